What follows belongs to an exercise in optimizing a design on an open flow for small area, a short achievable clock period and few clock cycles; a production flow would make more cautious choices. Function was checked by simulation only, so behaviour that the tests miss may differ from the original. Order is by start time. A run may have started before the one above it ended, and the first run may already hold edits. Not every run is shown, and edits may drop behaviour that the tests do not exercise.

File: config.mk
export PLATFORM = sky130hd
export DESIGN_NAME = chk_block
export DESIGN_NICKNAME = chk_block
export VERILOG_FILES = /design/flow/design.v
export SDC_FILE = /design/flow/constraint.sdc
export NUM_CORES = 4
export LEC_CHECK = 0
export CAP_MARGIN = 20
export CORE_MARGIN = 2
export CORE_UTILIZATION = 30
export SLEW_MARGIN = 20
File: constraint.sdc
create_clock -name core_clock -period 20.0 [get_ports {clk}]
set_input_delay 4.0000 -clock core_clock [delete_from_list [all_inputs] [get_ports {clk}]]
set_output_delay 4.0000 -clock core_clock [all_outputs]
set_load 0.01 [all_outputs]
File: design.v
module ck_unit (
    input  wire [31:0] run_in,
    input  wire [7:0]  byte_in,
    input  wire [5:0]  width,
    input  wire [31:0] poly,
    input  wire        refin,
    input  wire        refout,
    input  wire [31:0] xorout,
    output reg  [31:0] run_out,
    output reg  [31:0] value
);
    reg [31:0] mask;
    reg [4:0]  top;
    reg [7:0]  b;
    reg        fb;
    reg [31:0] v;
    integer i;
    always @* begin
        mask = (width >= 6'd32) ? 32'hFFFF_FFFF : ((32'd1 << width) - 32'd1);
        top  = width[4:0] - 5'd1;
        for (i = 0; i < 8; i = i + 1)
            b[i] = refin ? byte_in[7-i] : byte_in[i];
        run_out = run_in;
        for (i = 7; i >= 0; i = i - 1) begin
            fb = run_out[top] ^ b[i];
            run_out = ((run_out << 1) & mask) ^ (fb ? poly : 32'd0);
        end
        v = run_in;
        if (refout) begin
            for (i = 0; i < 32; i = i + 1)
                v[i] = run_in[31-i];
            v = v >> (6'd32 - width);
        end
        value = (v ^ xorout) & mask;
    end
endmodule
module chk_block (
    input  wire        clk,
    input  wire        rst,
    input  wire        req_valid,
    output wire        req_ready,
    input  wire [1:0]  req_op,
    input  wire [5:0]  req_addr,
    input  wire [2:0]  req_tenant,
    input  wire [31:0] req_wdata,
    input  wire [5:0]  wv_width,
    input  wire        wv_refin,
    input  wire        wv_refout,
    input  wire [2:0]  wv_fowner,
    input  wire [31:0] wv_poly,
    input  wire [31:0] wv_init,
    input  wire [31:0] wv_xorout,
    input  wire [31:0] wv_ref,
    output reg         rsp_valid,
    output reg  [1:0]  rsp_status,
    output reg  [31:0] rsp_rdata
);
    localparam S_IDLE = 2'd0, S_FEED = 2'd1, S_TEST = 2'd2;
    reg [5:0]  width  [0:3];
    reg        refin  [0:3];
    reg        refout [0:3];
    reg [2:0]  fowner [0:3];
    reg [31:0] poly   [0:3];
    reg [31:0] init   [0:3];
    reg [31:0] xorout [0:3];
    reg [31:0] refv   [0:3];
    reg [31:0] run    [0:3];
    reg [1:0]  state;
    reg [1:0]  cu;           
    reg [23:0] fbytes;
    reg [1:0]  fcount;
    reg [3:0]  tidx;
    reg [5:0]  s_width;
    reg        s_refin, s_refout;
    reg [2:0]  s_fowner;
    reg [31:0] s_poly, s_init, s_xorout, s_ref, s_run;
    assign req_ready = (state == S_IDLE);
    wire accept = req_valid && (state == S_IDLE);
    wire [1:0] u = req_addr[5:4];
    wire [3:0] r = req_addr[3:0];
    wire allowed = (req_tenant == 3'd4) || (req_tenant == fowner[u]);
    function [31:0] wmask(input [5:0] w);
        wmask = (w >= 6'd32) ? 32'hFFFF_FFFF : ((32'd1 << w) - 32'd1);
    endfunction
    wire wv_static_ok =
        (wv_width >= 6'd3) && (wv_width <= 6'd32) && wv_poly[0] &&
        ((wv_poly   & ~wmask(wv_width)) == 32'd0) &&
        ((wv_init   & ~wmask(wv_width)) == 32'd0) &&
        ((wv_xorout & ~wmask(wv_width)) == 32'd0) &&
        ((wv_fowner <= 3'd4) || (wv_fowner == 3'd7));
    wire        testing = (state == S_TEST);
    wire [1:0]  du      = (state == S_IDLE) ? u : cu;
    wire [31:0] d_run   = testing ? s_run    : run[du];
    wire [7:0]  d_byte  = testing ? (8'h31 + {4'd0, tidx}) : fbytes[7:0];
    wire [5:0]  d_width = testing ? s_width  : width[du];
    wire [31:0] d_poly  = testing ? s_poly   : poly[du];
    wire        d_refin = testing ? s_refin  : refin[du];
    wire        d_refout= testing ? s_refout : refout[du];
    wire [31:0] d_xor   = testing ? s_xorout : xorout[du];
    wire [31:0] d_next, d_value;
    ck_unit u_dp (
        .run_in(d_run), .byte_in(d_byte), .width(d_width), .poly(d_poly),
        .refin(d_refin), .refout(d_refout), .xorout(d_xor),
        .run_out(d_next), .value(d_value)
    );
    integer k;
    always @(posedge clk) begin
        if (rst) begin
            for (k = 0; k < 4; k = k + 1) begin
                width[k] <= 6'd0; refin[k] <= 1'b0; refout[k] <= 1'b0;
                fowner[k] <= 3'd7; poly[k] <= 32'd0; init[k] <= 32'd0;
                xorout[k] <= 32'd0; refv[k] <= 32'd0; run[k] <= 32'd0;
            end
            state <= S_IDLE;
            rsp_valid <= 1'b0;
            rsp_status <= 2'd0;
            rsp_rdata <= 32'd0;
        end else begin
            rsp_valid <= 1'b0;
            case (state)
            S_IDLE: if (accept) begin
                cu <= u;
                rsp_status <= 2'd0;
                rsp_rdata <= 32'd0;
                case (req_op)
                2'd0: begin
                    rsp_valid <= 1'b1;
                    case (r)
                    4'h0: rsp_rdata <= {21'd0, fowner[u], refout[u], refin[u], width[u]};
                    4'h1: rsp_rdata <= poly[u];
                    4'h2: rsp_rdata <= init[u];
                    4'h3: rsp_rdata <= xorout[u];
                    4'hD: rsp_rdata <= refv[u];
                    4'h4: if (!allowed) rsp_status <= 2'd1; else rsp_rdata <= run[u];
                    4'h7: if (!allowed) rsp_status <= 2'd1;
                          else if (width[u] != 6'd0) rsp_rdata <= d_value;
                    default: ;
                    endcase
                end
                2'd1: begin
                    if (r == 4'h4 || r == 4'h5 || r == 4'h6) begin
                        if (!allowed || width[u] == 6'd0 ||
                            (r == 4'h5 && req_wdata[25:24] == 2'd0)) begin
                            rsp_status <= 2'd1;
                            rsp_valid <= 1'b1;
                        end else if (r == 4'h4) begin
                            run[u] <= req_wdata & wmask(width[u]);
                            rsp_valid <= 1'b1;
                        end else if (r == 4'h6) begin
                            if (req_wdata[0]) run[u] <= init[u];
                            rsp_valid <= 1'b1;
                        end else begin
                            fbytes <= req_wdata[23:0];
                            fcount <= req_wdata[25:24];
                            state <= S_FEED;
                        end
                    end else begin
                        rsp_valid <= 1'b1;
                    end
                end
                default: begin
                    if (!wv_static_ok) begin
                        rsp_status <= 2'd2;
                        rsp_valid <= 1'b1;
                    end else begin
                        s_width <= wv_width; s_refin <= wv_refin; s_refout <= wv_refout;
                        s_fowner <= wv_fowner; s_poly <= wv_poly; s_init <= wv_init;
                        s_xorout <= wv_xorout; s_ref <= wv_ref; s_run <= wv_init;
                        tidx <= 4'd0;
                        state <= S_TEST;
                    end
                end
                endcase
            end
            S_FEED: begin
                run[cu] <= d_next;
                fbytes <= {8'd0, fbytes[23:8]};
                fcount <= fcount - 2'd1;
                if (fcount == 2'd1) begin
                    rsp_valid <= 1'b1;
                    state <= S_IDLE;
                end
            end
            S_TEST: begin
                if (tidx == 4'd9) begin
                    rsp_valid <= 1'b1;
                    state <= S_IDLE;
                    if (d_value == s_ref) begin
                        width[cu] <= s_width; refin[cu] <= s_refin; refout[cu] <= s_refout;
                        fowner[cu] <= s_fowner; poly[cu] <= s_poly; init[cu] <= s_init;
                        xorout[cu] <= s_xorout; refv[cu] <= s_ref; run[cu] <= s_init;
                    end else begin
                        rsp_status <= 2'd2;
                    end
                end else begin
                    s_run <= d_next;
                    tidx <= tidx + 4'd1;
                end
            end
            default: state <= S_IDLE;
            endcase
        end
    end
endmodule
File: run.sh
#!/bin/bash
# synth_recipe.tcl (not shown) runs the flow's synth.tcl, then flattens the netlist and writes it again
# the make line also repeats each setting of config.mk as NAME=value (left out here)
make -C /OpenROAD-flow-scripts/flow DESIGN_CONFIG=/design/flow/config.mk WORK_HOME=/design/flow/orfs CLKGATE_MAP_FILE= SYNTH_SCRIPT=/design/flow/synth_recipe.tcl finish
==> results_dict.tcl, run 1 <==
set metrics [dict create \
    synth_edf_count 887 \
    dp_slack_ps -1433 \
    ctsRootBufferMaster "clkbuf_16" \
    maxSlewViolCount 0 \
    yosysUniqueCellTypes 112 \
    skew_ps 79.77 \
    antenna_left 0 \
    syn-num-nets 5894 \
    maxCapViolCount 0 \
    syn_inst 5702 \
    final_cell_mix "edfxtp_1, buf_4, nand2_1" \
    numPortBuffers 220 \
    synthArstFlopShare_pct 0 \
    io_pins 221 \
    drc 0 \
    yosys_most_used_dff "edfxtp_1" \
    cts_tree "done" \
    hold_viol_final 0 \
    area_growth_pct 25.34 \
    cp-start-kind "input pin" \
    finalSetupViolations 0 \
    grt_max_degree 111 \
    dieArea_um2 202700 \
    synth-seq-cells 924 \
    grt_pass1_vias 52220 \
    crit_type "in2reg" \
    finalCriticalPeriod_ps 19630 \
    die_h_um 450.3 \
    rows 163 \
    dp_hpwl_um 247000 \
    htree_levels 3 \
    first_pass_iters 7 \
    timing.fmax_ghz 0.05095 \
    die_x_um 450.3 \
    tightest_slew_ps 1277 \
    run_status "finished clean" \
    layout_commonest_cell "edfxtp_1" \
    cp.arrival_ps 20040 \
    antenna_found_initial 33 \
    cts_buffer_depth 3 \
    clkTransAtPathRegs_ps 60 \
    path_max_fanout 19 \
    yosysWarnings 2 \
    avgSynthCellArea_um2 10.48 \
    fin_crit_sh_pct 98.13 \
    fin_nets 6701 \
    routabilityCongestion 1.075 \
    finalWorstSetupSlack_ps 374.4 \
    required_ps 20410 \
    wl_um 327500 \
    cts.sinks 924 \
    ys_seq_area_share_pct 45.82 \
    cp_slowest_cell "mux4_2" \
    dr_total_vias 56540 \
    critPathMaxStageDelay_ps 580 \
    viasPerCell 6.110 \
    start_util_pct 30.23 \
    drtIter0Drc 8813 \
    relSlewSlack_pct 13.96 \
    core_area_um2 197600 \
    critPathMostFrequentCell "buf_4" \
    grt_pass1_wl_um 439400 \
    overflow 0 \
    grt_use_total_pct 31.10 \
    wl_per_cell_um 35.39 \
    end_kind "flop" \
    synth_area_um2 59740 \
    insertion_delay_ps 780 \
    holdBufCountCts 0 \
    cts_made_buffers 99 \
    drive_gt1_share_pct 22.45 \
    hp-class "reg2reg" \
]
==> kinds of logic (layout without fill, tap and decap cells) <==
logic type      count (synthesis)  in the layout  synth area share (%)
simple gates                 2315           2315                 19.34
compound gates               1239           1239                 14.26
flops                         924            924                 45.82
buf+inv                       460           1351                 3.146
mux                           457            457                 12.85
xor+xnor                      299            299                 4.421
fa+ha+maj                       8              8                0.1633
other cells                     0             20                     0
==> worst max-delay path, delay by kind of cell <==
| kind | cells | cell delay, ps |
|---|---|---|
| mux | 5 | 1530 |
| buf+inv | 21 | 3810 |
| xor+xnor | 4 | 650 |
| compound gates | 26 | 6130 |
| simple gates | 15 | 3810 |
==> worst paths after layout <==
| kind | from | to | slack, ps | cells after the start |
|---|---|---|---|---|
| worst max-delay path | req_addr[4] | run[0][2] | 370 | 71 |
| worst min-delay path | rsp_status[1] | rsp_status[1] | 480 | 2 |
| worst max register to register | state[1] | run[0][2] | 2610 | 69 |
| worst min register to register | rsp_status[1] | rsp_status[1] | 480 | 2 |
==> area by class of cell <==
class | count | area (um^2)
antenna | 20 | 50.05
timing repair buffer | 1127 | 9405
inverter | 39 | 146.4
sequential | 924 | 27380
tap | 2640 | 3303
multi-input combinational | 4318 | 31210
clock buffer | 120 | 2606
fill | 19550 | 122700
clock inverter | 65 | 782.0
==> state kept, by name (all words and copies together), names as in the netlist, 128 cells and up <==
signal / count
refv: 128
poly: 128
xorout: 128
init: 128
run: 128
==> per-stage QoR <==
stage / util, % / instance area, um^2 / setup TNS [ps] / hold slack, ps / std cells
after floorplan: - / 59740 / 0 / 475.5 / 5702
after global placement: 35.82 / 70790 / -170530 / 467.4 / 9039
after detailed placement: 35.82 / 70800 / -180050 / 471.6 / 9039
after CTS: 37.60 / 74300 / 0 / 480.1 / 9224
after global routing: 37.87 / 74830 / -771.5 / 499.0 / 9233
final: 37.89 / 74880 / 0 / 479.2 / 9253
==> cell usage after synthesis, types with 20 or more instances <==
cell | instances | area share (%)
edfxtp_1 | 887 | 45
nand2_1 | 694 | 4.4
and2_1 | 574 | 6.0
nor2_1 | 428 | 2.7
clkbuf_1 | 312 | 2.0
a21oi_1 | 267 | 2.2
mux4_2 | 246 | 9.3
mux2i_1 | 191 | 3.2
xnor2_1 | 189 | 2.8
o21ai_0 | 141 | 1.2
nor3_1 | 117 | 0.98
nand3_1 | 115 | 0.96
xor2_1 | 107 | 1.6
a22oi_1 | 98 | 1.2
a211oi_1 | 84 | 1.1
a31oi_1 | 84 | 0.88
o21ai_1 | 81 | 0.68
and3_1 | 79 | 0.83
or3_1 | 71 | 0.74
buf_1 | 52 | 0.33
o31ai_1 | 47 | 0.59
nand2b_1 | 46 | 0.48
nand4_1 | 44 | 0.46
buf_2 | 38 | 0.32
dfxtp_1 | 37 | 1.2
nor4_1 | 37 | 0.39
inv_1 | 36 | 0.23
o211ai_1 | 34 | 0.43
o22ai_1 | 32 | 0.34
o21a_1 | 30 | 0.38
o31a_1 | 29 | 0.43
o2111ai_1 | 26 | 0.38
a221oi_1 | 21 | 0.31
or4_1 | 20 | 0.25
==> repair_timing <==
action / 4_1_cts / 5_1_grt
cloned: 0 / 2
setup endpoints to repair: 160 / 160
setup buffers: 0 / 6
gates resized for setup: 21 / 67
pin swaps: 0 / 13
hold endpoints to repair: 0 / 0
==> metal layers <==
| layer | share of wire, % | track usage, % | vias up |
|---|---|---|---|
| met4 | 8.4 | 21.04 | 34 |
| met2 | 42 | 45.20 | 4169 |
| li1 | - | - | 23170 |
| met3 | 12 | 9.065 | 961 |
| met5 | 0.16 | 0 | - |
| met1 | 37 | 39.84 | 28210 |
Testbench counts, summed over its fixed seeds: cycles 13,922.
Power of run 1 is not shown: the default activity estimate is doubtful for this run.
==> run 2, diff against run 1 <==
==> design.v (replaced) <==
module ck_unit (
    input  wire [31:0] rl,
    input  wire [31:0] pl,
    input  wire [23:1] q,
    input  wire [23:0] dat,      
    input  wire [1:0]  cnt,
    output wire [31:0] rl_out
);
    wire [23:0] hi = (cnt == 2'd3 ? rl[31:8] :
                      cnt == 2'd2 ? {8'd0, rl[31:16]} : {16'd0, rl[31:24]}) ^ dat;
    wire [31:0] lo = cnt == 2'd3 ? {rl[7:0], 24'd0} :
                     cnt == 2'd2 ? {rl[15:0], 16'd0} : {rl[23:0], 8'd0};
    wire [23:0] qq = {q, 1'b1};
    wire [23:0] quo;
    genvar i, j, b;
    generate
        for (i = 0; i < 24; i = i + 1) begin : g_quo
            wire [23-i:0] t;
            for (j = 0; j <= 23 - i; j = j + 1) begin : g_t
                assign t[j] = qq[j] & hi[i+j];
            end
            assign quo[i] = ^t;
        end
        for (b = 0; b < 32; b = b + 1) begin : g_prod
            localparam integer N = (b < 24) ? b + 1 : 24;
            wire [N-1:0] t;
            for (j = 0; j < N; j = j + 1) begin : g_t
                assign t[j] = quo[j] & pl[b-j];
            end
            assign rl_out[b] = lo[b] ^ (^t);
        end
    endgenerate
endmodule
module ck_qinv (
    input  wire [31:0] pl,
    output wire [23:1] q
);
    function [23:0] pmul(input [23:0] a, input [23:0] b);
        integer k, m;
        reg [23:0] t;
        begin
            for (k = 0; k < 24; k = k + 1) begin
                t = 24'd0;
                for (m = 0; m <= k; m = m + 1)
                    t[m] = a[m] & b[k-m];
                pmul[k] = ^t;
            end
        end
    endfunction
    reg [23:0] f0, f1, f2, f3, f4;
    integer k;
    always @* begin
        f0 = 24'd1; f1 = 24'd1; f2 = 24'd1; f3 = 24'd1; f4 = 24'd1;
        for (k = 1; k < 24; k = k + 1) begin
            f0[k] = pl[32-k];
            if (2*k < 24) f1[2*k] = pl[32-k];
            if (4*k < 24) f2[4*k] = pl[32-k];
            if (8*k < 24) f3[8*k] = pl[32-k];
            if (16*k < 24) f4[16*k] = pl[32-k];
        end
    end
    wire [23:0] p01  = pmul(f0, f1);
    wire [23:0] p234 = pmul(pmul(f2, f3), f4);
    wire [23:0] qf   = pmul(p01, p234);
    assign q = qf[23:1];
endmodule
module chk_block (
    input  wire        clk,
    input  wire        rst,
    input  wire        req_valid,
    output wire        req_ready,
    input  wire [1:0]  req_op,
    input  wire [5:0]  req_addr,
    input  wire [2:0]  req_tenant,
    input  wire [31:0] req_wdata,
    input  wire [5:0]  wv_width,
    input  wire        wv_refin,
    input  wire        wv_refout,
    input  wire [2:0]  wv_fowner,
    input  wire [31:0] wv_poly,
    input  wire [31:0] wv_init,
    input  wire [31:0] wv_xorout,
    input  wire [31:0] wv_ref,
    output reg         rsp_valid,
    output reg  [1:0]  rsp_status,
    output wire [31:0] rsp_rdata
);
    localparam S_IDLE = 3'd0, S_PREP = 3'd1, S_FOLD = 3'd2, S_CMP = 3'd3, S_RFIN = 3'd4;
    localparam K_RUNW = 2'd0, K_FEED = 2'd1, K_CTRL = 2'd2;
    function [31:0] rev32(input [31:0] x);
        integer i;
        for (i = 0; i < 32; i = i + 1) rev32[i] = x[31-i];
    endfunction
    function [7:0] rev8(input [7:0] x);
        integer i;
        for (i = 0; i < 8; i = i + 1) rev8[i] = x[7-i];
    endfunction
    function [31:0] wmask(input [5:0] w);
        wmask = (w >= 6'd32) ? 32'hFFFF_FFFF : ((32'd1 << w) - 32'd1);
    endfunction
    function [31:0] vword(input [31:0] r, input [31:0] xl, input ro);
        vword = ro ? rev32(r ^ xl) : (r ^ xl);
    endfunction
    reg        u_def [0:3];
    reg [5:0]  u_w   [0:3];
    reg        u_ri  [0:3];
    reg        u_ro  [0:3];
    reg [2:0]  u_fo  [0:3];
    reg [31:0] u_pl  [0:3];
    reg [31:0] u_il  [0:3];
    reg [31:0] u_xl  [0:3];
    reg [31:0] u_rl  [0:3];
    reg [23:1] u_q   [0:3];
    reg [5:0]  s_w;
    reg        s_ri, s_ro;
    reg [2:0]  s_fo;
    reg [31:0] s_pl, s_il, s_xl, s_ref, s_run;
    reg [23:1] s_q;
    reg        s_bad;
    reg        s_isref;      
    reg [1:0]  s_u;          
    reg [1:0]  fcnt;
    reg [2:0]  state;
    reg        p_do;
    reg [1:0]  p_kind;
    reg [1:0]  p_u;
    reg [31:0] p_wd;
    reg [31:0] o_word;
    reg [4:0]  o_s;
    wire [31:0] sh_out = o_word >> o_s;
    assign rsp_rdata = sh_out;
    assign req_ready = (state == S_IDLE);
    wire accept = req_valid && (state == S_IDLE);
    wire [1:0] u = req_addr[5:4];
    wire [3:0] r = req_addr[3:0];
    wire        m_def = u_def[u];
    wire [5:0]  m_w   = u_w[u];
    wire        m_ri  = u_ri[u];
    wire        m_ro  = u_ro[u];
    wire [2:0]  m_fo  = u_fo[u];
    wire [31:0] m_pl  = u_pl[u];
    wire [31:0] m_il  = u_il[u];
    wire [31:0] m_xl  = u_xl[u];
    wire [31:0] m_rl  = u_rl[u];
    wire [23:1] m_q   = u_q[u];
    wire [4:0]  m_s   = 5'd0 - m_w[4:0];
    wire [2:0]  m_foe = m_def ? m_fo : 3'd7;
    wire allowed = (req_tenant == 3'd4) || (req_tenant == m_foe);
    wire        eng_stage = (state == S_FOLD);
    wire [31:0] e_rl = eng_stage ? s_run : u_rl[p_u];
    wire [31:0] e_pl = eng_stage ? s_pl  : u_pl[p_u];
    wire [23:1] e_q  = eng_stage ? s_q   : u_q[p_u];
    wire        e_ri = eng_stage ? s_ri  : u_ri[p_u];
    wire [1:0]  e_cnt = eng_stage ? 2'd3 : p_wd[25:24];
    reg [23:0] e_dat;
    always @* begin
        if (eng_stage) begin
            case (fcnt)
            2'd0:    e_dat = {8'h31, 8'h32, 8'h33};
            2'd1:    e_dat = {8'h34, 8'h35, 8'h36};
            default: e_dat = {8'h37, 8'h38, 8'h39};
            endcase
            if (e_ri) e_dat = {rev8(e_dat[23:16]), rev8(e_dat[15:8]), rev8(e_dat[7:0])};
        end else begin
            case (p_wd[25:24])
            2'd3:    e_dat = {p_wd[7:0], p_wd[15:8], p_wd[23:16]};
            2'd2:    e_dat = {8'd0, p_wd[7:0], p_wd[15:8]};
            default: e_dat = {16'd0, p_wd[7:0]};
            endcase
            if (e_ri) e_dat = {rev8(e_dat[23:16]), rev8(e_dat[15:8]), rev8(e_dat[7:0])};
        end
    end
    wire [31:0] fold_out;
    ck_unit u_eng (
        .rl(e_rl), .pl(e_pl), .q(e_q), .dat(e_dat), .cnt(e_cnt), .rl_out(fold_out)
    );
    wire [4:0]  p_s   = 5'd0 - u_w[p_u][4:0];
    wire [4:0]  st_s  = 5'd0 - s_w[4:0];
    wire [31:0] shl_in = (state == S_IDLE) ? p_wd : (state == S_PREP) ? s_pl : s_ref;
    wire [4:0]  shl_n  = (state == S_IDLE) ? p_s : st_s;
    wire [31:0] shl_out = shl_in << shl_n;
    wire [31:0] new_rl = (p_kind == K_RUNW) ? shl_out :
                         (p_kind == K_CTRL) ? u_il[p_u] : fold_out;
    wire [23:1] prep_q;
    ck_qinv u_qinv (.pl(shl_out), .q(prep_q));
    wire        hazard = p_do && (p_u == u);
    wire [31:0] m_rle  = hazard ? new_rl : m_rl;
    wire [31:0] s_mask = wmask(s_w);
    wire static_ok =
        (s_w >= 6'd3) && (s_w <= 6'd32) && s_pl[0] &&
        ((s_pl & ~s_mask) == 32'd0) &&
        ((s_il & ~s_mask) == 32'd0) &&
        ((s_xl & ~s_mask) == 32'd0) &&
        ((s_fo <= 3'd4) || (s_fo == 3'd7));
    wire cmp_ok = !s_bad && ((s_run ^ s_xl) == s_ref);
    integer k;
    always @(posedge clk) begin
        if (rst) begin
            for (k = 0; k < 4; k = k + 1) u_def[k] <= 1'b0;
            state <= S_IDLE;
            rsp_valid <= 1'b0;
            p_do <= 1'b0;
        end else begin
            rsp_valid <= 1'b0;
            p_do <= 1'b0;
            if (p_do) u_rl[p_u] <= new_rl;
            case (state)
            S_IDLE: if (accept) begin
                rsp_status <= 2'd0;
                o_word <= 32'd0;
                o_s <= 5'd0;
                if (req_op == 2'd0) begin
                    rsp_valid <= 1'b1;
                    case (r)
                    4'h0: o_word <= {21'd0, m_foe, m_ro & m_def, m_ri & m_def,
                                     m_def ? m_w : 6'd0};
                    4'h1: begin o_word <= m_def ? m_pl : 32'd0; o_s <= m_s; end
                    4'h2: begin o_word <= m_def ? m_il : 32'd0; o_s <= m_s; end
                    4'h3: begin
                        o_word <= m_def ? vword(32'd0, m_xl, m_ro) : 32'd0;
                        o_s <= m_ro ? 5'd0 : m_s;
                    end
                    4'h4: if (!allowed) rsp_status <= 2'd1;
                          else begin o_word <= m_def ? m_rle : 32'd0; o_s <= m_s; end
                    4'h7: if (!allowed) rsp_status <= 2'd1;
                          else begin
                              o_word <= m_def ? vword(m_rle, m_xl, m_ro) : 32'd0;
                              o_s <= m_ro ? 5'd0 : m_s;
                          end
                    4'hD: if (m_def) begin
                        rsp_valid <= 1'b0;
                        s_run <= m_il; s_pl <= m_pl; s_q <= m_q; s_xl <= m_xl;
                        s_ri <= m_ri; s_ro <= m_ro; s_w <= m_w;
                        s_isref <= 1'b1;
                        fcnt <= 2'd0;
                        state <= S_FOLD;
                    end
                    default: ;
                    endcase
                end else if (req_op == 2'd1) begin
                    rsp_valid <= 1'b1;
                    if (r == 4'h4 || r == 4'h5 || r == 4'h6) begin
                        if (!allowed || !m_def || (r == 4'h5 && req_wdata[25:24] == 2'd0))
                            rsp_status <= 2'd1;
                        else begin
                            p_do <= (r != 4'h6) || req_wdata[0];
                            p_kind <= (r == 4'h4) ? K_RUNW : (r == 4'h5) ? K_FEED : K_CTRL;
                            p_u <= u;
                            p_wd <= req_wdata;
                        end
                    end
                end else begin
                    s_w <= wv_width; s_ri <= wv_refin; s_ro <= wv_refout;
                    s_fo <= wv_fowner; s_pl <= wv_poly; s_il <= wv_init;
                    s_xl <= wv_xorout; s_ref <= wv_ref;
                    s_u <= u;
                    s_isref <= 1'b0;
                    o_word <= rev32(wv_init);
                    o_s <= 5'd0 - wv_width[4:0];
                    state <= S_PREP;
                end
            end
            S_PREP: begin
                if (!static_ok) begin
                    rsp_valid <= 1'b1;
                    rsp_status <= 2'd2;
                    o_word <= 32'd0;
                    state <= S_IDLE;
                end else begin
                    s_pl <= shl_out;
                    s_q <= prep_q;
                    s_il <= rev32(sh_out);
                    s_run <= rev32(sh_out);
                    o_word <= rev32(s_xl);
                    o_s <= st_s;
                    fcnt <= 2'd0;
                    state <= S_FOLD;
                end
            end
            S_FOLD: begin
                s_run <= fold_out;
                fcnt <= fcnt + 2'd1;
                if (!s_isref && fcnt == 2'd0) begin
                    s_xl <= s_ro ? rev32(s_xl) : rev32(sh_out);
                    s_ref <= s_ro ? rev32(s_ref) : shl_out;
                    s_bad <= (s_ref & ~s_mask) != 32'd0;
                end
                if (fcnt == 2'd2) state <= s_isref ? S_RFIN : S_CMP;
            end
            S_CMP: begin
                rsp_valid <= 1'b1;
                rsp_status <= cmp_ok ? 2'd0 : 2'd2;
                o_word <= 32'd0;
                if (cmp_ok) begin
                    u_def[s_u] <= 1'b1;
                    u_w[s_u] <= s_w; u_ri[s_u] <= s_ri; u_ro[s_u] <= s_ro;
                    u_fo[s_u] <= s_fo; u_pl[s_u] <= s_pl; u_il[s_u] <= s_il;
                    u_xl[s_u] <= s_xl; u_rl[s_u] <= s_il; u_q[s_u] <= s_q;
                end
                state <= S_IDLE;
            end
            S_RFIN: begin
                rsp_valid <= 1'b1;
                rsp_status <= 2'd0;
                o_word <= vword(s_run, s_xl, s_ro);
                o_s <= s_ro ? 5'd0 : st_s;
                state <= S_IDLE;
            end
            default: state <= S_IDLE;
            endcase
        end
    end
endmodule
==> run 2 against run 1 <==
Compared with the run above: die area increased by 12%; clock-buffer cell count rose by 1; maximum frequency rose by 110%; final area rose by 2.4%; cell count is 2.1% higher; critical path type is now reg2reg; critical endpoint is now o_word[20].
==> results_dict.tcl, run 2 <==
set metrics [dict create \
    run_status "finished clean" \
    grt_pass1_vias 51860 \
    wl_per_cell_um 34.19 \
    syn_inst 6281 \
    layout_commonest_cell "nor2_1" \
    synth-seq-cells 934 \
    rows 173 \
    yosysTopAreaCell "edfxtp_1" \
    synth_area_um2 66980 \
    yosys_most_used_dff "edfxtp_1" \
    fin_crit_sh_pct 46.19 \
    setup_tns_ps 0 \
    cts_made_buffers 105 \
    finalSetupViolations 0 \
    die_x_um 476.5 \
    cts_tree "done" \
    synth_top_area_share_pct 41.56 \
    dr_total_vias 55810 \
    area_growth_pct 14.51 \
    io_pins 221 \
    cts.sinks 934 \
    final_cell_mix "nor2_1, edfxtp_1, nand2_1" \
    ctsResizeCount 0 \
    viasPerCell 5.910 \
    synth_most_common_cell "nor2_1" \
    synth_common_cells "nor2_1, edfxtp_1, xnor2_1" \
    numPortBuffers 220 \
    timing.fmax_ghz 0.1082 \
    multi_input_area_um2 37280 \
    relSlewSlack_pct 16.34 \
    start_util_pct 30.16 \
    cp_slowest_cell "xnor3_2" \
    core_area_um2 222100 \
    seq_area_um2 27990 \
    grt_use_total_pct 27.42 \
    antenna_left 0 \
    cp.arrival_ps 9730 \
    overflow 0 \
    yosysUniqueCellTypes 94 \
    syn-num-nets 6491 \
    placedCellCount 9216 \
    utilization_pct 34.54 \
    drive_gt1_share_pct 15.76 \
    drc 0 \
    top_usage_layer "met2" \
    skew_ps 44.89 \
    htree_levels 3 \
    n_fill_cell 22130 \
    synth_area_leaders "edfxtp_1, mux4_2, xnor2_1" \
    required_ps 20490 \
    grt_use_met2_pct 41.21 \
    synth_edf_count 927 \
    drtIter0Drc 8866 \
    avgSynthCellArea_um2 10.66 \
    holdBufCountCts 0 \
    end_kind "flop" \
    maxCapViolCount 0 \
    critPathMostFrequentCell "xnor3_1" \
    postCtsSetupBuffers 0 \
    final_cell_count_no_fill 9443 \
    insertion_delay_ps 790 \
    use_met3_pct 6.183 \
    die_h_um 476.5 \
    met1_usage_pct 35.03 \
    crit_chain "buf_4, buf_4, buf_4, mux4_2, a31oi_1, nand3_1, xnor2_1, xor3_1, xnor3_1, xnor3_2, nor2_1, xnor3_1, xnor3_1, xnor3_1, a21oi_1, mux2i_1, xnor2_1, nand2_1, a221oi_1" \
    grt_pass1_wl_um 438700 \
    fin_nets 6561 \
    critPathMaxStageDelay_ps 780 \
    antenna_found_initial 22 \
    dp_hpwl_um 235300 \
    rsz0062_at_grt "false" \
    finalCriticalPeriod_ps 9239 \
    maxSlewViolCount 0 \
    cts_buffer_depth 3 \
    cp-start-kind "flop" \
    grt_max_degree 109 \
    ctsRootBufferMaster "clkbuf_16" \
    routabilityCongestion 1.014 \
    dieArea_um2 227100 \
    yosysWarnings 2 \
    synthArstFlopShare_pct 0 \
    wl_um 322900 \
    clkTransAtPathRegs_ps 60 \
    crit_type "reg2reg" \
    hp-class "reg2reg" \
    tightest_slew_ps 1246 \
    path_max_fanout 37 \
    ys_seq_area_share_pct 41.77 \
    first_pass_iters 8 \
    hold_viol_final 0 \
]
## run 2: cell count changes in the layout (fill, tap and decap cells not counted), sizes merged, moves of 105 or more
cell | previous run | this run
nor2 | 430 | 970
mux2i | 191 | 296
xor2 | 107 | 217
buf | 907 | 219
and2 | 575 | 34
xnor2 | 192 | 679
mux2 | 20 | 201
## run 2: through the flow
step	setup slack [ps]	hold WS [ps]	cell area (um^2)
detailed placement	10860	522.8	73000
global route	10540	562.2	76660
finish	10760	528.1	76700
CTS	11030	534.1	76540
floorplan	8820	479.8	66980
global placement	10960	507.9	72990
## run 2: logic make-up after synthesis
family / Yosys count / share of synthesized area [%]
AOI/OAI and AO/OA: 1034 / 9.834
xor gates and xnor gates: 974 / 14.40
buffers and inverters: 536 / 3.237
DFF: 934 / 41.77
muxes: 801 / 18.06
and+or+nand+nor: 1977 / 12.24
adders and majority gates: 25 / 0.4670
## run 2: final cells by class
class                   instances  area share, %
multi-input cells            4811          48.61
flip-flops and latches        934          36.49
repair buffers                436          5.042
well taps                    2975          4.853
clock buffers                 121          3.504
clock inverters                76          1.106
inverters                      63         0.3083
diodes                         27        0.08809
## run 2: final timing paths
check / to / slack [ps] / from / depth (start not counted)
worst max-delay path: o_word[20] / 10760 / flop / 19
worst min-delay path: u_q[2][16] / 530 / s_q[17] / 0
worst max register to register: o_word[20] / 10760 / flop / 19
worst min register to register: u_q[2][16] / 530 / s_q[17] / 0
## run 2: worst max-delay path, delay by kind of cell (launching register included)
kind | cells | cell delay, ps
AO/OA/AOI/OAI | 3 | 1220
XOR/XNOR | 8 | 3440
buffers and inverters | 3 | 1780
flip-flops | 1 | 710
multiplexers | 2 | 1240
AND/OR/NAND/NOR | 3 | 410
## run 2: layer usage
layer	share of wire (%)	routed length [um]
met1	38	121100
met2	44	141000
met3	11	34710
met4	8.0	25990
met5	0.018	59
Testbench counts for the RTL of run 2, summed over its fixed seeds: cycles 6,497.
Power of run 2 is not shown: the default activity estimate is doubtful for this run.
==> run 3, diff against run 2 <==
--- a/design.v
+++ b/design.v
@@ -124,7 +124,6 @@
     reg        p_do;
     reg [1:0]  p_kind;
     reg [1:0]  p_u;
-    reg [31:0] p_wd;
     reg [31:0] o_word;
     reg [4:0]  o_s;
     wire [31:0] sh_out = o_word >> o_s;
@@ -147,11 +146,7 @@
     wire [2:0]  m_foe = m_def ? m_fo : 3'd7;
     wire allowed = (req_tenant == 3'd4) || (req_tenant == m_foe);
     wire        eng_stage = (state == S_FOLD);
-    wire [31:0] e_rl = eng_stage ? s_run : u_rl[p_u];
-    wire [31:0] e_pl = eng_stage ? s_pl  : u_pl[p_u];
-    wire [23:1] e_q  = eng_stage ? s_q   : u_q[p_u];
-    wire        e_ri = eng_stage ? s_ri  : u_ri[p_u];
-    wire [1:0]  e_cnt = eng_stage ? 2'd3 : p_wd[25:24];
+    wire [1:0]  e_cnt = eng_stage ? 2'd3 : s_ref[25:24];
     reg [23:0] e_dat;
     always @* begin
         if (eng_stage) begin
@@ -160,27 +155,25 @@
             2'd1:    e_dat = {8'h34, 8'h35, 8'h36};
             default: e_dat = {8'h37, 8'h38, 8'h39};
             endcase
-            if (e_ri) e_dat = {rev8(e_dat[23:16]), rev8(e_dat[15:8]), rev8(e_dat[7:0])};
+            if (s_ri) e_dat = {rev8(e_dat[23:16]), rev8(e_dat[15:8]), rev8(e_dat[7:0])};
         end else begin
-            case (p_wd[25:24])
-            2'd3:    e_dat = {p_wd[7:0], p_wd[15:8], p_wd[23:16]};
-            2'd2:    e_dat = {8'd0, p_wd[7:0], p_wd[15:8]};
-            default: e_dat = {16'd0, p_wd[7:0]};
+            case (s_ref[25:24])
+            2'd3:    e_dat = {s_ref[7:0], s_ref[15:8], s_ref[23:16]};
+            2'd2:    e_dat = {8'd0, s_ref[7:0], s_ref[15:8]};
+            default: e_dat = {16'd0, s_ref[7:0]};
             endcase
-            if (e_ri) e_dat = {rev8(e_dat[23:16]), rev8(e_dat[15:8]), rev8(e_dat[7:0])};
+            if (s_ri) e_dat = {rev8(e_dat[23:16]), rev8(e_dat[15:8]), rev8(e_dat[7:0])};
         end
     end
     wire [31:0] fold_out;
     ck_unit u_eng (
-        .rl(e_rl), .pl(e_pl), .q(e_q), .dat(e_dat), .cnt(e_cnt), .rl_out(fold_out)
+        .rl(s_run), .pl(s_pl), .q(s_q), .dat(e_dat), .cnt(e_cnt), .rl_out(fold_out)
     );
-    wire [4:0]  p_s   = 5'd0 - u_w[p_u][4:0];
     wire [4:0]  st_s  = 5'd0 - s_w[4:0];
-    wire [31:0] shl_in = (state == S_IDLE) ? p_wd : (state == S_PREP) ? s_pl : s_ref;
-    wire [4:0]  shl_n  = (state == S_IDLE) ? p_s : st_s;
-    wire [31:0] shl_out = shl_in << shl_n;
+    wire [31:0] shl_in = (state == S_PREP) ? s_pl : s_ref;
+    wire [31:0] shl_out = shl_in << st_s;
     wire [31:0] new_rl = (p_kind == K_RUNW) ? shl_out :
-                         (p_kind == K_CTRL) ? u_il[p_u] : fold_out;
+                         (p_kind == K_CTRL) ? s_il : fold_out;
     wire [23:1] prep_q;
     ck_qinv u_qinv (.pl(shl_out), .q(prep_q));
     wire        hazard = p_do && (p_u == u);
@@ -246,7 +239,9 @@
                             p_do <= (r != 4'h6) || req_wdata[0];
                             p_kind <= (r == 4'h4) ? K_RUNW : (r == 4'h5) ? K_FEED : K_CTRL;
                             p_u <= u;
-                            p_wd <= req_wdata;
+                            s_ref <= req_wdata;
+                            s_run <= m_rle; s_pl <= m_pl; s_q <= m_q;
+                            s_ri <= m_ri; s_w <= m_w; s_il <= m_il;
                         end
                     end
                 end else begin
==> run 3 against run 2 <==
Compared with the run above: global-route usage down 0.81 points; sequential cell count down 34; via count decreased by 4.7%; area after synthesis down 4.6%; cell count decreased by 4.4%; die area down 4.6%; wire length shrank 7.9%; critical path type unchanged; largest cell class unchanged.
==> results_dict.tcl, run 3 <==
set metrics [dict create \
    end_kind "flop" \
    dp_hpwl_um 209700 \
    seq_area_um2 26980 \
    dr_total_vias 53210 \
    yosysTopAreaCell "edfxtp_1" \
    clkTransAtPathRegs_ps 70 \
    synth_edf_count 895 \
    path_max_fanout 65 \
    synth_area_um2 63900 \
    antenna_found_initial 17 \
    crit_chain "buf_4, nor3b_4, buf_4, buf_4, a32o_1, or3_1, nand3_1, xnor3_1, xnor3_1, xnor3_1, xnor3_1, buf_4, nand2_1, xnor3_1, xnor3_1, xor2_1, o21ai_1, mux2_2, xor2_1, a2111oi_0, a211oi_1" \
    synthArstFlopShare_pct 0 \
    die_x_um 465.5 \
    yosys_most_used_dff "edfxtp_1" \
    viasPerCell 5.891 \
    crit_type "reg2reg" \
    synth_area_leaders "edfxtp_1, xnor2_1, nand2_1" \
    cp_top_family "XOR/XNOR gates" \
    drive_gt1_share_pct 13.38 \
    avgSynthCellArea_um2 10.50 \
    finalCriticalPeriod_ps 8684 \
    holdBufCountCts 0 \
    finalSetupViolations 0 \
    fin_crit_sh_pct 43.42 \
    grt_pass1_wl_um 408300 \
    rsz0062_at_grt "false" \
    n_fill_cell 21240 \
    grt_max_degree 132 \
    drtIter0Drc 8227 \
    wl_um 297400 \
    run_status "finished clean" \
    grt_use_total_pct 26.61 \
    yosysWarnings 2 \
    grt_use_met2_pct 39.11 \
    relSlewSlack_pct 13.24 \
    required_ps 20480 \
    insertion_delay_ps 770 \
    timing.fmax_ghz 0.1152 \
    start_util_pct 30.16 \
    fin_nets 6329 \
    met1_usage_pct 33.38 \
    yosysUniqueCellTypes 102 \
    syn-num-nets 6293 \
    holdWs_ps 547.4 \
    tightest_slew_ps 1301 \
    ctsRootBufferMaster "clkbuf_16" \
    core_area_um2 211900 \
    critPathMostFrequentCell "xnor3_1" \
    die_h_um 465.5 \
    grt_pass1_vias 50460 \
    io_pins 221 \
    placed_area_um2 69580 \
    ctsResizeCount 0 \
    overflow 0 \
    top_usage_layer "met2" \
    synth_top_area_share_pct 42.06 \
    cp_slowest_cell "nor3b_4" \
    antenna_left 0 \
    dieArea_um2 216700 \
    synth_most_common_cell "nand2_1" \
    cp.arrival_ps 9160 \
    rows 169 \
    first_pass_iters 7 \
    use_met3_pct 6.978 \
    hp-class "reg2reg" \
    cts.sinks 900 \
    numPortBuffers 220 \
    maxCapViolCount 0 \
    area_growth_pct 14.09 \
    drc 0 \
    cts_tree "done" \
    layout_commonest_cell "nand2_1" \
    hold_viol_final 0 \
    ys_seq_area_share_pct 42.22 \
    routabilityCongestion 1.028 \
    multi_input_area_um2 34980 \
    final_cell_mix "nand2_1, edfxtp_1, xnor2_1" \
    syn_inst 6086 \
    maxSlewViolCount 0 \
    cp-start-kind "flop" \
    setup_tns_ps 0 \
    cts_made_buffers 101 \
    critPathMaxStageDelay_ps 930 \
    synth-seq-cells 900 \
    wl_per_cell_um 32.92 \
    postCtsSetupBuffers 0 \
    synth_common_cells "nand2_1, edfxtp_1, xnor2_1" \
    skew_ps 36.09 \
    cts_buffer_depth 3 \
    htree_levels 3 \
    r2r_slack_ps 11320 \
    stdcell_area_um2 72900 \
    critPathBufInv 4 \
]
[run 3: cell count changes in the layout (fill, tap and decap cells not counted), moves of 26 or more]
cell | before | now
o21ai_0 | 236 | 269
mux2i_1 | 268 | 335
a211oi_1 | 53 | 79
nor2_1 | 957 | 311
a21o_1 | 37 | 6
nand2_1 | 675 | 1187
a31oi_1 | 94 | 67
xnor2_1 | 673 | 578
nand3_1 | 55 | 124
mux2_2 | 200 | 165
mux4_2 | 304 | 185
xnor3_1 | 71 | 124
edfxtp_1 | 927 | 895
[run 3: through the flow]
stage | setup WS [ps] | cells | util [%]
6_report | 11320 | 9032 | 34.41
5_1_grt | 11200 | 9025 | 34.40
4_1_cts | 11640 | 9025 | 34.39
3_5_place_dp | 11540 | 8840 | 32.84
3_3_place_gp | 11530 | 8840 | 32.83
2_1_floorplan | 9685 | 6086 | -
[run 3: final cells by class]
type / count / share of cell area [%]
tap: 2821 / 4.842
multi-input combinational: 4626 / 47.99
timing repair buffer: 447 / 5.391
antenna: 7 / 0.02403
inverter: 46 / 0.2368
clock buffer: 122 / 3.663
clock inverter: 63 / 0.8530
sequential: 900 / 37.00
[run 3: path summary, 6_finish.rpt]
| check | startpoint | to | cells after the start |
|---|---|---|---|
| worst max-delay path | state[1] | o_word[20] | 21 |
| worst min-delay path | s_fo[0] | u_fo[3][0] | 0 |
| worst max register to register | state[1] | o_word[20] | 21 |
| worst min register to register | s_fo[0] | u_fo[3][0] | 0 |
[run 3: cells by family after synthesis]
family | count (synthesis) | share of synthesized area, %
multiplexers | 693 | 14.82
AO/OA/AOI/OAI | 1056 | 10.58
buffers and inverters | 560 | 3.484
XOR/XNOR | 928 | 15.73
adder cells (fa/ha/maj) | 22 | 0.4308
AND/OR/NAND/NOR | 1927 | 12.73
flip-flops | 900 | 42.22
[run 3: routing by layer]
metal | vias to the layer above | wire [um]
li1 | 22120 | -
met1 | 26550 | 110500
met2 | 3599 | 125900
met3 | 923 | 33170
met4 | 16 | 27630
met5 | - | 105
Testbench counts for the RTL of run 3, summed over its fixed seeds: cycles 6,497.
Power of run 3 is not shown: the default activity estimate is doubtful for this run.
==> run 4, diff against run 3 <==
==> flow/run.sh (new file) <==
#!/bin/bash
# Standard layout, with timing repair aimed at a tighter clock than the
# 20 ns constraint (repair stops once setup slack reaches the margin).
set -euo pipefail
bash standard.sh SETUP_SLACK_MARGIN=13.5 finish > standard.log 2>&1
==> standard.sh (new file) <==
#!/bin/bash
# synth_recipe.tcl (not shown) runs the flow's synth.tcl, then flattens the netlist and writes it again
# the make line also repeats each setting of config.mk as NAME=value (left out here)
make -C /OpenROAD-flow-scripts/flow DESIGN_CONFIG=/design/flow/config.mk WORK_HOME=/design/flow/orfs CLKGATE_MAP_FILE= SYNTH_SCRIPT=/design/flow/synth_recipe.tcl "${@:-finish}"
removed: run.sh
==> run 4 against run 3 <==
Compared with the run above: worst setup slack better by 1700 ps; non-clock buffer count up 173; hold slack better by 6.4 ps; sequential share of layout area decreased by 2.1 points; global-route usage is 1.0 points higher; register-to-register slack gained 2100 ps; critical path type is now reg2out; critical endpoint is now rsp_rdata[0]; still clean on timing, DRC and antenna; area after synthesis is the same; synthesized cell count unchanged; die area is the same.
==> results_dict.tcl, run 4 <==
set metrics [dict create \
    holdBufCountCts 0 \
    wl_per_cell_um 34.03 \
    rsz0062_at_grt "true" \
    die_h_um 465.5 \
    grt_pass1_wl_um 422100 \
    path_max_fanout 5 \
    wl_um 313800 \
    numPortBuffers 220 \
    viasPerCell 5.996 \
    synth_area_leaders "edfxtp_1, xnor2_1, nand2_1" \
    ctsRootBufferMaster "clkbuf_16" \
    grt_use_total_pct 27.61 \
    timing.fmax_ghz 0.1442 \
    cts_buffer_depth 3 \
    maxCapViolCount 0 \
    area_growth_pct 20.85 \
    htree_levels 3 \
    synth_top_area_share_pct 42.06 \
    rows 169 \
    synth-seq-cells 900 \
    holdWs_ps 553.8 \
    dieArea_um2 216700 \
    overflow 0 \
    cp.arrival_ps 2940 \
    dp_hpwl_um 210300 \
    drive_gt1_share_pct 20.38 \
    run_status "finished clean" \
    start_util_pct 30.16 \
    ys_seq_area_share_pct 42.22 \
    yosysUniqueCellTypes 102 \
    routabilityCongestion 1.024 \
    dp_slack_ps 11570 \
    cts_tree "done" \
    finalCriticalPeriod_ps 6936 \
    layout_commonest_cell "nand2_1" \
    drtIter0Drc 8326 \
    avgSynthCellArea_um2 10.50 \
    fin_nets 6512 \
    clkTransAtPathRegs_ps 60 \
    hold_viol_final 0 \
    required_ps 16000 \
    die_x_um 465.5 \
    skew_ps 55.08 \
    yosysTopAreaCell "edfxtp_1" \
    synth_most_common_cell "nand2_1" \
    antenna_found_initial 30 \
    cts_made_buffers 101 \
    first_pass_iters 8 \
    grt_pass1_vias 51630 \
    core_area_um2 211900 \
    yosysWarnings 2 \
    relSlewSlack_pct 19.03 \
    insertion_delay_ps 810 \
    cts.sinks 900 \
    hp-class "reg2reg" \
    synth_edf_count 895 \
    maxSlewViolCount 0 \
    yosys_most_used_dff "edfxtp_1" \
    antenna_left 0 \
    finalSetupViolations 0 \
    io_pins 221 \
    fin_crit_sh_pct 34.68 \
    crit_type "reg2out" \
    end_kind "output pin" \
    drc 0 \
    synth_area_um2 63900 \
    tightest_slew_ps 1202 \
    syn-num-nets 6293 \
    dr_total_vias 55290 \
    grt_max_degree 113 \
    final_cell_mix "nand2_1, edfxtp_1, xnor2_1" \
    cp-start-kind "flop" \
    setup_tns_ps 0 \
    syn_inst 6086 \
    synth_common_cells "nand2_1, edfxtp_1, xnor2_1" \
    finalWorstSetupSlack_ps 13060 \
    synthArstFlopShare_pct 0 \
]
run 4: through the flow:
stage | instances | utilization [%] | cell area, um^2
after global placement | 8820 | 32.80 | 69500
final | 9221 | 36.44 | 77220
after floorplan | 6086 | - | 64180
after detailed placement | 8820 | 32.80 | 69500
after CTS | 9110 | 35.49 | 75190
after global routing | 9212 | 36.43 | 77190
run 4: final timing paths:
| path | from | to | slack (ps) | cells past startpoint |
|---|---|---|---|---|
| max | o_s[0] | rsp_rdata[0] | 13060 | 8 |
| min | s_fo[0] | u_fo[2][0] | 550 | 0 |
| max reg2reg | state[1] | o_word[8] | 13410 | 21 |
| min reg2reg | s_fo[0] | u_fo[2][0] | 550 | 0 |
run 4: logic make-up after synthesis:
| kind of cell | after synthesis | share of synthesized area [%] |
|---|---|---|
| and+or+nand+nor | 1927 | 12.73 |
| DFF | 900 | 42.22 |
| adders and majority gates | 22 | 0.4308 |
| buffers and inverters | 560 | 3.484 |
| xor gates and xnor gates | 928 | 15.73 |
| muxes | 693 | 14.82 |
| AOI/OAI and AO/OA | 1056 | 10.58 |
run 4: worst max-delay path, stage by stage, from the launching register on:
cell and delay (ps):
edfxtp_1 410, buf_12 160, buf_16 140, clkinvlp_4 190
mux2i_4 330, mux2i_4 120, mux2_4 330, mux2i_4 270
buf_6 160
run 4: what timing repair did:
action                     4_1_cts  5_1_grt
setup buffers                   90       80
cloned                          13       19
gates resized for setup        451      213
pin swaps                       37       60
hold endpoints to repair         0        0
setup endpoints to repair      432      305
run 4: cell type report:
class	instances	area (um^2)
antenna	11	27.53
clock buffer	119	2595
clock inverter	68	853.3
fill	20880	134700
inverter	46	201.4
multi-input combinational	4635	36730
sequential	900	26980
tap	2821	3530
timing repair buffer	620	6291
timing repair inverter	1	7.507
run 4: routing by layer:
layer	track usage, %	routed length, um	vias to the layer above
li1	-	-	22540
met1	34.60	113500	27600
met2	40.43	131900	4054
met3	7.583	38120	1072
met4	20.85	30050	26
met5	0	168	-
Power of run 4 is not shown: the default activity estimate is doubtful for this run.
==> run 5, diff against run 4 <==
--- a/design.v
+++ b/design.v
@@ -120,13 +120,36 @@
     reg        s_isref;      
     reg [1:0]  s_u;          
     reg [1:0]  fcnt;
+    reg        s_val;        
+    reg [23:0] d_dat;
+    reg [1:0]  d_cnt;
     reg [2:0]  state;
     reg        p_do;
     reg [1:0]  p_kind;
     reg [1:0]  p_u;
     reg [31:0] o_word;
-    reg [4:0]  o_s;
-    wire [31:0] sh_out = o_word >> o_s;
+    reg [11:0] o_sh;
+    function [11:0] shdec(input [4:0] n);
+        begin
+            shdec = 12'd0;
+            shdec[8 + n[4:3]] = 1'b1;
+            shdec[n[2:0]] = 1'b1;
+        end
+    endfunction
+    reg [31:0] sh_mid, sh_out;
+    integer i2, j2;
+    always @* begin
+        for (i2 = 0; i2 < 32; i2 = i2 + 1) begin
+            sh_mid[i2] = 1'b0;
+            for (j2 = 0; j2 < 4; j2 = j2 + 1)
+                if (i2 + 8*j2 < 32) sh_mid[i2] = sh_mid[i2] | (o_sh[8+j2] & o_word[i2+8*j2]);
+        end
+        for (i2 = 0; i2 < 32; i2 = i2 + 1) begin
+            sh_out[i2] = 1'b0;
+            for (j2 = 0; j2 < 8; j2 = j2 + 1)
+                if (i2 + j2 < 32) sh_out[i2] = sh_out[i2] | (o_sh[j2] & sh_mid[i2+j2]);
+        end
+    end
     assign rsp_rdata = sh_out;
     assign req_ready = (state == S_IDLE);
     wire accept = req_valid && (state == S_IDLE);
@@ -143,31 +166,36 @@
     wire [31:0] m_rl  = u_rl[u];
     wire [23:1] m_q   = u_q[u];
     wire [4:0]  m_s   = 5'd0 - m_w[4:0];
+    wire [11:0] m_sh  = shdec(m_s);
     wire [2:0]  m_foe = m_def ? m_fo : 3'd7;
     wire allowed = (req_tenant == 3'd4) || (req_tenant == m_foe);
-    wire        eng_stage = (state == S_FOLD);
-    wire [1:0]  e_cnt = eng_stage ? 2'd3 : s_ref[25:24];
-    reg [23:0] e_dat;
-    always @* begin
-        if (eng_stage) begin
-            case (fcnt)
-            2'd0:    e_dat = {8'h31, 8'h32, 8'h33};
-            2'd1:    e_dat = {8'h34, 8'h35, 8'h36};
-            default: e_dat = {8'h37, 8'h38, 8'h39};
+    function [23:0] chk_bytes(input [1:0] n, input ri);
+        begin
+            case (n)
+            2'd0:    chk_bytes = {8'h31, 8'h32, 8'h33};
+            2'd1:    chk_bytes = {8'h34, 8'h35, 8'h36};
+            default: chk_bytes = {8'h37, 8'h38, 8'h39};
             endcase
-            if (s_ri) e_dat = {rev8(e_dat[23:16]), rev8(e_dat[15:8]), rev8(e_dat[7:0])};
-        end else begin
-            case (s_ref[25:24])
-            2'd3:    e_dat = {s_ref[7:0], s_ref[15:8], s_ref[23:16]};
-            2'd2:    e_dat = {8'd0, s_ref[7:0], s_ref[15:8]};
-            default: e_dat = {16'd0, s_ref[7:0]};
+            if (ri) chk_bytes = {rev8(chk_bytes[23:16]), rev8(chk_bytes[15:8]),
+                                 rev8(chk_bytes[7:0])};
+        end
+    endfunction
+    function [23:0] feed_bytes(input [25:0] wd, input ri);
+        reg [7:0] b0, b1, b2;
+        begin
+            b0 = ri ? rev8(wd[7:0])   : wd[7:0];
+            b1 = ri ? rev8(wd[15:8])  : wd[15:8];
+            b2 = ri ? rev8(wd[23:16]) : wd[23:16];
+            case (wd[25:24])
+            2'd3:    feed_bytes = {b0, b1, b2};
+            2'd2:    feed_bytes = {8'd0, b0, b1};
+            default: feed_bytes = {16'd0, b0};
             endcase
-            if (s_ri) e_dat = {rev8(e_dat[23:16]), rev8(e_dat[15:8]), rev8(e_dat[7:0])};
         end
-    end
+    endfunction
     wire [31:0] fold_out;
     ck_unit u_eng (
-        .rl(s_run), .pl(s_pl), .q(s_q), .dat(e_dat), .cnt(e_cnt), .rl_out(fold_out)
+        .rl(s_run), .pl(s_pl), .q(s_q), .dat(d_dat), .cnt(d_cnt), .rl_out(fold_out)
     );
     wire [4:0]  st_s  = 5'd0 - s_w[4:0];
     wire [31:0] shl_in = (state == S_PREP) ? s_pl : s_ref;
@@ -201,30 +229,39 @@
             S_IDLE: if (accept) begin
                 rsp_status <= 2'd0;
                 o_word <= 32'd0;
-                o_s <= 5'd0;
+                o_sh <= shdec(5'd0);
                 if (req_op == 2'd0) begin
                     rsp_valid <= 1'b1;
                     case (r)
                     4'h0: o_word <= {21'd0, m_foe, m_ro & m_def, m_ri & m_def,
                                      m_def ? m_w : 6'd0};
-                    4'h1: begin o_word <= m_def ? m_pl : 32'd0; o_s <= m_s; end
-                    4'h2: begin o_word <= m_def ? m_il : 32'd0; o_s <= m_s; end
+                    4'h1: begin o_word <= m_def ? m_pl : 32'd0; o_sh <= m_sh; end
+                    4'h2: begin o_word <= m_def ? m_il : 32'd0; o_sh <= m_sh; end
                     4'h3: begin
                         o_word <= m_def ? vword(32'd0, m_xl, m_ro) : 32'd0;
-                        o_s <= m_ro ? 5'd0 : m_s;
+                        o_sh <= m_ro ? shdec(5'd0) : m_sh;
                     end
-                    4'h4: if (!allowed) rsp_status <= 2'd1;
-                          else begin o_word <= m_def ? m_rle : 32'd0; o_s <= m_s; end
-                    4'h7: if (!allowed) rsp_status <= 2'd1;
-                          else begin
-                              o_word <= m_def ? vword(m_rle, m_xl, m_ro) : 32'd0;
-                              o_s <= m_ro ? 5'd0 : m_s;
+                    4'h4, 4'h7: if (!allowed) rsp_status <= 2'd1;
+                          else if (hazard) begin
+                              rsp_valid <= 1'b0;
+                              s_run <= new_rl; s_xl <= m_xl; s_ro <= m_ro; s_w <= m_w;
+                              s_val <= r[0];
+                              state <= S_RFIN;
+                          end else if (r[0]) begin
+                              o_word <= m_def ? vword(m_rl, m_xl, m_ro) : 32'd0;
+                              o_sh <= m_ro ? shdec(5'd0) : m_sh;
+                          end else begin
+                              o_word <= m_def ? m_rl : 32'd0;
+                              o_sh <= m_sh;
                           end
                     4'hD: if (m_def) begin
                         rsp_valid <= 1'b0;
                         s_run <= m_il; s_pl <= m_pl; s_q <= m_q; s_xl <= m_xl;
                         s_ri <= m_ri; s_ro <= m_ro; s_w <= m_w;
                         s_isref <= 1'b1;
+                        s_val <= 1'b1;
+                        d_dat <= chk_bytes(2'd0, m_ri);
+                        d_cnt <= 2'd3;
                         fcnt <= 2'd0;
                         state <= S_FOLD;
                     end
@@ -241,7 +278,9 @@
                             p_u <= u;
                             s_ref <= req_wdata;
                             s_run <= m_rle; s_pl <= m_pl; s_q <= m_q;
-                            s_ri <= m_ri; s_w <= m_w; s_il <= m_il;
+                            s_w <= m_w; s_il <= m_il;
+                            d_dat <= feed_bytes(req_wdata[25:0], m_ri);
+                            d_cnt <= req_wdata[25:24];
                         end
                     end
                 end else begin
@@ -251,7 +290,7 @@
                     s_u <= u;
                     s_isref <= 1'b0;
                     o_word <= rev32(wv_init);
-                    o_s <= 5'd0 - wv_width[4:0];
+                    o_sh <= shdec(5'd0 - wv_width[4:0]);
                     state <= S_PREP;
                 end
             end
@@ -267,7 +306,9 @@
                     s_il <= rev32(sh_out);
                     s_run <= rev32(sh_out);
                     o_word <= rev32(s_xl);
-                    o_s <= st_s;
+                    o_sh <= shdec(st_s);
+                    d_dat <= chk_bytes(2'd0, s_ri);
+                    d_cnt <= 2'd3;
                     fcnt <= 2'd0;
                     state <= S_FOLD;
                 end
@@ -275,6 +316,7 @@
             S_FOLD: begin
                 s_run <= fold_out;
                 fcnt <= fcnt + 2'd1;
+                d_dat <= chk_bytes(fcnt + 2'd1, s_ri);
                 if (!s_isref && fcnt == 2'd0) begin
                     s_xl <= s_ro ? rev32(s_xl) : rev32(sh_out);
                     s_ref <= s_ro ? rev32(s_ref) : shl_out;
@@ -297,8 +339,8 @@
             S_RFIN: begin
                 rsp_valid <= 1'b1;
                 rsp_status <= 2'd0;
-                o_word <= vword(s_run, s_xl, s_ro);
-                o_s <= s_ro ? 5'd0 : st_s;
+                o_word <= s_val ? vword(s_run, s_xl, s_ro) : s_run;
+                o_sh <= shdec((s_ro && s_val) ? 5'd0 : st_s);
                 state <= S_IDLE;
             end
             default: state <= S_IDLE;
==> flow/run.sh (replaced) <==
#!/bin/bash
# Standard layout, with timing repair aimed at a tighter clock than the
# 20 ns constraint (repair stops once setup slack reaches the margin).
set -euo pipefail
bash standard.sh SETUP_SLACK_MARGIN=14 finish > standard.log 2>&1
==> run 5 against run 4 <==
Compared with the run above: still clean on timing, DRC and antenna; via count is 11% higher; area after synthesis increased by 4.8%; first-iteration DRC count grew 22%; largest cell class unchanged.
==> results_dict.tcl, run 5 <==
set metrics [dict create \
    synth-seq-cells 934 \
    timing.fmax_ghz 0.1471 \
    crit_start "o_word[25]" \
    cp-start-kind "flop" \
    hp-class "reg2reg" \
    r2r-end "u_rl[0][21]" \
    synth_edf_count 929 \
    synth_most_common_cell "nand2_1" \
    setup_tns_ps 0 \
    grt_use_total_pct 29.30 \
    fin_nets 7057 \
    grt_pass1_vias 56330 \
    yosysWarnings 2 \
    cp.arrival_ps 2800 \
    syn_inst 6576 \
    skew_ps 62.51 \
    start_util_pct 30.15 \
    rows 173 \
    synth_common_cells "nand2_1, edfxtp_1, xnor2_1" \
    wl_per_cell_um 35.19 \
    viasPerCell 6.200 \
    cts_buffer_depth 3 \
    drtIter0Drc 10160 \
    cts_tree "done" \
    yosys_most_used_dff "edfxtp_1" \
    grt_max_degree 93 \
    maxCapViolCount 0 \
    numPortBuffers 220 \
    synthArstFlopShare_pct 0 \
    required_ps 16000 \
    insertion_delay_ps 810 \
    antenna_found_initial 36 \
    layout_commonest_cell "nand2_1" \
    grt_pass1_wl_um 470100 \
    antenna_left 0 \
    r2r_slack_ps 13930 \
    holdBufCountCts 0 \
    synth_area_um2 66960 \
    dieArea_um2 227000 \
    yosysTopAreaCell "edfxtp_1" \
    rsz0062_at_grt "true" \
    finalCriticalPeriod_ps 6800 \
    dp_hpwl_um 226800 \
    worstRegToRegCells 14 \
    htree_levels 3 \
    run_status "finished clean" \
    routabilityCongestion 1.022 \
    dr_total_vias 61500 \
    end_kind "output pin" \
    path_max_fanout 8 \
    avgSynthCellArea_um2 10.18 \
    overflow 0 \
    synth_area_leaders "edfxtp_1, xnor2_1, nand2_1" \
    syn-num-nets 6794 \
    ys_seq_area_share_pct 41.81 \
    fin_crit_sh_pct 34.00 \
    maxSlewViolCount 0 \
    ctsRootBufferMaster "clkbuf_16" \
    hold_viol_final 0 \
    final_cell_mix "nand2_1, edfxtp_1, xnor2_1" \
    crit_type "reg2out" \
    die_x_um 476.4 \
    endpoint "rsp_rdata[17]" \
    yosysUniqueCellTypes 100 \
    core_area_um2 222100 \
    wl_um 349100 \
    first_pass_iters 8 \
    finalSetupViolations 0 \
    reg2reg_from "s_run[12]" \
    cts_made_buffers 101 \
    tightest_slew_ps 1230 \
    relSlewSlack_pct 17.99 \
    area_growth_pct 22.37 \
    cts.sinks 934 \
    drc 0 \
    die_h_um 476.4 \
    io_pins 221 \
    drive_gt1_share_pct 20.46 \
    clkTransAtPathRegs_ps 70 \
    synth_top_area_share_pct 41.66 \
]
==> run 5: area by class of cell <==
cell class	count	area, um^2
antenna	20	50.05
clock buffer	121	2603
clock inverter	68	877.1
fill	21820	140200
inverter	78	331.6
multi-input combinational	4997	38530
sequential	934	28010
tap	2975	3722
timing repair buffer	727	7810
==> run 5: worst max-delay path, cell delays in order, from the launching register on <==
cell	delay, ps
edfxtp_1	590
buf_4	230
a22o_4	260
a32o_1	220
a221oi_2	180
and3_4	240
inv_1	50
clkdlybuf4s15_2	220
==> run 5: how the worst min path moves through the flow <==
stage            start          to  slack (ps)  cells after the start
6_report       s_fo[0]  u_fo[2][0]         560                      0
5_1_grt        s_fo[0]  u_fo[3][0]         600                      0
4_1_cts        s_fo[0]  u_fo[3][0]         570                      0
3_3_place_gp   s_fo[0]  u_fo[2][0]         520                      0
3_5_place_dp   s_fo[0]  u_fo[2][0]         550                      0
2_1_floorplan  s_q[16]  u_q[0][15]         480                      0
==> run 5: kinds of logic (layout without fill, tap and decap cells) <==
| kind of cell | count (synthesis) | count (layout) | share of synthesized area, % |
|---|---|---|---|
| and+or+nand+nor | 2082 | 2090 | 13.14 |
| AOI/OAI and AO/OA | 1477 | 1478 | 14.35 |
| DFF | 934 | 934 | 41.81 |
| xor gates and xnor gates | 892 | 892 | 14.55 |
| buffers and inverters | 656 | 994 | 4.085 |
| muxes | 502 | 504 | 11.44 |
| adders and majority gates | 33 | 33 | 0.6167 |
| other | 0 | 20 | 0 |
==> run 5: per-layer routing <==
| layer | track usage [%] | vias to the layer above | wire length, um |
|---|---|---|---|
| met5 | 0.2731 | - | 97 |
| met1 | 34.92 | 30290 | 120100 |
| met2 | 42.86 | 5091 | 145900 |
| met3 | 9.626 | 1486 | 45040 |
| met4 | 24.13 | 18 | 37970 |
| li1 | - | 24620 | - |
==> run 5: what timing repair did <==
item,CTS,global route
cloned,32,15
resized for setup,440,225
hold endpoints to repair,0,0
pin swaps,97,112
setup buffers,170,89
endpoints found under the setup margin,758,464
==> run 5: stage by stage <==
stage               cells  cell area (um^2)  worst slack [ps]  hold WS, ps  utilization (%)
floorplan            6576             67680             13000        476.4                -
global placement     9401             72620             11670        518.8            32.70
detailed placement   9401             72620             11610        552.2            32.70
CTS                  9792             79670             13310        567.4            35.88
global route         9901             81890             13180        595.0            36.87
finish               9920             81930             13200        556.9            36.89
Testbench counts for the RTL of run 5, summed over its fixed seeds: cycles 6,631.
Power of run 5 is not shown: the default activity estimate is doubtful for this run.
==> run 6, diff against run 5 <==
--- a/design.v
+++ b/design.v
@@ -85,7 +85,7 @@
     output reg  [1:0]  rsp_status,
     output wire [31:0] rsp_rdata
 );
-    localparam S_IDLE = 3'd0, S_PREP = 3'd1, S_FOLD = 3'd2, S_CMP = 3'd3, S_RFIN = 3'd4;
+    localparam S_IDLE = 3'd0, S_PREP = 3'd1, S_FOLD = 3'd2, S_RFIN = 3'd4;
     localparam K_RUNW = 2'd0, K_FEED = 2'd1, K_CTRL = 2'd2;
     function [31:0] rev32(input [31:0] x);
         integer i;
@@ -206,14 +206,15 @@
     ck_qinv u_qinv (.pl(shl_out), .q(prep_q));
     wire        hazard = p_do && (p_u == u);
     wire [31:0] m_rle  = hazard ? new_rl : m_rl;
-    wire [31:0] s_mask = wmask(s_w);
+    wire [31:0] wv_mask = wmask(wv_width);
     wire static_ok =
-        (s_w >= 6'd3) && (s_w <= 6'd32) && s_pl[0] &&
-        ((s_pl & ~s_mask) == 32'd0) &&
-        ((s_il & ~s_mask) == 32'd0) &&
-        ((s_xl & ~s_mask) == 32'd0) &&
-        ((s_fo <= 3'd4) || (s_fo == 3'd7));
-    wire cmp_ok = !s_bad && ((s_run ^ s_xl) == s_ref);
+        (wv_width >= 6'd3) && (wv_width <= 6'd32) && wv_poly[0] &&
+        ((wv_poly   & ~wv_mask) == 32'd0) &&
+        ((wv_init   & ~wv_mask) == 32'd0) &&
+        ((wv_xorout & ~wv_mask) == 32'd0) &&
+        ((wv_fowner <= 3'd4) || (wv_fowner == 3'd7));
+    wire [31:0] s_mask = wmask(s_w);
+    wire cmp_ok = !s_bad && ((fold_out ^ s_xl) == s_ref);
     integer k;
     always @(posedge clk) begin
         if (rst) begin
@@ -283,6 +284,9 @@
                             d_cnt <= req_wdata[25:24];
                         end
                     end
+                end else if (!static_ok) begin
+                    rsp_valid <= 1'b1;
+                    rsp_status <= 2'd2;
                 end else begin
                     s_w <= wv_width; s_ri <= wv_refin; s_ro <= wv_refout;
                     s_fo <= wv_fowner; s_pl <= wv_poly; s_il <= wv_init;
@@ -295,12 +299,7 @@
                 end
             end
             S_PREP: begin
-                if (!static_ok) begin
-                    rsp_valid <= 1'b1;
-                    rsp_status <= 2'd2;
-                    o_word <= 32'd0;
-                    state <= S_IDLE;
-                end else begin
+                begin
                     s_pl <= shl_out;
                     s_q <= prep_q;
                     s_il <= rev32(sh_out);
@@ -322,24 +321,29 @@
                     s_ref <= s_ro ? rev32(s_ref) : shl_out;
                     s_bad <= (s_ref & ~s_mask) != 32'd0;
                 end
-                if (fcnt == 2'd2) state <= s_isref ? S_RFIN : S_CMP;
-            end
-            S_CMP: begin
-                rsp_valid <= 1'b1;
-                rsp_status <= cmp_ok ? 2'd0 : 2'd2;
-                o_word <= 32'd0;
-                if (cmp_ok) begin
-                    u_def[s_u] <= 1'b1;
-                    u_w[s_u] <= s_w; u_ri[s_u] <= s_ri; u_ro[s_u] <= s_ro;
-                    u_fo[s_u] <= s_fo; u_pl[s_u] <= s_pl; u_il[s_u] <= s_il;
-                    u_xl[s_u] <= s_xl; u_rl[s_u] <= s_il; u_q[s_u] <= s_q;
+                if (fcnt == 2'd2) begin
+                    rsp_valid <= 1'b1;
+                    state <= S_IDLE;
+                    if (s_isref) begin
+                        rsp_status <= 2'd0;
+                        o_word <= vword(fold_out, s_xl, s_ro);
+                        o_sh <= shdec(s_ro ? 5'd0 : st_s);
+                    end else begin
+                        rsp_status <= cmp_ok ? 2'd0 : 2'd2;
+                        o_word <= 32'd0;
+                        if (cmp_ok) begin
+                            u_def[s_u] <= 1'b1;
+                            u_w[s_u] <= s_w; u_ri[s_u] <= s_ri; u_ro[s_u] <= s_ro;
+                            u_fo[s_u] <= s_fo; u_pl[s_u] <= s_pl; u_il[s_u] <= s_il;
+                            u_xl[s_u] <= s_xl; u_rl[s_u] <= s_il; u_q[s_u] <= s_q;
+                        end
+                    end
                 end
-                state <= S_IDLE;
             end
             S_RFIN: begin
                 rsp_valid <= 1'b1;
                 rsp_status <= 2'd0;
-                o_word <= s_val ? vword(s_run, s_xl, s_ro) : s_run;
+                o_word <= s_val ? vword(s_run, s_xl, s_ro) : s_run;   
                 o_sh <= shdec((s_ro && s_val) ? 5'd0 : st_s);
                 state <= S_IDLE;
             end
==> run 6 against run 5 <==
Compared with the run above: non-clock buffer count increased by 457; maximum frequency down 9.4%; first-iteration DRC count grew 18%; hold slack worse by 45 ps; die area increased by 2.9%; register-to-register slack got worse by 880 ps; critical path depth up 8; global-route usage up 3.5 points; worst setup slack worse by 700 ps; critical path type is now in2reg; critical endpoint is now s_il[6].
==> results_dict.tcl, run 6 <==
set metrics [dict create \
    cts_made_buffers 102 \
    area_growth_pct 35.48 \
    synth_edf_count 929 \
    ys_seq_area_share_pct 40.61 \
    relSlewSlack_pct 4.571 \
    drive_gt1_share_pct 29.17 \
    syn-num-nets 7012 \
    run_status "finished clean" \
    avgSynthCellArea_um2 10.16 \
    die_x_um 483.4 \
    seq_area_um2 28010 \
    die_h_um 483.4 \
    ctsRootBufferMaster "clkbuf_16" \
    wl_um 404800 \
    yosysTopAreaCell "edfxtp_1" \
    core_area_um2 227900 \
    cts_tree "done" \
    first_pass_iters 8 \
    clkTransAtPathRegs_ps 60 \
    timing.fmax_ghz 0.1333 \
    maxCapViolCount 0 \
    setup_tns_ps 0 \
    insertion_delay_ps 850 \
    synth-seq-cells 934 \
    hp-class "reg2reg" \
    yosysUniqueCellTypes 102 \
    overflow 0 \
    fin_nets 7731 \
    drtIter0Drc 12000 \
    skew_ps 98.93 \
    numPortBuffers 220 \
    top_usage_layer "met2" \
    routabilityCongestion 1.058 \
    io_pins 221 \
    synthArstFlopShare_pct 0 \
    drc 0 \
    n_fill_cell 21230 \
    synth_top_area_share_pct 40.46 \
    hold_viol_final 0 \
    multi_input_area_um2 42900 \
    utilization_pct 40.98 \
    use_met3_pct 14.00 \
    antenna_left 0 \
    path_max_fanout 8 \
    grt_pass1_wl_um 530500 \
    tightest_slew_ps 1431 \
    viasPerCell 6.273 \
    rsz0062_at_grt "true" \
    holdBufCountCts 0 \
    layout_commonest_cell "nand2_1" \
    final_cell_mix "nand2_1, edfxtp_1, xnor2_1" \
    grt_use_met2_pct 44.67 \
    cts.sinks 934 \
    required_ps 20480 \
    dp_hpwl_um 252500 \
    cp-start-kind "input pin" \
    cts_buffer_depth 3 \
    start_util_pct 30.25 \
    grt_use_total_pct 32.78 \
    synth_area_um2 68940 \
    crit_type "in2reg" \
    antenna_found_initial 41 \
    synth_area_leaders "edfxtp_1, nand2_1, xnor2_1" \
    grt_pass1_vias 59950 \
    wl_per_cell_um 38.13 \
    synth_common_cells "nand2_1, edfxtp_1, xnor2_1" \
    finalSetupViolations 0 \
    finalCriticalPeriod_ps 7503 \
    yosys_most_used_dff "edfxtp_1" \
    grt_max_degree 98 \
    cp.arrival_ps 7980 \
    synth_most_common_cell "nand2_1" \
    rows 175 \
    yosysWarnings 2 \
    maxSlewViolCount 0 \
    end_kind "flop" \
    fin_crit_sh_pct 37.51 \
    met1_usage_pct 40.65 \
    syn_inst 6788 \
    dieArea_um2 233700 \
    htree_levels 3 \
    dr_total_vias 66600 \
]
## run 6: cell types whose count changed after synthesis, moves of 39 or more
cell,delta
nand2_1,+176
nor2_1,-96
mux2i_1,+79
a22oi_1,-69
nand3_1,+59
a31oi_1,-43
buf_2,-40
xor2_1,+39
## run 6: worst max-delay path, stage by stage
cell,delay (ps)
clkdlybuf4s50_1,710
nor3_1,980
a221oi_1,220
nor3_1,230
o21ai_1,90
nor4_1,340
o211ai_1,160
a21oi_2,150
buf_6,160
nand2_8,60
and2_4,190
nor2b_4,140
nor2_4,160
buf_8,180
buf_12,170
## run 6: what timing repair did
item | 4_1_cts | 5_1_grt
gates resized for setup | 1051 | 408
setup buffers | 447 | 178
pin swaps | 164 | 188
endpoints found under the setup margin | 1222 | 1147
endpoints found under the hold margin | 0 | 0
cloned | 141 | 18
## run 6: kinds of logic after synthesis
logic type / count (synthesis) / synth area share [%]
flip-flops: 934 / 40.61
AO/OA/AOI/OAI: 1325 / 12.43
AND/OR/NAND/NOR: 2266 / 14.05
buffers and inverters: 658 / 3.976
multiplexers: 624 / 12.74
adder cells (fa/ha/maj): 39 / 0.7078
XOR/XNOR: 942 / 15.48
## run 6: final timing paths
check,start,end,slack [ps],cells past startpoint
setup / recovery,wv_init[6],s_il[6],12500,15
hold reg to reg,s_fo[0],u_fo[1][0],510,0
setup reg to reg,s_run[30],o_word[24],13050,31
hold / removal,s_fo[0],u_fo[1][0],510,0
## run 6: layer usage
| metal | wire length (um) | vias to the layer above |
|---|---|---|
| li1 | - | 26220 |
| met1 | 141500 | 32820 |
| met2 | 158500 | 6035 |
| met3 | 64410 | 1502 |
| met4 | 40000 | 26 |
| met5 | 427 | - |
## run 6: through the flow
stage                     hold WS, ps  instance area [um^2]  instances  worst slack, ps
after floorplan                 458.7                 70340       6788            12270
after detailed placement        492.1                 74930       9625             9877
after global routing            526.4                 93370      10600            12460
after global placement          473.6                 74930       9625            10040
after CTS                       506.7                 89550      10400            12740
final                           511.7                 93400      10620            12500
## run 6: cell type report
class	instances	share of cell area (%)
clock inverters	66	0.8546
repair inverters	2	0.01607
inverters	60	0.3295
diodes	19	0.05090
multi-input cells	5223	45.93
repair buffers	1184	15.97
well taps	3009	4.031
clock buffers	120	2.837
flip-flops and latches	934	29.98
Testbench counts for the RTL of run 6, summed over its fixed seeds: cycles 6,216.
Power of run 6 is not shown: the default activity estimate is doubtful for this run.
==> run 7, diff against run 6 <==
--- a/design.v
+++ b/design.v
@@ -85,7 +85,7 @@
     output reg  [1:0]  rsp_status,
     output wire [31:0] rsp_rdata
 );
-    localparam S_IDLE = 3'd0, S_PREP = 3'd1, S_FOLD = 3'd2, S_RFIN = 3'd4;
+    localparam S_IDLE = 3'd0, S_PREP = 3'd1, S_FOLD = 3'd2, S_CMP = 3'd3, S_RFIN = 3'd4;
     localparam K_RUNW = 2'd0, K_FEED = 2'd1, K_CTRL = 2'd2;
     function [31:0] rev32(input [31:0] x);
         integer i;
@@ -165,8 +165,14 @@
     wire [31:0] m_xl  = u_xl[u];
     wire [31:0] m_rl  = u_rl[u];
     wire [23:1] m_q   = u_q[u];
-    wire [4:0]  m_s   = 5'd0 - m_w[4:0];
-    wire [11:0] m_sh  = shdec(m_s);
+    wire [11:0] u_shd [0:3];
+    genvar gu;
+    generate
+        for (gu = 0; gu < 4; gu = gu + 1) begin : g_shd
+            assign u_shd[gu] = shdec(5'd0 - u_w[gu][4:0]);
+        end
+    endgenerate
+    wire [11:0] m_sh  = u_shd[u];
     wire [2:0]  m_foe = m_def ? m_fo : 3'd7;
     wire allowed = (req_tenant == 3'd4) || (req_tenant == m_foe);
     function [23:0] chk_bytes(input [1:0] n, input ri);
@@ -214,7 +220,28 @@
         ((wv_xorout & ~wv_mask) == 32'd0) &&
         ((wv_fowner <= 3'd4) || (wv_fowner == 3'd7));
     wire [31:0] s_mask = wmask(s_w);
-    wire cmp_ok = !s_bad && ((fold_out ^ s_xl) == s_ref);
+    wire cmp_ok = !s_bad && ((s_run ^ s_xl) == s_ref);
+    wire guarded_rd = (r == 4'h4) || (r == 4'h7);
+    wire run_wr     = (r == 4'h4) || (r == 4'h5) || (r == 4'h6);
+    reg [31:0] rd_word;
+    reg [11:0] rd_sh;
+    always @* begin
+        rd_word = m_rl;
+        rd_sh = 12'd0;
+        case (r)
+        4'h0: begin
+            rd_word = {21'd0, m_foe, m_ro & m_def, m_ri & m_def, m_def ? m_w : 6'd0};
+            rd_sh = shdec(5'd0);
+        end
+        4'h1: begin rd_word = m_pl; rd_sh = m_sh; end
+        4'h2: begin rd_word = m_il; rd_sh = m_sh; end
+        4'h3: begin rd_word = vword(32'd0, m_xl, m_ro); rd_sh = m_ro ? shdec(5'd0) : m_sh; end
+        4'h4: begin rd_word = m_rl; rd_sh = m_sh; end
+        4'h7: begin rd_word = vword(m_rl, m_xl, m_ro); rd_sh = m_ro ? shdec(5'd0) : m_sh; end
+        default: ;
+        endcase
+        if ((!m_def && r != 4'h0) || (guarded_rd && !allowed) || r == 4'hD) rd_sh = 12'd0;
+    end
     integer k;
     always @(posedge clk) begin
         if (rst) begin
@@ -225,130 +252,118 @@
         end else begin
             rsp_valid <= 1'b0;
             p_do <= 1'b0;
-            if (p_do) u_rl[p_u] <= new_rl;
             case (state)
-            S_IDLE: if (accept) begin
+            S_IDLE: begin
                 rsp_status <= 2'd0;
-                o_word <= 32'd0;
-                o_sh <= shdec(5'd0);
-                if (req_op == 2'd0) begin
-                    rsp_valid <= 1'b1;
-                    case (r)
-                    4'h0: o_word <= {21'd0, m_foe, m_ro & m_def, m_ri & m_def,
-                                     m_def ? m_w : 6'd0};
-                    4'h1: begin o_word <= m_def ? m_pl : 32'd0; o_sh <= m_sh; end
-                    4'h2: begin o_word <= m_def ? m_il : 32'd0; o_sh <= m_sh; end
-                    4'h3: begin
-                        o_word <= m_def ? vword(32'd0, m_xl, m_ro) : 32'd0;
-                        o_sh <= m_ro ? shdec(5'd0) : m_sh;
-                    end
-                    4'h4, 4'h7: if (!allowed) rsp_status <= 2'd1;
-                          else if (hazard) begin
-                              rsp_valid <= 1'b0;
-                              s_run <= new_rl; s_xl <= m_xl; s_ro <= m_ro; s_w <= m_w;
-                              s_val <= r[0];
-                              state <= S_RFIN;
-                          end else if (r[0]) begin
-                              o_word <= m_def ? vword(m_rl, m_xl, m_ro) : 32'd0;
-                              o_sh <= m_ro ? shdec(5'd0) : m_sh;
-                          end else begin
-                              o_word <= m_def ? m_rl : 32'd0;
-                              o_sh <= m_sh;
-                          end
-                    4'hD: if (m_def) begin
-                        rsp_valid <= 1'b0;
-                        s_run <= m_il; s_pl <= m_pl; s_q <= m_q; s_xl <= m_xl;
-                        s_ri <= m_ri; s_ro <= m_ro; s_w <= m_w;
-                        s_isref <= 1'b1;
-                        s_val <= 1'b1;
-                        d_dat <= chk_bytes(2'd0, m_ri);
-                        d_cnt <= 2'd3;
-                        fcnt <= 2'd0;
-                        state <= S_FOLD;
-                    end
-                    default: ;
-                    endcase
-                end else if (req_op == 2'd1) begin
-                    rsp_valid <= 1'b1;
-                    if (r == 4'h4 || r == 4'h5 || r == 4'h6) begin
-                        if (!allowed || !m_def || (r == 4'h5 && req_wdata[25:24] == 2'd0))
+                if (accept) begin
+                    if (req_op == 2'd0) begin
+                        rsp_valid <= 1'b1;
+                        if (guarded_rd && !allowed)
                             rsp_status <= 2'd1;
-                        else begin
-                            p_do <= (r != 4'h6) || req_wdata[0];
-                            p_kind <= (r == 4'h4) ? K_RUNW : (r == 4'h5) ? K_FEED : K_CTRL;
-                            p_u <= u;
-                            s_ref <= req_wdata;
-                            s_run <= m_rle; s_pl <= m_pl; s_q <= m_q;
-                            s_w <= m_w; s_il <= m_il;
-                            d_dat <= feed_bytes(req_wdata[25:0], m_ri);
-                            d_cnt <= req_wdata[25:24];
+                        else if (guarded_rd && hazard) begin
+                            rsp_valid <= 1'b0;
+                            state <= S_RFIN;
+                        end else if (r == 4'hD && m_def) begin
+                            rsp_valid <= 1'b0;
+                            state <= S_FOLD;
                         end
-                    end
-                end else if (!static_ok) begin
-                    rsp_valid <= 1'b1;
-                    rsp_status <= 2'd2;
-                end else begin
-                    s_w <= wv_width; s_ri <= wv_refin; s_ro <= wv_refout;
-                    s_fo <= wv_fowner; s_pl <= wv_poly; s_il <= wv_init;
-                    s_xl <= wv_xorout; s_ref <= wv_ref;
-                    s_u <= u;
-                    s_isref <= 1'b0;
-                    o_word <= rev32(wv_init);
-                    o_sh <= shdec(5'd0 - wv_width[4:0]);
-                    state <= S_PREP;
-                end
-            end
-            S_PREP: begin
-                begin
-                    s_pl <= shl_out;
-                    s_q <= prep_q;
-                    s_il <= rev32(sh_out);
-                    s_run <= rev32(sh_out);
-                    o_word <= rev32(s_xl);
-                    o_sh <= shdec(st_s);
-                    d_dat <= chk_bytes(2'd0, s_ri);
-                    d_cnt <= 2'd3;
-                    fcnt <= 2'd0;
-                    state <= S_FOLD;
-                end
-            end
-            S_FOLD: begin
-                s_run <= fold_out;
-                fcnt <= fcnt + 2'd1;
-                d_dat <= chk_bytes(fcnt + 2'd1, s_ri);
-                if (!s_isref && fcnt == 2'd0) begin
-                    s_xl <= s_ro ? rev32(s_xl) : rev32(sh_out);
-                    s_ref <= s_ro ? rev32(s_ref) : shl_out;
-                    s_bad <= (s_ref & ~s_mask) != 32'd0;
-                end
-                if (fcnt == 2'd2) begin
-                    rsp_valid <= 1'b1;
-                    state <= S_IDLE;
-                    if (s_isref) begin
-                        rsp_status <= 2'd0;
-                        o_word <= vword(fold_out, s_xl, s_ro);
-                        o_sh <= shdec(s_ro ? 5'd0 : st_s);
-                    end else begin
-                        rsp_status <= cmp_ok ? 2'd0 : 2'd2;
-                        o_word <= 32'd0;
-                        if (cmp_ok) begin
-                            u_def[s_u] <= 1'b1;
-                            u_w[s_u] <= s_w; u_ri[s_u] <= s_ri; u_ro[s_u] <= s_ro;
-                            u_fo[s_u] <= s_fo; u_pl[s_u] <= s_pl; u_il[s_u] <= s_il;
-                            u_xl[s_u] <= s_xl; u_rl[s_u] <= s_il; u_q[s_u] <= s_q;
+                    end else if (req_op == 2'd1) begin
+                        rsp_valid <= 1'b1;
+                        if (run_wr) begin
+                            if (!allowed || !m_def || (r == 4'h5 && req_wdata[25:24] == 2'd0))
+                                rsp_status <= 2'd1;
+                            else
+                                p_do <= (r != 4'h6) || req_wdata[0];
                         end
+                    end else if (!static_ok) begin
+                        rsp_valid <= 1'b1;
+                        rsp_status <= 2'd2;
+                    end else begin
+                        state <= S_PREP;
                     end
                 end
             end
+            S_PREP: state <= S_FOLD;
+            S_FOLD: if (fcnt == 2'd2) state <= s_isref ? S_RFIN : S_CMP;
+            S_CMP: begin
+                rsp_valid <= 1'b1;
+                rsp_status <= cmp_ok ? 2'd0 : 2'd2;
+                if (cmp_ok) u_def[s_u] <= 1'b1;
+                state <= S_IDLE;
+            end
             S_RFIN: begin
                 rsp_valid <= 1'b1;
                 rsp_status <= 2'd0;
-                o_word <= s_val ? vword(s_run, s_xl, s_ro) : s_run;   
-                o_sh <= shdec((s_ro && s_val) ? 5'd0 : st_s);
                 state <= S_IDLE;
             end
             default: state <= S_IDLE;
             endcase
         end
     end
+    always @(posedge clk) begin
+        if (p_do) u_rl[p_u] <= new_rl;
+        o_word <= rd_word;
+        o_sh <= 12'd0;
+        s_run <= fold_out;
+        d_dat <= chk_bytes(fcnt + 2'd1, s_ri);
+        d_cnt <= 2'd3;
+        case (state)
+        S_IDLE: begin
+            s_w   <= req_op[1] ? wv_width  : m_w;
+            s_ri  <= req_op[1] ? wv_refin  : m_ri;
+            s_ro  <= req_op[1] ? wv_refout : m_ro;
+            s_pl  <= req_op[1] ? wv_poly   : m_pl;
+            s_il  <= req_op[1] ? wv_init   : m_il;
+            s_xl  <= req_op[1] ? wv_xorout : m_xl;
+            s_ref <= req_op[1] ? wv_ref    : req_wdata;
+            s_fo  <= wv_fowner;
+            s_q   <= m_q;
+            s_run <= r[3] ? m_il : m_rle;
+            s_u   <= u;
+            s_val <= r[0];
+            s_isref <= !req_op[1];
+            d_dat <= r[3] ? chk_bytes(2'd0, m_ri) : feed_bytes(req_wdata[25:0], m_ri);
+            d_cnt <= r[3] ? 2'd3 : req_wdata[25:24];
+            fcnt  <= 2'd0;
+            p_kind <= (r == 4'h4) ? K_RUNW : (r == 4'h5) ? K_FEED : K_CTRL;
+            p_u   <= u;
+            if (req_op[1]) begin
+                o_word <= rev32(wv_init);
+                o_sh <= static_ok ? shdec(5'd0 - wv_width[4:0]) : 12'd0;
+            end else begin
+                o_word <= rd_word;
+                o_sh <= req_op[0] ? 12'd0 : rd_sh;
+            end
+        end
+        S_PREP: begin
+            s_pl <= shl_out;
+            s_q <= prep_q;
+            s_il <= rev32(sh_out);
+            s_run <= rev32(sh_out);
+            o_word <= rev32(s_xl);
+            o_sh <= shdec(st_s);
+            d_dat <= chk_bytes(2'd0, s_ri);
+        end
+        S_FOLD: begin
+            fcnt <= fcnt + 2'd1;
+            if (!s_isref && fcnt == 2'd0) begin
+                s_xl <= s_ro ? rev32(s_xl) : rev32(sh_out);
+                s_ref <= s_ro ? rev32(s_ref) : shl_out;
+                s_bad <= (s_ref & ~s_mask) != 32'd0;
+            end
+        end
+        S_CMP: begin
+            if (cmp_ok) begin
+                u_w[s_u] <= s_w; u_ri[s_u] <= s_ri; u_ro[s_u] <= s_ro;
+                u_fo[s_u] <= s_fo; u_pl[s_u] <= s_pl; u_il[s_u] <= s_il;
+                u_xl[s_u] <= s_xl; u_rl[s_u] <= s_il; u_q[s_u] <= s_q;
+            end
+        end
+        S_RFIN: begin
+            o_word <= s_val ? vword(s_run, s_xl, s_ro) : s_run;
+            o_sh <= shdec((s_ro && s_val) ? 5'd0 : st_s);
+        end
+        default: ;
+        endcase
+    end
 endmodule
==> flow/run.sh (replaced) <==
#!/bin/bash
# Standard layout, with timing repair aimed at a tighter clock than the
# 20 ns constraint (repair stops once setup slack reaches the margin).
set -euo pipefail
bash standard.sh SETUP_SLACK_MARGIN=13.5 finish > standard.log 2>&1
==> run 7 against run 6 <==
Compared with the run above: area after synthesis down 5.4%; global-route usage shrank 5.0 points; critical path depth down 5; sequential cell count shrank 2; synthesized cell count decreased by 4.1%; cell count is 8.4% lower; maximum frequency up 5.2%; critical path type unchanged.
==> results_dict.tcl, run 7 <==
set metrics [dict create \
    critPathBufInv 2 \
    cp.arrival_ps 7750 \
    n_fill_cell 21250 \
    synth_top_area_share_pct 38.00 \
    synth_area_leaders "edfxtp_1, xnor2_1, nand2_1" \
    drc 0 \
    overflow 0 \
    finalCriticalPeriod_ps 7134 \
    antenna_left 0 \
    htree_levels 3 \
    dr_total_vias 58740 \
    ctsRootBufferMaster "clkbuf_16" \
    yosysTopAreaCell "edfxtp_1" \
    dieArea_um2 221100 \
    synth_common_cells "nand2_1, edfxtp_1, xnor2_1" \
    grt_max_degree 110 \
    grt_use_total_pct 27.76 \
    final_cell_mix "nand2_1, edfxtp_1, xnor2_1" \
    crit_chain "clkdlybuf4s50_1, nor3_1, o22ai_2, a2111oi_4, a41oi_2, or4_4, nor2_4, buf_6, a211oi_2, o31a_1" \
    start_util_pct 30.11 \
    hp-class "reg2reg" \
    clkTransAtPathRegs_ps 60 \
    die_x_um 470.2 \
    syn-num-nets 6740 \
    cts_made_buffers 103 \
    path_max_fanout 3 \
    cts_tree "done" \
    die_h_um 470.2 \
    timing.fmax_ghz 0.1402 \
    first_pass_iters 14 \
    synth-seq-cells 932 \
    holdWs_ps 526.7 \
    rsz0062_at_grt "true" \
    numPortBuffers 220 \
    yosysUniqueCellTypes 96 \
    fin_nets 7001 \
    dp_hpwl_um 220400 \
    antenna_found_initial 36 \
    critPathMaxStageDelay_ps 950 \
    drtIter0Drc 10320 \
    yosysWarnings 2 \
    layout_commonest_cell "nand2_1" \
    maxCapViolCount 0 \
    insertion_delay_ps 780 \
    synthArstFlopShare_pct 0 \
    ys_seq_area_share_pct 41.28 \
    relSlewSlack_pct 10.38 \
    finalSetupViolations 0 \
    area_growth_pct 20.18 \
    synth_area_um2 65200 \
    cp-start-kind "input pin" \
    end_kind "flop" \
    grt_pass1_wl_um 437700 \
    drive_gt1_share_pct 17.86 \
    yosys_most_used_dff "edfxtp_1" \
    core_area_um2 216500 \
    fin_crit_sh_pct 35.67 \
    routabilityCongestion 1.019 \
    skew_ps 66.58 \
    maxSlewViolCount 0 \
    tightest_slew_ps 1334 \
    avgSynthCellArea_um2 10.02 \
    wl_um 320900 \
    cp_top_family "simple AND/OR/NAND/NOR gates" \
    cts.sinks 932 \
    setup_tns_ps 0 \
    viasPerCell 6.038 \
    crit_type "in2reg" \
    io_pins 221 \
    cts_buffer_depth 3 \
    syn_inst 6507 \
    rows 171 \
    hold_viol_final 0 \
    run_status "finished clean" \
    cp_slowest_cell "nor3_1" \
    required_ps 20610 \
    grt_pass1_vias 54380 \
    synth_edf_count 825 \
    synth_most_common_cell "nand2_1" \
    wl_per_cell_um 32.98 \
]
-- run 7: metal layers --
layer	share of wire [%]	routed length, um	global-route usage [%]	up-vias
li1	-	-	-	24120
met1	36	117000	34.82	28950
met2	41	132300	39.78	4573
met3	14	43610	9.714	1083
met4	8.7	27780	19.19	26
met5	0.068	218	0.1298	-
-- run 7: final timing paths --
kind / startpoint / endpoint / slack [ps] / depth (start not counted)
hold reg to reg: s_il[29] / u_il[0][29] / 530 / 0
setup reg to reg: o_sh[8] / s_xl[29] / 13330 / 47
hold / removal: s_il[29] / u_il[0][29] / 530 / 0
setup / recovery: wv_init[17] / rsp_valid / 12870 / 10
-- run 7: layout make-up --
type                    count  area [um^2]  area share [%]
diodes                     18        45.04         0.05749
inverters                  64        284.0          0.3625
clock buffers             133         2844           3.630
multi-input cells        4952        37150           47.41
repair inverters            2        13.76         0.01756
well taps                2854         3571           4.557
repair buffers            713         6765           8.634
flip-flops and latches    932        26950           34.39
clock inverters            61        738.2          0.9421
-- run 7: per-stage QoR --
stage | std cells | worst slack (ps) | util [%] | instance area [um^2]
finish | 9729 | 12870 | 36.19 | 78360
global route | 9719 | 12820 | 36.18 | 78330
CTS | 9641 | 12940 | 35.61 | 77100
detailed placement | 9215 | 10560 | 32.59 | 70560
global placement | 9215 | 10450 | 32.59 | 70560
floorplan | 6507 | 11500 | - | 65470
-- run 7: cell families (layout without fill, tap and decap cells) --
family                   after synthesis  count (layout)  share of synthesized area [%]
AND/OR/NAND/NOR                     2101            2101                          13.65
flip-flops                           932             932                          41.28
XOR/XNOR                             963             963                          15.32
buffers and inverters                623             973                          4.013
other                                  0              18                              0
AO/OA/AOI/OAI                       1349            1349                          13.41
adder cells (fa/ha/maj)               48              48                         0.9212
multiplexers                         491             491                          11.40
-- run 7: what timing repair did --
| item | 4_1_cts | 5_1_grt |
|---|---|---|
| pin swaps | 90 | 77 |
| resized for setup | 321 | 184 |
| setup buffers | 223 | 67 |
| gates cloned | 9 | 3 |
| hold buffers | 0 | 0 |
| endpoints found under the setup margin | 123 | 103 |
Testbench counts for the RTL of run 7, summed over its fixed seeds: cycles 6,540.
Power of run 7 is not shown: default switching activity piles up to over one toggle a cycle in this logic, so the estimate is an artifact.
==> run 8, diff against run 7 <==
--- a/design.v
+++ b/design.v
@@ -96,7 +96,8 @@
         for (i = 0; i < 8; i = i + 1) rev8[i] = x[7-i];
     endfunction
     function [31:0] wmask(input [5:0] w);
-        wmask = (w >= 6'd32) ? 32'hFFFF_FFFF : ((32'd1 << w) - 32'd1);
+        integer i;
+        for (i = 0; i < 32; i = i + 1) wmask[i] = (w > i);
     endfunction
     function [31:0] vword(input [31:0] r, input [31:0] xl, input ro);
         vword = ro ? rev32(r ^ xl) : (r ^ xl);
@@ -106,7 +107,7 @@
     reg        u_ri  [0:3];
     reg        u_ro  [0:3];
     reg [2:0]  u_fo  [0:3];
-    reg [31:0] u_pl  [0:3];
+    reg [8:0]  u_pl  [0:3];      
     reg [31:0] u_il  [0:3];
     reg [31:0] u_xl  [0:3];
     reg [31:0] u_rl  [0:3];
@@ -120,7 +121,7 @@
     reg        s_isref;      
     reg [1:0]  s_u;          
     reg [1:0]  fcnt;
-    reg        s_val;        
+    reg [1:0]  s_rd;         
     reg [23:0] d_dat;
     reg [1:0]  d_cnt;
     reg [2:0]  state;
@@ -160,7 +161,7 @@
     wire        m_ri  = u_ri[u];
     wire        m_ro  = u_ro[u];
     wire [2:0]  m_fo  = u_fo[u];
-    wire [31:0] m_pl  = u_pl[u];
+    wire [8:0]  m_pl  = u_pl[u];
     wire [31:0] m_il  = u_il[u];
     wire [31:0] m_xl  = u_xl[u];
     wire [31:0] m_rl  = u_rl[u];
@@ -201,23 +202,36 @@
     endfunction
     wire [31:0] fold_out;
     ck_unit u_eng (
-        .rl(s_run), .pl(s_pl), .q(s_q), .dat(d_dat), .cnt(d_cnt), .rl_out(fold_out)
+        .rl(s_run), .pl(e_pl), .q(s_q), .dat(d_dat), .cnt(d_cnt), .rl_out(fold_out)
     );
     wire [4:0]  st_s  = 5'd0 - s_w[4:0];
     wire [31:0] shl_in = (state == S_PREP) ? s_pl : s_ref;
     wire [31:0] shl_out = shl_in << st_s;
     wire [31:0] new_rl = (p_kind == K_RUNW) ? shl_out :
                          (p_kind == K_CTRL) ? s_il : fold_out;
-    wire [23:1] prep_q;
-    ck_qinv u_qinv (.pl(shl_out), .q(prep_q));
+    reg  [31:0] qv_in;
+    integer j1;
+    always @* begin
+        qv_in = shl_out;
+        if (state != S_PREP) begin
+            qv_in[8:0] = 9'd0;
+            for (j1 = 1; j1 < 24; j1 = j1 + 1) qv_in[32-j1] = s_q[j1];
+        end
+    end
+    wire [23:1] qv_out;
+    ck_qinv u_qinv (.pl(qv_in), .q(qv_out));
+    wire [23:1] prep_q = qv_out;
+    reg  [31:0] e_pl;        
+    always @* begin
+        e_pl = {23'd0, s_pl[8:0]};
+        for (j1 = 1; j1 < 24; j1 = j1 + 1) e_pl[32-j1] = qv_out[j1];
+    end
     wire        hazard = p_do && (p_u == u);
     wire [31:0] m_rle  = hazard ? new_rl : m_rl;
     wire [31:0] wv_mask = wmask(wv_width);
     wire static_ok =
         (wv_width >= 6'd3) && (wv_width <= 6'd32) && wv_poly[0] &&
-        ((wv_poly   & ~wv_mask) == 32'd0) &&
-        ((wv_init   & ~wv_mask) == 32'd0) &&
-        ((wv_xorout & ~wv_mask) == 32'd0) &&
+        (((wv_poly | wv_init | wv_xorout) & ~wv_mask) == 32'd0) &&
         ((wv_fowner <= 3'd4) || (wv_fowner == 3'd7));
     wire [31:0] s_mask = wmask(s_w);
     wire cmp_ok = !s_bad && ((s_run ^ s_xl) == s_ref);
@@ -233,14 +247,15 @@
             rd_word = {21'd0, m_foe, m_ro & m_def, m_ri & m_def, m_def ? m_w : 6'd0};
             rd_sh = shdec(5'd0);
         end
-        4'h1: begin rd_word = m_pl; rd_sh = m_sh; end
+        4'h1: ;      
         4'h2: begin rd_word = m_il; rd_sh = m_sh; end
         4'h3: begin rd_word = vword(32'd0, m_xl, m_ro); rd_sh = m_ro ? shdec(5'd0) : m_sh; end
         4'h4: begin rd_word = m_rl; rd_sh = m_sh; end
         4'h7: begin rd_word = vword(m_rl, m_xl, m_ro); rd_sh = m_ro ? shdec(5'd0) : m_sh; end
         default: ;
         endcase
-        if ((!m_def && r != 4'h0) || (guarded_rd && !allowed) || r == 4'hD) rd_sh = 12'd0;
+        if ((!m_def && r != 4'h0) || (guarded_rd && !allowed) || r == 4'hD || r == 4'h1)
+            rd_sh = 12'd0;
     end
     integer k;
     always @(posedge clk) begin
@@ -263,6 +278,9 @@
                         else if (guarded_rd && hazard) begin
                             rsp_valid <= 1'b0;
                             state <= S_RFIN;
+                        end else if (r == 4'h1 && m_def) begin
+                            rsp_valid <= 1'b0;
+                            state <= S_RFIN;
                         end else if (r == 4'hD && m_def) begin
                             rsp_valid <= 1'b0;
                             state <= S_FOLD;
@@ -312,7 +330,7 @@
             s_w   <= req_op[1] ? wv_width  : m_w;
             s_ri  <= req_op[1] ? wv_refin  : m_ri;
             s_ro  <= req_op[1] ? wv_refout : m_ro;
-            s_pl  <= req_op[1] ? wv_poly   : m_pl;
+            s_pl  <= req_op[1] ? wv_poly   : {23'd0, m_pl};
             s_il  <= req_op[1] ? wv_init   : m_il;
             s_xl  <= req_op[1] ? wv_xorout : m_xl;
             s_ref <= req_op[1] ? wv_ref    : req_wdata;
@@ -320,7 +338,7 @@
             s_q   <= m_q;
             s_run <= r[3] ? m_il : m_rle;
             s_u   <= u;
-            s_val <= r[0];
+            s_rd  <= (r == 4'h1) ? 2'd2 : {1'b0, r[0]};
             s_isref <= !req_op[1];
             d_dat <= r[3] ? chk_bytes(2'd0, m_ri) : feed_bytes(req_wdata[25:0], m_ri);
             d_cnt <= r[3] ? 2'd3 : req_wdata[25:24];
@@ -355,13 +373,17 @@
         S_CMP: begin
             if (cmp_ok) begin
                 u_w[s_u] <= s_w; u_ri[s_u] <= s_ri; u_ro[s_u] <= s_ro;
-                u_fo[s_u] <= s_fo; u_pl[s_u] <= s_pl; u_il[s_u] <= s_il;
+                u_fo[s_u] <= s_fo; u_pl[s_u] <= s_pl[8:0]; u_il[s_u] <= s_il;
                 u_xl[s_u] <= s_xl; u_rl[s_u] <= s_il; u_q[s_u] <= s_q;
             end
         end
         S_RFIN: begin
-            o_word <= s_val ? vword(s_run, s_xl, s_ro) : s_run;
-            o_sh <= shdec((s_ro && s_val) ? 5'd0 : st_s);
+            case (s_rd)
+            2'd0:    o_word <= s_run;
+            2'd1:    o_word <= vword(s_run, s_xl, s_ro);
+            default: o_word <= e_pl;
+            endcase
+            o_sh <= shdec((s_ro && s_rd == 2'd1) ? 5'd0 : st_s);
         end
         default: ;
         endcase
==> run 8 against run 7 <==
Compared with the run above: via count fell by 0.74%; utilization rose by 1.4 points; register-to-register slack got worse by 370 ps; non-clock buffer count fell by 2; highest routed layer unchanged; critical path depth rose by 19; sequential share of layout area fell by 2.5 points.
==> results_dict.tcl, run 8 <==
set metrics [dict create \
    run_status "finished clean" \
    grt_pass1_vias 53680 \
    path_max_fanout 19 \
    clkTransAtPathRegs_ps 60 \
    setup_tns_ps 0 \
    rsz0062_at_grt "true" \
    cp.arrival_ps 7530 \
    dp_hpwl_um 222100 \
    core_area_um2 202500 \
    wl_per_cell_um 35.44 \
    dp_slack_ps 10070 \
    yosysUniqueCellTypes 100 \
    grt_use_total_pct 30.55 \
    tightest_slew_ps 1296 \
    synth_most_common_cell "nand2_1" \
    grt_max_degree 89 \
    top_layer "met5" \
    min_from "s_fo[1]" \
    fin_nets 6791 \
    syn-num-nets 6483 \
    timing.fmax_ghz 0.1420 \
    finalSetupViolations 0 \
    critPathMostFrequentCell "buf_4" \
    synth-seq-cells 841 \
    io_pins 221 \
    overflow 0 \
    insertion_delay_ps 760 \
    htree_levels 3 \
    antenna_left 0 \
    numPortBuffers 220 \
    cp-start-kind "flop" \
    cp_slowest_cell "mux4_2" \
    synthArstFlopShare_pct 0 \
    end_kind "flop" \
    route.met2.wl_um 135000 \
    stdcell_area_um2 76140 \
    maxSlewViolCount 0 \
    crit_type "reg2reg" \
    relSlewSlack_pct 13.31 \
    cts_tree "done" \
    cts.sinks 841 \
    die_h_um 455.8 \
    ys_seq_area_share_pct 39.50 \
    avgSynthCellArea_um2 9.783 \
    layout_commonest_cell "nand2_1" \
    placed_area_um2 67170 \
    reg2reg_from "s_w[0]" \
    drive_gt1_share_pct 21.79 \
    die_x_um 455.8 \
    maxCapViolCount 0 \
    synth_common_cells "nand2_1, edfxtp_1, xnor2_1" \
    dr_total_vias 58310 \
    rows 165 \
    fin_crit_sh_pct 35.21 \
    skew_ps 34.28 \
    wl_um 330800 \
    hp-class "reg2reg" \
    hold_viol_final 0 \
    start_util_pct 30.23 \
    ctsRootBufferMaster "clkbuf_16" \
    dieArea_um2 207700 \
    syn_inst 6258 \
    holdBufCountCts 0 \
    synth_area_um2 61220 \
    crit_start "s_w[0]" \
    drt-met1-wl_um 112400 \
    synth_edf_count 734 \
    required_ps 20490 \
    drtIter0Drc 9775 \
    finalCriticalPeriod_ps 7043 \
    synth_area_leaders "edfxtp_1, xnor2_1, nand2_1" \
    yosysTopAreaCell "edfxtp_1" \
    utilization_pct 37.59 \
    finalWorstSetupSlack_ps 12960 \
    final_cell_mix "nand2_1, edfxtp_1, xnor2_1" \
    yosys_most_used_dff "edfxtp_1" \
    yosysWarnings 2 \
    grt_pass1_wl_um 448700 \
    routabilityCongestion 1.070 \
    drc 0 \
    top_regs "u_il x128, u_rl x128, u_xl x128" \
    antenna_found_initial 36 \
    viasPerCell 6.247 \
    area_growth_pct 24.36 \
    n_fill_cell 19700 \
    first_pass_iters 8 \
    cts_buffer_depth 3 \
    synth_top_area_share_pct 36.00 \
    cts_made_buffers 95 \
    critPathMaxStageDelay_ps 500 \
    routed-wl-met3_um 47660 \
]
-- run 8: metal layers --
layer / track usage, % / vias to the layer above
met1: 36.26 / 28520
met4: 25.06 / 38
met3: 11.36 / 1416
met5: 0 / -
met2: 43.94 / 5022
li1: - / 23310
-- run 8: cells by family after synthesis --
group / share of synthesized area, %
XOR/XNOR: 15.79
buffers and inverters: 3.760
flip-flops: 39.50
multiplexers: 11.50
AND/OR/NAND/NOR: 14.48
adder cells (fa/ha/maj): 0.8175
AO/OA/AOI/OAI: 14.16
-- run 8: critical path: cells and delay by family, from the launching register on --
kind,cells,cell delay (ps)
XOR/XNOR,6,1800
AO/OA/AOI/OAI,7,1660
buffers and inverters,8,1070
AND/OR/NAND/NOR,4,680
multiplexers,2,600
adder cells (fa/ha/maj),2,550
flip-flops,1,390
-- run 8: path summary, 6_finish.rpt --
| path | endpoint | cells past startpoint | slack, ps |
|---|---|---|---|
| max | u_rl[3][25] | 29 | 12960 |
| max reg2reg | u_rl[3][25] | 29 | 12960 |
| min | u_fo[2][1] | 0 | 520 |
| min reg2reg | u_fo[2][1] | 0 | 520 |
-- run 8: what timing repair did --
item	4_1_cts	5_1_grt
resized for setup	496	293
setup endpoints to repair	229	212
setup buffers	203	65
cloned	25	6
pin swaps	139	141
-- run 8: metrics by stage --
step                hold WS, ps  instances
global placement          470.4       8840
CTS                       516.8       9246
detailed placement        488.0       8841
floorplan                 458.7       6258
global route              542.1       9324
finish                    522.0       9334
-- run 8: layout make-up --
| class | instances | area (um^2) | share of cell area [%] |
|---|---|---|---|
| well taps | 2672 | 3343 | 4.391 |
| repair buffers | 711 | 7122 | 9.354 |
| clock inverters | 56 | 588.1 | 0.7724 |
| repair inverters | 1 | 16.27 | 0.02136 |
| flip-flops and latches | 841 | 24250 | 31.85 |
| diodes | 16 | 40.04 | 0.05259 |
| multi-input cells | 4847 | 37910 | 49.79 |
| inverters | 69 | 335.3 | 0.4404 |
| clock buffers | 121 | 2537 | 3.333 |
Testbench counts for the RTL of run 8, summed over its fixed seeds: cycles 6,554.
Power of run 8 is not shown: the default activity estimate is doubtful for this run.
==> run 9, diff against run 8 <==
--- a/design.v
+++ b/design.v
@@ -205,14 +205,14 @@
         .rl(s_run), .pl(e_pl), .q(s_q), .dat(d_dat), .cnt(d_cnt), .rl_out(fold_out)
     );
     wire [4:0]  st_s  = 5'd0 - s_w[4:0];
-    wire [31:0] shl_in = (state == S_PREP) ? s_pl : s_ref;
+    wire [31:0] shl_in = (state == S_PREP) ? s_il : s_ref;
     wire [31:0] shl_out = shl_in << st_s;
     wire [31:0] new_rl = (p_kind == K_RUNW) ? shl_out :
                          (p_kind == K_CTRL) ? s_il : fold_out;
     reg  [31:0] qv_in;
     integer j1;
     always @* begin
-        qv_in = shl_out;
+        qv_in = rev32(sh_out);
         if (state != S_PREP) begin
             qv_in[8:0] = 9'd0;
             for (j1 = 1; j1 < 24; j1 = j1 + 1) qv_in[32-j1] = s_q[j1];
@@ -226,7 +226,8 @@
         e_pl = {23'd0, s_pl[8:0]};
         for (j1 = 1; j1 < 24; j1 = j1 + 1) e_pl[32-j1] = qv_out[j1];
     end
-    wire        hazard = p_do && (p_u == u);
+    wire [3:0]  hz = {4{p_do}} & (4'd1 << p_u);
+    wire        hazard = hz[u];
     wire [31:0] m_rle  = hazard ? new_rl : m_rl;
     wire [31:0] wv_mask = wmask(wv_width);
     wire static_ok =
@@ -346,7 +347,7 @@
             p_kind <= (r == 4'h4) ? K_RUNW : (r == 4'h5) ? K_FEED : K_CTRL;
             p_u   <= u;
             if (req_op[1]) begin
-                o_word <= rev32(wv_init);
+                o_word <= rev32(wv_poly);
                 o_sh <= static_ok ? shdec(5'd0 - wv_width[4:0]) : 12'd0;
             end else begin
                 o_word <= rd_word;
@@ -354,10 +355,10 @@
             end
         end
         S_PREP: begin
-            s_pl <= shl_out;
+            s_pl <= rev32(sh_out);
             s_q <= prep_q;
-            s_il <= rev32(sh_out);
-            s_run <= rev32(sh_out);
+            s_il <= shl_out;
+            s_run <= shl_out;
             o_word <= rev32(s_xl);
             o_sh <= shdec(st_s);
             d_dat <= chk_bytes(2'd0, s_ri);
==> run 9 against run 8 <==
Compared with the run above: utilization is 1.1 points lower; die area fell by 3.2%; worst setup slack gained 160 ps; clock-buffer cell count down 9; register-to-register slack improved by 490 ps; first-iteration DRC count shrank 18%; critical path type is now reg2out; critical endpoint is now rsp_rdata[2].
==> results_dict.tcl, run 9 <==
set metrics [dict create \
    syn_inst 6051 \
    numPortBuffers 220 \
    synth_top_area_share_pct 36.05 \
    grt_use_total_pct 30.14 \
    die_h_um 448.3 \
    start_util_pct 30.10 \
    top_regs "u_il x128, u_rl x128, u_xl x128" \
    synthArstFlopShare_pct 0 \
    rows 163 \
    cts.sinks 818 \
    layout_commonest_cell "nand2_1" \
    avgSynthCellArea_um2 9.788 \
    reg2reg_from "o_sh[9]" \
    holdWs_ps 508.9 \
    final_cell_mix "nand2_1, edfxtp_1, xnor2_1" \
    finalCriticalPeriod_ps 6879 \
    holdBufCountCts 0 \
    wl_per_cell_um 34.52 \
    wl_um 312000 \
    drtIter0Drc 8042 \
    end_kind "output pin" \
    dp_slack_ps 11240 \
    cts_buffer_depth 3 \
    path_max_fanout 11 \
    hp-class "reg2reg" \
    dp_hpwl_um 216400 \
    yosysTopAreaCell "edfxtp_1" \
    dr_total_vias 54350 \
    htree_levels 3 \
    overflow 0 \
    drive_gt1_share_pct 18.32 \
    relSlewSlack_pct 7.742 \
    yosysUniqueCellTypes 96 \
    cts_tree "done" \
    finalSetupViolations 0 \
    first_pass_iters 10 \
    grt_max_degree 109 \
    synth_most_common_cell "nand2_1" \
    required_ps 16000 \
    synth_common_cells "nand2_1, edfxtp_1, xnor2_1" \
    r2r-end "u_rl[2][23]" \
    insertion_delay_ps 770 \
    rsz0062_at_grt "true" \
    synth-seq-cells 818 \
    finalWorstSetupSlack_ps 13120 \
    utilization_pct 36.51 \
    cts_made_buffers 90 \
    drc 0 \
    fin_crit_sh_pct 34.40 \
    worstRegToRegCells 30 \
    viasPerCell 6.013 \
    skew_ps 68.78 \
    tightest_slew_ps 1384 \
    hold_viol_final 0 \
    yosys_most_used_dff "edfxtp_1" \
    cp-start-kind "flop" \
    clkTransAtPathRegs_ps 60 \
    setup_tns_ps 0 \
    die_x_um 448.3 \
    antenna_left 0 \
    dieArea_um2 201000 \
    io_pins 221 \
    area_growth_pct 21.33 \
    fin_nets 6537 \
    grt_pass1_wl_um 421900 \
    synth_area_leaders "edfxtp_1, xnor2_1, nand2_1" \
    crit_start "o_sh[9]" \
    maxSlewViolCount 0 \
    synth_edf_count 711 \
    cp.arrival_ps 2880 \
    run_status "finished clean" \
    timing.fmax_ghz 0.1454 \
    core_area_um2 196800 \
    syn-num-nets 6278 \
    ys_seq_area_share_pct 39.66 \
    maxCapViolCount 0 \
    crit_type "reg2out" \
    r2r_slack_ps 13450 \
    ctsRootBufferMaster "clkbuf_16" \
    yosysWarnings 2 \
    grt_pass1_vias 50580 \
    antenna_found_initial 24 \
    routabilityCongestion 1.081 \
    endpoint "rsp_rdata[2]" \
    synth_area_um2 59230 \
]
run 9: cell types whose count changed after synthesis, moves of 22 or more:
cell      change
xnor3_1      +22
nor2_1      +138
nand3_1      -30
inv_1        +27
o211ai_1     -23
nand2_1     -243
a21oi_1      +55
edfxtp_1     -23
xnor2_1      -44
o21ai_0      +44
mux4_2       -29
nand2b_1     -37
a221oi_1     -31
a31oi_1      +30
run 9: stage by stage:
stage	area, um^2	cells
after floorplan	59350	6051
after global placement	64640	8629
after detailed placement	64650	8630
after CTS	70310	8951
after global routing	71840	9030
final	71860	9039
run 9: cell families (layout without fill, tap and decap cells):
kind of cell / Yosys count / count (layout) / share of synthesized area (%)
fa+ha+maj: 44 / 44 / 0.9210
compound gates: 1318 / 1318 / 14.39
buf+inv: 577 / 909 / 3.819
xor+xnor: 961 / 962 / 16.84
other cells: 0 / 12 / 0
simple gates: 1883 / 1884 / 13.57
mux: 450 / 452 / 10.79
flops: 818 / 818 / 39.66
run 9: routing by layer:
metal | vias to the layer above | GRT usage (%) | part of all wire [%]
li1 | 22370 | - | -
met1 | 27020 | 35.56 | 35
met2 | 3788 | 46.00 | 43
met3 | 1164 | 7.815 | 10
met4 | 12 | 25.18 | 11
met5 | - | 0 | 0.035
run 9: final cells by class:
type	count	area (um^2)
multi-input combinational	4660	35390
clock inverter	57	671.9
fill	19500	124900
timing repair inverter	1	5.005
inverter	93	391.6
antenna	12	30.03
sequential	818	23520
tap	2640	3303
timing repair buffer	646	6183
clock buffer	112	2366
run 9: how the worst min path moves through the flow:
stage,startpoint,end,slack (ps),cells after the start
after floorplan,s_fo[0],u_fo[0][0],460,0
after global placement,s_fo[0],u_fo[3][0],480,0
after detailed placement,s_fo[1],u_fo[2][1],490,0
after CTS,s_isref,state[0],510,1
after global routing,s_fo[0],u_fo[2][0],520,0
final,s_fo[0],u_fo[2][0],510,0
run 9: worst max-delay path, stage by stage, from the launching register on:
cell and delay (ps):
dfxtp_4 430, buf_12 190, a222oi_1 330, buf_4 230, o22ai_2 90, a211o_1 320
or2_4 360, buf_6 160
run 9: timing repair:
action,4_1_cts,5_1_grt
gates cloned,14,3
endpoints found under the setup margin,212,170
endpoints found under the hold margin,0,0
setup buffers,138,71
pin swaps,95,129
resized for setup,431,207
Testbench counts for the RTL of run 9, summed over its fixed seeds: cycles 6,554.
Power of run 9 is not shown: default switching activity piles up to over one toggle a cycle in this logic, so the estimate is an artifact.
==> run 10, diff against run 9 <==
--- a/config.mk
+++ b/config.mk
@@ -7,5 +7,6 @@
 export LEC_CHECK = 0
 export CAP_MARGIN = 20
 export CORE_MARGIN = 2
-export CORE_UTILIZATION = 30
+export CORE_UTILIZATION = 45
+export CTS_BUF_LIST = sky130_fd_sc_hd__clkbuf_4 sky130_fd_sc_hd__clkbuf_8
 export SLEW_MARGIN = 20
==> run 10 against run 9 <==
Compared with the run above: critical path type unchanged; global-route usage is 11 points higher; still clean; worst setup slack worse by 140 ps; critical endpoint is now rsp_rdata[11]; maximum frequency is 2.0% lower; wire length is 7.7% lower; final area is 1.3% lower; highest routed layer unchanged; synthesized cell count stayed put; die area is 33% lower; hold slack better by 4.7 ps.
==> results_dict.tcl, run 10 <==
set metrics [dict create \
    hold_viol_final 0 \
    area_growth_pct 19.78 \
    synth_common_cells "nand2_1, edfxtp_1, xnor2_1" \
    cp_slowest_cell "or4b_4" \
    dp_hpwl_um 203000 \
    syn_inst 6051 \
    reg2reg_from "o_sh[9]" \
    wl_per_cell_um 34.82 \
    drive_gt1_share_pct 20.05 \
    finalSetupViolations 0 \
    setup_tns_ps 0 \
    cts_made_buffers 146 \
    maxCapViolCount 0 \
    hp-class "reg2reg" \
    die_h_um 366.8 \
    htree_levels 4 \
    start_util_pct 45.17 \
    grt_pass1_wl_um 393800 \
    path_max_fanout 6 \
    crit_chain "buf_6, buf_16, a22o_4, buf_12, a222oi_1, or4b_4, buf_6" \
    core_area_um2 131100 \
    antenna_found_initial 15 \
    critPathBufInv 4 \
    cts_tree "done" \
    grt_pass1_vias 50020 \
    cp_top_family "compound AO/OA/AOI/OAI gates" \
    synth_most_common_cell "nand2_1" \
    syn-num-nets 6278 \
    yosysTopAreaCell "edfxtp_1" \
    critPathMostFrequentCell "buf_6" \
    synth_area_um2 59230 \
    final_cell_mix "nand2_1, edfxtp_1, xnor2_1" \
    stdcell_area_um2 70940 \
    cp.arrival_ps 3020 \
    synth_edf_count 711 \
    placed_area_um2 63430 \
    top_regs "u_il x128, u_rl x128, u_xl x128" \
    dieArea_um2 134500 \
    yosysUniqueCellTypes 96 \
    required_ps 16000 \
    dr_total_vias 54940 \
    layout_commonest_cell "nand2_1" \
    relSlewSlack_pct 12.13 \
    io_pins 221 \
    drtIter0Drc 10210 \
    die_x_um 366.8 \
    fin_nets 6614 \
    rsz0062_at_grt "true" \
    avgSynthCellArea_um2 9.788 \
    synth_area_leaders "edfxtp_1, xnor2_1, nand2_1" \
    cts.sinks 818 \
    crit_type "reg2out" \
    viasPerCell 6.641 \
    maxSlewViolCount 0 \
    insertion_delay_ps 900 \
    crit_start "o_sh[9]" \
    finalCriticalPeriod_ps 7022 \
    numPortBuffers 220 \
    end_kind "output pin" \
    critPathMaxStageDelay_ps 540 \
    antenna_left 0 \
    routabilityCongestion 1.057 \
    skew_ps 59.57 \
    synthArstFlopShare_pct 0 \
    yosysWarnings 2 \
    worstSetupPathDepth 7 \
    ctsRootBufferMaster "clkbuf_8" \
    timing.fmax_ghz 0.1424 \
    yosys_most_used_dff "edfxtp_1" \
    overflow 0 \
    clkTransAtPathRegs_ps 70 \
    r2r_slack_ps 13170 \
    grt_use_total_pct 41.16 \
    wl_um 288100 \
    drc 0 \
    grt_max_degree 82 \
    rows 133 \
    tightest_slew_ps 1312 \
    first_pass_iters 9 \
    r2r-end "s_run[30]" \
    synth_top_area_share_pct 36.05 \
    fin_crit_sh_pct 35.11 \
    worstRegToRegCells 26 \
    run_status "finished clean" \
    ys_seq_area_share_pct 39.66 \
    utilization_pct 54.10 \
    cts_buffer_depth 3 \
    synth-seq-cells 818 \
    endpoint "rsp_rdata[11]" \
    cp-start-kind "flop" \
]
-- run 10: changes by cell type in the layout (fill, tap and decap cells not counted), sizes merged, moves of 7 or more --
cell and delta:
clkbuf +80, clkdlybuf4s50 +12, buf +27, dlygate4sd2 -7, clkinv +20
-- run 10: layout make-up --
type | count | area, um^2
Tap cell | 1755 | 2196
Inverter | 93 | 391.6
Sequential cell | 818 | 23530
Clock buffer | 196 | 2460
Fill cell | 11720 | 60190
Multi-Input combinational cell | 4656 | 35440
Clock inverter | 75 | 601.8
Timing Repair Buffer | 672 | 6306
Antenna cell | 9 | 22.52
-- run 10: worst min path at each step --
stage / from / cells past startpoint / end
after floorplan: s_fo[0] / 0 / u_fo[0][0]
after global placement: s_fo[1] / 0 / u_fo[2][1]
after detailed placement: s_fo[1] / 0 / u_fo[2][1]
after CTS: s_fo[1] / 0 / u_fo[2][1]
after global routing: s_fo[0] / 0 / u_fo[3][0]
final: s_fo[1] / 0 / u_fo[2][1]
-- run 10: kinds of logic (layout without fill, tap and decap cells) --
kind of cell    Yosys count  in the layout  synth area share (%)
buf+inv                 577           1036                 3.819
simple gates           1883           1883                 13.57
fa+ha+maj                44             44                0.9210
compound gates         1318           1318                 14.39
xor+xnor                961            961                 16.84
flops                   818            818                 39.66
other cells               0              9                     0
mux                     450            450                 10.79
-- run 10: through the flow --
step,hold WS [ps],instances,setup WS [ps]
6_report,513.7,8274,12980
5_1_grt,559.1,8268,12950
4_1_cts,518.0,8161,13010
3_5_place_dp,503.1,7730,11700
3_3_place_gp,478.4,7730,11670
2_1_floorplan,458.7,6051,12560
-- run 10: layer usage --
layer | part of all wire, % | global-route usage (%) | vias up
met5 | 0.18 | 0.6766 | -
met4 | 6.4 | 20.37 | 15
met3 | 15 | 14.72 | 879
met2 | 40 | 57.54 | 4535
met1 | 38 | 56.07 | 27010
li1 | - | - | 22510
-- run 10: what timing repair did --
item,4_1_cts,5_1_grt
setup endpoints to repair,193,158
setup buffers,152,97
pin swaps,96,159
gates resized for setup,347,287
gates cloned,8,6
hold buffers,0,0
Power of run 10 is left out for the same reason.
==> run 11, diff against run 10 <==
==> flow/run.sh (replaced) <==
#!/bin/bash
# Standard layout, with timing repair aimed at a tighter clock than the
# 20 ns constraint (repair stops once setup slack reaches the margin), and
# plain buffers (not delay cells) on the ports.
set -euo pipefail
bash standard.sh SETUP_SLACK_MARGIN=13.5 "BUFFER_PORTS_ARGS=-buffer_cell sky130_fd_sc_hd__buf_2" finish > standard.log 2>&1
--- a/config.mk
+++ b/config.mk
@@ -7,6 +7,5 @@
 export LEC_CHECK = 0
 export CAP_MARGIN = 20
 export CORE_MARGIN = 2
-export CORE_UTILIZATION = 45
-export CTS_BUF_LIST = sky130_fd_sc_hd__clkbuf_4 sky130_fd_sc_hd__clkbuf_8
+export CORE_UTILIZATION = 30
 export SLEW_MARGIN = 20
==> run 11 against run 10 <==
Compared with the run above: critical path type unchanged; register-to-register slack better by 380 ps; clock skew down 15 ps; first-iteration DRC count fell by 18%; synthesized cell count did not move; still clean on timing, DRC and antenna.
==> results_dict.tcl, run 11 <==
set metrics [dict create \
    run_status "finished clean" \
    synth_xor_xnor_area_share_pct 16.84 \
    synth_area_um2 59230 \
    holdBufCountCts 0 \
    hold_viol_final 0 \
    grt_max_degree 81 \
    timing.fmax_ghz 0.1459 \
    avgSynthCellArea_um2 9.788 \
    synth_area_leaders "edfxtp_1, xnor2_1, nand2_1" \
    drive_gt1_share_pct 19.90 \
    min_to "u_fo[2][2]" \
    relSlewSlack_pct 14.07 \
    grt_pass1_vias 50500 \
    cts_buffer_depth 3 \
    cp.arrival_ps 2850 \
    overflow 0 \
    n_fill_cell 19640 \
    first_pass_iters 8 \
    finalSetupViolations 0 \
    cp_slowest_cell "or4b_4" \
    drtIter0Drc 8412 \
    r2r-end "u_rl[0][22]" \
    antenna_left 0 \
    ys_seq_area_share_pct 39.66 \
    synth-seq-cells 818 \
    maxCapViolCount 0 \
    routabilityCongestion 1.080 \
    syn_inst 6051 \
    critPathMaxStageDelay_ps 590 \
    synthAdderAreaFrac_pct 0.9210 \
    cts_tree "done" \
    skew_ps 44.71 \
    min_from "s_fo[2]" \
    rsz0062_at_grt "true" \
    worstRegToRegCells 27 \
    numPortBuffers 220 \
    setup_tns_ps 0 \
    synth_edf_count 711 \
    synth_top_area_share_pct 36.05 \
    ctsRootBufferMaster "clkbuf_16" \
    yosysUniqueCellTypes 96 \
    fin_nets 6517 \
    r2r_slack_ps 13550 \
    tightest_slew_ps 1289 \
    clkTransAtPathRegs_ps 70 \
    antenna_found_initial 35 \
    synth_common_cells "nand2_1, edfxtp_1, xnor2_1" \
    htree_levels 3 \
    finalCriticalPeriod_ps 6855 \
    synth_comb_area_leader "XOR/XNOR gates" \
    maxSlewViolCount 0 \
    crit_type "reg2out" \
    multi_input_area_um2 34840 \
    critPathBufInv 3 \
    drc 0 \
    wl_um 318400 \
    reg2reg_from "o_sh[8]" \
    layout_commonest_cell "nand2_1" \
    cts_made_buffers 94 \
    die_h_um 448.3 \
    path_max_fanout 7 \
    synth_most_common_cell "nand2_1" \
    seq_area_um2 23520 \
    yosysTopAreaCell "edfxtp_1" \
    cp_top_family "buffers and inverters" \
    crit_chain "buf_12, a222oi_1, buf_4, o22ai_1, or4b_4, buf_6" \
    rows 163 \
    die_x_um 448.3 \
    yosys_most_used_dff "edfxtp_1" \
    fin_crit_sh_pct 34.27 \
    cts.sinks 818 \
    synthArstFlopShare_pct 0 \
    dr_total_vias 54360 \
    start_util_pct 30.10 \
    end_kind "output pin" \
    hp-class "reg2reg" \
    core_area_um2 196800 \
    wl_per_cell_um 35.29 \
    io_pins 221 \
    holdPathStages 0 \
    top_regs "u_il x128, u_rl x128, u_xl x128" \
    dieArea_um2 201000 \
    dp_hpwl_um 220800 \
    area_growth_pct 18.52 \
    viasPerCell 6.025 \
    synth_mux_area_share_pct 10.79 \
    insertion_delay_ps 790 \
    grt_use_total_pct 30.75 \
    synth-compound-area-share_pct 14.39 \
    syn-num-nets 6278 \
    grt_pass1_wl_um 429200 \
    synthSimpleGateAreaFrac_pct 13.57 \
    cp-start-kind "flop" \
    yosysWarnings 2 \
    required_ps 16000 \
    final_cell_mix "nand2_1, edfxtp_1, xnor2_1" \
]
## run 11: per-layer routing
metal	GRT usage, %	share of wire [%]	vias to the layer above
li1	-	-	22300
met1	36.22	35	26890
met2	46.94	43	3974
met3	8.408	11	1166
met4	25.06	10	32
met5	0.02405	0.077	-
## run 11: worst max path at each step
stage	from	slack (ps)	cells past startpoint	end
final	o_sh[9]	13150	6	rsp_rdata[11]
after floorplan	s_xl[12]	12560	10	u_def[1]
after global routing	o_sh[8]	13110	8	rsp_rdata[2]
after detailed placement	state[1]	11110	26	u_rl[0][18]
after CTS	o_sh[8]	13160	8	rsp_rdata[2]
after global placement	state[1]	11200	26	u_rl[2][18]
## run 11: area by class of cell
cell class                 count  area share (%)
tap                         2640           4.705
timing repair inverter         4         0.03921
sequential                   818           33.51
multi-input combinational   4657           49.63
timing repair buffer         622           7.024
clock inverter                64          0.9143
antenna                       14         0.04991
inverter                      93          0.5543
clock buffer                 110           3.570
## run 11: cell families after synthesis
family	after synthesis
AOI/OAI and AO/OA	1318
xor gates and xnor gates	961
adders and majority gates	44
buffers and inverters	577
DFF	818
muxes	450
and+or+nand+nor	1883
## run 11: metrics by stage
step	hold slack [ps]	area, um^2	utilization [%]	cells	setup WS, ps
CTS	509.0	69090	35.10	8940	13160
global placement	475.2	63680	32.35	8644	11200
global route	529.3	70170	35.65	9010	13110
finish	500.5	70200	35.67	9022	13150
detailed placement	495.2	63710	32.37	8645	11110
floorplan	458.7	59350	-	6051	12560
## run 11: what timing repair did
| action | in CTS | in global routing |
|---|---|---|
| endpoints found under the setup margin | 194 | 162 |
| cloned | 15 | 3 |
| pin swaps | 71 | 78 |
| gates resized for setup | 234 | 96 |
| setup buffers | 106 | 64 |
Power of run 11 is left out for the same reason.
==> run 12, diff against run 11 <==
--- a/design.v
+++ b/design.v
@@ -129,7 +129,7 @@
     reg [1:0]  p_kind;
     reg [1:0]  p_u;
     reg [31:0] o_word;
-    reg [11:0] o_sh;
+    reg [7:0]  o_sh;
     function [11:0] shdec(input [4:0] n);
         begin
             shdec = 12'd0;
@@ -137,18 +137,23 @@
             shdec[n[2:0]] = 1'b1;
         end
     endfunction
-    reg [31:0] sh_mid, sh_out;
+    function [31:0] cshift(input [31:0] x, input [11:0] sh);
+        integer i, j;
+        begin
+            for (i = 0; i < 32; i = i + 1) begin
+                cshift[i] = 1'b0;
+                for (j = 0; j < 4; j = j + 1)
+                    if (i + 8*j < 32) cshift[i] = cshift[i] | (sh[8+j] & x[i+8*j]);
+            end
+        end
+    endfunction
+    reg [31:0] sh_out;
     integer i2, j2;
     always @* begin
         for (i2 = 0; i2 < 32; i2 = i2 + 1) begin
-            sh_mid[i2] = 1'b0;
-            for (j2 = 0; j2 < 4; j2 = j2 + 1)
-                if (i2 + 8*j2 < 32) sh_mid[i2] = sh_mid[i2] | (o_sh[8+j2] & o_word[i2+8*j2]);
-        end
-        for (i2 = 0; i2 < 32; i2 = i2 + 1) begin
             sh_out[i2] = 1'b0;
             for (j2 = 0; j2 < 8; j2 = j2 + 1)
-                if (i2 + j2 < 32) sh_out[i2] = sh_out[i2] | (o_sh[j2] & sh_mid[i2+j2]);
+                if (i2 + j2 < 32) sh_out[i2] = sh_out[i2] | (o_sh[j2] & o_word[i2+j2]);
         end
     end
     assign rsp_rdata = sh_out;
@@ -230,6 +235,7 @@
     wire        hazard = hz[u];
     wire [31:0] m_rle  = hazard ? new_rl : m_rl;
     wire [31:0] wv_mask = wmask(wv_width);
+    wire [11:0] wv_shd = shdec(5'd0 - wv_width[4:0]);
     wire static_ok =
         (wv_width >= 6'd3) && (wv_width <= 6'd32) && wv_poly[0] &&
         (((wv_poly | wv_init | wv_xorout) & ~wv_mask) == 32'd0) &&
@@ -258,6 +264,10 @@
         if ((!m_def && r != 4'h0) || (guarded_rd && !allowed) || r == 4'hD || r == 4'h1)
             rd_sh = 12'd0;
     end
+    wire [31:0] rf_word = (s_rd == 2'd0) ? s_run :
+                          (s_rd == 2'd1) ? vword(s_run, s_xl, s_ro) : e_pl;
+    wire [11:0] rf_sh   = shdec((s_ro && s_rd == 2'd1) ? 5'd0 : st_s);
+    wire [11:0] st_shd  = shdec(st_s);
     integer k;
     always @(posedge clk) begin
         if (rst) begin
@@ -308,6 +318,7 @@
                 rsp_valid <= 1'b1;
                 rsp_status <= cmp_ok ? 2'd0 : 2'd2;
                 if (cmp_ok) u_def[s_u] <= 1'b1;
+                p_do <= cmp_ok;
                 state <= S_IDLE;
             end
             S_RFIN: begin
@@ -322,7 +333,7 @@
     always @(posedge clk) begin
         if (p_do) u_rl[p_u] <= new_rl;
         o_word <= rd_word;
-        o_sh <= 12'd0;
+        o_sh <= 8'd0;
         s_run <= fold_out;
         d_dat <= chk_bytes(fcnt + 2'd1, s_ri);
         d_cnt <= 2'd3;
@@ -347,11 +358,11 @@
             p_kind <= (r == 4'h4) ? K_RUNW : (r == 4'h5) ? K_FEED : K_CTRL;
             p_u   <= u;
             if (req_op[1]) begin
-                o_word <= rev32(wv_poly);
-                o_sh <= static_ok ? shdec(5'd0 - wv_width[4:0]) : 12'd0;
+                o_word <= cshift(rev32(wv_poly), wv_shd);
+                o_sh <= static_ok ? wv_shd[7:0] : 8'd0;
             end else begin
-                o_word <= rd_word;
-                o_sh <= req_op[0] ? 12'd0 : rd_sh;
+                o_word <= cshift(rd_word, rd_sh);
+                o_sh <= req_op[0] ? 8'd0 : rd_sh[7:0];
             end
         end
         S_PREP: begin
@@ -359,8 +370,8 @@
             s_q <= prep_q;
             s_il <= shl_out;
             s_run <= shl_out;
-            o_word <= rev32(s_xl);
-            o_sh <= shdec(st_s);
+            o_word <= cshift(rev32(s_xl), st_shd);
+            o_sh <= st_shd[7:0];
             d_dat <= chk_bytes(2'd0, s_ri);
         end
         S_FOLD: begin
@@ -375,16 +386,14 @@
             if (cmp_ok) begin
                 u_w[s_u] <= s_w; u_ri[s_u] <= s_ri; u_ro[s_u] <= s_ro;
                 u_fo[s_u] <= s_fo; u_pl[s_u] <= s_pl[8:0]; u_il[s_u] <= s_il;
-                u_xl[s_u] <= s_xl; u_rl[s_u] <= s_il; u_q[s_u] <= s_q;
+                u_xl[s_u] <= s_xl; u_q[s_u] <= s_q;
             end
+            p_kind <= K_CTRL;
+            p_u <= s_u;
         end
         S_RFIN: begin
-            case (s_rd)
-            2'd0:    o_word <= s_run;
-            2'd1:    o_word <= vword(s_run, s_xl, s_ro);
-            default: o_word <= e_pl;
-            endcase
-            o_sh <= shdec((s_ro && s_rd == 2'd1) ? 5'd0 : st_s);
+            o_word <= cshift(rf_word, rf_sh);
+            o_sh <= rf_sh[7:0];
         end
         default: ;
         endcase
==> run 12 against run 11 <==
Compared with the run above: critical path type is now in2reg; worst setup slack improved by 110 ps; first-iteration DRC count increased by 16%; synthesized cell count increased by 2.3%; sequential cell count decreased by 2; clock skew about the same; global-route usage decreased by 2.3 points; still clean on timing, DRC and antenna.
==> results_dict.tcl, run 12 <==
set metrics [dict create \
    yosysTopAreaCell "edfxtp_1" \
    path_max_fanout 12 \
    grt_pass1_wl_um 413500 \
    htree_levels 3 \
    area_growth_pct 15.18 \
    finalSetupViolations 0 \
    hold_viol_final 0 \
    yosysUniqueCellTypes 100 \
    crit_chain "buf_16, buf_16, buf_4, buf_4, buf_12, mux4_2, xor2_1, o21ai_0, o221ai_1, a221o_1, a21oi_2, o32ai_2, o22ai_1, nor2_1" \
    multi_input_area_um2 35490 \
    synthArstFlopShare_pct 0 \
    maxCapViolCount 0 \
    maxSlewViolCount 0 \
    insertion_delay_ps 750 \
    synth_common_cells "nand2_1, edfxtp_1, xnor2_1" \
    critPathMaxStageDelay_ps 800 \
    critPathBufInv 5 \
    timing.fmax_ghz 0.1482 \
    fin_nets 6493 \
    cp-start-kind "input pin" \
    required_ps 20650 \
    avgSynthCellArea_um2 9.747 \
    antenna_found_initial 23 \
    final_cell_count_no_fill 9008 \
    fin_crit_sh_pct 33.74 \
    final_cell_mix "nand2_1, edfxtp_1, xnor2_1" \
    cts.sinks 816 \
    holdBufCountCts 0 \
    clkTransAtPathRegs_ps 60 \
    core_area_um2 199900 \
    wl_um 303600 \
    ys_seq_area_share_pct 38.92 \
    cp_top_family "compound AO/OA/AOI/OAI gates" \
    top_regs "u_il x128, u_rl x128, u_xl x128" \
    setup_tns_ps 0 \
    viasPerCell 6.158 \
    syn-num-nets 6415 \
    rows 164 \
    antenna_left 0 \
    yosysWarnings 2 \
    grt_use_total_pct 28.49 \
    seq_area_um2 23490 \
    rsz0062_at_grt "true" \
    synth_top_area_share_pct 35.50 \
    routabilityCongestion 1.044 \
    dp_hpwl_um 216200 \
    drtIter0Drc 9768 \
    layout_commonest_cell "nand2_1" \
    n_fill_cell 20200 \
    run_status "finished clean" \
    numPortBuffers 220 \
    relSlewSlack_pct 13.20 \
    dieArea_um2 204700 \
    dr_total_vias 55470 \
    synth_edf_count 713 \
    wl_per_cell_um 33.70 \
    cts_buffer_depth 3 \
    die_h_um 452.4 \
    hp-class "reg2reg" \
    tightest_slew_ps 1302 \
    cp.arrival_ps 7400 \
    end_kind "flop" \
    start_util_pct 30.18 \
    synth-seq-cells 816 \
    skew_ps 44.97 \
    drive_gt1_share_pct 16.69 \
    synth_area_um2 60320 \
    drc 0 \
    placedCellCount 8753 \
    yosys_most_used_dff "edfxtp_1" \
    crit_type "in2reg" \
    die_x_um 452.4 \
    synth_most_common_cell "nand2_1" \
    cp_slowest_cell "o221ai_1" \
    ctsRootBufferMaster "clkbuf_16" \
    synth_area_leaders "edfxtp_1, xnor2_1, nand2_1" \
    cts_made_buffers 91 \
    syn_inst 6188 \
    stdcell_area_um2 69480 \
    overflow 0 \
    finalCriticalPeriod_ps 6748 \
    cts_tree "done" \
    placed_area_um2 64790 \
    grt_pass1_vias 50080 \
    grt_max_degree 109 \
    first_pass_iters 12 \
    io_pins 221 \
]
[run 12: changes by cell type after synthesis, moves of 24 or more]
cell      previous run  this run
a22oi_1             91       167
a31oi_1             98        72
a21oi_1            318       260
a221oi_1            13        65
a221o_1              4        29
nand4_1             11        35
and2_1              15        40
buf_1               64        94
[run 12: cell type report]
| type | count | area share, % |
|---|---|---|
| clock inverter | 54 | 0.7690 |
| tap | 2656 | 4.783 |
| clock buffer | 112 | 3.541 |
| timing repair buffer | 501 | 5.469 |
| antenna | 13 | 0.04682 |
| multi-input combinational | 4771 | 51.08 |
| sequential | 816 | 33.80 |
| inverter | 85 | 0.5043 |
[run 12: metrics by stage]
stage	hold WS (ps)	worst slack [ps]	utilization (%)
after floorplan	458.7	12890	-
after detailed placement	482.3	11180	32.42
after global placement	484.3	11090	32.41
final	498.2	13250	34.76
after CTS	487.7	13500	34.49
after global routing	522.6	13240	34.75
[run 12: what timing repair did]
action                                  4_1_cts  5_1_grt
cloned                                       14        1
pin swaps                                    19       25
resized for setup                            89       55
endpoints found under the setup margin      193      131
setup buffers                                38       22
[run 12: final timing paths]
kind / start / to / slack, ps / depth (start not counted)
setup / recovery: req_addr[4] / o_word[13] / 13250 / 14
hold reg to reg: s_fo[2] / u_fo[0][2] / 500 / 0
hold / removal: s_fo[2] / u_fo[0][2] / 500 / 0
setup reg to reg: state[1] / u_rl[1][24] / 13590 / 20
[run 12: layer usage]
layer  share of wire [%]  vias up  track usage (%)
met5               0.035        -                0
met4                 6.5       16            14.72
met3                  13      830            8.352
met2                  41     4390            41.18
met1                  39    27550            38.36
li1                    -    22690                -
[run 12: logic make-up (layout without fill, tap and decap cells)]
family,count (synthesis),after routing,share of synthesized area [%]
other,0,13,0
and+or+nand+nor,1948,1948,14.01
DFF,816,816,38.92
buffers and inverters,603,752,3.956
xor gates and xnor gates,948,948,16.26
AOI/OAI and AO/OA,1364,1365,15.18
muxes,465,466,10.78
adders and majority gates,44,44,0.9044
Testbench counts for the RTL of run 12, summed over its fixed seeds: cycles 6,567.
Power of run 12 is not shown: the default activity estimate is doubtful for this run.
==> run 13, diff against run 12 <==
==> flow/run.sh (replaced) <==
#!/bin/bash
# Standard layout, with timing repair aimed at a tighter clock than the
# 20 ns constraint (repair stops once setup slack reaches the margin), and
# plain buffers (not delay cells) on the ports.
set -euo pipefail
bash standard.sh SETUP_SLACK_MARGIN=13 "BUFFER_PORTS_ARGS=-buffer_cell sky130_fd_sc_hd__buf_2" finish > standard.log 2>&1
==> run 13 against run 12 <==
Compared with the run above: still clean on timing, DRC and antenna; via count decreased by 1.0%; critical path depth is 2 higher; area after synthesis unchanged; clock skew is 14 ps higher; maximum frequency is 2.9% lower; hold slack gained 1.8 ps; sequential share of layout area grew 0.52 points; final area shrank 1.5%; worst setup slack got worse by 200 ps; critical path type unchanged.
==> results_dict.tcl, run 13 <==
set metrics [dict create \
    first_pass_iters 7 \
    tightest_slew_ps 1322 \
    ctsRootBufferMaster "clkbuf_16" \
    viasPerCell 6.126 \
    run_status "finished clean" \
    crit_type "in2reg" \
    dieArea_um2 204700 \
    cts.sinks 816 \
    grt_max_degree 109 \
    path_max_fanout 25 \
    crit_chain "clkbuf_16, buf_16, mux2_2, o21ai_4, nor2_1, xor2_1, a22o_1, or2_2, nor3b_2, a21boi_2, buf_4, a221o_1, a221oi_1, o22ai_1, a21oi_1, a21oi_1" \
    dr_total_vias 54890 \
    io_pins 221 \
    numPortBuffers 220 \
    cp.arrival_ps 7550 \
    yosys_most_used_dff "edfxtp_1" \
    n_fill_cell 20240 \
    drive_gt1_share_pct 14.80 \
    finalCriticalPeriod_ps 6947 \
    overflow 0 \
    yosysWarnings 2 \
    final_cell_count_no_fill 8960 \
    hp-class "reg2reg" \
    rows 164 \
    ys_seq_area_share_pct 38.92 \
    htree_levels 3 \
    dp_hpwl_um 216200 \
    cts_buffer_depth 3 \
    die_h_um 452.4 \
    required_ps 20600 \
    synthArstFlopShare_pct 0 \
    fin_crit_sh_pct 34.73 \
    drtIter0Drc 8929 \
    synth-seq-cells 816 \
    critPathMostFrequentCell "a21oi_1" \
    yosysTopAreaCell "edfxtp_1" \
    finalSetupViolations 0 \
    fin_nets 6443 \
    maxSlewViolCount 0 \
    timing.fmax_ghz 0.1440 \
    final_cell_mix "nand2_1, edfxtp_1, xnor2_1" \
    core_area_um2 199900 \
    cts_made_buffers 89 \
    grt_pass1_wl_um 411600 \
    cts_tree "done" \
    synth_top_area_share_pct 35.50 \
    grt_use_total_pct 28.35 \
    area_growth_pct 13.43 \
    grt_pass1_vias 50500 \
    yosysUniqueCellTypes 100 \
    holdBufCountCts 0 \
    synth_area_leaders "edfxtp_1, xnor2_1, nand2_1" \
    top_regs "u_il x128, u_rl x128, u_xl x128" \
    avgSynthCellArea_um2 9.747 \
    synth_edf_count 713 \
    critPathMaxStageDelay_ps 410 \
    synth_most_common_cell "nand2_1" \
    antenna_left 0 \
    syn_inst 6188 \
    setup_tns_ps 0 \
    placedCellCount 8757 \
    antenna_found_initial 27 \
    start_util_pct 30.18 \
    reg2reg_from "state[1]" \
    syn-num-nets 6415 \
    routabilityCongestion 1.019 \
    insertion_delay_ps 760 \
    critPathBufInv 3 \
    holdWs_ps 500.0 \
    cp_slowest_cell "mux2_2" \
    synth_common_cells "nand2_1, edfxtp_1, xnor2_1" \
    synth_area_um2 60320 \
    clkTransAtPathRegs_ps 60 \
    end_kind "flop" \
    layout_commonest_cell "nand2_1" \
    hold_viol_final 0 \
    relSlewSlack_pct 11.25 \
    wl_um 300900 \
    min_from "s_fo[0]" \
    rsz0062_at_grt "true" \
    wl_per_cell_um 33.58 \
    cp_top_family "compound AO/OA/AOI/OAI gates" \
    die_x_um 452.4 \
    skew_ps 58.54 \
    crit_start "req_addr[5]" \
    cp-start-kind "input pin" \
    drc 0 \
    maxCapViolCount 0 \
]
-- run 13: cell types whose count changed in the layout (fill, tap and decap cells not counted), moves of 7 or more --
cell,before,now
buf_4,244,213
a221oi_1,45,64
a221oi_2,19,1
a22oi_1,155,165
a22oi_2,13,3
buf_12,12,4
o21ai_0,314,322
xnor2_2,39,31
bufinv_16,6,13
clkinv_4,8,1
xnor2_1,621,628
-- run 13: cells by family (layout without fill, tap and decap cells) --
group	count (synthesis)	in the layout	synth area share (%)
AOI/OAI and AO/OA	1364	1364	15.18
xor gates and xnor gates	948	948	16.26
adders and majority gates	44	44	0.9044
buffers and inverters	603	705	3.956
DFF	816	816	38.92
muxes	465	465	10.78
other	0	14	0
and+or+nand+nor	1948	1948	14.01
-- run 13: layout make-up --
cell class / count / area, um^2 / share of cell area [%]
clock inverter: 61 / 764.5 / 1.117
antenna: 14 / 35.03 / 0.05120
multi-input combinational: 4769 / 34910 / 51.02
clock buffer: 104 / 2360 / 3.449
inverter: 85 / 339.1 / 0.4956
tap: 2656 / 3323 / 4.857
sequential: 816 / 23480 / 34.32
timing repair inverter: 1 / 5.005 / 0.007315
timing repair buffer: 454 / 3206 / 4.685
-- run 13: repair_timing --
action / 4_1_cts / 5_1_grt
cloned: 7 / 3
setup buffers: 5 / 9
pin swaps: 4 / 7
gates resized for setup: 30 / 24
endpoints found under the setup margin: 157 / 126
-- run 13: path summary, 6_finish.rpt --
path	depth (start not counted)	endpoint	slack, ps
hold reg to reg	0	u_fo[1][0]	500
hold / removal	0	u_fo[1][0]	500
setup reg to reg	24	u_rl[0][17]	13070
setup / recovery	16	o_word[1]	13050
-- run 13: through the flow --
stage	setup WS [ps]	area [um^2]	utilization (%)
after global routing	12990	68390	34.22
after global placement	11200	64630	32.34
after floorplan	12890	60420	-
after CTS	13000	68180	34.11
final	13050	68420	34.23
after detailed placement	11270	64640	32.34
-- run 13: layer usage --
| metal | wire length, um | global-route usage [%] | up-vias |
|---|---|---|---|
| met1 | 117100 | 37.79 | 27240 |
| met3 | 38250 | 8.214 | 864 |
| met4 | 19760 | 15.71 | 26 |
| met2 | 125500 | 41.03 | 4175 |
| li1 | - | - | 22580 |
| met5 | 237 | 0 | - |
-- run 13: worst reg2reg max path, delay by kind of cell (launching register included) --
family / cells / cell delay (ps)
AOI/OAI and AO/OA: 2 / 650
buffers and inverters: 4 / 720
xor gates and xnor gates: 11 / 3040
adders and majority gates: 2 / 590
and+or+nand+nor: 5 / 1350
DFF: 1 / 420
Power of run 13 is not shown: the default activity estimate is doubtful for this run.
==> run 14, diff against run 13 <==
==> flow/run.sh (replaced) <==
#!/bin/bash
# Standard layout, with timing repair aimed at a tighter clock than the
# 20 ns constraint (repair stops once setup slack reaches the margin), and
# plain buffers (not delay cells) on the ports.
set -euo pipefail
bash standard.sh SETUP_SLACK_MARGIN=13.5 "BUFFER_PORTS_ARGS=-buffer_cell sky130_fd_sc_hd__buf_2" finish > standard.log 2>&1
--- a/config.mk
+++ b/config.mk
@@ -8,4 +8,6 @@
 export CAP_MARGIN = 20
 export CORE_MARGIN = 2
 export CORE_UTILIZATION = 30
+export CTS_CLUSTER_DIAMETER = 70
+export CTS_CLUSTER_SIZE = 30
 export SLEW_MARGIN = 20
==> run 14 against run 13 <==
Compared with the run above: critical path type unchanged; still clean on timing, DRC and antenna; die area stayed put; maximum frequency is 4.8% higher; via count is 0.82% higher; sequential cell count stayed put.
==> results_dict.tcl, run 14 <==
set metrics [dict create \
    synth_mux_area_share_pct 10.78 \
    fin_crit_sh_pct 33.14 \
    reg2reg_from "state[1]" \
    maxSlewViolCount 0 \
    core_area_um2 199900 \
    first_pass_iters 14 \
    grt_use_total_pct 28.33 \
    required_ps 20560 \
    cts.sinks 816 \
    area_growth_pct 14.68 \
    die_x_um 452.4 \
    worstRegToRegCells 20 \
    syn_inst 6188 \
    ys_seq_area_share_pct 38.92 \
    yosys_most_used_dff "edfxtp_1" \
    layout_commonest_cell "nand2_1" \
    crit_start "req_addr[4]" \
    synthArstFlopShare_pct 0 \
    drive_gt1_share_pct 16.79 \
    maxCapViolCount 0 \
    cts_buffer_depth 3 \
    fin_nets 6474 \
    synth_most_common_cell "nand2_1" \
    drc 0 \
    finalCriticalPeriod_ps 6628 \
    routabilityCongestion 1.044 \
    synth_common_cells "nand2_1, edfxtp_1, xnor2_1" \
    synth_edf_count 713 \
    synth_area_leaders "edfxtp_1, xnor2_1, nand2_1" \
    cts_made_buffers 66 \
    syn-num-nets 6415 \
    setup_tns_ps 0 \
    rsz0062_at_grt "true" \
    synth_comb_area_leader "XOR/XNOR gates" \
    relSlewSlack_pct 14.16 \
    cts_tree "done" \
    wl_per_cell_um 33.74 \
    htree_levels 3 \
    path_max_fanout 14 \
    skew_ps 50.53 \
    die_h_um 452.4 \
    rows 164 \
    ctsRootBufferMaster "clkbuf_16" \
    grt_pass1_vias 49600 \
    insertion_delay_ps 750 \
    synth-seq-cells 816 \
    final_cell_mix "nand2_1, edfxtp_1, xnor2_1" \
    antenna_left 0 \
    grt_max_degree 109 \
    synth_top_area_share_pct 35.50 \
    hold_viol_final 0 \
    dr_total_vias 55340 \
    overflow 0 \
    synthSimpleGateAreaFrac_pct 14.01 \
    timing.fmax_ghz 0.1509 \
    endpoint "o_word[11]" \
    end_kind "flop" \
    io_pins 221 \
    clkTransAtPathRegs_ps 80 \
    wl_um 302600 \
    numPortBuffers 220 \
    dieArea_um2 204700 \
    run_status "finished clean" \
    yosysWarnings 2 \
    viasPerCell 6.171 \
    yosysTopAreaCell "edfxtp_1" \
    tightest_slew_ps 1277 \
    yosysUniqueCellTypes 100 \
    crit_type "in2reg" \
    top_regs "u_il x128, u_rl x128, u_xl x128" \
    antenna_found_initial 22 \
    start_util_pct 30.18 \
    drtIter0Drc 9718 \
    grt_pass1_wl_um 410600 \
    avgSynthCellArea_um2 9.747 \
    r2r_slack_ps 13560 \
    synth-compound-area-share_pct 15.18 \
    synth_area_um2 60320 \
    synthAdderAreaFrac_pct 0.9044 \
    r2r-end "u_rl[2][20]" \
    cp.arrival_ps 7180 \
    synth_xor_xnor_area_share_pct 16.26 \
    finalSetupViolations 0 \
    hp-class "reg2reg" \
    cp-start-kind "input pin" \
    dp_hpwl_um 216200 \
]
run 14: what timing repair did:
item	CTS	global route
cloned	13	4
gates resized for setup	81	92
setup buffers	31	33
pin swaps	11	47
endpoints found under the hold margin	0	0
endpoints found under the setup margin	193	132
hold buffers	0	0
run 14: cells by family after synthesis:
family                   after synthesis
AO/OA/AOI/OAI                       1364
multiplexers                         465
AND/OR/NAND/NOR                     1948
adder cells (fa/ha/maj)               44
buffers and inverters                603
XOR/XNOR                             948
flip-flops                           816
run 14: worst min-delay path by stage:
stage,startpoint,to,slack (ps),cells past startpoint
2_1_floorplan,s_fo[0],u_fo[0][0],460,0
3_3_place_gp,s_fo[2],u_fo[0][2],480,0
3_5_place_dp,s_fo[0],u_fo[3][0],480,0
4_1_cts,s_fo[2],u_fo[3][2],510,0
5_1_grt,s_fo[2],u_fo[3][2],540,0
6_report,s_fo[2],u_fo[3][2],520,0
run 14: layout make-up:
| type | count | area [um^2] |
|---|---|---|
| Timing Repair Buffer | 506 | 3861 |
| Clock inverter | 53 | 793.3 |
| Inverter | 85 | 350.3 |
| Antenna cell | 12 | 30.03 |
| Clock buffer | 69 | 1684 |
| Fill cell | 20160 | 130700 |
| Tap cell | 2656 | 3323 |
| Multi-Input combinational cell | 4772 | 35640 |
| Sequential cell | 816 | 23490 |
run 14: layer usage:
metal	vias to the layer above	part of all wire [%]	track usage [%]
met5	-	0.070	0
met4	16	6.6	14.98
met3	842	13	8.182
met2	4344	41	40.80
met1	27520	39	38.21
li1	22630	-	-
run 14: critical path, stage by stage:
cell	delay (ps)
buf_16	100
buf_4	100
buf_6	260
mux4_2	740
xnor2_1	440
nor2_1	80
a21oi_1	200
o221ai_2	340
a221oi_2	380
nand2_1	120
a221oi_2	260
o21ai_1	110
run 14: metrics by stage:
step                cells  hold WS (ps)  utilization, %  worst slack, ps  cell area (um^2)
finish               8969         518.7           34.61            13370             69170
CTS                  8919         509.2           34.17            13500             68300
floorplan            6188         458.7               -            12890             60720
detailed placement   8753         482.3           32.42            11180             64790
global placement     8753         484.3           32.41            11090             64780
global route         8960         538.5           34.60            13390             69150
Power of run 14 is not shown: the default activity estimate is doubtful for this run.
==> run 15, diff against run 14 <==
--- a/config.mk
+++ b/config.mk
@@ -7,7 +7,5 @@
 export LEC_CHECK = 0
 export CAP_MARGIN = 20
 export CORE_MARGIN = 2
-export CORE_UTILIZATION = 30
-export CTS_CLUSTER_DIAMETER = 70
-export CTS_CLUSTER_SIZE = 30
+export CORE_UTILIZATION = 45
 export SLEW_MARGIN = 20
==> run 15 against run 14 <==
Compared with the run above: synthesized cell count unchanged; sequential share of layout area rose by 0.45 points; first-iteration DRC count is 0.32% lower; die area shrank 33%; non-clock buffer count shrank 20; register-to-register slack about the same; clock skew is 36 ps higher; area after synthesis unchanged; maximum frequency about the same; hold slack lost 26 ps; critical endpoint is now o_word[13].
==> results_dict.tcl, run 15 <==
set metrics [dict create \
    run_status "finished clean" \
    hp-class "reg2reg" \
    fin_nets 6477 \
    endpoint "o_word[13]" \
    synth_area_um2 60320 \
    antenna_left 0 \
    syn_inst 6188 \
    routabilityCongestion 1.020 \
    r2r_slack_ps 13570 \
    maxSlewViolCount 0 \
    avgSynthCellArea_um2 9.747 \
    first_pass_iters 10 \
    utilization_pct 51.22 \
    ys_seq_area_share_pct 38.92 \
    grt_max_degree 74 \
    tightest_slew_ps 1305 \
    drc 0 \
    synth_area_leaders "edfxtp_1, xnor2_1, nand2_1" \
    dr_total_vias 55070 \
    viasPerCell 6.792 \
    fin_crit_sh_pct 33.16 \
    reg2reg_from "state[1]" \
    yosys_most_used_dff "edfxtp_1" \
    synthArstFlopShare_pct 0 \
    die_x_um 370.1 \
    cts_made_buffers 92 \
    path_max_fanout 67 \
    cts_tree "done" \
    dieArea_um2 137000 \
    wl_per_cell_um 35.23 \
    dp_hpwl_um 201500 \
    final_cell_count_no_fill 8107 \
    core_area_um2 133300 \
    timing.fmax_ghz 0.1508 \
    yosysWarnings 2 \
    wl_um 285600 \
    die_h_um 370.1 \
    io_pins 221 \
    yosysUniqueCellTypes 100 \
    setup_tns_ps 0 \
    n_fill_cell 12010 \
    worstRegToRegCells 21 \
    end_kind "flop" \
    synth_top_area_share_pct 35.50 \
    crit_start "req_addr[3]" \
    start_util_pct 45.25 \
    maxCapViolCount 0 \
    area_growth_pct 13.19 \
    synth_edf_count 713 \
    synth_common_cells "nand2_1, edfxtp_1, xnor2_1" \
    syn-num-nets 6415 \
    crit_type "in2reg" \
    cts.sinks 816 \
    cp-start-kind "input pin" \
    cts_buffer_depth 3 \
    numPortBuffers 220 \
    rows 134 \
    skew_ps 86.13 \
    htree_levels 3 \
    top_regs "u_il x128, u_rl x128, u_xl x128" \
    r2r-end "u_rl[2][23]" \
    placedCellCount 7860 \
    yosysTopAreaCell "edfxtp_1" \
    antenna_found_initial 20 \
    synth-seq-cells 816 \
    synth_most_common_cell "nand2_1" \
    grt_pass1_vias 49740 \
    cp.arrival_ps 7240 \
    final_cell_mix "nand2_1, edfxtp_1, xnor2_1" \
    drtIter0Drc 9687 \
    relSlewSlack_pct 12.97 \
    hold_viol_final 0 \
    overflow 0 \
    clkTransAtPathRegs_ps 60 \
    layout_commonest_cell "nand2_1" \
    grt_pass1_wl_um 393200 \
    drive_gt1_share_pct 16.47 \
    insertion_delay_ps 760 \
    grt_use_total_pct 40.47 \
    ctsRootBufferMaster "clkbuf_16" \
    finalCriticalPeriod_ps 6632 \
    finalSetupViolations 0 \
    rsz0062_at_grt "true" \
    required_ps 20610 \
]
run 15: what timing repair did:
item	in CTS	in global routing
cloned	10	2
hold buffers	0	0
pin swaps	21	49
setup buffers	21	31
gates resized for setup	86	80
endpoints found under the setup margin	169	142
run 15: kinds of logic (layout without fill, tap and decap cells):
kind of cell             after synthesis  in the layout  synth area share [%]
XOR/XNOR                             948            948                 16.26
AND/OR/NAND/NOR                     1948           1948                 14.01
adder cells (fa/ha/maj)               44             44                0.9044
multiplexers                         465            465                 10.78
AO/OA/AOI/OAI                       1364           1364                 15.18
other                                  0             11                     0
flip-flops                           816            816                 38.92
buffers and inverters                603            743                 3.956
run 15: critical path: stages:
cell      delay, ps
buf_2           100
buf_6           240
inv_1           140
buf_6           360
nand2_2         170
buf_4           320
a22oi_1         490
o221ai_1        460
a221o_1         450
a21oi_2         120
o32ai_2         100
o22ai_1         140
nor2_1           60
run 15: metal layers:
metal  share of wire [%]  vias up  routed length [um]  global-route usage (%)
met2                  40     4390              115100                   56.00
met5               0.027        -                  77                       0
li1                    -    22650                   -                       -
met4                 6.3       14               18090                   21.70
met3                  15      798               43520                   15.18
met1                  38    27210              108800                   54.56
run 15: layout make-up:
class                      instances  area [um^2]  share of cell area (%)
inverter                          85        331.6                  0.4857
multi-input combinational       4769        35420                   51.88
antenna                           11        27.53                 0.04032
clock buffer                     117         2540                   3.720
sequential                       816        23490                   34.40
tap                             1768         2212                   3.240
timing repair buffer             486         3631                   5.318
clock inverter                    55        624.3                  0.9145
run 15: how the worst min path moves through the flow:
stage,start,endpoint,cells after the start
2_1_floorplan,s_fo[0],u_fo[0][0],0
3_3_place_gp,s_pl[4],u_pl[1][4],0
3_5_place_dp,s_pl[4],u_pl[1][4],0
4_1_cts,s_pl[4],u_pl[0][4],0
5_1_grt,s_pl[4],u_pl[0][4],0
6_report,s_pl[4],u_pl[0][4],0
run 15: metrics by stage:
| step | setup WS, ps | hold slack, ps | cell area, um^2 |
|---|---|---|---|
| floorplan | 12890 | 458.7 | 60720 |
| global placement | 11220 | 453.3 | 63570 |
| detailed placement | 11190 | 459.9 | 63580 |
| CTS | 13460 | 492.0 | 67600 |
| global route | 13270 | 521.8 | 68240 |
| finish | 13370 | 492.9 | 68270 |
Power of run 15 is not shown: the default activity estimate is doubtful for this run.
==> run 16, diff against run 15 <==
--- a/config.mk
+++ b/config.mk
@@ -8,4 +8,6 @@
 export CAP_MARGIN = 20
 export CORE_MARGIN = 2
 export CORE_UTILIZATION = 45
+export CTS_CLUSTER_DIAMETER = 70
+export CTS_CLUSTER_SIZE = 30
 export SLEW_MARGIN = 20
==> run 16 against run 15 <==
Compared with the run above: still clean; sequential cell count unchanged; clock skew down 16 ps; register-to-register slack better by 20 ps; die area unchanged.
==> results_dict.tcl, run 16 <==
set metrics [dict create \
    fin_crit_sh_pct 32.99 \
    path_max_fanout 67 \
    grt_max_degree 74 \
    dieArea_um2 137000 \
    syn_inst 6188 \
    rsz0062_at_grt "true" \
    synth_area_leaders "edfxtp_1, xnor2_1, nand2_1" \
    wl_per_cell_um 35.39 \
    fin_nets 6443 \
    dp_slack_ps 11190 \
    holdBufCountCts 0 \
    yosysWarnings 2 \
    hp-class "reg2reg" \
    yosysTopAreaCell "edfxtp_1" \
    ctsRootBufferMaster "clkbuf_16" \
    synthArstFlopShare_pct 0 \
    grt_pass1_vias 49380 \
    syn-num-nets 6415 \
    skew_ps 69.97 \
    drtIter0Drc 9919 \
    synth-seq-cells 816 \
    multi_input_area_um2 35480 \
    finalWorstSetupSlack_ps 13400 \
    overflow 0 \
    cts_tree "done" \
    setup_tns_ps 0 \
    die_h_um 370.1 \
    crit_type "in2reg" \
    synth_area_um2 60320 \
    crit_start "req_addr[3]" \
    numPortBuffers 220 \
    timing.fmax_ghz 0.1515 \
    reg2reg_from "o_word[7]" \
    stdcell_area_um2 67700 \
    crit_chain "buf_2, buf_6, inv_1, buf_6, nand2_2, buf_4, a22oi_1, o221ai_1, a221o_1, a21oi_4, o32ai_2, o22ai_1, nor2_1" \
    ys_seq_area_share_pct 38.92 \
    viasPerCell 6.838 \
    dr_total_vias 55130 \
    endpoint "o_word[13]" \
    first_pass_iters 7 \
    cp_slowest_cell "a22oi_1" \
    antenna_found_initial 24 \
    n_fill_cell 12050 \
    synth_most_common_cell "nand2_1" \
    cp-start-kind "input pin" \
    io_pins 221 \
    cts.sinks 816 \
    tightest_slew_ps 1243 \
    end_kind "flop" \
    top_regs "u_il x128, u_rl x128, u_xl x128" \
    placed_area_um2 63580 \
    routabilityCongestion 1.020 \
    utilization_pct 50.79 \
    start_util_pct 45.25 \
    cp.arrival_ps 7230 \
    drc 0 \
    die_x_um 370.1 \
    area_growth_pct 12.24 \
    htree_levels 2 \
    run_status "finished clean" \
    final_cell_mix "nand2_1, edfxtp_1, xnor2_1" \
    r2r_slack_ps 13590 \
    maxCapViolCount 0 \
    clkTransAtPathRegs_ps 110 \
    synth_top_area_share_pct 35.50 \
    hold_viol_final 0 \
    layout_commonest_cell "nand2_1" \
    seq_area_um2 23490 \
    rows 134 \
    required_ps 20630 \
    core_area_um2 133300 \
    critPathMostFrequentCell "buf_6" \
    synth_common_cells "nand2_1, edfxtp_1, xnor2_1" \
    worstRegToRegCells 23 \
    wl_um 285400 \
    maxSlewViolCount 0 \
    cts_made_buffers 60 \
    yosysUniqueCellTypes 100 \
    drive_gt1_share_pct 16.10 \
    cts_buffer_depth 3 \
    relSlewSlack_pct 17.13 \
    critPathMaxStageDelay_ps 450 \
    grt_pass1_wl_um 392000 \
    finalSetupViolations 0 \
    yosys_most_used_dff "edfxtp_1" \
    antenna_left 0 \
    finalCriticalPeriod_ps 6599 \
    grt_use_total_pct 40.29 \
    dp_hpwl_um 201500 \
    synth_edf_count 713 \
    avgSynthCellArea_um2 9.747 \
    insertion_delay_ps 770 \
    r2r-end "u_rl[0][16]" \
]
run 16: cell counts after synthesis:
No cell type changed its count.
run 16: worst max-delay path: cells and delay by family:
kind	cells	cell delay [ps]
AO/OA/AOI/OAI	6	1660
buffers and inverters	5	1180
AND/OR/NAND/NOR	2	260
run 16: cell type report:
class / count / area share [%]
multi-input combinational: 4769 / 52.40
sequential: 816 / 34.69
timing repair buffer: 484 / 5.348
tap: 1768 / 3.267
clock buffer: 60 / 2.218
clock inverter: 53 / 1.478
inverter: 85 / 0.4898
antenna: 27 / 0.09980
run 16: metal layers:
layer / global-route usage [%] / vias up / wire length, um
li1: - / 22560 / -
met1: 55.34 / 27220 / 109600
met2: 56.04 / 4459 / 115400
met4: 21.41 / 16 / 18310
met5: 0 / - / 115
met3: 13.27 / 873 / 41950
run 16: what timing repair did:
item                                   4_1_cts  5_1_grt
pin swaps                                   22       43
endpoints found under the hold margin        0        0
cloned                                      11        2
setup buffers                               24       24
gates resized for setup                     88       76
setup endpoints to repair                  169      141
run 16: logic make-up after synthesis:
logic type | synth area share, %
buffers and inverters | 3.956
adders and majority gates | 0.9044
DFF | 38.92
and+or+nand+nor | 14.01
xor gates and xnor gates | 16.26
AOI/OAI and AO/OA | 15.18
muxes | 10.78
run 16: through the flow:
stage	std cells	hold slack [ps]
after floorplan	6188	458.7
after global placement	7859	453.3
after detailed placement	7860	459.9
after CTS	8008	503.0
after global routing	8036	535.8
final	8062	508.0
run 16: worst min path at each step:
stage | cells past startpoint | endpoint | slack, ps | from
2_1_floorplan | 0 | u_fo[0][0] | 460 | s_fo[0]
3_3_place_gp | 0 | u_pl[1][4] | 450 | s_pl[4]
3_5_place_dp | 0 | u_pl[1][4] | 460 | s_pl[4]
4_1_cts | 0 | u_fo[2][0] | 500 | s_fo[0]
5_1_grt | 0 | u_pl[1][4] | 540 | s_pl[4]
6_report | 0 | u_pl[1][4] | 510 | s_pl[4]
Power of run 16 is not shown: the default activity estimate is doubtful for this run.
==> run 17, diff against run 16 <==
--- a/design.v
+++ b/design.v
@@ -214,11 +214,12 @@
     wire [31:0] shl_out = shl_in << st_s;
     wire [31:0] new_rl = (p_kind == K_RUNW) ? shl_out :
                          (p_kind == K_CTRL) ? s_il : fold_out;
+    reg         s_prep;      
     reg  [31:0] qv_in;
     integer j1;
     always @* begin
         qv_in = rev32(sh_out);
-        if (state != S_PREP) begin
+        if (!s_prep) begin
             qv_in[8:0] = 9'd0;
             for (j1 = 1; j1 < 24; j1 = j1 + 1) qv_in[32-j1] = s_q[j1];
         end
@@ -275,9 +276,11 @@
             state <= S_IDLE;
             rsp_valid <= 1'b0;
             p_do <= 1'b0;
+            s_prep <= 1'b0;
         end else begin
             rsp_valid <= 1'b0;
             p_do <= 1'b0;
+            s_prep <= 1'b0;
             case (state)
             S_IDLE: begin
                 rsp_status <= 2'd0;
@@ -309,6 +312,7 @@
                         rsp_status <= 2'd2;
                     end else begin
                         state <= S_PREP;
+                        s_prep <= 1'b1;
                     end
                 end
             end
--- a/config.mk
+++ b/config.mk
@@ -7,7 +7,7 @@
 export LEC_CHECK = 0
 export CAP_MARGIN = 20
 export CORE_MARGIN = 2
-export CORE_UTILIZATION = 45
+export CORE_UTILIZATION = 30
 export CTS_CLUSTER_DIAMETER = 70
 export CTS_CLUSTER_SIZE = 30
 export SLEW_MARGIN = 20
==> run 17 against run 16 <==
Compared with the run above: sequential share of layout area decreased by 1.7 points; clock-buffer cell count up 16; worst setup slack got worse by 17 ps; hold slack gained 5.6 ps; critical endpoint is now o_sh[0]; area after synthesis rose by 2.2%; register-to-register slack hardly changed; sequential cell count increased by 1; synthesized cell count rose by 0.71%; clock skew increased by 6.7 ps; wire length is 25% higher; critical path depth fell by 1; first-iteration DRC count decreased by 10%.
==> results_dict.tcl, run 17 <==
set metrics [dict create \
    synth-seq-cells 817 \
    synth_area_um2 61620 \
    holdWs_ps 513.6 \
    timing.fmax_ghz 0.1512 \
    syn_inst 6232 \
    fin_crit_sh_pct 33.08 \
    skew_ps 76.69 \
    core_area_um2 204400 \
    finalCriticalPeriod_ps 6616 \
    final_cell_mix "nand2_1, edfxtp_1, xnor2_1" \
    grt_max_degree 68 \
    holdBufCountCts 0 \
    area_growth_pct 15.72 \
    dr_total_vias 56320 \
    dp_hpwl_um 261400 \
    cts_made_buffers 76 \
    numPortBuffers 220 \
    ctsRootBufferMaster "clkbuf_16" \
    first_pass_iters 9 \
    worstRegToRegCells 16 \
    finalWorstSetupSlack_ps 13380 \
    grt_pass1_vias 52450 \
    placed_area_um2 66070 \
    hp-class "reg2reg" \
    path_max_fanout 3 \
    yosysTopAreaCell "edfxtp_1" \
    cts.sinks 817 \
    relSlewSlack_pct 3.821 \
    avgSynthCellArea_um2 9.888 \
    finalSetupViolations 0 \
    r2r_slack_ps 13600 \
    start_util_pct 30.15 \
    antenna_found_initial 59 \
    syn-num-nets 6459 \
    drtIter0Drc 8923 \
    r2r-end "u_rl[0][31]" \
    grt_use_total_pct 32.96 \
    synth_area_leaders "edfxtp_1, xnor2_1, nand2_1" \
    crit_type "in2reg" \
    fin_nets 6577 \
    dieArea_um2 209100 \
    wl_per_cell_um 39.10 \
    grt_use_met2_pct 48.81 \
    end_kind "flop" \
    tightest_slew_ps 1433 \
    viasPerCell 6.175 \
    maxCapViolCount 0 \
    top_usage_layer "met2" \
    overflow 0 \
    crit_start "wv_init[18]" \
    antenna_left 0 \
    dp_slack_ps 11600 \
    clkTransAtPathRegs_ps 100 \
    cp.arrival_ps 7140 \
    setup_tns_ps 0 \
    ys_seq_area_share_pct 38.12 \
    run_status "finished clean" \
    endpoint "o_sh[0]" \
    cp-start-kind "input pin" \
    maxSlewViolCount 0 \
    drive_gt1_share_pct 18.51 \
    drc 0 \
    stdcell_area_um2 71310 \
    yosysUniqueCellTypes 107 \
    use_met3_pct 8.330 \
    htree_levels 3 \
    synth_top_area_share_pct 34.74 \
    layout_commonest_cell "nand2_1" \
    required_ps 20530 \
    top_regs "u_il x128, u_rl x128, u_xl x128" \
    cts_tree "done" \
    die_h_um 457.2 \
    grt_pass1_wl_um 474000 \
    wl_um 356600 \
    reg2reg_from "s_run[18]" \
    synth_edf_count 713 \
    io_pins 221 \
    die_x_um 457.2 \
    routabilityCongestion 1.092 \
    yosysWarnings 2 \
    synth_most_common_cell "nand2_1" \
    cts_buffer_depth 3 \
    yosys_most_used_dff "edfxtp_1" \
    rows 166 \
    insertion_delay_ps 790 \
    rsz0062_at_grt "true" \
    hold_viol_final 0 \
    synthArstFlopShare_pct 0 \
    met1_usage_pct 40.61 \
    synth_common_cells "nand2_1, edfxtp_1, xnor2_1" \
]
[run 17: cell count changes after synthesis, sizes merged, moves of 35 or more]
cell / before / now
a221oi: 65 / 28
xnor2: 660 / 534
o22ai: 40 / 79
xnor3: 101 / 146
nand3: 56 / 91
buf: 147 / 200
nor2: 580 / 433
nand2: 898 / 1013
o21ai: 335 / 398
clkbuf: 371 / 329
[run 17: metal layers]
metal / share of wire (%) / wire length (um) / vias up
met5: 0.054 / 193 / -
met4: 9.8 / 34820 / 30
met3: 9.8 / 35020 / 984
met2: 43 / 152100 / 3827
met1: 38 / 134500 / 28440
li1: - / - / 23030
[run 17: metrics by stage]
stage	util [%]	instances
2_1_floorplan	-	6232
3_3_place_gp	32.30	8855
3_5_place_dp	32.33	8857
4_1_cts	34.46	9058
5_1_grt	34.87	9106
6_report	34.89	9120
[run 17: cells by family (layout without fill, tap and decap cells)]
logic type,count (synthesis),count (layout),synth area share (%)
XOR/XNOR,874,875,16.21
AO/OA/AOI/OAI,1456,1456,15.65
buffers and inverters,599,778,4.244
multiplexers,483,483,10.95
flip-flops,817,817,38.12
AND/OR/NAND/NOR,1960,1962,13.96
other,0,18,0
adder cells (fa/ha/maj),43,43,0.8690
[run 17: final cells by class]
type / instances / area [um^2]
Fill cell: 20690 / 133100
Multi-Input combinational cell: 4819 / 36810
Sequential cell: 817 / 23500
Timing Repair Buffer: 566 / 4190
Tap cell: 2688 / 3363
Clock buffer: 76 / 1902
Clock inverter: 66 / 1217
Inverter: 70 / 285.3
Antenna cell: 18 / 45.04
[run 17: worst min path at each step]
stage | from | endpoint | slack [ps] | cells after the start
2_1_floorplan | s_fo[0] | u_fo[0][0] | 460 | 0
3_3_place_gp | s_fo[1] | u_fo[2][1] | 470 | 0
3_5_place_dp | s_fo[1] | u_fo[2][1] | 490 | 0
4_1_cts | s_fo[1] | u_fo[2][1] | 510 | 0
5_1_grt | s_fo[2] | u_fo[2][2] | 530 | 0
6_report | s_fo[1] | u_fo[3][1] | 510 | 0
[run 17: repair_timing]
action,4_1_cts,5_1_grt
pin swaps,31,39
setup buffers,52,41
endpoints found under the setup margin,182,144
resized for setup,131,99
gates cloned,7,3
[run 17: worst max-delay path, cell delays in order]
cell and delay (ps):
buf_12 110, or3_4 390, a2111oi_4 360, buf_4 180, nand3_2 100, a2111oi_4 370
o221ai_2 130, a21o_1 230, or2_4 270, nor2_4 120, a31oi_4 110, o211ai_1 770
Testbench counts for the RTL of run 17, summed over its fixed seeds: cycles 6,567.
Power of run 17 is not shown: the default activity estimate is doubtful for this run.
==> run 18, diff against run 17 <==
--- a/config.mk
+++ b/config.mk
@@ -7,7 +7,8 @@
 export LEC_CHECK = 0
 export CAP_MARGIN = 20
 export CORE_MARGIN = 2
-export CORE_UTILIZATION = 30
+export CORE_UTILIZATION = 45
 export CTS_CLUSTER_DIAMETER = 70
 export CTS_CLUSTER_SIZE = 30
 export SLEW_MARGIN = 20
+export TNS_END_PERCENT = 10
==> run 18 against run 17 <==
Compared with the run above: still clean; final area is 4.5% lower; clock-buffer cell count is 8 lower; global-route usage is 7.9 points higher; utilization is 15 points higher; sequential share of layout area is 1.6 points higher; register-to-register slack worse by 60 ps; die area is 33% lower.
==> results_dict.tcl, run 18 <==
set metrics [dict create \
    cts_tree "done" \
    synth_edf_count 713 \
    grt_use_total_pct 40.82 \
    layout_commonest_cell "nand2_1" \
    synth-compound-area-share_pct 15.65 \
    grt_pass1_wl_um 403800 \
    drtIter0Drc 9688 \
    hp-class "reg2reg" \
    clkTransAtPathRegs_ps 90 \
    yosysWarnings 2 \
    setup_tns_ps 0 \
    yosys_most_used_dff "edfxtp_1" \
    critPathBufInv 2 \
    synth-seq-cells 817 \
    maxSlewViolCount 0 \
    wl_per_cell_um 36.63 \
    numPortBuffers 220 \
    synth_area_um2 61620 \
    routabilityCongestion 1.048 \
    final_cell_mix "nand2_1, edfxtp_1, xnor2_1" \
    synth_xor_xnor_area_share_pct 16.21 \
    viasPerCell 6.889 \
    synthAdderAreaFrac_pct 0.8690 \
    cts_buffer_depth 3 \
    run_status "finished clean" \
    start_util_pct 45.43 \
    antenna_found_initial 19 \
    top_regs "u_il x128, u_rl x128, u_xl x128" \
    wl_um 295000 \
    finalCriticalPeriod_ps 6609 \
    maxCapViolCount 0 \
    use_met3_pct 13.11 \
    insertion_delay_ps 750 \
    io_pins 221 \
    cp_top_family "compound AO/OA/AOI/OAI gates" \
    synthSimpleGateAreaFrac_pct 13.96 \
    dr_total_vias 55480 \
    fin_nets 6434 \
    hold_viol_final 0 \
    area_growth_pct 10.51 \
    r2r_slack_ps 13540 \
    grt_use_met2_pct 58.30 \
    synth_top_area_share_pct 34.74 \
    synthArstFlopShare_pct 0 \
    path_max_fanout 14 \
    relSlewSlack_pct 14.82 \
    drc 0 \
    skew_ps 83.48 \
    drive_gt1_share_pct 15.27 \
    fin_crit_sh_pct 33.05 \
    synth_most_common_cell "nand2_1" \
    synth_mux_area_share_pct 10.95 \
    holdBufCountCts 0 \
    avgSynthCellArea_um2 9.888 \
    cts.sinks 817 \
    yosysTopAreaCell "edfxtp_1" \
    critPathMaxStageDelay_ps 680 \
    finalSetupViolations 0 \
    end_kind "flop" \
    die_h_um 374.1 \
    synth_common_cells "nand2_1, edfxtp_1, xnor2_1" \
    die_x_um 374.1 \
    overflow 0 \
    cp-start-kind "input pin" \
    rows 135 \
    ctsRootBufferMaster "clkbuf_16" \
    tightest_slew_ps 1264 \
    timing.fmax_ghz 0.1513 \
    antenna_left 0 \
    core_area_um2 135600 \
    syn-num-nets 6459 \
    syn_inst 6232 \
    dieArea_um2 139900 \
    cp_slowest_cell "o211ai_1" \
    synth_comb_area_leader "XOR/XNOR gates" \
    met1_usage_pct 53.89 \
    ys_seq_area_share_pct 38.12 \
    required_ps 20530 \
    crit_chain "buf_2, inv_1, nand2b_2, a22oi_1, nor4_1, nand3_1, nor3_2, o221ai_1, a21o_1, or2_4, nor2_4, a31oi_4, o211ai_1" \
    grt_max_degree 109 \
    htree_levels 3 \
    synth_area_leaders "edfxtp_1, xnor2_1, nand2_1" \
    rsz0062_at_grt "true" \
    grt_pass1_vias 50250 \
    top_usage_layer "met2" \
    cts_made_buffers 67 \
    dp_hpwl_um 207400 \
    first_pass_iters 9 \
    cp.arrival_ps 7140 \
    yosysUniqueCellTypes 107 \
    crit_type "in2reg" \
]
-- run 18: changes by cell type in the layout (fill, tap and decap cells not counted), moves of 8 or more --
cell	before	now
xnor3_1	128	137
clkbuf_16	79	68
o21ai_0	347	369
a21oi_1	256	274
a22oi_2	26	18
xnor2_1	500	509
xnor3_2	17	9
diode_2	18	10
a22oi_1	140	148
o21ai_2	9	0
a21oi_2	22	8
o21ai_1	39	29
buf_4	314	184
-- run 18: cells by family after synthesis --
| logic type | after synthesis |
|---|---|
| and+or+nand+nor | 1960 |
| AOI/OAI and AO/OA | 1456 |
| xor gates and xnor gates | 874 |
| DFF | 817 |
| buffers and inverters | 599 |
| muxes | 483 |
| adders and majority gates | 43 |
-- run 18: final cells by class --
cell class / instances / area (um^2)
tap: 1781 / 2228
antenna: 10 / 25.02
multi-input combinational: 4823 / 36280
timing repair buffer: 428 / 3043
inverter: 70 / 271.5
clock buffer: 68 / 1682
fill: 12330 / 67540
sequential: 817 / 23500
clock inverter: 56 / 1067
-- run 18: worst reg2reg max path, cell delays in order, from the launching register on --
cell	delay, ps
dfxtp_1	570
buf_8	290
a22oi_1	200
a41oi_4	300
nor2_4	90
inv_6	220
ha_2	290
xor2_2	250
xnor2_2	160
ha_4	430
nand2b_1	90
xnor2_1	220
xnor3_1	360
xnor3_1	350
xnor3_2	330
xnor3_4	450
nand2b_1	200
xnor2_1	180
xnor3_1	290
xnor3_1	540
o21a_1	350
-- run 18: worst paths after layout --
path,from,end,cells after the start
setup / recovery,wv_width[2],o_sh[0],13
hold / removal,s_fo[0],u_fo[2][0],0
setup reg to reg,o_sh[5],u_rl[0][23],20
hold reg to reg,s_fo[0],u_fo[2][0],0
-- run 18: repair_timing --
action,in CTS,in global routing
pin swaps,9,9
setup buffers,11,7
gates cloned,13,0
setup endpoints to repair,213,139
resized for setup,73,52
-- run 18: per-stage QoR --
stage	setup WS [ps]	hold slack, ps	cell area [um^2]	utilization, %	std cells
finish	13390	536.9	68100	50.21	8053
global route	13350	551.8	68070	50.19	8043
CTS	13260	535.6	67750	49.95	8035
detailed placement	11160	513.6	64300	47.40	7887
global placement	11210	502.0	64290	47.40	7887
floorplan	13030	458.7	61680	-	6232
-- run 18: per-layer routing --
layer | vias to the layer above | part of all wire [%] | routed length [um]
met4 | 12 | 7.6 | 22390
met2 | 4434 | 41 | 122100
met5 | - | 0.029 | 86
met1 | 27400 | 37 | 110300
met3 | 894 | 14 | 40120
li1 | 22730 | - | -
Power of run 18 is not shown: the default activity estimate is doubtful for this run.
==> run 19, diff against run 18 <==
--- a/design.v
+++ b/design.v
@@ -214,12 +214,11 @@
     wire [31:0] shl_out = shl_in << st_s;
     wire [31:0] new_rl = (p_kind == K_RUNW) ? shl_out :
                          (p_kind == K_CTRL) ? s_il : fold_out;
-    reg         s_prep;      
     reg  [31:0] qv_in;
     integer j1;
     always @* begin
         qv_in = rev32(sh_out);
-        if (!s_prep) begin
+        if (state != S_PREP) begin
             qv_in[8:0] = 9'd0;
             for (j1 = 1; j1 < 24; j1 = j1 + 1) qv_in[32-j1] = s_q[j1];
         end
@@ -276,11 +275,9 @@
             state <= S_IDLE;
             rsp_valid <= 1'b0;
             p_do <= 1'b0;
-            s_prep <= 1'b0;
         end else begin
             rsp_valid <= 1'b0;
             p_do <= 1'b0;
-            s_prep <= 1'b0;
             case (state)
             S_IDLE: begin
                 rsp_status <= 2'd0;
@@ -312,7 +309,6 @@
                         rsp_status <= 2'd2;
                     end else begin
                         state <= S_PREP;
-                        s_prep <= 1'b1;
                     end
                 end
             end
--- a/config.mk
+++ b/config.mk
@@ -5,10 +5,9 @@
 export SDC_FILE = /design/flow/constraint.sdc
 export NUM_CORES = 4
 export LEC_CHECK = 0
-export CAP_MARGIN = 20
+export CAP_MARGIN = 10
 export CORE_MARGIN = 2
 export CORE_UTILIZATION = 45
 export CTS_CLUSTER_DIAMETER = 70
 export CTS_CLUSTER_SIZE = 30
-export SLEW_MARGIN = 20
-export TNS_END_PERCENT = 10
+export SLEW_MARGIN = 10
==> run 19 against run 18 <==
Compared with the run above: die area fell by 2.1%; area after synthesis fell by 2.1%; worst setup slack improved by 42 ps; clock-buffer cell count rose by 6; critical endpoint is now o_word[8]; highest routed layer unchanged.
==> results_dict.tcl, run 19 <==
set metrics [dict create \
    drtIter0Drc 9799 \
    core_area_um2 133300 \
    drive_gt1_share_pct 16.04 \
    dieArea_um2 137000 \
    first_pass_iters 7 \
    ctsRootBufferMaster "clkbuf_16" \
    dp_hpwl_um 201500 \
    wl_per_cell_um 35.42 \
    relSlewSlack_pct 13.32 \
    synth_area_um2 60320 \
    path_max_fanout 67 \
    dr_total_vias 54960 \
    cp.arrival_ps 7170 \
    min_from "s_pl[4]" \
    drc 0 \
    stdcell_area_um2 67570 \
    synth-seq-cells 816 \
    area_growth_pct 12.03 \
    grt_max_degree 74 \
    syn_inst 6188 \
    seq_area_um2 23490 \
    cts_made_buffers 66 \
    synth_area_leaders "edfxtp_1, xnor2_1, nand2_1" \
    reg2reg_from "state[1]" \
    fin_crit_sh_pct 32.83 \
    yosysWarnings 2 \
    grt_pass1_vias 49210 \
    yosysUniqueCellTypes 100 \
    io_pins 221 \
    synthArstFlopShare_pct 0 \
    skew_ps 57.86 \
    avgSynthCellArea_um2 9.747 \
    antenna_found_initial 25 \
    start_util_pct 45.25 \
    die_h_um 370.1 \
    grt_pass1_wl_um 390100 \
    required_ps 20610 \
    cp-start-kind "input pin" \
    maxSlewViolCount 0 \
    fin_nets 6441 \
    multi_input_area_um2 35420 \
    layout_commonest_cell "nand2_1" \
    final_cell_mix "nand2_1, edfxtp_1, xnor2_1" \
    top_regs "u_il x128, u_rl x128, u_xl x128" \
    insertion_delay_ps 730 \
    utilization_pct 50.70 \
    maxCapViolCount 0 \
    run_status "finished clean" \
    placed_area_um2 63570 \
    timing.fmax_ghz 0.1523 \
    finalCriticalPeriod_ps 6567 \
    overflow 0 \
    routabilityCongestion 1.020 \
    finalSetupViolations 0 \
    cts_tree "done" \
    r2r_slack_ps 13590 \
    die_x_um 370.1 \
    crit_type "in2reg" \
    n_fill_cell 12090 \
    synth_common_cells "nand2_1, edfxtp_1, xnor2_1" \
    crit_start "req_addr[3]" \
    wl_um 285100 \
    ys_seq_area_share_pct 38.92 \
    yosys_most_used_dff "edfxtp_1" \
    cts.sinks 816 \
    yosysTopAreaCell "edfxtp_1" \
    end_kind "flop" \
    tightest_slew_ps 1287 \
    setup_tns_ps 0 \
    antenna_left 0 \
    rsz0062_at_grt "true" \
    synth_edf_count 713 \
    grt_use_total_pct 40.21 \
    clkTransAtPathRegs_ps 100 \
    synth_top_area_share_pct 35.50 \
    htree_levels 3 \
    hp-class "reg2reg" \
    rows 134 \
    numPortBuffers 220 \
    syn-num-nets 6415 \
    synth_most_common_cell "nand2_1" \
    viasPerCell 6.827 \
    holdBufCountCts 0 \
    hold_viol_final 0 \
    cts_buffer_depth 3 \
]
run 19: worst paths after layout:
check	end	cells past startpoint
min reg2reg	u_pl[1][4]	0
max	o_word[8]	13
max reg2reg	s_run[22]	20
min	u_pl[1][4]	0
run 19: routing by layer:
metal,global-route usage (%),up-vias,routed length (um)
met5,0.5594,-,448
met4,21.36,22,18350
met3,13.84,851,42660
met2,55.60,4489,115200
met1,55.07,27060,108400
li1,-,22540,-
run 19: cell families after synthesis:
logic type                 count (synthesis)  share of synthesized area, %
DFF                                      816                         38.92
AOI/OAI and AO/OA                       1364                         15.18
and+or+nand+nor                         1948                         14.01
xor gates and xnor gates                 948                         16.26
muxes                                    465                         10.78
adders and majority gates                 44                        0.9044
buffers and inverters                    603                         3.956
run 19: cell type report:
cell class / instances / share of cell area, %
multi-input cells: 4769 / 52.42
inverters: 85 / 0.4907
flip-flops and latches: 816 / 34.76
repair buffers: 476 / 5.186
well taps: 1768 / 3.274
diodes: 15 / 0.05555
clock buffers: 74 / 2.611
clock inverters: 47 / 1.202
run 19: worst max-delay path, stage by stage:
cell and delay, ps:
buf_2 100, buf_6 240, inv_1 140, buf_6 360, nand2_2 180, buf_4 330
a21oi_1 410, o211ai_1 220, o22a_1 260, a221o_1 350, a21oi_1 120, o32ai_1 90
o221a_2 280
run 19: through the flow:
step	hold WS [ps]	setup slack (ps)	std cells
after floorplan	458.7	12890	6188
after global placement	453.3	11220	7859
after detailed placement	459.9	11170	7859
after CTS	503.4	13510	8014
after global routing	535.1	13430	8036
final	505.7	13430	8050
run 19: repair_timing:
| item | CTS | global route |
|---|---|---|
| setup buffers | 26 | 17 |
| gates resized for setup | 85 | 69 |
| pin swaps | 18 | 42 |
| endpoints found under the hold margin | 0 | 0 |
| cloned | 8 | 4 |
| setup endpoints to repair | 170 | 134 |
Testbench counts for the RTL of run 19, summed over its fixed seeds: cycles 6,567.
Power of run 19 is not shown: the default activity estimate is doubtful for this run.
==> run 20, diff against run 19 <==
--- a/config.mk
+++ b/config.mk
@@ -11,3 +11,4 @@
 export CTS_CLUSTER_DIAMETER = 70
 export CTS_CLUSTER_SIZE = 30
 export SLEW_MARGIN = 10
+export TNS_END_PERCENT = 10
==> run 20 against run 19 <==
Compared with the run above: wire length grew 0.64%; sequential share of layout area down 0.054 points; cell count rose by 0.36%; critical endpoint is now o_word[17]; sequential cell count is the same; area after synthesis unchanged; clock-buffer cell count grew 3; critical path type unchanged.
==> results_dict.tcl, run 20 <==
set metrics [dict create \
    required_ps 20630 \
    rsz0062_at_grt "true" \
    cts.sinks 816 \
    drive_gt1_share_pct 15.60 \
    dieArea_um2 137000 \
    yosysUniqueCellTypes 100 \
    wl_um 286900 \
    clkTransAtPathRegs_ps 80 \
    reg2reg_from "state[2]" \
    holdPathStages 0 \
    grt_pass1_wl_um 392200 \
    timing.fmax_ghz 0.1494 \
    fin_nets 6458 \
    drtIter0Drc 10400 \
    grt_use_total_pct 40.49 \
    path_max_fanout 22 \
    finalSetupViolations 0 \
    first_pass_iters 11 \
    rows 134 \
    maxCapViolCount 0 \
    min_to "u_fo[0][2]" \
    ys_seq_area_share_pct 38.92 \
    synth-seq-cells 816 \
    antenna_found_initial 25 \
    run_status "finished clean" \
    routabilityCongestion 1.029 \
    synthArstFlopShare_pct 0 \
    avgSynthCellArea_um2 9.747 \
    dp_hpwl_um 201500 \
    synth_area_leaders "edfxtp_1, xnor2_1, nand2_1" \
    start_util_pct 45.25 \
    yosysWarnings 2 \
    syn-num-nets 6415 \
    synth_edf_count 713 \
    final_cell_mix "nand2_1, edfxtp_1, xnor2_1" \
    wl_per_cell_um 35.51 \
    die_h_um 370.1 \
    htree_levels 3 \
    setup_tns_ps 0 \
    insertion_delay_ps 730 \
    cp.arrival_ps 7320 \
    cp-start-kind "input pin" \
    grt_pass1_vias 49670 \
    finalCriticalPeriod_ps 6691 \
    core_area_um2 133300 \
    grt_max_degree 82 \
    min_from "s_fo[2]" \
    overflow 0 \
    syn_inst 6188 \
    viasPerCell 6.870 \
    dr_total_vias 55500 \
    synth_common_cells "nand2_1, edfxtp_1, xnor2_1" \
    yosys_most_used_dff "edfxtp_1" \
    r2r-end "u_rl[0][20]" \
    end_kind "flop" \
    cts_made_buffers 69 \
    skew_ps 81.08 \
    holdBufCountCts 0 \
    maxSlewViolCount 0 \
    fin_crit_sh_pct 33.46 \
    cts_buffer_depth 3 \
    area_growth_pct 12.14 \
    yosysTopAreaCell "edfxtp_1" \
    crit_type "in2reg" \
    worstRegToRegCells 18 \
    synth_area_um2 60320 \
    synth_most_common_cell "nand2_1" \
    cts_tree "done" \
    synth_top_area_share_pct 35.50 \
    hp-class "reg2reg" \
    ctsRootBufferMaster "clkbuf_16" \
    holdWs_ps 533.0 \
    antenna_left 0 \
    top_regs "u_il x128, u_rl x128, u_xl x128" \
    relSlewSlack_pct 18.67 \
    n_fill_cell 12160 \
    io_pins 221 \
    layout_commonest_cell "nand2_1" \
    r2r_slack_ps 13350 \
    die_x_um 370.1 \
    tightest_slew_ps 1220 \
    drc 0 \
    numPortBuffers 220 \
    hold_viol_final 0 \
]
==> run 20: cell counts after synthesis <==
No cell type changed its count.
==> run 20: repair_timing <==
item                       4_1_cts  5_1_grt
resized for setup               84       56
setup endpoints to repair      220      143
cloned                          12        2
pin swaps                       22       40
setup buffers                   23       17
==> run 20: logic make-up (layout without fill, tap and decap cells) <==
logic type      after synthesis  count (layout)  share of synthesized area [%]
fa+ha+maj                    44              44                         0.9044
simple gates               1948            1948                          14.01
flops                       816             816                          38.92
xor+xnor                    948             948                          16.26
buf+inv                     603             701                          3.956
compound gates             1364            1365                          15.18
other cells                   0              24                              0
mux                         465             465                          10.78
==> run 20: critical path, stage by stage <==
cell and delay, ps:
clkbuf_16 210, mux2_2 400, o21ai_4 180, buf_4 180, a21oi_1 50, o22ai_1 150
a22o_1 180, or2_4 130, nor3b_4 260, nand2_2 140, a211oi_4 420, clkbuf_4 380
a221oi_1 130, a311oi_1 290, o32a_1 190
==> run 20: how the worst max path moves through the flow <==
stage / startpoint / end / slack [ps] / depth (start not counted)
after floorplan: s_xl[5] / u_def[1] / 12890 / 11
after global routing: req_addr[4] / o_word[3] / 13310 / 17
after global placement: req_addr[4] / o_word[1] / 11080 / 13
after CTS: req_addr[4] / o_word[14] / 13460 / 10
after detailed placement: req_addr[4] / o_word[1] / 11110 / 13
final: req_addr[5] / o_word[17] / 13310 / 15
==> run 20: final cells by class <==
cell class	instances	area [um^2]	share of cell area [%]
clock inverters	50	817.0	1.208
well taps	1768	2212	3.271
flip-flops and latches	816	23480	34.71
multi-input cells	4770	35230	52.09
inverters	85	336.6	0.4976
clock buffers	77	1799	2.660
repair buffers	489	3705	5.477
diodes	24	60.06	0.08879
==> run 20: metal layers <==
layer  share of wire [%]  track usage, %
met1                  38           54.64
met3                  16           15.50
met2                  40           56.05
met4                 6.3           20.95
met5               0.028               0
==> run 20: through the flow <==
step / instances / setup slack [ps] / utilization [%] / area (um^2)
finish: 8079 / 13310 / 50.74 / 67640
global route: 8057 / 13310 / 50.70 / 67580
CTS: 8036 / 13460 / 50.37 / 67140
detailed placement: 7874 / 11110 / 47.65 / 63520
global placement: 7874 / 11080 / 47.65 / 63520
floorplan: 6188 / 12890 / - / 60390
Power of run 20 is not shown: the default activity estimate is doubtful for this run.
==> run 21, diff against run 20 <==
--- a/config.mk
+++ b/config.mk
@@ -7,8 +7,7 @@
 export LEC_CHECK = 0
 export CAP_MARGIN = 10
 export CORE_MARGIN = 2
-export CORE_UTILIZATION = 45
+export CORE_UTILIZATION = 55
 export CTS_CLUSTER_DIAMETER = 70
 export CTS_CLUSTER_SIZE = 30
 export SLEW_MARGIN = 10
-export TNS_END_PERCENT = 10
==> run 21 against run 20 <==
Compared with the run above: hold slack worse by 4.0 ps; register-to-register slack better by 260 ps; sequential cell count unchanged; area after synthesis stayed put; synthesized cell count is the same; first-iteration DRC count down 4.0%; critical path depth is 2 higher; global-route usage grew 8.1 points; sequential share of layout area up 0.29 points; die area decreased by 18%.
==> results_dict.tcl, run 21 <==
set metrics [dict create \
    grt_max_degree 106 \
    yosysUniqueCellTypes 100 \
    endpoint "o_word[7]" \
    r2r_slack_ps 13610 \
    drive_gt1_share_pct 15.95 \
    drc 0 \
    final_cell_mix "nand2_1, edfxtp_1, xnor2_1" \
    cp.arrival_ps 7150 \
    avgSynthCellArea_um2 9.747 \
    htree_levels 2 \
    grt_use_total_pct 48.57 \
    dp_slack_ps 11630 \
    finalSetupViolations 0 \
    synth_comb_area_leader "XOR/XNOR gates" \
    cts_made_buffers 56 \
    reg2reg_from "state[1]" \
    synth_area_leaders "edfxtp_1, xnor2_1, nand2_1" \
    synth_top_area_share_pct 35.50 \
    core_area_um2 108900 \
    ctsRootBufferMaster "clkbuf_16" \
    yosys_most_used_dff "edfxtp_1" \
    synth_mux_area_share_pct 10.78 \
    cp-start-kind "input pin" \
    die_x_um 335.2 \
    maxCapViolCount 0 \
    yosysWarnings 2 \
    layout_commonest_cell "nand2_1" \
    drtIter0Drc 9984 \
    die_h_um 335.2 \
    cts.sinks 816 \
    r2r-end "u_rl[0][24]" \
    synthSimpleGateAreaFrac_pct 14.01 \
    relSlewSlack_pct 7.640 \
    insertion_delay_ps 740 \
    synth_edf_count 713 \
    synth-seq-cells 816 \
    tightest_slew_ps 1385 \
    n_fill_cell 9122 \
    rsz0062_at_grt "true" \
    path_max_fanout 6 \
    crit_start "req_addr[4]" \
    utilization_pct 61.63 \
    first_pass_iters 12 \
    maxSlewViolCount 0 \
    rows 121 \
    hold_viol_final 0 \
    grt_pass1_wl_um 387200 \
    cts_buffer_depth 3 \
    area_growth_pct 11.22 \
    skew_ps 65.83 \
    yosysTopAreaCell "edfxtp_1" \
    end_kind "flop" \
    crit_type "in2reg" \
    viasPerCell 7.239 \
    antenna_found_initial 26 \
    io_pins 221 \
    setup_tns_ps 0 \
    grt_pass1_vias 49910 \
    timing.fmax_ghz 0.1510 \
    fin_crit_sh_pct 33.11 \
    routabilityCongestion 1.063 \
    overflow 0 \
    wl_um 280800 \
    dr_total_vias 55710 \
    synth_common_cells "nand2_1, edfxtp_1, xnor2_1" \
    dieArea_um2 112300 \
    run_status "finished clean" \
    ys_seq_area_share_pct 38.92 \
    synthAdderAreaFrac_pct 0.9044 \
    synth-compound-area-share_pct 15.18 \
    synthArstFlopShare_pct 0 \
    worstRegToRegCells 29 \
    finalWorstSetupSlack_ps 13380 \
    synth_xor_xnor_area_share_pct 16.26 \
    hp-class "reg2reg" \
    clkTransAtPathRegs_ps 100 \
    synth_most_common_cell "nand2_1" \
    wl_per_cell_um 36.49 \
    syn_inst 6188 \
    start_util_pct 55.41 \
    fin_nets 6440 \
    holdBufCountCts 0 \
    cts_tree "done" \
    antenna_left 0 \
    syn-num-nets 6415 \
    finalCriticalPeriod_ps 6622 \
    top_regs "u_il x128, u_rl x128, u_xl x128" \
    dp_hpwl_um 197000 \
    numPortBuffers 220 \
    synth_area_um2 60320 \
    required_ps 20530 \
]
==> run 21: cell counts after synthesis <==
Identical to the previous run, type by type.
==> run 21: kinds of logic after synthesis <==
kind of cell               after synthesis
muxes                                  465
buffers and inverters                  603
xor gates and xnor gates               948
AOI/OAI and AO/OA                     1364
DFF                                    816
and+or+nand+nor                       1948
adders and majority gates               44
==> run 21: metal layers <==
metal	up-vias	global-route usage, %	part of all wire (%)
li1	22590	-	-
met4	16	28.55	7.6
met2	4991	66.91	40
met3	1154	20.50	17
met5	-	0	0.054
met1	26950	63.49	36
==> run 21: how the worst min path moves through the flow <==
stage | from | endpoint | slack, ps | cells after the start
floorplan | s_fo[0] | u_fo[0][0] | 460 | 0
finish | s_fo[0] | u_fo[2][0] | 530 | 0
global route | s_fo[2] | u_fo[3][2] | 530 | 0
detailed placement | s_fo[2] | u_fo[3][2] | 500 | 0
CTS | s_fo[2] | u_fo[3][2] | 520 | 0
global placement | s_fo[0] | u_fo[3][0] | 480 | 0
==> run 21: layout make-up <==
cell class                      instances  area (um^2)  area share (%)
Tap cell                             1414         1769           2.637
Multi-Input combinational cell       4774        35570           53.03
Timing Repair Buffer                  480         3590           5.351
Inverter                               85        341.6          0.5092
Clock inverter                         46        873.3           1.302
Antenna cell                           23        57.56         0.08580
Sequential cell                       816        23480           34.99
Clock buffer                           57         1405           2.095
==> run 21: critical path, stage by stage <==
cell and delay [ps]:
buf_16 100, mux4_2 550, xnor2_1 150, a21oi_1 150, o22ai_1 100, a22o_2 340, or2_4 280, nor3b_4 160
nand2_2 140, buf_6 120, a211oi_4 40, buf_12 170, buf_8 120, a221oi_2 220, o221ai_1 160, a31oi_1 210
o221ai_1 140
==> run 21: per-stage QoR <==
stage / hold WS (ps) / area [um^2] / cells
after CTS: 520.5 / 66400 / 7642
final: 528.9 / 67080 / 7695
after global routing: 532.9 / 67030 / 7672
after detailed placement: 501.5 / 63140 / 7502
after floorplan: 458.7 / 60720 / 6188
after global placement: 483.7 / 63140 / 7502
==> run 21: repair_timing <==
action,CTS,global route
endpoints found under the setup margin,184,139
endpoints found under the hold margin,0,0
resized for setup,96,70
setup buffers,24,28
cloned,13,2
pin swaps,29,66
Power of run 21 is not shown: the default activity estimate is doubtful for this run.
==> run 22, diff against run 21 <==
--- a/config.mk
+++ b/config.mk
@@ -7,7 +7,8 @@
 export LEC_CHECK = 0
 export CAP_MARGIN = 10
 export CORE_MARGIN = 2
-export CORE_UTILIZATION = 55
+export CORE_UTILIZATION = 45
 export CTS_CLUSTER_DIAMETER = 70
 export CTS_CLUSTER_SIZE = 30
+export GPL_ROUTABILITY_DRIVEN = 0
 export SLEW_MARGIN = 10
==> run 22 against run 21 <==
Compared with the run above: non-clock buffer count is 21 higher; critical path depth is 4 lower; maximum frequency is 4.0% lower; via count is 0.28% higher; largest cell class unchanged; area after synthesis stayed put; wire length is 0.71% lower; cell count is 5.0% higher.
==> results_dict.tcl, run 22 <==
set metrics [dict create \
    run_status "finished clean" \
    grt_use_total_pct 39.33 \
    area_growth_pct 12.21 \
    rsz0062_at_grt "true" \
    dp_slack_ps 11120 \
    path_max_fanout 67 \
    finalWorstSetupSlack_ps 13100 \
    critPathBufInv 5 \
    yosysWarnings 2 \
    synth_comb_area_leader "XOR/XNOR gates" \
    cp_top_family "compound AO/OA/AOI/OAI gates" \
    ctsRootBufferMaster "clkbuf_16" \
    grt_pass1_vias 49850 \
    drc 0 \
    synth-compound-area-share_pct 15.18 \
    syn_inst 6188 \
    worstRegToRegCells 28 \
    synth_most_common_cell "nand2_1" \
    wl_um 278800 \
    synth_edf_count 713 \
    finalSetupViolations 0 \
    n_fill_cell 11960 \
    drive_gt1_share_pct 16.16 \
    clkTransAtPathRegs_ps 80 \
    end_kind "flop" \
    dieArea_um2 137000 \
    holdPathStages 0 \
    antenna_found_initial 29 \
    critPathMaxStageDelay_ps 510 \
    first_pass_iters 14 \
    finalCriticalPeriod_ps 6900 \
    crit_type "in2reg" \
    ys_seq_area_share_pct 38.92 \
    layout_commonest_cell "nand2_1" \
    synthAdderAreaFrac_pct 0.9044 \
    overflow 0 \
    yosys_most_used_dff "edfxtp_1" \
    dr_total_vias 55860 \
    hold_viol_final 0 \
    min_from "s_fo[2]" \
    start_util_pct 45.25 \
    wl_per_cell_um 34.50 \
    top_regs "u_il x128, u_rl x128, u_xl x128" \
    cts_tree "done" \
    rows 134 \
    r2r-end "u_rl[3][31]" \
    holdBufCountCts 0 \
    syn-num-nets 6415 \
    avgSynthCellArea_um2 9.747 \
    synth-seq-cells 816 \
    skew_ps 62.36 \
    placed_area_um2 63470 \
    drtIter0Drc 11210 \
    reg2reg_from "state[2]" \
    synth_area_um2 60320 \
    cp.arrival_ps 7470 \
    synthArstFlopShare_pct 0 \
    antenna_left 0 \
    maxCapViolCount 0 \
    crit_chain "buf_2, buf_4, inv_1, buf_8, nand2_2, buf_4, a22oi_1, o221ai_1, a221o_1, a221oi_2, o22ai_1, a21oi_1, a21oi_1" \
    timing.fmax_ghz 0.1449 \
    synth_common_cells "nand2_1, edfxtp_1, xnor2_1" \
    die_h_um 370.1 \
    cts_made_buffers 66 \
    synthSimpleGateAreaFrac_pct 14.01 \
    fin_nets 6468 \
    io_pins 221 \
    hp-class "reg2reg" \
    htree_levels 3 \
    synth_area_leaders "edfxtp_1, xnor2_1, nand2_1" \
    insertion_delay_ps 720 \
    grt_pass1_wl_um 384800 \
    r2r_slack_ps 13530 \
    viasPerCell 6.914 \
    synth_xor_xnor_area_share_pct 16.26 \
    tightest_slew_ps 1342 \
    core_area_um2 133300 \
    grt_max_degree 68 \
    setup_tns_ps 0 \
    yosysUniqueCellTypes 100 \
    required_ps 20570 \
    cts_buffer_depth 3 \
    numPortBuffers 220 \
    fin_crit_sh_pct 34.50 \
    final_cell_mix "nand2_1, edfxtp_1, xnor2_1" \
    cp_slowest_cell "a22oi_1" \
    stdcell_area_um2 67680 \
    cts.sinks 816 \
    relSlewSlack_pct 10.21 \
    maxSlewViolCount 0 \
    yosysTopAreaCell "edfxtp_1" \
    dp_hpwl_um 193200 \
    synth_top_area_share_pct 35.50 \
    synth_mux_area_share_pct 10.78 \
    cp-start-kind "input pin" \
    min_to "u_fo[3][2]" \
    die_x_um 370.1 \
]
## run 22: cell counts after synthesis
Identical to the previous run, type by type.
## run 22: what timing repair did
| action | 4_1_cts | 5_1_grt |
|---|---|---|
| gates resized for setup | 100 | 59 |
| setup buffers | 51 | 26 |
| endpoints found under the setup margin | 210 | 145 |
| hold endpoints to repair | 0 | 0 |
| pin swaps | 28 | 48 |
| cloned | 15 | 2 |
## run 22: cell type report
type | count | area [um^2] | share of cell area (%)
Multi-Input combinational cell | 4771 | 35390 | 52.29
Sequential cell | 816 | 23490 | 34.70
Timing Repair Buffer | 501 | 3862 | 5.707
Tap cell | 1768 | 2212 | 3.268
Clock buffer | 72 | 1695 | 2.505
Clock inverter | 48 | 645.6 | 0.9539
Inverter | 85 | 337.8 | 0.4991
Antenna cell | 19 | 47.55 | 0.07025
## run 22: cell families (layout without fill, tap and decap cells)
kind of cell    Yosys count  count (layout)
simple gates           1948            1948
compound gates         1364            1365
xor+xnor                948             948
flops                   816             816
buf+inv                 603             706
mux                     465             466
fa+ha+maj                44              44
other cells               0              19
## run 22: worst max path at each step
stage	slack, ps	endpoint	depth (start not counted)	startpoint
2_1_floorplan	12890	u_def[1]	11	s_xl[5]
6_report	13100	o_word[3]	13	req_addr[3]
4_1_cts	13440	o_word[3]	18	req_addr[4]
5_1_grt	13200	o_word[3]	13	req_addr[3]
3_5_place_dp	11120	o_word[10]	15	req_addr[4]
3_3_place_gp	11240	o_word[10]	15	req_addr[4]
## run 22: layer usage
metal / GRT usage [%] / up-vias / share of wire [%]
li1: - / 22630 / -
met1: 51.02 / 27070 / 36
met2: 54.39 / 5006 / 40
met3: 16.88 / 1125 / 17
met4: 22.44 / 28 / 7.3
met5: 1.084 / - / 0.13
## run 22: stage by stage
step | hold WS, ps | instances | utilization [%]
after detailed placement | 537.2 | 7846 | 47.62
after global routing | 597.3 | 8063 | 50.75
after floorplan | 458.7 | 6188 | -
after global placement | 525.1 | 7846 | 47.62
after CTS | 575.1 | 8032 | 50.37
final | 572.0 | 8080 | 50.78
Power of run 22 is not shown: the default activity estimate is doubtful for this run.
==> run 23, diff against run 22 <==
--- a/design.v
+++ b/design.v
@@ -268,6 +268,24 @@
                           (s_rd == 2'd1) ? vword(s_run, s_xl, s_ro) : e_pl;
     wire [11:0] rf_sh   = shdec((s_ro && s_rd == 2'd1) ? 5'd0 : st_s);
     wire [11:0] st_shd  = shdec(st_s);
+    reg [31:0] ow_src;
+    reg [11:0] ow_sh;
+    always @* begin
+        case (state)
+        S_PREP: begin ow_src = rev32(s_xl); ow_sh = st_shd; end
+        S_RFIN: begin ow_src = rf_word; ow_sh = rf_sh; end
+        S_IDLE: begin
+            if (req_op[1]) begin
+                ow_src = rev32(wv_poly);
+                ow_sh = {wv_shd[11:8], static_ok ? wv_shd[7:0] : 8'd0};
+            end else begin
+                ow_src = rd_word;
+                ow_sh = {rd_sh[11:8], req_op[0] ? 8'd0 : rd_sh[7:0]};
+            end
+        end
+        default: begin ow_src = rd_word; ow_sh = 12'd0; end
+        endcase
+    end
     integer k;
     always @(posedge clk) begin
         if (rst) begin
@@ -332,8 +350,8 @@
     end
     always @(posedge clk) begin
         if (p_do) u_rl[p_u] <= new_rl;
-        o_word <= rd_word;
-        o_sh <= 8'd0;
+        o_word <= cshift(ow_src, ow_sh);
+        o_sh <= ow_sh[7:0];
         s_run <= fold_out;
         d_dat <= chk_bytes(fcnt + 2'd1, s_ri);
         d_cnt <= 2'd3;
@@ -357,21 +375,12 @@
             fcnt  <= 2'd0;
             p_kind <= (r == 4'h4) ? K_RUNW : (r == 4'h5) ? K_FEED : K_CTRL;
             p_u   <= u;
-            if (req_op[1]) begin
-                o_word <= cshift(rev32(wv_poly), wv_shd);
-                o_sh <= static_ok ? wv_shd[7:0] : 8'd0;
-            end else begin
-                o_word <= cshift(rd_word, rd_sh);
-                o_sh <= req_op[0] ? 8'd0 : rd_sh[7:0];
-            end
         end
         S_PREP: begin
             s_pl <= rev32(sh_out);
             s_q <= prep_q;
             s_il <= shl_out;
             s_run <= shl_out;
-            o_word <= cshift(rev32(s_xl), st_shd);
-            o_sh <= st_shd[7:0];
             d_dat <= chk_bytes(2'd0, s_ri);
         end
         S_FOLD: begin
@@ -391,10 +400,7 @@
             p_kind <= K_CTRL;
             p_u <= s_u;
         end
-        S_RFIN: begin
-            o_word <= cshift(rf_word, rf_sh);
-            o_sh <= rf_sh[7:0];
-        end
+        S_RFIN: ;    
         default: ;
         endcase
     end
--- a/config.mk
+++ b/config.mk
@@ -10,5 +10,4 @@
 export CORE_UTILIZATION = 45
 export CTS_CLUSTER_DIAMETER = 70
 export CTS_CLUSTER_SIZE = 30
-export GPL_ROUTABILITY_DRIVEN = 0
 export SLEW_MARGIN = 10
==> run 23 against run 22 <==
Compared with the run above: still clean on timing, DRC and antenna; worst setup slack improved by 200 ps; cell count decreased by 2.5%; clock skew increased by 30 ps; sequential share of layout area increased by 0.45 points; hold slack got worse by 49 ps; utilization increased by 0.14 points; wire length increased by 1.2%; clock-buffer cell count decreased by 12; sequential cell count unchanged; critical path depth unchanged; non-clock buffer count decreased by 6; via count decreased by 4.3%; critical path type unchanged; critical endpoint is now o_word[9]; highest routed layer unchanged.
==> results_dict.tcl, run 23 <==
set metrics [dict create \
    run_status "finished clean" \
    required_ps 20610 \
    dr_total_vias 53460 \
    skew_ps 91.88 \
    dieArea_um2 134600 \
    synthSimpleGateAreaFrac_pct 13.61 \
    drive_gt1_share_pct 16.01 \
    critPathMostFrequentCell "o21ai_0" \
    min_from "s_fo[0]" \
    cp-start-kind "input pin" \
    rsz0062_at_grt "true" \
    synth_area_um2 59270 \
    synthArstFlopShare_pct 0 \
    crit_type "in2reg" \
    end_kind "flop" \
    multi_input_area_um2 34460 \
    holdPathStages 0 \
    n_fill_cell 11980 \
    maxSlewViolCount 0 \
    yosysTopAreaCell "edfxtp_1" \
    dp_hpwl_um 194900 \
    top_regs "u_il x128, u_rl x128, u_xl x128" \
    yosysUniqueCellTypes 102 \
    crit_chain "buf_16, buf_4, buf_12, mux4_4, buf_8, nand2_1, o21ai_0, o221ai_1, mux2_2, a211oi_1, o21ai_0, a21oi_1, o21ai_1" \
    finalSetupViolations 0 \
    synth-seq-cells 816 \
    min_to "u_fo[2][0]" \
    start_util_pct 45.20 \
    layout_commonest_cell "nand2_1" \
    synth_edf_count 713 \
    syn-num-nets 6220 \
    r2r-end "s_run[19]" \
    cp_top_family "compound AO/OA/AOI/OAI gates" \
    rows 133 \
    cts_made_buffers 59 \
    reg2reg_from "state[0]" \
    seq_area_um2 23480 \
    synth_top_area_share_pct 36.12 \
    core_area_um2 131100 \
    relSlewSlack_pct 18.09 \
    grt_use_total_pct 40.43 \
    die_x_um 366.9 \
    routabilityCongestion 1.063 \
    ys_seq_area_share_pct 39.60 \
    yosys_most_used_dff "edfxtp_1" \
    antenna_left 0 \
    tightest_slew_ps 1224 \
    fin_nets 6291 \
    placed_area_um2 62270 \
    synth_xor_xnor_area_share_pct 16.67 \
    overflow 0 \
    clkTransAtPathRegs_ps 100 \
    synth_common_cells "nand2_1, edfxtp_1, xnor2_1" \
    finalCriticalPeriod_ps 6697 \
    worstSetupPathDepth 13 \
    hp-class "reg2reg" \
    cts_tree "done" \
    viasPerCell 6.783 \
    wl_um 282100 \
    cp.arrival_ps 7300 \
    antenna_found_initial 29 \
    die_h_um 366.9 \
    cp_slowest_cell "mux4_4" \
    fin_crit_sh_pct 33.49 \
    synth_mux_area_share_pct 10.90 \
    syn_inst 5994 \
    grt_pass1_vias 48550 \
    synth_most_common_cell "nand2_1" \
    drtIter0Drc 10380 \
    ctsRootBufferMaster "clkbuf_16" \
    synth_area_leaders "edfxtp_1, xnor2_1, mux4_2" \
    synth-compound-area-share_pct 14.42 \
    stdcell_area_um2 66770 \
    yosysWarnings 2 \
    synth_comb_area_leader "XOR/XNOR gates" \
    maxCapViolCount 0 \
    avgSynthCellArea_um2 9.889 \
    hold_viol_final 0 \
    first_pass_iters 9 \
    area_growth_pct 12.64 \
    drc 0 \
    insertion_delay_ps 770 \
    grt_max_degree 106 \
    critPathBufInv 4 \
    path_max_fanout 60 \
    numPortBuffers 220 \
    r2r_slack_ps 13560 \
    cts.sinks 816 \
    synthAdderAreaFrac_pct 0.8823 \
    holdWs_ps 522.7 \
    setup_tns_ps 0 \
    timing.fmax_ghz 0.1493 \
    critPathMaxStageDelay_ps 720 \
    holdBufCountCts 0 \
    final_cell_mix "nand2_1, edfxtp_1, xnor2_1" \
    cts_buffer_depth 3 \
    wl_per_cell_um 35.79 \
    htree_levels 2 \
    io_pins 221 \
    grt_pass1_wl_um 387100 \
    worstRegToRegCells 25 \
]
==> run 23: per-layer routing <==
layer	global-route usage (%)	share of wire [%]	vias up
met5	0	0.0092	-
met4	23.20	7.3	4
met3	12.97	15	842
met2	56.24	40	4433
met1	55.08	38	26330
li1	-	-	21860
==> run 23: stage by stage <==
step | setup WS (ps) | cells | util, %
2_1_floorplan | 12830 | 5994 | -
3_3_place_gp | 11050 | 7662 | 47.49
3_5_place_dp | 10940 | 7662 | 47.49
4_1_cts | 13440 | 7847 | 50.40
5_1_grt | 13310 | 7872 | 50.90
6_report | 13300 | 7882 | 50.92
==> run 23: final cells by class <==
cell class | instances | share of cell area, %
Antenna cell | 12 | 0.04497
Clock buffer | 60 | 2.217
Clock inverter | 51 | 1.396
Inverter | 81 | 0.4891
Multi-Input combinational cell | 4610 | 51.61
Sequential cell | 816 | 35.16
Tap cell | 1755 | 3.289
Timing Repair Buffer | 495 | 5.770
Timing Repair inverter | 2 | 0.02061
==> run 23: how the worst max path moves through the flow <==
stage | slack, ps | start | endpoint
2_1_floorplan | 12830 | req_addr[4] | o_word[5]
3_3_place_gp | 11050 | req_addr[5] | o_word[9]
3_5_place_dp | 10940 | req_addr[5] | o_word[2]
4_1_cts | 13440 | req_addr[4] | o_word[4]
5_1_grt | 13310 | req_addr[4] | o_word[7]
6_report | 13300 | req_addr[4] | o_word[9]
==> run 23: cells by family (layout without fill, tap and decap cells) <==
family | count (synthesis) | count (layout)
DFF | 816 | 816
buffers and inverters | 575 | 689
other | 0 | 12
and+or+nand+nor | 1839 | 1841
xor gates and xnor gates | 946 | 947
muxes | 468 | 471
AOI/OAI and AO/OA | 1308 | 1309
adders and majority gates | 42 | 42
==> run 23: what timing repair did <==
item / CTS / global route
endpoints found under the hold margin: 0 / 0
setup buffers: 55 / 20
endpoints found under the setup margin: 196 / 159
resized for setup: 89 / 80
cloned: 19 / 3
pin swaps: 23 / 22
Testbench counts for the RTL of run 23, summed over its fixed seeds: cycles 6,567.
Power of run 23 is left out: the tool's default activity adds up to more than one toggle a clock period on the data nets, which glitch-free logic cannot reach.
==> run 24, diff against run 23 <==
--- a/config.mk
+++ b/config.mk
@@ -7,7 +7,7 @@
 export LEC_CHECK = 0
 export CAP_MARGIN = 10
 export CORE_MARGIN = 2
-export CORE_UTILIZATION = 45
+export CORE_UTILIZATION = 55
 export CTS_CLUSTER_DIAMETER = 70
 export CTS_CLUSTER_SIZE = 30
 export SLEW_MARGIN = 10
==> run 24 against run 23 <==
Compared with the run above: still clean on timing, DRC and antenna; die area is 18% lower; synthesized cell count stayed put; register-to-register slack better by 80 ps; sequential cell count stayed put; non-clock buffer count is 29 lower; wire length is 4.8% lower; utilization is 10 points higher.
==> results_dict.tcl, run 24 <==
set metrics [dict create \
    run_status "finished clean" \
    crit_chain "clkbuf_16, buf_16, nor2b_2, nor2_1, a21oi_1, inv_1, a221oi_4, o221ai_1, o21ai_0, o21ai_0, a222oi_1, o22ai_1, a211o_1" \
    start_util_pct 55.37 \
    io_pins 221 \
    cts_tree "done" \
    top_regs "u_il x128, u_rl x128, u_xl x128" \
    die_h_um 332.3 \
    finalCriticalPeriod_ps 6696 \
    setup_tns_ps 0 \
    min_to "u_fo[3][1]" \
    cts_buffer_depth 3 \
    r2r-end "u_rl[3][29]" \
    hp-class "reg2reg" \
    synth_area_leaders "edfxtp_1, xnor2_1, mux4_2" \
    antenna_left 0 \
    overflow 0 \
    insertion_delay_ps 720 \
    wl_per_cell_um 35.83 \
    grt_pass1_wl_um 370200 \
    worstRegToRegCells 25 \
    first_pass_iters 9 \
    final_cell_mix "nand2_1, edfxtp_1, xnor2_1" \
    min_from "s_fo[1]" \
    holdPathStages 0 \
    synth_edf_count 713 \
    synth_top_area_share_pct 36.12 \
    syn_inst 5994 \
    r2r_slack_ps 13640 \
    relSlewSlack_pct 16.81 \
    fin_crit_sh_pct 33.48 \
    die_x_um 332.3 \
    yosysWarnings 2 \
    dp_slack_ps 11620 \
    cp-start-kind "input pin" \
    maxCapViolCount 0 \
    synth_common_cells "nand2_1, edfxtp_1, xnor2_1" \
    core_area_um2 107100 \
    htree_levels 2 \
    ctsRootBufferMaster "clkbuf_16" \
    reg2reg_from "state[1]" \
    cp.arrival_ps 7290 \
    skew_ps 41.42 \
    finalSetupViolations 0 \
    crit_type "in2reg" \
    hold_viol_final 0 \
    drtIter0Drc 9672 \
    layout_commonest_cell "nand2_1" \
    dr_total_vias 53050 \
    viasPerCell 7.080 \
    maxSlewViolCount 0 \
    synthArstFlopShare_pct 0 \
    synth-seq-cells 816 \
    numPortBuffers 220 \
    cp_slowest_cell "a221oi_4" \
    ys_seq_area_share_pct 39.60 \
    dp_hpwl_um 186200 \
    grt_max_degree 109 \
    routabilityCongestion 1.038 \
    synth_area_um2 59270 \
    cts.sinks 816 \
    drive_gt1_share_pct 15.28 \
    tightest_slew_ps 1245 \
    critPathMostFrequentCell "o21ai_0" \
    yosys_most_used_dff "edfxtp_1" \
    synth_most_common_cell "nand2_1" \
    finalWorstSetupSlack_ps 13300 \
    rsz0062_at_grt "true" \
    dieArea_um2 110400 \
    grt_pass1_vias 47670 \
    area_growth_pct 10.88 \
    cts_made_buffers 55 \
    clkTransAtPathRegs_ps 100 \
    timing.fmax_ghz 0.1493 \
    avgSynthCellArea_um2 9.889 \
    critPathBufInv 3 \
    yosysTopAreaCell "edfxtp_1" \
    yosysUniqueCellTypes 102 \
    syn-num-nets 6220 \
    required_ps 20590 \
    antenna_found_initial 22 \
    drc 0 \
    cp_top_family "compound AO/OA/AOI/OAI gates" \
    path_max_fanout 50 \
    end_kind "flop" \
    grt_use_total_pct 47.23 \
    critPathMaxStageDelay_ps 430 \
    wl_um 268500 \
    rows 120 \
    fin_nets 6256 \
]
run 24: cell counts after synthesis:
No cell type changed its count.
run 24: worst register-to-register path: stages (launching register included):
cell and delay [ps]:
dfxtp_2 400, buf_6 200, nor3b_4 210, buf_8 410, nor2_1 160, a21oi_2 160
inv_1 60, buf_4 210, ha_1 280, xnor2_2 170, xnor2_2 240, inv_1 80
ha_2 400, xnor2_1 100, xnor2_1 350, xnor2_1 150, xnor2_1 160, xnor2_1 290
xor3_1 410, buf_6 210, nand2b_1 230, xnor2_1 230, xnor2_1 160, xnor2_1 100
xnor2_1 460, mux2i_1 260
run 24: cells by family after synthesis:
group	synth area share, %
and+or+nand+nor	13.61
AOI/OAI and AO/OA	14.42
xor gates and xnor gates	16.67
DFF	39.60
buffers and inverters	3.918
muxes	10.90
adders and majority gates	0.8823
run 24: what timing repair did:
action                     4_1_cts  5_1_grt
setup buffers                   40       24
pin swaps                       21       20
hold buffers                     0        0
gates cloned                    14        4
gates resized for setup         92       68
setup endpoints to repair      167      149
run 24: per-layer routing:
metal	share of wire, %	vias up	wire length [um]	track usage (%)
met3	16	857	42030	16.49
li1	-	21790	-	-
met5	0.036	-	96	0
met1	37	25890	98890	64.51
met2	40	4497	108000	64.66
met4	7.3	16	19520	27.60
run 24: final cells by class:
type | instances | area (um^2)
Antenna cell | 16 | 40.04
Timing Repair inverter | 1 | 6.256
Clock inverter | 45 | 880.8
Clock buffer | 57 | 1426
Fill cell | 9074 | 41330
Multi-Input combinational cell | 4609 | 34350
Tap cell | 1403 | 1755
Timing Repair Buffer | 466 | 3458
Sequential cell | 816 | 23480
Inverter | 81 | 332.8
run 24: how the worst max path moves through the flow:
stage,start,cells after the start,endpoint,slack [ps]
floorplan,req_addr[4],14,o_word[5],12830
global placement,req_addr[5],15,o_word[2],11610
detailed placement,req_addr[5],15,o_word[2],11620
CTS,req_addr[4],15,o_word[2],13380
global route,req_addr[4],15,o_word[2],13210
finish,req_addr[5],13,o_word[2],13300
run 24: per-stage QoR:
step	instances	hold WS [ps]	cell area [um^2]	util [%]
floorplan	5994	458.7	59430	-
global placement	7294	554.9	61700	57.63
detailed placement	7294	547.9	61700	57.63
CTS	7450	561.9	65150	60.86
global route	7478	575.5	65690	61.36
finish	7494	558.9	65730	61.40
Power of run 24 is left out for the same reason.
==> run 25, diff against run 24 <==
==> config.mk (replaced) <==
export PLATFORM = sky130hd
export DESIGN_NAME = chk_block
export DESIGN_NICKNAME = chk_block
export VERILOG_FILES = /design/flow/design.v
export SDC_FILE = /design/flow/constraint.sdc
export NUM_CORES = 4
export LEC_CHECK = 0
export CAP_MARGIN = 20
export CORE_MARGIN = 2
export CORE_UTILIZATION = 45
export CTS_CLUSTER_DIAMETER = 70
export CTS_CLUSTER_SIZE = 30
export SLEW_MARGIN = 20
export TNS_END_PERCENT = 10
==> run 25 against run 24 <==
Compared with the run above: critical path depth rose by 3; wire length rose by 4.8%; maximum frequency fell by 1.3%; highest routed layer unchanged; utilization fell by 11 points; sequential cell count did not move; register-to-register slack got worse by 40 ps; clock skew rose by 13 ps; worst setup slack got worse by 88 ps; critical endpoint is now o_word[6]; final area rose by 0.39%; synthesized cell count did not move; area after synthesis did not move; sequential share of layout area fell by 0.14 points; still clean.
==> results_dict.tcl, run 25 <==
set metrics [dict create \
    grt_pass1_vias 48480 \
    run_status "finished clean" \
    area_growth_pct 11.31 \
    grt_max_degree 146 \
    crit_type "in2reg" \
    first_pass_iters 10 \
    synthArstFlopShare_pct 0 \
    yosysTopAreaCell "edfxtp_1" \
    ctsRootBufferMaster "clkbuf_16" \
    dr_total_vias 53430 \
    start_util_pct 45.20 \
    hold_viol_final 0 \
    synth_area_um2 59270 \
    insertion_delay_ps 760 \
    hp-class "reg2reg" \
    endpoint "o_word[6]" \
    dieArea_um2 134600 \
    viasPerCell 6.807 \
    synth-compound-area-share_pct 14.42 \
    routabilityCongestion 1.053 \
    antenna_found_initial 28 \
    avgSynthCellArea_um2 9.889 \
    synth_most_common_cell "nand2_1" \
    utilization_pct 50.32 \
    drive_gt1_share_pct 15.00 \
    cts_buffer_depth 3 \
    numPortBuffers 220 \
    maxCapViolCount 0 \
    cp-start-kind "input pin" \
    synth_common_cells "nand2_1, edfxtp_1, xnor2_1" \
    wl_um 281300 \
    htree_levels 2 \
    cts_tree "done" \
    die_x_um 366.9 \
    top_regs "u_il x128, u_rl x128, u_xl x128" \
    yosys_most_used_dff "edfxtp_1" \
    r2r_slack_ps 13600 \
    clkTransAtPathRegs_ps 110 \
    placedCellCount 7665 \
    synth_top_area_share_pct 36.12 \
    holdWs_ps 541.1 \
    n_fill_cell 12160 \
    synth_mux_area_share_pct 10.90 \
    cp.arrival_ps 7420 \
    path_max_fanout 8 \
    timing.fmax_ghz 0.1474 \
    layout_commonest_cell "nand2_1" \
    maxSlewViolCount 0 \
    r2r-end "u_rl[3][22]" \
    tightest_slew_ps 1471 \
    synthAdderAreaFrac_pct 0.8823 \
    cts_made_buffers 58 \
    setup_tns_ps 0 \
    worstRegToRegCells 22 \
    required_ps 20640 \
    antenna_left 0 \
    skew_ps 54.32 \
    grt_use_total_pct 40.38 \
    syn-num-nets 6220 \
    synth_comb_area_leader "XOR/XNOR gates" \
    crit_start "req_addr[4]" \
    yosysWarnings 2 \
    io_pins 221 \
    synth_xor_xnor_area_share_pct 16.67 \
    synth_edf_count 713 \
    finalCriticalPeriod_ps 6784 \
    die_h_um 366.9 \
    holdBufCountCts 0 \
    overflow 0 \
    rsz0062_at_grt "true" \
    end_kind "flop" \
    ys_seq_area_share_pct 39.60 \
    synth_area_leaders "edfxtp_1, xnor2_1, mux4_2" \
    yosysUniqueCellTypes 102 \
    reg2reg_from "state[1]" \
    finalSetupViolations 0 \
    fin_nets 6256 \
    synthSimpleGateAreaFrac_pct 13.61 \
    dp_hpwl_um 199600 \
    drtIter0Drc 8849 \
    fin_crit_sh_pct 33.92 \
    rows 133 \
    grt_pass1_wl_um 387400 \
    wl_per_cell_um 35.84 \
    relSlewSlack_pct 1.911 \
    synth-seq-cells 816 \
    cts.sinks 816 \
    final_cell_count_no_fill 7849 \
    syn_inst 5994 \
    final_cell_mix "nand2_1, edfxtp_1, xnor2_1" \
    core_area_um2 131100 \
    drc 0 \
]
==> run 25: cell counts after synthesis <==
No cell type changed its count.
==> run 25: layout make-up <==
type / instances / area (um^2) / share of cell area [%]
repair inverters: 1 / 5.005 / 0.007585
clock buffers: 61 / 1483 / 2.247
flip-flops and latches: 816 / 23470 / 35.58
clock inverters: 48 / 945.9 / 1.434
repair buffers: 464 / 3292 / 4.989
inverters: 81 / 312.8 / 0.4741
well taps: 1755 / 2196 / 3.328
diodes: 15 / 37.54 / 0.05689
multi-input cells: 4608 / 34240 / 51.89
==> run 25: worst min path at each step <==
stage | from | endpoint | slack, ps | cells past startpoint
2_1_floorplan | s_fo[0] | u_fo[0][0] | 460 | 0
3_3_place_gp | s_fo[1] | u_fo[0][1] | 500 | 0
3_5_place_dp | s_fo[0] | u_fo[0][0] | 510 | 0
4_1_cts | s_fo[0] | u_fo[2][0] | 540 | 0
5_1_grt | s_fo[0] | u_fo[0][0] | 560 | 0
6_report | s_fo[1] | u_fo[0][1] | 540 | 0
==> run 25: worst max-delay path, cell delays in order <==
cell	delay, ps
buf_16	90
mux4_2	540
buf_4	160
nor3_1	180
a22o_1	190
a32oi_2	70
a2bb2oi_2	150
o22ai_2	150
or4_4	190
nand2_4	60
or3_1	410
nand2b_4	170
o22ai_1	260
a22o_1	540
a21oi_1	130
o221ai_1	110
==> run 25: timing repair <==
action / CTS / global route
gates resized for setup: 53 / 44
endpoints found under the hold margin: 0 / 0
gates cloned: 12 / 2
endpoints found under the setup margin: 193 / 162
pin swaps: 16 / 9
setup buffers: 31 / 14
==> run 25: kinds of logic (layout without fill, tap and decap cells) <==
family                   after synthesis  in the layout
AO/OA/AOI/OAI                       1308           1309
XOR/XNOR                             946            946
adder cells (fa/ha/maj)               42             42
buffers and inverters                575            655
flip-flops                           816            816
multiplexers                         468            470
other                                  0             15
AND/OR/NAND/NOR                     1839           1841
==> run 25: routing by layer <==
layer	track usage (%)	vias up	part of all wire [%]
met5	0	-	0.054
met4	22.60	20	6.9
met3	15.06	866	15
met2	55.85	4427	40
met1	54.14	26390	37
li1	-	21730	-
==> run 25: per-stage QoR <==
step / setup slack (ps) / instance area, um^2
global route: 13160 / 65950
global placement: 11310 / 62310
detailed placement: 11330 / 62330
CTS: 13310 / 65570
floorplan: 12830 / 59380
finish: 13220 / 65980
Power of run 25 is left out for the same reason.
==> run 26, diff against run 25 <==
--- a/config.mk
+++ b/config.mk
@@ -7,8 +7,7 @@
 export LEC_CHECK = 0
 export CAP_MARGIN = 20
 export CORE_MARGIN = 2
-export CORE_UTILIZATION = 45
+export CORE_UTILIZATION = 55
 export CTS_CLUSTER_DIAMETER = 70
 export CTS_CLUSTER_SIZE = 30
 export SLEW_MARGIN = 20
-export TNS_END_PERCENT = 10
==> run 26 against run 25 <==
Compared with the run above: global-route usage increased by 6.8 points; critical path type unchanged; cell count decreased by 4.5%; maximum frequency increased by 1.1%; wire length decreased by 4.6%; die area decreased by 18%.
==> results_dict.tcl, run 26 <==
set metrics [dict create \
    syn-num-nets 6220 \
    antenna_left 0 \
    cts_made_buffers 55 \
    min_from "s_fo[1]" \
    yosysUniqueCellTypes 102 \
    path_max_fanout 50 \
    holdBufCountCts 0 \
    placed_area_um2 61700 \
    cts_tree "done" \
    end_kind "flop" \
    viasPerCell 7.073 \
    core_area_um2 107100 \
    top_regs "u_il x128, u_rl x128, u_xl x128" \
    synth_area_leaders "edfxtp_1, xnor2_1, mux4_2" \
    synth_most_common_cell "nand2_1" \
    dieArea_um2 110400 \
    grt_max_degree 109 \
    worstRegToRegCells 25 \
    timing.fmax_ghz 0.1490 \
    grt_pass1_vias 47670 \
    htree_levels 2 \
    maxCapViolCount 0 \
    io_pins 221 \
    fin_crit_sh_pct 33.55 \
    r2r_slack_ps 13630 \
    yosysTopAreaCell "edfxtp_1" \
    reg2reg_from "state[2]" \
    synth_top_area_share_pct 36.12 \
    hold_viol_final 0 \
    run_status "finished clean" \
    synth_edf_count 713 \
    numPortBuffers 220 \
    grt_use_total_pct 47.23 \
    overflow 0 \
    synthArstFlopShare_pct 0 \
    cp.arrival_ps 7320 \
    synthSimpleGateAreaFrac_pct 13.61 \
    drc 0 \
    grt_pass1_wl_um 370200 \
    rows 120 \
    avgSynthCellArea_um2 9.889 \
    ys_seq_area_share_pct 39.60 \
    synth_comb_area_leader "XOR/XNOR gates" \
    stdcell_area_um2 65740 \
    antenna_found_initial 22 \
    crit_type "in2reg" \
    setup_tns_ps 0 \
    drtIter0Drc 9761 \
    cp-start-kind "input pin" \
    hp-class "reg2reg" \
    start_util_pct 55.37 \
    die_x_um 332.3 \
    fin_nets 6257 \
    wl_per_cell_um 35.80 \
    utilization_pct 61.41 \
    area_growth_pct 10.90 \
    cts_buffer_depth 3 \
    final_cell_mix "nand2_1, edfxtp_1, xnor2_1" \
    maxSlewViolCount 0 \
    cts.sinks 816 \
    die_h_um 332.3 \
    synth_area_um2 59270 \
    crit_start "req_addr[5]" \
    dp_hpwl_um 186200 \
    wl_um 268300 \
    relSlewSlack_pct 19.70 \
    clkTransAtPathRegs_ps 100 \
    routabilityCongestion 1.038 \
    finalCriticalPeriod_ps 6710 \
    tightest_slew_ps 1204 \
    finalSetupViolations 0 \
    skew_ps 43.28 \
    synth-compound-area-share_pct 14.42 \
    ctsRootBufferMaster "clkbuf_16" \
    dr_total_vias 53000 \
    synth_xor_xnor_area_share_pct 16.67 \
    holdPathStages 0 \
    syn_inst 5994 \
    drive_gt1_share_pct 15.29 \
    synth_mux_area_share_pct 10.90 \
    yosys_most_used_dff "edfxtp_1" \
    insertion_delay_ps 720 \
    synthAdderAreaFrac_pct 0.8823 \
    yosysWarnings 2 \
    layout_commonest_cell "nand2_1" \
    first_pass_iters 9 \
    required_ps 20610 \
    rsz0062_at_grt "true" \
    synth_common_cells "nand2_1, edfxtp_1, xnor2_1" \
    synth-seq-cells 816 \
]
-- run 26: cell counts after synthesis --
No cell type changed its count.
-- run 26: cell families after synthesis --
logic type | after synthesis
AO/OA/AOI/OAI | 1308
AND/OR/NAND/NOR | 1839
multiplexers | 468
flip-flops | 816
buffers and inverters | 575
adder cells (fa/ha/maj) | 42
XOR/XNOR | 946
-- run 26: area by class of cell --
| cell class | instances | area (um^2) |
|---|---|---|
| antenna | 15 | 37.54 |
| clock buffer | 57 | 1426 |
| fill | 9074 | 41310 |
| timing repair buffer | 467 | 3473 |
| tap | 1403 | 1755 |
| sequential | 816 | 23480 |
| inverter | 81 | 332.8 |
| timing repair inverter | 1 | 6.256 |
| multi-input combinational | 4609 | 34350 |
| clock inverter | 45 | 880.8 |
-- run 26: metal layers --
metal / GRT usage (%) / vias to the layer above / wire length [um]
met2: 64.66 / 4485 / 107400
li1: - / 21790 / -
met4: 27.60 / 16 / 19970
met5: 0 / - / 127
met3: 16.49 / 860 / 42410
met1: 64.51 / 25860 / 98390
-- run 26: critical path: stages --
cell and delay [ps]:
clkbuf_16 250, buf_16 340, buf_8 300, mux4_2 520, a221oi_4 470, o221ai_1 170
o21ai_0 110, o21ai_0 100, a222oi_1 480, o22ai_1 150, a211o_1 250
-- run 26: final timing paths --
check,end
min reg2reg,u_fo[3][1]
min,u_fo[3][1]
max,o_word[5]
max reg2reg,s_run[9]
-- run 26: repair_timing --
item                                    CTS  global route
gates cloned                             14             4
resized for setup                        92            68
endpoints found under the setup margin  167           149
setup buffers                            40            24
pin swaps                                21            20
-- run 26: per-stage QoR --
step	hold slack, ps	worst slack (ps)	instances
3_5_place_dp	547.9	11620	7294
2_1_floorplan	458.7	12830	5994
3_3_place_gp	554.9	11610	7294
5_1_grt	575.5	13210	7479
6_report	572.3	13290	7494
4_1_cts	561.9	13380	7450
Power of run 26 is left out for the same reason.

==> what the ideal ports hide <==
The flow's constraints put no driver on any port. The routed layouts listed below were extracted and timed again, unchanged, in two steps.
Step 1 (the two cells are an assumption about what drives the block):
set clk [get_ports {clk}]
set_driving_cell -lib_cell sky130_fd_sc_hd__clkbuf_16 $clk
set_driving_cell -lib_cell sky130_fd_sc_hd__buf_2 [delete_from_list [all_inputs] $clk]
Step 2 moves the port delays by t, midway between the first and last clock arrival at a register: inputs arrive t later, outputs are due t later. That takes back most of the time a late clock gives input paths.
a / b / c = ideal / step 1 / step 2; a / b = the first two.
run | t (ns) | setup WS [ns] | worst hold slack (ns)
run 1 | 0.830 | 0.374 / 0.400 / -0.430 | 0.479 / 0.479 / 0.479
run 2 | 0.857 | 10.761 / 10.761 / 10.741 | 0.528 / 0.528 / 0.528
run 3 | 0.840 | 11.316 / 11.316 / 11.316 | 0.547 / 0.547 / 0.547
run 4 | 0.867 | 13.064 / 12.977 / 12.514 | 0.554 / 0.554 / 0.554
run 5 | 0.873 | 13.201 / 13.107 / 12.668 | 0.557 / 0.557 / 0.557
run 6 | 0.897 | 12.497 / 12.560 / 11.662 | 0.512 / 0.512 / 0.512
run 7 | 0.836 | 12.866 / 12.831 / 11.995 | 0.527 / 0.527 / 0.527
run 8 | 0.841 | 12.957 / 12.957 / 12.259 | 0.522 / 0.522 / 0.522
run 9 | 0.815 | 13.121 / 13.039 / 12.409 | 0.509 / 0.509 / 0.509
run 10 | 0.952 | 12.979 / 12.900 / 12.556 | 0.514 / 0.514 / 0.514
run 11 | 0.842 | 13.145 / 13.068 / 12.511 | 0.500 / 0.500 / 0.500
run 12 | 0.804 | 13.252 / 13.002 / 12.197 | 0.498 / 0.498 / 0.498
run 13 | 0.807 | 13.053 / 12.749 / 11.942 | 0.500 / 0.500 / 0.500
run 14 | 0.798 | 13.372 / 13.111 / 12.313 | 0.519 / 0.519 / 0.519
run 15 | 0.796 | 13.368 / 13.181 / 12.384 | 0.493 / 0.493 / 0.493
run 16 | 0.822 | 13.401 / 13.255 / 12.433 | 0.508 / 0.508 / 0.508
run 17 | 0.841 | 13.384 / 13.354 / 12.513 | 0.514 / 0.514 / 0.514
run 18 | 0.787 | 13.391 / 13.252 / 12.465 | 0.537 / 0.537 / 0.537
run 19 | 0.788 | 13.433 / 13.325 / 12.537 | 0.506 / 0.506 / 0.506
run 20 | 0.774 | 13.309 / 13.154 / 12.379 | 0.533 / 0.533 / 0.533
run 21 | 0.786 | 13.378 / 13.188 / 12.402 | 0.529 / 0.529 / 0.529
run 22 | 0.774 | 13.100 / 13.151 / 12.377 | 0.572 / 0.572 / 0.572
run 23 | 0.809 | 13.303 / 13.102 / 12.293 | 0.523 / 0.523 / 0.523
run 24 | 0.784 | 13.304 / 13.064 / 12.279 | 0.559 / 0.559 / 0.559
run 25 | 0.820 | 13.216 / 13.090 / 12.270 | 0.541 / 0.541 / 0.541
run 26 | 0.786 | 13.290 / 13.058 / 12.273 | 0.572 / 0.572 / 0.572
With both steps, setup timing fails in run 1, where it was met with ideal ports. For run 13, which loses most, drivers alone change the setup slack by -0.304 ns; drivers and shift together by -1.111 ns.
